This design comes from an exercise in tuning for small area and a short achievable clock period on the open sky130 flow, not from production work.
At most, simulation tests tie the RTL to the original design; equivalence was not proved.
Order is by start time. A run may have started before the one above it ended, and the first run may already hold edits.
Not every run is shown, and edits may drop behaviour that the tests do not exercise.
For runs 1, 2 and 4 to 7, only the layout was checked, not whether the RTL still works.

File: config.mk
export PLATFORM = sky130hd
export DESIGN_NAME = rs37_decoder
export DESIGN_NICKNAME = rs37_decoder
export VERILOG_FILES = /design/flow/design.v
export SDC_FILE = /design/flow/constraint.sdc
export NUM_CORES = 4
export LEC_CHECK = 0
export CAP_MARGIN = 20
export CORE_MARGIN = 2
export CORE_UTILIZATION = 40
export PLACE_DENSITY = 0.6
export SLEW_MARGIN = 20
File: run.sh
#!/bin/bash
# synth_recipe.tcl (not shown) runs the flow's synth.tcl, then flattens the netlist and writes it again
# the make line also repeats each setting of config.mk as NAME=value (left out here)
make -C /OpenROAD-flow-scripts/flow DESIGN_CONFIG=/design/flow/config.mk WORK_HOME=/design/flow/orfs CLKGATE_MAP_FILE= SYNTH_SCRIPT=/design/flow/synth_recipe.tcl finish
File: constraint.sdc
create_clock -name core_clock -period 25.0 [get_ports {clk}]
set_input_delay 5.0000 -clock core_clock [delete_from_list [all_inputs] [get_ports {clk}]]
set_output_delay 5.0000 -clock core_clock [all_outputs]
set_load 0.01 [all_outputs]
File: design.v
module rs37_decoder (
    input  wire         clk,
    input  wire         rst,
    input  wire         in_valid,
    input  wire [295:0] in_word,
    input  wire [2:0]   in_poison,
    output reg          out_valid,
    output reg  [255:0] out_data,
    output reg  [1:0]   out_result,
    output reg  [7:0]   out_sym_a,
    output reg  [7:0]   out_sym_b
);
    function [7:0] gf_mul;
        input [7:0] a;
        input [7:0] b;
        reg   [7:0] p;
        reg   [7:0] t;
        integer     i;
        begin
            p = 8'd0;
            t = a;
            for (i = 0; i < 8; i = i + 1) begin
                if (b[i])
                    p = p ^ t;
                t = {t[6:0], 1'b0} ^ (t[7] ? 8'h1D : 8'h00);
            end
            gf_mul = p;
        end
    endfunction
    function [7:0] gf_sq;
        input [7:0] a;
        begin
            gf_sq[0] = a[0] ^ a[4] ^ a[6] ^ a[7];
            gf_sq[1] = a[7];
            gf_sq[2] = a[1] ^ a[4] ^ a[5] ^ a[6];
            gf_sq[3] = a[4] ^ a[6];
            gf_sq[4] = a[2] ^ a[4] ^ a[5] ^ a[7];
            gf_sq[5] = a[5];
            gf_sq[6] = a[3] ^ a[5] ^ a[6];
            gf_sq[7] = a[6];
        end
    endfunction
    function [7:0] qsolve;
        input [7:0] a;
        begin
            qsolve[0] = 1'b0;
            qsolve[1] = a[0] ^ a[2] ^ a[4];
            qsolve[2] = a[0] ^ a[3] ^ a[4] ^ a[6];
            qsolve[3] = a[1] ^ a[2] ^ a[3] ^ a[4];
            qsolve[4] = a[0] ^ a[7];
            qsolve[5] = a[1] ^ a[2] ^ a[3] ^ a[4] ^ a[6];
            qsolve[6] = a[0] ^ a[1] ^ a[2] ^ a[4] ^ a[7];
            qsolve[7] = a[0] ^ a[1] ^ a[2] ^ a[4];
        end
    endfunction
    function [7:0] gf_inv;
        input [7:0] a;
        begin
            case (a)
                8'h00: gf_inv = 8'h00;
                8'h01: gf_inv = 8'h01;
                8'h02: gf_inv = 8'h8E;
                8'h03: gf_inv = 8'hF4;
                8'h04: gf_inv = 8'h47;
                8'h05: gf_inv = 8'hA7;
                8'h06: gf_inv = 8'h7A;
                8'h07: gf_inv = 8'hBA;
                8'h08: gf_inv = 8'hAD;
                8'h09: gf_inv = 8'h9D;
                8'h0A: gf_inv = 8'hDD;
                8'h0B: gf_inv = 8'h98;
                8'h0C: gf_inv = 8'h3D;
                8'h0D: gf_inv = 8'hAA;
                8'h0E: gf_inv = 8'h5D;
                8'h0F: gf_inv = 8'h96;
                8'h10: gf_inv = 8'hD8;
                8'h11: gf_inv = 8'h72;
                8'h12: gf_inv = 8'hC0;
                8'h13: gf_inv = 8'h58;
                8'h14: gf_inv = 8'hE0;
                8'h15: gf_inv = 8'h3E;
                8'h16: gf_inv = 8'h4C;
                8'h17: gf_inv = 8'h66;
                8'h18: gf_inv = 8'h90;
                8'h19: gf_inv = 8'hDE;
                8'h1A: gf_inv = 8'h55;
                8'h1B: gf_inv = 8'h80;
                8'h1C: gf_inv = 8'hA0;
                8'h1D: gf_inv = 8'h83;
                8'h1E: gf_inv = 8'h4B;
                8'h1F: gf_inv = 8'h2A;
                8'h20: gf_inv = 8'h6C;
                8'h21: gf_inv = 8'hED;
                8'h22: gf_inv = 8'h39;
                8'h23: gf_inv = 8'h51;
                8'h24: gf_inv = 8'h60;
                8'h25: gf_inv = 8'h56;
                8'h26: gf_inv = 8'h2C;
                8'h27: gf_inv = 8'h8A;
                8'h28: gf_inv = 8'h70;
                8'h29: gf_inv = 8'hD0;
                8'h2A: gf_inv = 8'h1F;
                8'h2B: gf_inv = 8'h4A;
                8'h2C: gf_inv = 8'h26;
                8'h2D: gf_inv = 8'h8B;
                8'h2E: gf_inv = 8'h33;
                8'h2F: gf_inv = 8'h6E;
                8'h30: gf_inv = 8'h48;
                8'h31: gf_inv = 8'h89;
                8'h32: gf_inv = 8'h6F;
                8'h33: gf_inv = 8'h2E;
                8'h34: gf_inv = 8'hA4;
                8'h35: gf_inv = 8'hC3;
                8'h36: gf_inv = 8'h40;
                8'h37: gf_inv = 8'h5E;
                8'h38: gf_inv = 8'h50;
                8'h39: gf_inv = 8'h22;
                8'h3A: gf_inv = 8'hCF;
                8'h3B: gf_inv = 8'hA9;
                8'h3C: gf_inv = 8'hAB;
                8'h3D: gf_inv = 8'h0C;
                8'h3E: gf_inv = 8'h15;
                8'h3F: gf_inv = 8'hE1;
                8'h40: gf_inv = 8'h36;
                8'h41: gf_inv = 8'h5F;
                8'h42: gf_inv = 8'hF8;
                8'h43: gf_inv = 8'hD5;
                8'h44: gf_inv = 8'h92;
                8'h45: gf_inv = 8'h4E;
                8'h46: gf_inv = 8'hA6;
                8'h47: gf_inv = 8'h04;
                8'h48: gf_inv = 8'h30;
                8'h49: gf_inv = 8'h88;
                8'h4A: gf_inv = 8'h2B;
                8'h4B: gf_inv = 8'h1E;
                8'h4C: gf_inv = 8'h16;
                8'h4D: gf_inv = 8'h67;
                8'h4E: gf_inv = 8'h45;
                8'h4F: gf_inv = 8'h93;
                8'h50: gf_inv = 8'h38;
                8'h51: gf_inv = 8'h23;
                8'h52: gf_inv = 8'h68;
                8'h53: gf_inv = 8'h8C;
                8'h54: gf_inv = 8'h81;
                8'h55: gf_inv = 8'h1A;
                8'h56: gf_inv = 8'h25;
                8'h57: gf_inv = 8'h61;
                8'h58: gf_inv = 8'h13;
                8'h59: gf_inv = 8'hC1;
                8'h5A: gf_inv = 8'hCB;
                8'h5B: gf_inv = 8'h63;
                8'h5C: gf_inv = 8'h97;
                8'h5D: gf_inv = 8'h0E;
                8'h5E: gf_inv = 8'h37;
                8'h5F: gf_inv = 8'h41;
                8'h60: gf_inv = 8'h24;
                8'h61: gf_inv = 8'h57;
                8'h62: gf_inv = 8'hCA;
                8'h63: gf_inv = 8'h5B;
                8'h64: gf_inv = 8'hB9;
                8'h65: gf_inv = 8'hC4;
                8'h66: gf_inv = 8'h17;
                8'h67: gf_inv = 8'h4D;
                8'h68: gf_inv = 8'h52;
                8'h69: gf_inv = 8'h8D;
                8'h6A: gf_inv = 8'hEF;
                8'h6B: gf_inv = 8'hB3;
                8'h6C: gf_inv = 8'h20;
                8'h6D: gf_inv = 8'hEC;
                8'h6E: gf_inv = 8'h2F;
                8'h6F: gf_inv = 8'h32;
                8'h70: gf_inv = 8'h28;
                8'h71: gf_inv = 8'hD1;
                8'h72: gf_inv = 8'h11;
                8'h73: gf_inv = 8'hD9;
                8'h74: gf_inv = 8'hE9;
                8'h75: gf_inv = 8'hFB;
                8'h76: gf_inv = 8'hDA;
                8'h77: gf_inv = 8'h79;
                8'h78: gf_inv = 8'hDB;
                8'h79: gf_inv = 8'h77;
                8'h7A: gf_inv = 8'h06;
                8'h7B: gf_inv = 8'hBB;
                8'h7C: gf_inv = 8'h84;
                8'h7D: gf_inv = 8'hCD;
                8'h7E: gf_inv = 8'hFE;
                8'h7F: gf_inv = 8'hFC;
                8'h80: gf_inv = 8'h1B;
                8'h81: gf_inv = 8'h54;
                8'h82: gf_inv = 8'hA1;
                8'h83: gf_inv = 8'h1D;
                8'h84: gf_inv = 8'h7C;
                8'h85: gf_inv = 8'hCC;
                8'h86: gf_inv = 8'hE4;
                8'h87: gf_inv = 8'hB0;
                8'h88: gf_inv = 8'h49;
                8'h89: gf_inv = 8'h31;
                8'h8A: gf_inv = 8'h27;
                8'h8B: gf_inv = 8'h2D;
                8'h8C: gf_inv = 8'h53;
                8'h8D: gf_inv = 8'h69;
                8'h8E: gf_inv = 8'h02;
                8'h8F: gf_inv = 8'hF5;
                8'h90: gf_inv = 8'h18;
                8'h91: gf_inv = 8'hDF;
                8'h92: gf_inv = 8'h44;
                8'h93: gf_inv = 8'h4F;
                8'h94: gf_inv = 8'h9B;
                8'h95: gf_inv = 8'hBC;
                8'h96: gf_inv = 8'h0F;
                8'h97: gf_inv = 8'h5C;
                8'h98: gf_inv = 8'h0B;
                8'h99: gf_inv = 8'hDC;
                8'h9A: gf_inv = 8'hBD;
                8'h9B: gf_inv = 8'h94;
                8'h9C: gf_inv = 8'hAC;
                8'h9D: gf_inv = 8'h09;
                8'h9E: gf_inv = 8'hC7;
                8'h9F: gf_inv = 8'hA2;
                8'hA0: gf_inv = 8'h1C;
                8'hA1: gf_inv = 8'h82;
                8'hA2: gf_inv = 8'h9F;
                8'hA3: gf_inv = 8'hC6;
                8'hA4: gf_inv = 8'h34;
                8'hA5: gf_inv = 8'hC2;
                8'hA6: gf_inv = 8'h46;
                8'hA7: gf_inv = 8'h05;
                8'hA8: gf_inv = 8'hCE;
                8'hA9: gf_inv = 8'h3B;
                8'hAA: gf_inv = 8'h0D;
                8'hAB: gf_inv = 8'h3C;
                8'hAC: gf_inv = 8'h9C;
                8'hAD: gf_inv = 8'h08;
                8'hAE: gf_inv = 8'hBE;
                8'hAF: gf_inv = 8'hB7;
                8'hB0: gf_inv = 8'h87;
                8'hB1: gf_inv = 8'hE5;
                8'hB2: gf_inv = 8'hEE;
                8'hB3: gf_inv = 8'h6B;
                8'hB4: gf_inv = 8'hEB;
                8'hB5: gf_inv = 8'hF2;
                8'hB6: gf_inv = 8'hBF;
                8'hB7: gf_inv = 8'hAF;
                8'hB8: gf_inv = 8'hC5;
                8'hB9: gf_inv = 8'h64;
                8'hBA: gf_inv = 8'h07;
                8'hBB: gf_inv = 8'h7B;
                8'hBC: gf_inv = 8'h95;
                8'hBD: gf_inv = 8'h9A;
                8'hBE: gf_inv = 8'hAE;
                8'hBF: gf_inv = 8'hB6;
                8'hC0: gf_inv = 8'h12;
                8'hC1: gf_inv = 8'h59;
                8'hC2: gf_inv = 8'hA5;
                8'hC3: gf_inv = 8'h35;
                8'hC4: gf_inv = 8'h65;
                8'hC5: gf_inv = 8'hB8;
                8'hC6: gf_inv = 8'hA3;
                8'hC7: gf_inv = 8'h9E;
                8'hC8: gf_inv = 8'hD2;
                8'hC9: gf_inv = 8'hF7;
                8'hCA: gf_inv = 8'h62;
                8'hCB: gf_inv = 8'h5A;
                8'hCC: gf_inv = 8'h85;
                8'hCD: gf_inv = 8'h7D;
                8'hCE: gf_inv = 8'hA8;
                8'hCF: gf_inv = 8'h3A;
                8'hD0: gf_inv = 8'h29;
                8'hD1: gf_inv = 8'h71;
                8'hD2: gf_inv = 8'hC8;
                8'hD3: gf_inv = 8'hF6;
                8'hD4: gf_inv = 8'hF9;
                8'hD5: gf_inv = 8'h43;
                8'hD6: gf_inv = 8'hD7;
                8'hD7: gf_inv = 8'hD6;
                8'hD8: gf_inv = 8'h10;
                8'hD9: gf_inv = 8'h73;
                8'hDA: gf_inv = 8'h76;
                8'hDB: gf_inv = 8'h78;
                8'hDC: gf_inv = 8'h99;
                8'hDD: gf_inv = 8'h0A;
                8'hDE: gf_inv = 8'h19;
                8'hDF: gf_inv = 8'h91;
                8'hE0: gf_inv = 8'h14;
                8'hE1: gf_inv = 8'h3F;
                8'hE2: gf_inv = 8'hE6;
                8'hE3: gf_inv = 8'hF0;
                8'hE4: gf_inv = 8'h86;
                8'hE5: gf_inv = 8'hB1;
                8'hE6: gf_inv = 8'hE2;
                8'hE7: gf_inv = 8'hF1;
                8'hE8: gf_inv = 8'hFA;
                8'hE9: gf_inv = 8'h74;
                8'hEA: gf_inv = 8'hF3;
                8'hEB: gf_inv = 8'hB4;
                8'hEC: gf_inv = 8'h6D;
                8'hED: gf_inv = 8'h21;
                8'hEE: gf_inv = 8'hB2;
                8'hEF: gf_inv = 8'h6A;
                8'hF0: gf_inv = 8'hE3;
                8'hF1: gf_inv = 8'hE7;
                8'hF2: gf_inv = 8'hB5;
                8'hF3: gf_inv = 8'hEA;
                8'hF4: gf_inv = 8'h03;
                8'hF5: gf_inv = 8'h8F;
                8'hF6: gf_inv = 8'hD3;
                8'hF7: gf_inv = 8'hC9;
                8'hF8: gf_inv = 8'h42;
                8'hF9: gf_inv = 8'hD4;
                8'hFA: gf_inv = 8'hE8;
                8'hFB: gf_inv = 8'h75;
                8'hFC: gf_inv = 8'h7F;
                8'hFD: gf_inv = 8'hFF;
                8'hFE: gf_inv = 8'h7E;
                8'hFF: gf_inv = 8'hFD;
                default: gf_inv = 8'h00;
            endcase
        end
    endfunction
    function [5:0] loc_idx;
        input [7:0] x;
        begin
            case (x)
                8'h25: loc_idx = 6'd0;
                8'h9C: loc_idx = 6'd1;
                8'h4E: loc_idx = 6'd2;
                8'h27: loc_idx = 6'd3;
                8'h9D: loc_idx = 6'd4;
                8'hC0: loc_idx = 6'd5;
                8'h60: loc_idx = 6'd6;
                8'h30: loc_idx = 6'd7;
                8'h18: loc_idx = 6'd8;
                8'h0C: loc_idx = 6'd9;
                8'h06: loc_idx = 6'd10;
                8'h03: loc_idx = 6'd11;
                8'h8F: loc_idx = 6'd12;
                8'hC9: loc_idx = 6'd13;
                8'hEA: loc_idx = 6'd14;
                8'h75: loc_idx = 6'd15;
                8'hB4: loc_idx = 6'd16;
                8'h5A: loc_idx = 6'd17;
                8'h2D: loc_idx = 6'd18;
                8'h98: loc_idx = 6'd19;
                8'h4C: loc_idx = 6'd20;
                8'h26: loc_idx = 6'd21;
                8'h13: loc_idx = 6'd22;
                8'h87: loc_idx = 6'd23;
                8'hCD: loc_idx = 6'd24;
                8'hE8: loc_idx = 6'd25;
                8'h74: loc_idx = 6'd26;
                8'h3A: loc_idx = 6'd27;
                8'h1D: loc_idx = 6'd28;
                8'h80: loc_idx = 6'd29;
                8'h40: loc_idx = 6'd30;
                8'h20: loc_idx = 6'd31;
                8'h10: loc_idx = 6'd32;
                8'h08: loc_idx = 6'd33;
                8'h04: loc_idx = 6'd34;
                8'h02: loc_idx = 6'd35;
                8'h01: loc_idx = 6'd36;
                default: loc_idx = 6'd63;
            endcase
        end
    endfunction
    reg         v1;
    reg         m1;
    reg [295:0] w1;
    always @(posedge clk) begin
        if (rst)
            v1 <= 1'b0;
        else
            v1 <= in_valid;
        w1 <= in_word;
        m1 <= (in_poison[0] & in_poison[1]) | (in_poison[0] & in_poison[2]) |
              (in_poison[1] & in_poison[2]);
    end
    wire [39:0] syn;
    wire sx0 = w1[114] ^ w1[202];
    wire sx1 = w1[59] ^ w1[141];
    wire sx2 = w1[68] ^ w1[140];
    wire sx3 = w1[112] ^ w1[200];
    wire sx4 = w1[121] ^ w1[130];
    wire sx5 = w1[122] ^ w1[210];
    wire sx6 = w1[43] ^ w1[70];
    wire sx7 = w1[50] ^ w1[132];
    wire sx8 = w1[33] ^ w1[60];
    wire sx9 = w1[48] ^ w1[78];
    wire sx10 = w1[57] ^ w1[129];
    wire sx11 = w1[62] ^ w1[79];
    wire sx12 = w1[123] ^ w1[211];
    wire sx13 = w1[124] ^ w1[212];
    wire sx14 = w1[157] ^ sx4;
    wire sx15 = w1[12] ^ w1[180];
    wire sx16 = w1[16] ^ w1[160];
    wire sx17 = w1[17] ^ w1[161];
    wire sx18 = w1[26] ^ w1[170];
    wire sx19 = w1[28] ^ w1[172];
    wire sx20 = w1[29] ^ w1[173];
    wire sx21 = w1[37] ^ w1[181];
    wire sx22 = w1[38] ^ w1[182];
    wire sx23 = w1[42] ^ w1[69];
    wire sx24 = w1[56] ^ w1[128];
    wire sx25 = w1[104] ^ w1[192];
    wire sx26 = w1[1] ^ w1[55];
    wire sx27 = w1[6] ^ w1[86];
    wire sx28 = w1[7] ^ w1[87];
    wire sx29 = w1[8] ^ w1[32];
    wire sx30 = w1[23] ^ w1[191];
    wire sx31 = w1[39] ^ w1[183];
    wire sx32 = w1[40] ^ w1[85];
    wire sx33 = w1[95] ^ w1[287];
    wire sx34 = w1[120] ^ w1[147];
    wire sx35 = w1[126] ^ w1[214];
    wire sx36 = w1[131] ^ w1[167];
    wire sx37 = w1[133] ^ w1[221];
    wire sx38 = w1[134] ^ w1[222];
    wire sx39 = w1[139] ^ w1[150];
    wire sx40 = w1[105] ^ sx1;
    wire sx41 = w1[3] ^ w1[27];
    wire sx42 = w1[25] ^ w1[169];
    wire sx43 = w1[49] ^ w1[94];
    wire sx44 = w1[52] ^ w1[148];
    wire sx45 = w1[53] ^ w1[77];
    wire sx46 = w1[67] ^ w1[75];
    wire sx47 = w1[113] ^ w1[201];
    wire sx48 = w1[135] ^ w1[223];
    wire sx49 = w1[13] ^ sx21;
    wire sx50 = w1[14] ^ sx22;
    wire sx51 = w1[151] ^ sx2;
    wire sx52 = w1[158] ^ sx5;
    wire sx53 = w1[9] ^ w1[63];
    wire sx54 = w1[18] ^ w1[162];
    wire sx55 = w1[19] ^ w1[163];
    wire sx56 = w1[21] ^ w1[165];
    wire sx57 = w1[30] ^ w1[174];
    wire sx58 = w1[31] ^ w1[175];
    wire sx59 = w1[34] ^ w1[61];
    wire sx60 = w1[41] ^ w1[71];
    wire sx61 = w1[44] ^ w1[188];
    wire sx62 = w1[65] ^ w1[73];
    wire sx63 = w1[66] ^ w1[74];
    wire sx64 = w1[96] ^ w1[159];
    wire sx65 = w1[116] ^ w1[143];
    wire sx66 = w1[117] ^ w1[189];
    wire sx67 = w1[152] ^ w1[224];
    wire sx68 = w1[2] ^ sx18;
    wire sx69 = w1[36] ^ sx15;
    wire sx70 = w1[97] ^ sx0;
    wire sx71 = w1[142] ^ sx8;
    wire sx72 = w1[177] ^ sx9;
    wire sx73 = w1[0] ^ w1[24];
    wire sx74 = w1[5] ^ w1[246];
    wire sx75 = w1[10] ^ w1[154];
    wire sx76 = w1[11] ^ w1[35];
    wire sx77 = w1[22] ^ w1[46];
    wire sx78 = w1[58] ^ w1[277];
    wire sx79 = w1[84] ^ w1[209];
    wire sx80 = w1[115] ^ w1[203];
    wire sx81 = w1[125] ^ w1[213];
    wire sx82 = w1[127] ^ w1[215];
    wire sx83 = w1[136] ^ w1[149];
    wire sx84 = w1[137] ^ w1[219];
    wire sx85 = w1[138] ^ w1[155];
    wire sx86 = w1[190] ^ w1[270];
    wire sx87 = w1[225] ^ w1[279];
    wire sx88 = w1[251] ^ w1[262];
    wire sx89 = w1[15] ^ sx31;
    wire sx90 = w1[47] ^ sx30;
    wire sx91 = w1[171] ^ sx41;
    wire sx92 = w1[220] ^ sx7;
    wire sx93 = w1[240] ^ sx3;
    wire sx94 = w1[249] ^ sx10;
    wire sx95 = sx11 ^ sx23;
    wire sx96 = w1[166] ^ sx14;
    wire sx97 = w1[20] ^ w1[164];
    wire sx98 = w1[54] ^ w1[144];
    wire sx99 = w1[82] ^ w1[274];
    wire sx100 = w1[93] ^ w1[285];
    wire sx101 = w1[106] ^ w1[261];
    wire sx102 = w1[153] ^ w1[228];
    wire sx103 = w1[156] ^ w1[208];
    wire sx104 = w1[176] ^ w1[256];
    wire sx105 = w1[196] ^ w1[255];
    wire sx106 = w1[198] ^ w1[278];
    wire sx107 = w1[226] ^ w1[271];
    wire sx108 = w1[229] ^ w1[238];
    wire sx109 = w1[236] ^ w1[263];
    wire sx110 = w1[4] ^ sx6;
    wire sx111 = w1[51] ^ sx12;
    wire sx112 = w1[64] ^ sx67;
    wire sx113 = w1[145] ^ sx19;
    wire sx114 = w1[146] ^ sx20;
    wire sx115 = w1[252] ^ sx13;
    wire sx116 = w1[253] ^ sx34;
    wire sx117 = w1[276] ^ sx16;
    wire sx118 = w1[45] ^ w1[237];
    wire sx119 = w1[72] ^ w1[178];
    wire sx120 = w1[83] ^ w1[235];
    wire sx121 = w1[107] ^ w1[195];
    wire sx122 = w1[108] ^ w1[244];
    wire sx123 = w1[168] ^ w1[231];
    wire sx124 = w1[185] ^ w1[233];
    wire sx125 = w1[206] ^ w1[254];
    wire sx126 = w1[216] ^ w1[260];
    wire sx127 = w1[109] ^ sx17;
    wire sx128 = w1[218] ^ sx32;
    wire sx129 = w1[227] ^ sx29;
    wire sx130 = w1[239] ^ sx37;
    wire sx131 = w1[245] ^ sx39;
    wire sx132 = w1[269] ^ sx24;
    wire sx133 = w1[286] ^ sx43;
    wire sx134 = sx26 ^ sx46;
    wire sx135 = sx27 ^ sx56;
    wire sx136 = sx35 ^ sx38;
    wire sx137 = sx45 ^ sx60;
    wire sx138 = w1[76] ^ sx52;
    wire sx139 = w1[193] ^ sx40;
    wire sx140 = w1[90] ^ w1[242];
    wire sx141 = w1[91] ^ w1[243];
    wire sx142 = w1[99] ^ w1[267];
    wire sx143 = w1[119] ^ w1[234];
    wire sx144 = w1[184] ^ w1[232];
    wire sx145 = w1[187] ^ w1[199];
    wire sx146 = w1[258] ^ w1[268];
    wire sx147 = w1[179] ^ sx76;
    wire sx148 = w1[197] ^ sx33;
    wire sx149 = w1[207] ^ sx28;
    wire sx150 = w1[217] ^ sx58;
    wire sx151 = w1[230] ^ sx44;
    wire sx152 = w1[250] ^ sx63;
    wire sx153 = sx36 ^ sx84;
    wire sx154 = sx48 ^ sx59;
    wire sx155 = sx53 ^ sx102;
    wire sx156 = sx77 ^ sx86;
    wire sx157 = w1[248] ^ sx51;
    wire sx158 = w1[257] ^ sx72;
    wire sx159 = w1[259] ^ sx68;
    wire sx160 = sx25 ^ sx71;
    wire sx161 = sx42 ^ sx94;
    wire sx162 = sx54 ^ sx91;
    wire sx163 = w1[74] ^ w1[110];
    wire sx164 = w1[80] ^ w1[92];
    wire sx165 = w1[81] ^ w1[273];
    wire sx166 = w1[98] ^ w1[266];
    wire sx167 = w1[101] ^ w1[111];
    wire sx168 = w1[264] ^ w1[275];
    wire sx169 = w1[89] ^ sx65;
    wire sx170 = w1[205] ^ sx83;
    wire sx171 = w1[241] ^ sx47;
    wire sx172 = w1[265] ^ sx62;
    wire sx173 = sx81 ^ sx101;
    wire sx174 = w1[204] ^ sx115;
    wire sx175 = w1[247] ^ sx92;
    wire sx176 = sx49 ^ sx75;
    wire sx177 = sx50 ^ sx85;
    wire sx178 = sx55 ^ sx110;
    wire sx179 = sx57 ^ sx89;
    wire sx180 = sx69 ^ sx73;
    wire sx181 = sx82 ^ sx112;
    wire sx182 = w1[88] ^ w1[100];
    wire sx183 = w1[102] ^ sx79;
    wire sx184 = w1[103] ^ sx78;
    wire sx185 = w1[118] ^ sx61;
    wire sx186 = w1[186] ^ sx123;
    wire sx187 = sx64 ^ sx108;
    wire sx188 = sx66 ^ sx100;
    wire sx189 = sx80 ^ sx121;
    wire sx190 = sx88 ^ sx107;
    wire sx191 = w1[194] ^ sx70;
    wire sx192 = sx0 ^ sx90;
    wire sx193 = sx93 ^ sx134;
    wire sx194 = sx95 ^ sx133;
    wire sx195 = sx97 ^ sx114;
    wire sx196 = sx103 ^ sx116;
    wire sx197 = sx104 ^ sx117;
    wire sx198 = sx113 ^ sx150;
    wire sx199 = sx141 ^ sx148;
    wire sx200 = sx96 ^ sx178;
    wire sx201 = sx162 ^ sx179;
    wire sx202 = w1[53] ^ sx74;
    wire sx203 = w1[67] ^ sx99;
    wire sx204 = w1[224] ^ sx106;
    wire sx205 = w1[235] ^ sx105;
    wire sx206 = w1[261] ^ sx87;
    wire sx207 = w1[272] ^ sx164;
    wire sx208 = w1[278] ^ sx163;
    wire sx209 = sx125 ^ sx140;
    wire sx210 = w1[52] ^ sx155;
    wire sx211 = w1[78] ^ sx111;
    wire sx212 = w1[86] ^ sx154;
    wire sx213 = sx17 ^ sx153;
    wire sx214 = sx38 ^ sx156;
    wire sx215 = sx49 ^ sx118;
    wire sx216 = sx120 ^ sx147;
    wire sx217 = sx127 ^ sx129;
    wire sx218 = sx33 ^ sx175;
    wire sx219 = sx98 ^ sx180;
    wire sx220 = sx109 ^ sx138;
    wire sx221 = sx126 ^ sx181;
    wire sx222 = sx137 ^ sx159;
    wire sx223 = sx146 ^ sx158;
    wire sx224 = w1[5] ^ w1[50];
    wire sx225 = w1[7] ^ w1[178];
    wire sx226 = w1[32] ^ w1[288];
    wire sx227 = w1[51] ^ w1[191];
    wire sx228 = w1[56] ^ w1[76];
    wire sx229 = w1[63] ^ w1[263];
    wire sx230 = w1[65] ^ w1[153];
    wire sx231 = w1[69] ^ w1[85];
    wire sx232 = w1[79] ^ w1[271];
    wire sx233 = w1[80] ^ w1[280];
    wire sx234 = w1[92] ^ w1[284];
    wire sx235 = w1[100] ^ w1[252];
    wire sx236 = w1[104] ^ w1[180];
    wire sx237 = w1[132] ^ w1[220];
    wire sx238 = w1[137] ^ w1[217];
    wire sx239 = w1[151] ^ w1[234];
    wire sx240 = w1[190] ^ w1[267];
    wire sx241 = w1[219] ^ w1[251];
    wire sx242 = w1[222] ^ w1[270];
    wire sx243 = w1[255] ^ w1[295];
    wire sx244 = w1[35] ^ sx11;
    wire sx245 = w1[41] ^ sx124;
    wire sx246 = w1[73] ^ sx145;
    wire sx247 = w1[75] ^ sx167;
    wire sx248 = w1[82] ^ sx119;
    wire sx249 = w1[96] ^ sx144;
    wire sx250 = w1[127] ^ sx28;
    wire sx251 = w1[131] ^ sx142;
    wire sx252 = w1[233] ^ sx165;
    wire sx253 = w1[237] ^ sx25;
    wire sx254 = w1[240] ^ sx166;
    wire sx255 = w1[250] ^ sx168;
    wire sx256 = w1[254] ^ sx107;
    wire sx257 = w1[260] ^ sx6;
    wire sx258 = sx24 ^ sx143;
    wire sx259 = sx36 ^ sx47;
    wire sx260 = sx62 ^ sx122;
    wire sx261 = w1[59] ^ sx132;
    wire sx262 = w1[61] ^ sx188;
    wire sx263 = w1[77] ^ sx130;
    wire sx264 = w1[84] ^ sx69;
    wire sx265 = w1[93] ^ sx184;
    wire sx266 = w1[95] ^ sx131;
    wire sx267 = w1[169] ^ sx169;
    wire sx268 = w1[184] ^ sx187;
    wire sx269 = w1[189] ^ sx149;
    wire sx270 = w1[244] ^ sx135;
    wire sx271 = w1[266] ^ sx151;
    wire sx272 = w1[294] ^ sx183;
    wire sx273 = sx64 ^ sx185;
    wire sx274 = sx88 ^ sx136;
    wire sx275 = sx171 ^ sx172;
    wire sx276 = w1[44] ^ sx139;
    wire sx277 = w1[129] ^ sx160;
    wire sx278 = w1[156] ^ sx191;
    wire sx279 = w1[186] ^ sx197;
    wire sx280 = w1[289] ^ sx174;
    wire sx281 = sx10 ^ sx157;
    wire sx282 = sx50 ^ sx195;
    wire sx283 = sx128 ^ sx193;
    wire sx284 = sx138 ^ sx152;
    wire sx285 = sx170 ^ sx176;
    wire sx286 = sx201 ^ sx219;
    wire sx287 = w1[1] ^ w1[281];
    wire sx288 = w1[2] ^ w1[13];
    wire sx289 = w1[3] ^ w1[14];
    wire sx290 = w1[6] ^ w1[227];
    wire sx291 = w1[10] ^ w1[149];
    wire sx292 = w1[11] ^ w1[81];
    wire sx293 = w1[15] ^ w1[148];
    wire sx294 = w1[21] ^ w1[45];
    wire sx295 = w1[22] ^ w1[146];
    wire sx296 = w1[33] ^ w1[209];
    wire sx297 = w1[40] ^ w1[70];
    wire sx298 = w1[47] ^ w1[226];
    wire sx299 = w1[54] ^ w1[110];
    wire sx300 = w1[55] ^ w1[71];
    wire sx301 = w1[58] ^ w1[120];
    wire sx302 = w1[62] ^ w1[230];
    wire sx303 = w1[64] ^ w1[232];
    wire sx304 = w1[72] ^ w1[168];
    wire sx305 = w1[83] ^ w1[208];
    wire sx306 = w1[87] ^ w1[128];
    wire sx307 = w1[89] ^ w1[257];
    wire sx308 = w1[90] ^ w1[204];
    wire sx309 = w1[99] ^ w1[171];
    wire sx310 = w1[101] ^ w1[293];
    wire sx311 = w1[102] ^ w1[147];
    wire sx312 = w1[105] ^ w1[141];
    wire sx313 = w1[107] ^ w1[118];
    wire sx314 = w1[108] ^ w1[246];
    wire sx315 = w1[111] ^ w1[119];
    wire sx316 = w1[114] ^ w1[282];
    wire sx317 = w1[115] ^ w1[207];
    wire sx318 = w1[121] ^ w1[243];
    wire sx319 = w1[140] ^ w1[170];
    wire sx320 = w1[142] ^ w1[259];
    wire sx321 = w1[143] ^ w1[231];
    wire sx322 = w1[144] ^ w1[264];
    wire sx323 = w1[145] ^ w1[177];
    wire sx324 = w1[159] ^ w1[238];
    wire sx325 = w1[164] ^ w1[284];
    wire sx326 = w1[165] ^ w1[262];
    wire sx327 = w1[194] ^ w1[253];
    wire sx328 = w1[197] ^ w1[268];
    wire sx329 = w1[199] ^ w1[247];
    wire sx330 = w1[201] ^ w1[205];
    wire sx331 = w1[265] ^ w1[287];
    wire sx332 = w1[24] ^ sx182;
    wire sx333 = w1[46] ^ sx242;
    wire sx334 = w1[49] ^ sx3;
    wire sx335 = w1[68] ^ sx29;
    wire sx336 = w1[79] ^ sx59;
    wire sx337 = w1[88] ^ sx226;
    wire sx338 = w1[103] ^ sx100;
    wire sx339 = w1[109] ^ sx87;
    wire sx340 = w1[118] ^ sx79;
    wire sx341 = w1[122] ^ sx124;
    wire sx342 = w1[126] ^ sx119;
    wire sx343 = w1[136] ^ sx233;
    wire sx344 = w1[138] ^ sx27;
    wire sx345 = w1[150] ^ sx34;
    wire sx346 = w1[157] ^ sx231;
    wire sx347 = w1[176] ^ sx39;
    wire sx348 = w1[179] ^ sx44;
    wire sx349 = w1[188] ^ sx65;
    wire sx350 = w1[218] ^ sx109;
    wire sx351 = w1[223] ^ sx74;
    wire sx352 = w1[228] ^ sx61;
    wire sx353 = w1[236] ^ sx20;
    wire sx354 = w1[241] ^ sx7;
    wire sx355 = w1[242] ^ sx80;
    wire sx356 = w1[248] ^ sx146;
    wire sx357 = w1[256] ^ sx122;
    wire sx358 = w1[269] ^ sx16;
    wire sx359 = w1[279] ^ sx26;
    wire sx360 = w1[292] ^ sx235;
    wire sx361 = sx6 ^ sx311;
    wire sx362 = sx13 ^ sx103;
    wire sx363 = sx15 ^ sx30;
    wire sx364 = sx18 ^ sx316;
    wire sx365 = sx19 ^ sx182;
    wire sx366 = sx48 ^ sx229;
    wire sx367 = sx57 ^ sx317;
    wire sx368 = sx83 ^ sx236;
    wire sx369 = sx300 ^ sx315;
    wire sx370 = w1[57] ^ sx173;
    wire sx371 = w1[91] ^ sx70;
    wire sx372 = w1[97] ^ sx245;
    wire sx373 = w1[112] ^ sx186;
    wire sx374 = w1[143] ^ sx246;
    wire sx375 = w1[159] ^ sx149;
    wire sx376 = w1[206] ^ sx208;
    wire sx377 = w1[239] ^ sx90;
    wire sx378 = w1[242] ^ sx127;
    wire sx379 = sx5 ^ sx203;
    wire sx380 = sx12 ^ sx147;
    wire sx381 = sx14 ^ sx130;
    wire sx382 = sx35 ^ sx40;
    wire sx383 = sx53 ^ sx247;
    wire sx384 = sx66 ^ sx248;
    wire sx385 = sx72 ^ sx82;
    wire sx386 = sx78 ^ sx207;
    wire sx387 = sx93 ^ sx112;
    wire sx388 = sx105 ^ sx209;
    wire sx389 = sx106 ^ sx252;
    wire sx390 = sx189 ^ sx251;
    wire sx391 = sx254 ^ sx365;
    wire sx392 = w1[23] ^ sx194;
    wire sx393 = w1[123] ^ sx199;
    wire sx394 = w1[221] ^ sx261;
    wire sx395 = w1[258] ^ sx161;
    wire sx396 = sx9 ^ sx214;
    wire sx397 = sx23 ^ sx269;
    wire sx398 = sx32 ^ sx215;
    wire sx399 = sx37 ^ sx216;
    wire sx400 = sx52 ^ sx217;
    wire sx401 = sx55 ^ sx267;
    wire sx402 = sx95 ^ sx198;
    wire sx403 = sx96 ^ sx295;
    wire sx404 = sx128 ^ sx192;
    wire sx405 = sx135 ^ sx211;
    wire sx406 = sx136 ^ sx210;
    wire sx407 = sx143 ^ sx177;
    wire sx408 = sx152 ^ sx212;
    wire sx409 = sx157 ^ sx379;
    wire sx410 = sx158 ^ sx290;
    wire sx411 = sx196 ^ sx256;
    wire sx412 = sx213 ^ sx340;
    wire sx413 = sx243 ^ sx266;
    wire sx414 = w1[239] ^ sx223;
    wire sx415 = w1[291] ^ sx221;
    wire sx416 = sx81 ^ sx276;
    wire sx417 = sx87 ^ sx280;
    wire sx418 = sx200 ^ sx285;
    wire sx419 = w1[0] ^ w1[117];
    wire sx420 = w1[4] ^ w1[196];
    wire sx421 = w1[5] ^ w1[229];
    wire sx422 = w1[6] ^ w1[286];
    wire sx423 = w1[7] ^ w1[12];
    wire sx424 = w1[9] ^ w1[105];
    wire sx425 = w1[13] ^ w1[245];
    wire sx426 = w1[20] ^ w1[106];
    wire sx427 = w1[27] ^ w1[283];
    wire sx428 = w1[33] ^ w1[212];
    wire sx429 = w1[34] ^ w1[60];
    wire sx430 = w1[36] ^ w1[72];
    wire sx431 = w1[39] ^ w1[43];
    wire sx432 = w1[42] ^ w1[133];
    wire sx433 = w1[45] ^ w1[137];
    wire sx434 = w1[48] ^ w1[130];
    wire sx435 = w1[58] ^ w1[138];
    wire sx436 = w1[61] ^ w1[188];
    wire sx437 = w1[63] ^ w1[247];
    wire sx438 = w1[66] ^ w1[135];
    wire sx439 = w1[69] ^ w1[108];
    wire sx440 = w1[70] ^ w1[158];
    wire sx441 = w1[88] ^ w1[216];
    wire sx442 = w1[94] ^ w1[134];
    wire sx443 = w1[94] ^ w1[238];
    wire sx444 = w1[98] ^ w1[177];
    wire sx445 = w1[98] ^ w1[190];
    wire sx446 = w1[106] ^ w1[290];
    wire sx447 = w1[110] ^ w1[213];
    wire sx448 = w1[116] ^ w1[268];
    wire sx449 = w1[117] ^ w1[231];
    wire sx450 = w1[119] ^ w1[241];
    wire sx451 = w1[124] ^ w1[187];
    wire sx452 = w1[125] ^ w1[267];
    wire sx453 = w1[136] ^ w1[181];
    wire sx454 = w1[138] ^ w1[246];
    wire sx455 = w1[139] ^ w1[155];
    wire sx456 = w1[139] ^ w1[219];
    wire sx457 = w1[146] ^ w1[178];
    wire sx458 = w1[148] ^ w1[252];
    wire sx459 = w1[149] ^ w1[269];
    wire sx460 = w1[150] ^ w1[187];
    wire sx461 = w1[153] ^ w1[193];
    wire sx462 = w1[154] ^ w1[166];
    wire sx463 = w1[173] ^ w1[275];
    wire sx464 = w1[176] ^ w1[260];
    wire sx465 = w1[186] ^ w1[258];
    wire sx466 = w1[192] ^ w1[210];
    wire sx467 = w1[195] ^ w1[198];
    wire sx468 = w1[199] ^ w1[254];
    wire sx469 = w1[200] ^ w1[211];
    wire sx470 = w1[216] ^ w1[293];
    wire sx471 = w1[227] ^ w1[291];
    wire sx472 = w1[229] ^ w1[270];
    wire sx473 = w1[250] ^ w1[251];
    wire sx474 = w1[262] ^ w1[266];
    wire sx475 = w1[4] ^ sx230;
    wire sx476 = w1[14] ^ sx240;
    wire sx477 = w1[17] ^ sx121;
    wire sx478 = w1[19] ^ sx97;
    wire sx479 = w1[29] ^ sx75;
    wire sx480 = w1[30] ^ sx85;
    wire sx481 = w1[32] ^ sx240;
    wire sx482 = w1[40] ^ sx29;
    wire sx483 = w1[42] ^ sx140;
    wire sx484 = w1[49] ^ sx165;
    wire sx485 = w1[51] ^ sx145;
    wire sx486 = w1[54] ^ sx1;
    wire sx487 = w1[64] ^ sx63;
    wire sx488 = w1[65] ^ sx45;
    wire sx489 = w1[68] ^ sx32;
    wire sx490 = w1[77] ^ sx42;
    wire sx491 = w1[83] ^ sx310;
    wire sx492 = w1[85] ^ sx225;
    wire sx493 = w1[87] ^ sx163;
    wire sx494 = w1[103] ^ sx321;
    wire sx495 = w1[104] ^ sx238;
    wire sx496 = w1[107] ^ sx31;
    wire sx497 = w1[128] ^ sx74;
    wire sx498 = w1[130] ^ sx5;
    wire sx499 = w1[131] ^ sx65;
    wire sx500 = w1[141] ^ sx108;
    wire sx501 = w1[142] ^ sx302;
    wire sx502 = w1[147] ^ sx46;
    wire sx503 = w1[160] ^ sx4;
    wire sx504 = w1[161] ^ sx126;
    wire sx505 = w1[162] ^ sx314;
    wire sx506 = w1[163] ^ sx224;
    wire sx507 = w1[166] ^ sx2;
    wire sx508 = w1[168] ^ sx293;
    wire sx509 = w1[182] ^ sx8;
    wire sx510 = w1[185] ^ sx41;
    wire sx511 = w1[189] ^ sx61;
    wire sx512 = w1[193] ^ sx312;
    wire sx513 = w1[194] ^ sx99;
    wire sx514 = w1[208] ^ sx16;
    wire sx515 = w1[209] ^ sx2;
    wire sx516 = w1[217] ^ sx8;
    wire sx517 = w1[233] ^ sx76;
    wire sx518 = w1[236] ^ sx60;
    wire sx519 = w1[243] ^ sx58;
    wire sx520 = w1[249] ^ sx298;
    wire sx521 = w1[257] ^ sx79;
    wire sx522 = w1[260] ^ sx234;
    wire sx523 = w1[263] ^ sx167;
    wire sx524 = w1[275] ^ sx55;
    wire sx525 = w1[276] ^ sx144;
    wire sx526 = w1[277] ^ sx56;
    wire sx527 = w1[281] ^ sx66;
    wire sx528 = w1[286] ^ sx308;
    wire sx529 = w1[290] ^ sx84;
    wire sx530 = w1[292] ^ sx420;
    wire sx531 = sx1 ^ sx86;
    wire sx532 = sx3 ^ sx85;
    wire sx533 = sx7 ^ sx120;
    wire sx534 = sx12 ^ sx299;
    wire sx535 = sx21 ^ sx452;
    wire sx536 = sx22 ^ sx47;
    wire sx537 = sx27 ^ sx125;
    wire sx538 = sx28 ^ sx239;
    wire sx539 = sx43 ^ sx54;
    wire sx540 = sx43 ^ sx77;
    wire sx541 = sx46 ^ sx303;
    wire sx542 = sx48 ^ sx325;
    wire sx543 = sx64 ^ sx291;
    wire sx544 = sx73 ^ sx104;
    wire sx545 = sx73 ^ sx320;
    wire sx546 = sx75 ^ sx166;
    wire sx547 = sx80 ^ sx123;
    wire sx548 = sx98 ^ sx292;
    wire sx549 = sx98 ^ sx296;
    wire sx550 = sx99 ^ sx142;
    wire sx551 = sx105 ^ sx228;
    wire sx552 = sx108 ^ sx237;
    wire sx553 = sx118 ^ sx297;
    wire sx554 = sx119 ^ sx330;
    wire sx555 = sx120 ^ sx447;
    wire sx556 = sx142 ^ sx230;
    wire sx557 = sx164 ^ sx168;
    wire sx558 = sx227 ^ sx309;
    wire sx559 = sx227 ^ sx470;
    wire sx560 = sx232 ^ sx294;
    wire sx561 = sx239 ^ sx319;
    wire sx562 = sx241 ^ sx322;
    wire sx563 = sx287 ^ sx307;
    wire sx564 = sx301 ^ sx445;
    wire sx565 = sx304 ^ sx437;
    wire sx566 = sx305 ^ sx431;
    wire sx567 = sx306 ^ sx318;
    wire sx568 = sx323 ^ sx331;
    wire sx569 = sx426 ^ sx472;
    wire sx570 = w1[18] ^ sx131;
    wire sx571 = w1[25] ^ sx151;
    wire sx572 = w1[52] ^ sx68;
    wire sx573 = w1[62] ^ sx129;
    wire sx574 = w1[96] ^ sx255;
    wire sx575 = w1[129] ^ sx137;
    wire sx576 = w1[140] ^ sx117;
    wire sx577 = w1[151] ^ sx366;
    wire sx578 = w1[154] ^ sx190;
    wire sx579 = w1[172] ^ sx185;
    wire sx580 = w1[175] ^ sx184;
    wire sx581 = w1[179] ^ sx257;
    wire sx582 = w1[180] ^ sx350;
    wire sx583 = w1[183] ^ sx253;
    wire sx584 = w1[199] ^ sx206;
    wire sx585 = w1[204] ^ sx186;
    wire sx586 = w1[228] ^ sx205;
    wire sx587 = w1[230] ^ sx155;
    wire sx588 = w1[237] ^ sx89;
    wire sx589 = w1[255] ^ sx345;
    wire sx590 = w1[264] ^ sx151;
    wire sx591 = w1[272] ^ sx249;
    wire sx592 = w1[283] ^ sx91;
    wire sx593 = sx3 ^ sx253;
    wire sx594 = sx13 ^ sx202;
    wire sx595 = sx25 ^ sx51;
    wire sx596 = sx26 ^ sx113;
    wire sx597 = sx36 ^ sx113;
    wire sx598 = sx40 ^ sx132;
    wire sx599 = sx42 ^ sx169;
    wire sx600 = sx51 ^ sx94;
    wire sx601 = sx63 ^ sx206;
    wire sx602 = sx67 ^ sx260;
    wire sx603 = sx68 ^ sx513;
    wire sx604 = sx70 ^ sx92;
    wire sx605 = sx71 ^ sx116;
    wire sx606 = sx71 ^ sx130;
    wire sx607 = sx78 ^ sx93;
    wire sx608 = sx90 ^ sx564;
    wire sx609 = sx92 ^ sx313;
    wire sx610 = sx95 ^ sx204;
    wire sx611 = sx101 ^ sx131;
    wire sx612 = sx109 ^ sx244;
    wire sx613 = sx111 ^ sx173;
    wire sx614 = sx111 ^ sx524;
    wire sx615 = sx114 ^ sx346;
    wire sx616 = sx115 ^ sx132;
    wire sx617 = sx116 ^ sx552;
    wire sx618 = sx125 ^ sx339;
    wire sx619 = sx133 ^ sx171;
    wire sx620 = sx134 ^ sx258;
    wire sx621 = sx137 ^ sx562;
    wire sx622 = sx148 ^ sx153;
    wire sx623 = sx150 ^ sx467;
    wire sx624 = sx154 ^ sx333;
    wire sx625 = sx170 ^ sx172;
    wire sx626 = sx173 ^ sx343;
    wire sx627 = sx183 ^ sx474;
    wire sx628 = sx189 ^ sx347;
    wire sx629 = sx190 ^ sx228;
    wire sx630 = sx202 ^ sx344;
    wire sx631 = sx203 ^ sx480;
    wire sx632 = sx204 ^ sx288;
    wire sx633 = sx205 ^ sx477;
    wire sx634 = sx207 ^ sx349;
    wire sx635 = sx208 ^ sx354;
    wire sx636 = sx209 ^ sx250;
    wire sx637 = sx225 ^ sx336;
    wire sx638 = sx249 ^ sx327;
    wire sx639 = sx250 ^ sx496;
    wire sx640 = sx255 ^ sx495;
    wire sx641 = sx257 ^ sx358;
    wire sx642 = sx258 ^ sx463;
    wire sx643 = sx260 ^ sx289;
    wire sx644 = sx324 ^ sx361;
    wire sx645 = sx328 ^ sx359;
    wire sx646 = sx329 ^ sx369;
    wire sx647 = sx332 ^ sx368;
    wire sx648 = sx335 ^ sx360;
    wire sx649 = sx337 ^ sx355;
    wire sx650 = sx342 ^ sx493;
    wire sx651 = sx348 ^ sx534;
    wire sx652 = sx351 ^ sx363;
    wire sx653 = sx353 ^ sx449;
    wire sx654 = sx364 ^ sx500;
    wire sx655 = sx367 ^ sx479;
    wire sx656 = sx438 ^ sx508;
    wire sx657 = sx442 ^ sx541;
    wire sx658 = sx466 ^ sx529;
    wire sx659 = sx468 ^ sx543;
    wire sx660 = sx525 ^ sx557;
    wire sx661 = w1[31] ^ sx160;
    wire sx662 = w1[81] ^ sx196;
    wire sx663 = w1[121] ^ sx161;
    wire sx664 = w1[152] ^ sx139;
    wire sx665 = w1[174] ^ sx272;
    wire sx666 = w1[207] ^ sx273;
    wire sx667 = w1[225] ^ sx275;
    wire sx668 = w1[278] ^ sx385;
    wire sx669 = sx19 ^ sx174;
    wire sx670 = sx35 ^ sx197;
    wire sx671 = sx110 ^ sx274;
    wire sx672 = sx118 ^ sx268;
    wire sx673 = sx129 ^ sx270;
    wire sx674 = sx135 ^ sx391;
    wire sx675 = sx139 ^ sx551;
    wire sx676 = sx159 ^ sx510;
    wire sx677 = sx161 ^ sx362;
    wire sx678 = sx162 ^ sx638;
    wire sx679 = sx175 ^ sx380;
    wire sx680 = sx176 ^ sx211;
    wire sx681 = sx177 ^ sx190;
    wire sx682 = sx180 ^ sx616;
    wire sx683 = sx188 ^ sx382;
    wire sx684 = sx191 ^ sx268;
    wire sx685 = sx192 ^ sx517;
    wire sx686 = sx193 ^ sx490;
    wire sx687 = sx195 ^ sx575;
    wire sx688 = sx198 ^ sx326;
    wire sx689 = sx199 ^ sx478;
    wire sx690 = sx210 ^ sx422;
    wire sx691 = sx213 ^ sx352;
    wire sx692 = sx224 ^ sx386;
    wire sx693 = sx263 ^ sx356;
    wire sx694 = sx264 ^ sx618;
    wire sx695 = sx265 ^ sx271;
    wire sx696 = sx270 ^ sx423;
    wire sx697 = sx272 ^ sx659;
    wire sx698 = sx274 ^ sx568;
    wire sx699 = sx357 ^ sx600;
    wire sx700 = sx371 ^ sx381;
    wire sx701 = sx372 ^ sx609;
    wire sx702 = sx373 ^ sx560;
    wire sx703 = sx374 ^ sx565;
    wire sx704 = sx378 ^ sx453;
    wire sx705 = sx383 ^ sx425;
    wire sx706 = sx384 ^ sx388;
    wire sx707 = sx390 ^ sx651;
    wire sx708 = sx428 ^ sx652;
    wire sx709 = sx434 ^ sx605;
    wire sx710 = sx485 ^ sx636;
    wire sx711 = sx503 ^ sx647;
    wire sx712 = sx507 ^ sx604;
    wire sx713 = sx515 ^ sx593;
    wire sx714 = sx528 ^ sx620;
    wire sx715 = sx532 ^ sx642;
    wire sx716 = sx550 ^ sx644;
    wire sx717 = sx566 ^ sx656;
    wire sx718 = w1[111] ^ sx283;
    wire sx719 = w1[243] ^ sx411;
    wire sx720 = w1[276] ^ sx282;
    wire sx721 = sx96 ^ sx222;
    wire sx722 = sx104 ^ sx394;
    wire sx723 = sx128 ^ sx281;
    wire sx724 = sx156 ^ sx393;
    wire sx725 = sx160 ^ sx218;
    wire sx726 = sx181 ^ sx398;
    wire sx727 = sx194 ^ sx408;
    wire sx728 = sx200 ^ sx279;
    wire sx729 = sx201 ^ sx406;
    wire sx730 = sx218 ^ sx405;
    wire sx731 = sx220 ^ sx259;
    wire sx732 = sx220 ^ sx691;
    wire sx733 = sx221 ^ sx377;
    wire sx734 = sx222 ^ sx262;
    wire sx735 = sx223 ^ sx533;
    wire sx736 = sx277 ^ sx561;
    wire sx737 = sx278 ^ sx454;
    wire sx738 = sx279 ^ sx556;
    wire sx739 = sx281 ^ sx341;
    wire sx740 = sx283 ^ sx661;
    wire sx741 = sx284 ^ sx370;
    wire sx742 = sx284 ^ sx673;
    wire sx743 = sx334 ^ sx402;
    wire sx744 = sx392 ^ sx653;
    wire sx745 = sx395 ^ sx547;
    wire sx746 = sx397 ^ sx403;
    wire sx747 = sx399 ^ sx413;
    wire sx748 = sx401 ^ sx432;
    wire sx749 = sx409 ^ sx410;
    wire sx750 = sx590 ^ sx693;
    wire sx751 = sx598 ^ sx689;
    wire sx752 = sx615 ^ sx686;
    wire sx753 = sx628 ^ sx680;
    wire sx754 = sx666 ^ sx706;
    wire sx755 = sx286 ^ sx527;
    wire sx756 = sx400 ^ sx415;
    wire sx757 = sx414 ^ sx717;
    wire sx758 = sx416 ^ sx572;
    wire sx759 = sx417 ^ sx748;
    wire sx760 = sx418 ^ sx582;
    wire sx761 = sx531 ^ sx729;
    wire sx762 = sx654 ^ sx728;
    wire sx763 = sx672 ^ sx730;
    wire sx764 = w1[48] ^ w1[120];
    wire sx765 = w1[248] ^ w1[288];
    wire sx766 = sx24 ^ sx25;
    wire sx767 = sx304 ^ sx322;
    wire sx768 = sx441 ^ sx764;
    wire sx769 = sx765 ^ sx343;
    wire sx770 = sx482 ^ sx514;
    wire sx771 = sx544 ^ sx766;
    wire sx772 = sx767 ^ sx768;
    wire sx773 = sx387 ^ sx591;
    wire sx774 = sx769 ^ sx770;
    wire sx775 = sx771 ^ sx772;
    wire sx776 = sx773 ^ sx774;
    wire sx777 = sx775 ^ sx776;
    wire sx778 = w1[289] ^ sx17;
    wire sx779 = sx238 ^ sx296;
    wire sx780 = sx323 ^ sx424;
    wire sx781 = sx461 ^ sx484;
    wire sx782 = sx563 ^ sx778;
    wire sx783 = sx779 ^ sx780;
    wire sx784 = sx372 ^ sx781;
    wire sx785 = sx782 ^ sx783;
    wire sx786 = sx663 ^ sx667;
    wire sx787 = sx784 ^ sx785;
    wire sx788 = sx786 ^ sx787;
    wire sx789 = w1[34] ^ w1[50];
    wire sx790 = w1[218] ^ w1[226];
    wire sx791 = w1[234] ^ w1[282];
    wire sx792 = sx0 ^ sx54;
    wire sx793 = sx435 ^ sx446;
    wire sx794 = sx457 ^ sx465;
    wire sx795 = sx789 ^ sx790;
    wire sx796 = sx791 ^ sx152;
    wire sx797 = sx483 ^ sx498;
    wire sx798 = sx546 ^ sx792;
    wire sx799 = sx793 ^ sx794;
    wire sx800 = sx795 ^ sx603;
    wire sx801 = sx796 ^ sx797;
    wire sx802 = sx798 ^ sx799;
    wire sx803 = sx800 ^ sx801;
    wire sx804 = sx802 ^ sx803;
    wire sx805 = w1[43] ^ w1[59];
    wire sx806 = w1[187] ^ w1[259];
    wire sx807 = sx141 ^ sx241;
    wire sx808 = sx455 ^ sx471;
    wire sx809 = sx805 ^ sx806;
    wire sx810 = sx502 ^ sx807;
    wire sx811 = sx808 ^ sx809;
    wire sx812 = sx216 ^ sx390;
    wire sx813 = sx592 ^ sx614;
    wire sx814 = sx810 ^ sx811;
    wire sx815 = sx812 ^ sx813;
    wire sx816 = sx814 ^ sx815;
    wire sx817 = w1[60] ^ w1[76];
    wire sx818 = w1[100] ^ w1[156];
    wire sx819 = w1[236] ^ w1[276];
    wire sx820 = sx2 ^ sx44;
    wire sx821 = sx97 ^ sx122;
    wire sx822 = sx237 ^ sx448;
    wire sx823 = sx817 ^ sx818;
    wire sx824 = sx819 ^ sx352;
    wire sx825 = sx522 ^ sx530;
    wire sx826 = sx820 ^ sx821;
    wire sx827 = sx822 ^ sx823;
    wire sx828 = sx264 ^ sx824;
    wire sx829 = sx825 ^ sx826;
    wire sx830 = sx827 ^ sx669;
    wire sx831 = sx828 ^ sx829;
    wire sx832 = sx830 ^ sx831;
    wire sx833 = w1[109] ^ w1[141];
    wire sx834 = w1[197] ^ w1[205];
    wire sx835 = w1[245] ^ w1[253];
    wire sx836 = w1[261] ^ sx20;
    wire sx837 = sx37 ^ sx45;
    wire sx838 = sx81 ^ sx310;
    wire sx839 = sx421 ^ sx459;
    wire sx840 = sx833 ^ sx834;
    wire sx841 = sx835 ^ sx346;
    wire sx842 = sx526 ^ sx836;
    wire sx843 = sx837 ^ sx838;
    wire sx844 = sx839 ^ sx840;
    wire sx845 = sx215 ^ sx262;
    wire sx846 = sx841 ^ sx842;
    wire sx847 = sx843 ^ sx844;
    wire sx848 = sx845 ^ sx846;
    wire sx849 = sx847 ^ sx848;
    wire sx850 = w1[78] ^ w1[102];
    wire sx851 = w1[118] ^ w1[150];
    wire sx852 = w1[166] ^ w1[246];
    wire sx853 = w1[262] ^ w1[286];
    wire sx854 = w1[294] ^ sx57;
    wire sx855 = sx106 ^ sx299;
    wire sx856 = sx440 ^ sx443;
    wire sx857 = sx850 ^ sx851;
    wire sx858 = sx852 ^ sx853;
    wire sx859 = sx50 ^ sx136;
    wire sx860 = sx156 ^ sx501;
    wire sx861 = sx537 ^ sx854;
    wire sx862 = sx855 ^ sx856;
    wire sx863 = sx857 ^ sx858;
    wire sx864 = sx859 ^ sx860;
    wire sx865 = sx861 ^ sx862;
    wire sx866 = sx863 ^ sx864;
    wire sx867 = sx865 ^ sx866;
    wire sx868 = w1[167] ^ w1[279];
    wire sx869 = sx33 ^ sx58;
    wire sx870 = sx82 ^ sx232;
    wire sx871 = sx243 ^ sx868;
    wire sx872 = sx89 ^ sx494;
    wire sx873 = sx869 ^ sx870;
    wire sx874 = sx871 ^ sx375;
    wire sx875 = sx377 ^ sx577;
    wire sx876 = sx646 ^ sx872;
    wire sx877 = sx873 ^ sx874;
    wire sx878 = sx875 ^ sx876;
    wire sx879 = sx877 ^ sx878;
    wire sx880 = w1[106] ^ sx13;
    wire sx881 = sx241 ^ sx459;
    wire sx882 = sx464 ^ sx51;
    wire sx883 = sx52 ^ sx204;
    wire sx884 = sx245 ^ sx259;
    wire sx885 = sx880 ^ sx881;
    wire sx886 = sx139 ^ sx263;
    wire sx887 = sx587 ^ sx589;
    wire sx888 = sx649 ^ sx882;
    wire sx889 = sx883 ^ sx884;
    wire sx890 = sx885 ^ sx277;
    wire sx891 = sx397 ^ sx886;
    wire sx892 = sx887 ^ sx888;
    wire sx893 = sx889 ^ sx286;
    wire sx894 = sx737 ^ sx890;
    wire sx895 = sx891 ^ sx892;
    wire sx896 = sx763 ^ sx893;
    wire sx897 = sx894 ^ sx895;
    wire sx898 = sx896 ^ sx897;
    wire sx899 = w1[16] ^ w1[24];
    wire sx900 = w1[185] ^ sx23;
    wire sx901 = sx237 ^ sx329;
    wire sx902 = sx441 ^ sx444;
    wire sx903 = sx899 ^ sx169;
    wire sx904 = sx336 ^ sx512;
    wire sx905 = sx519 ^ sx538;
    wire sx906 = sx900 ^ sx901;
    wire sx907 = sx902 ^ sx214;
    wire sx908 = sx373 ^ sx571;
    wire sx909 = sx596 ^ sx606;
    wire sx910 = sx626 ^ sx903;
    wire sx911 = sx904 ^ sx905;
    wire sx912 = sx906 ^ sx200;
    wire sx913 = sx684 ^ sx907;
    wire sx914 = sx908 ^ sx909;
    wire sx915 = sx910 ^ sx911;
    wire sx916 = sx417 ^ sx753;
    wire sx917 = sx912 ^ sx913;
    wire sx918 = sx914 ^ sx915;
    wire sx919 = sx916 ^ sx917;
    wire sx920 = sx918 ^ sx919;
    wire sx921 = w1[2] ^ w1[26];
    wire sx922 = w1[80] ^ w1[99];
    wire sx923 = w1[272] ^ sx122;
    wire sx924 = sx140 ^ sx444;
    wire sx925 = sx460 ^ sx921;
    wire sx926 = sx922 ^ sx149;
    wire sx927 = sx154 ^ sx335;
    wire sx928 = sx497 ^ sx516;
    wire sx929 = sx554 ^ sx923;
    wire sx930 = sx924 ^ sx925;
    wire sx931 = sx585 ^ sx599;
    wire sx932 = sx610 ^ sx633;
    wire sx933 = sx641 ^ sx658;
    wire sx934 = sx926 ^ sx927;
    wire sx935 = sx928 ^ sx929;
    wire sx936 = sx930 ^ sx406;
    wire sx937 = sx662 ^ sx681;
    wire sx938 = sx685 ^ sx687;
    wire sx939 = sx931 ^ sx932;
    wire sx940 = sx933 ^ sx934;
    wire sx941 = sx935 ^ sx416;
    wire sx942 = sx936 ^ sx937;
    wire sx943 = sx938 ^ sx939;
    wire sx944 = sx940 ^ sx755;
    wire sx945 = sx763 ^ sx941;
    wire sx946 = sx942 ^ sx943;
    wire sx947 = sx944 ^ sx945;
    wire sx948 = sx946 ^ sx947;
    wire sx949 = w1[234] ^ sx7;
    wire sx950 = sx42 ^ sx58;
    wire sx951 = sx102 ^ sx235;
    wire sx952 = sx309 ^ sx131;
    wire sx953 = sx206 ^ sx244;
    wire sx954 = sx246 ^ sx259;
    wire sx955 = sx348 ^ sx358;
    wire sx956 = sx364 ^ sx505;
    wire sx957 = sx949 ^ sx950;
    wire sx958 = sx951 ^ sx212;
    wire sx959 = sx382 ^ sx389;
    wire sx960 = sx596 ^ sx621;
    wire sx961 = sx952 ^ sx953;
    wire sx962 = sx954 ^ sx955;
    wire sx963 = sx956 ^ sx957;
    wire sx964 = sx713 ^ sx958;
    wire sx965 = sx959 ^ sx960;
    wire sx966 = sx961 ^ sx962;
    wire sx967 = sx963 ^ sx724;
    wire sx968 = sx754 ^ sx964;
    wire sx969 = sx965 ^ sx966;
    wire sx970 = sx756 ^ sx760;
    wire sx971 = sx967 ^ sx968;
    wire sx972 = sx969 ^ sx970;
    wire sx973 = sx971 ^ sx972;
    wire sx974 = w1[3] ^ w1[92];
    wire sx975 = w1[101] ^ w1[145];
    wire sx976 = w1[203] ^ w1[212];
    wire sx977 = w1[283] ^ sx86;
    wire sx978 = sx124 ^ sx238;
    wire sx979 = sx302 ^ sx974;
    wire sx980 = sx975 ^ sx976;
    wire sx981 = sx172 ^ sx506;
    wire sx982 = sx977 ^ sx978;
    wire sx983 = sx979 ^ sx980;
    wire sx984 = sx179 ^ sx196;
    wire sx985 = sx199 ^ sx216;
    wire sx986 = sx376 ^ sx578;
    wire sx987 = sx579 ^ sx584;
    wire sx988 = sx603 ^ sx648;
    wire sx989 = sx981 ^ sx982;
    wire sx990 = sx983 ^ sx407;
    wire sx991 = sx687 ^ sx696;
    wire sx992 = sx704 ^ sx984;
    wire sx993 = sx985 ^ sx986;
    wire sx994 = sx987 ^ sx988;
    wire sx995 = sx989 ^ sx722;
    wire sx996 = sx733 ^ sx990;
    wire sx997 = sx991 ^ sx992;
    wire sx998 = sx993 ^ sx994;
    wire sx999 = sx995 ^ sx996;
    wire sx1000 = sx997 ^ sx998;
    wire sx1001 = sx999 ^ sx1000;
    wire sx1002 = w1[93] ^ w1[139];
    wire sx1003 = w1[164] ^ w1[244];
    wire sx1004 = w1[248] ^ sx10;
    wire sx1005 = sx56 ^ sx234;
    wire sx1006 = sx242 ^ sx433;
    wire sx1007 = sx458 ^ sx1002;
    wire sx1008 = sx1003 ^ sx350;
    wire sx1009 = sx475 ^ sx509;
    wire sx1010 = sx555 ^ sx559;
    wire sx1011 = sx1004 ^ sx1005;
    wire sx1012 = sx1006 ^ sx1007;
    wire sx1013 = sx585 ^ sx601;
    wire sx1014 = sx623 ^ sx627;
    wire sx1015 = sx1008 ^ sx1009;
    wire sx1016 = sx1010 ^ sx1011;
    wire sx1017 = sx1012 ^ sx410;
    wire sx1018 = sx705 ^ sx715;
    wire sx1019 = sx1013 ^ sx1014;
    wire sx1020 = sx1015 ^ sx1016;
    wire sx1021 = sx286 ^ sx719;
    wire sx1022 = sx746 ^ sx1017;
    wire sx1023 = sx1018 ^ sx1019;
    wire sx1024 = sx1020 ^ sx1021;
    wire sx1025 = sx1022 ^ sx1023;
    wire sx1026 = sx1024 ^ sx1025;
    wire sx1027 = w1[23] ^ w1[48];
    wire sx1028 = w1[66] ^ w1[214];
    wire sx1029 = w1[227] ^ w1[244];
    wire sx1030 = w1[245] ^ sx44;
    wire sx1031 = sx145 ^ sx435;
    wire sx1032 = sx456 ^ sx1027;
    wire sx1033 = sx1028 ^ sx1029;
    wire sx1034 = sx338 ^ sx351;
    wire sx1035 = sx476 ^ sx540;
    wire sx1036 = sx1030 ^ sx1031;
    wire sx1037 = sx1032 ^ sx1033;
    wire sx1038 = sx576 ^ sx583;
    wire sx1039 = sx586 ^ sx637;
    wire sx1040 = sx1034 ^ sx1035;
    wire sx1041 = sx1036 ^ sx1037;
    wire sx1042 = sx395 ^ sx411;
    wire sx1043 = sx665 ^ sx688;
    wire sx1044 = sx1038 ^ sx1039;
    wire sx1045 = sx1040 ^ sx1041;
    wire sx1046 = sx418 ^ sx718;
    wire sx1047 = sx731 ^ sx1042;
    wire sx1048 = sx1043 ^ sx1044;
    wire sx1049 = sx1045 ^ sx1046;
    wire sx1050 = sx1047 ^ sx1048;
    wire sx1051 = sx1049 ^ sx1050;
    wire sx1052 = w1[67] ^ w1[149];
    wire sx1053 = w1[155] ^ w1[215];
    wire sx1054 = w1[250] ^ sx144;
    wire sx1055 = sx293 ^ sx328;
    wire sx1056 = sx1052 ^ sx1053;
    wire sx1057 = sx187 ^ sx497;
    wire sx1058 = sx537 ^ sx1054;
    wire sx1059 = sx1055 ^ sx1056;
    wire sx1060 = sx573 ^ sx580;
    wire sx1061 = sx619 ^ sx1057;
    wire sx1062 = sx1058 ^ sx1059;
    wire sx1063 = sx282 ^ sx404;
    wire sx1064 = sx413 ^ sx664;
    wire sx1065 = sx679 ^ sx713;
    wire sx1066 = sx1060 ^ sx1061;
    wire sx1067 = sx1062 ^ sx721;
    wire sx1068 = sx732 ^ sx1063;
    wire sx1069 = sx1064 ^ sx1065;
    wire sx1070 = sx1066 ^ sx1067;
    wire sx1071 = sx1068 ^ sx1069;
    wire sx1072 = sx1070 ^ sx1071;
    wire sx1073 = w1[58] ^ w1[229];
    wire sx1074 = w1[256] ^ w1[261];
    wire sx1075 = sx57 ^ sx97;
    wire sx1076 = sx126 ^ sx303;
    wire sx1077 = sx314 ^ sx321;
    wire sx1078 = sx1073 ^ sx1074;
    wire sx1079 = sx91 ^ sx111;
    wire sx1080 = sx115 ^ sx117;
    wire sx1081 = sx171 ^ sx254;
    wire sx1082 = sx345 ^ sx518;
    wire sx1083 = sx1075 ^ sx1076;
    wire sx1084 = sx1077 ^ sx1078;
    wire sx1085 = sx176 ^ sx192;
    wire sx1086 = sx381 ^ sx595;
    wire sx1087 = sx629 ^ sx649;
    wire sx1088 = sx1079 ^ sx1080;
    wire sx1089 = sx1081 ^ sx1082;
    wire sx1090 = sx1083 ^ sx1084;
    wire sx1091 = sx219 ^ sx396;
    wire sx1092 = sx412 ^ sx1085;
    wire sx1093 = sx1086 ^ sx1087;
    wire sx1094 = sx1088 ^ sx1089;
    wire sx1095 = sx1090 ^ sx727;
    wire sx1096 = sx1091 ^ sx1092;
    wire sx1097 = sx1093 ^ sx1094;
    wire sx1098 = sx758 ^ sx1095;
    wire sx1099 = sx1096 ^ sx1097;
    wire sx1100 = sx1098 ^ sx1099;
    wire sx1101 = w1[116] ^ w1[271];
    wire sx1102 = sx307 ^ sx450;
    wire sx1103 = sx1101 ^ sx134;
    wire sx1104 = sx251 ^ sx355;
    wire sx1105 = sx488 ^ sx526;
    wire sx1106 = sx567 ^ sx1102;
    wire sx1107 = sx177 ^ sx370;
    wire sx1108 = sx571 ^ sx577;
    wire sx1109 = sx1103 ^ sx1104;
    wire sx1110 = sx1105 ^ sx1106;
    wire sx1111 = sx280 ^ sx398;
    wire sx1112 = sx400 ^ sx664;
    wire sx1113 = sx671 ^ sx678;
    wire sx1114 = sx685 ^ sx1107;
    wire sx1115 = sx1108 ^ sx1109;
    wire sx1116 = sx1110 ^ sx725;
    wire sx1117 = sx743 ^ sx1111;
    wire sx1118 = sx1112 ^ sx1113;
    wire sx1119 = sx1114 ^ sx1115;
    wire sx1120 = sx1116 ^ sx1117;
    wire sx1121 = sx1118 ^ sx1119;
    wire sx1122 = sx1120 ^ sx1121;
    wire sx1123 = w1[112] ^ w1[116];
    wire sx1124 = w1[144] ^ w1[160];
    wire sx1125 = w1[290] ^ sx39;
    wire sx1126 = sx101 ^ sx121;
    wire sx1127 = sx233 ^ sx308;
    wire sx1128 = sx419 ^ sx473;
    wire sx1129 = sx1123 ^ sx1124;
    wire sx1130 = sx341 ^ sx356;
    wire sx1131 = sx357 ^ sx482;
    wire sx1132 = sx1125 ^ sx1126;
    wire sx1133 = sx1127 ^ sx1128;
    wire sx1134 = sx1129 ^ sx194;
    wire sx1135 = sx391 ^ sx594;
    wire sx1136 = sx635 ^ sx1130;
    wire sx1137 = sx1131 ^ sx1132;
    wire sx1138 = sx1133 ^ sx412;
    wire sx1139 = sx684 ^ sx1134;
    wire sx1140 = sx1135 ^ sx1136;
    wire sx1141 = sx1137 ^ sx719;
    wire sx1142 = sx720 ^ sx733;
    wire sx1143 = sx736 ^ sx1138;
    wire sx1144 = sx1139 ^ sx1140;
    wire sx1145 = sx760 ^ sx761;
    wire sx1146 = sx1141 ^ sx1142;
    wire sx1147 = sx1143 ^ sx1144;
    wire sx1148 = sx1145 ^ sx1146;
    wire sx1149 = sx1147 ^ sx1148;
    wire sx1150 = w1[37] ^ w1[211];
    wire sx1151 = sx54 ^ sx292;
    wire sx1152 = sx330 ^ sx1150;
    wire sx1153 = sx489 ^ sx520;
    wire sx1154 = sx563 ^ sx1151;
    wire sx1155 = sx1152 ^ sx178;
    wire sx1156 = sx198 ^ sx271;
    wire sx1157 = sx371 ^ sx588;
    wire sx1158 = sx594 ^ sx607;
    wire sx1159 = sx633 ^ sx1153;
    wire sx1160 = sx1154 ^ sx394;
    wire sx1161 = sx396 ^ sx407;
    wire sx1162 = sx676 ^ sx694;
    wire sx1163 = sx705 ^ sx1155;
    wire sx1164 = sx1156 ^ sx1157;
    wire sx1165 = sx1158 ^ sx1159;
    wire sx1166 = sx415 ^ sx725;
    wire sx1167 = sx738 ^ sx742;
    wire sx1168 = sx744 ^ sx1160;
    wire sx1169 = sx1161 ^ sx1162;
    wire sx1170 = sx1163 ^ sx1164;
    wire sx1171 = sx1165 ^ sx1166;
    wire sx1172 = sx1167 ^ sx1168;
    wire sx1173 = sx1169 ^ sx1170;
    wire sx1174 = sx1171 ^ sx1172;
    wire sx1175 = sx1173 ^ sx1174;
    wire sx1176 = w1[28] ^ w1[38];
    wire sx1177 = w1[46] ^ w1[82];
    wire sx1178 = w1[225] ^ w1[247];
    wire sx1179 = sx34 ^ sx103;
    wire sx1180 = sx430 ^ sx451;
    wire sx1181 = sx1176 ^ sx1177;
    wire sx1182 = sx1178 ^ sx114;
    wire sx1183 = sx205 ^ sx360;
    wire sx1184 = sx368 ^ sx476;
    wire sx1185 = sx483 ^ sx488;
    wire sx1186 = sx516 ^ sx1179;
    wire sx1187 = sx1180 ^ sx1181;
    wire sx1188 = sx375 ^ sx376;
    wire sx1189 = sx570 ^ sx573;
    wire sx1190 = sx588 ^ sx622;
    wire sx1191 = sx627 ^ sx657;
    wire sx1192 = sx1182 ^ sx1183;
    wire sx1193 = sx1184 ^ sx1185;
    wire sx1194 = sx1186 ^ sx1187;
    wire sx1195 = sx690 ^ sx692;
    wire sx1196 = sx1188 ^ sx1189;
    wire sx1197 = sx1190 ^ sx1191;
    wire sx1198 = sx1192 ^ sx1193;
    wire sx1199 = sx1194 ^ sx414;
    wire sx1200 = sx723 ^ sx1195;
    wire sx1201 = sx1196 ^ sx1197;
    wire sx1202 = sx1198 ^ sx762;
    wire sx1203 = sx1199 ^ sx1200;
    wire sx1204 = sx1201 ^ sx1202;
    wire sx1205 = sx1203 ^ sx1204;
    wire sx1206 = w1[171] ^ w1[218];
    wire sx1207 = w1[230] ^ w1[279];
    wire sx1208 = sx60 ^ sx62;
    wire sx1209 = sx231 ^ sx427;
    wire sx1210 = sx460 ^ sx1206;
    wire sx1211 = sx1207 ^ sx14;
    wire sx1212 = sx334 ^ sx520;
    wire sx1213 = sx535 ^ sx545;
    wire sx1214 = sx549 ^ sx559;
    wire sx1215 = sx1208 ^ sx1209;
    wire sx1216 = sx1210 ^ sx157;
    wire sx1217 = sx265 ^ sx383;
    wire sx1218 = sx389 ^ sx617;
    wire sx1219 = sx630 ^ sx637;
    wire sx1220 = sx655 ^ sx1211;
    wire sx1221 = sx1212 ^ sx1213;
    wire sx1222 = sx1214 ^ sx1215;
    wire sx1223 = sx1216 ^ sx1217;
    wire sx1224 = sx1218 ^ sx1219;
    wire sx1225 = sx1220 ^ sx1221;
    wire sx1226 = sx1222 ^ sx732;
    wire sx1227 = sx751 ^ sx1223;
    wire sx1228 = sx1224 ^ sx1225;
    wire sx1229 = sx757 ^ sx1226;
    wire sx1230 = sx1227 ^ sx1228;
    wire sx1231 = sx1229 ^ sx1230;
    wire sx1232 = sx106 ^ sx123;
    wire sx1233 = sx429 ^ sx456;
    wire sx1234 = sx132 ^ sx342;
    wire sx1235 = sx359 ^ sx486;
    wire sx1236 = sx499 ^ sx511;
    wire sx1237 = sx522 ^ sx536;
    wire sx1238 = sx538 ^ sx539;
    wire sx1239 = sx545 ^ sx553;
    wire sx1240 = sx569 ^ sx1232;
    wire sx1241 = sx1233 ^ sx387;
    wire sx1242 = sx631 ^ sx1234;
    wire sx1243 = sx1235 ^ sx1236;
    wire sx1244 = sx1237 ^ sx1238;
    wire sx1245 = sx1239 ^ sx1240;
    wire sx1246 = sx402 ^ sx663;
    wire sx1247 = sx679 ^ sx697;
    wire sx1248 = sx1241 ^ sx1242;
    wire sx1249 = sx1243 ^ sx1244;
    wire sx1250 = sx1245 ^ sx742;
    wire sx1251 = sx750 ^ sx1246;
    wire sx1252 = sx1247 ^ sx1248;
    wire sx1253 = sx1249 ^ sx1250;
    wire sx1254 = sx1251 ^ sx1252;
    wire sx1255 = sx1253 ^ sx1254;
    wire sx1256 = w1[271] ^ sx83;
    wire sx1257 = sx294 ^ sx301;
    wire sx1258 = sx324 ^ sx473;
    wire sx1259 = sx69 ^ sx114;
    wire sx1260 = sx494 ^ sx498;
    wire sx1261 = sx1256 ^ sx1257;
    wire sx1262 = sx1258 ^ sx275;
    wire sx1263 = sx584 ^ sx587;
    wire sx1264 = sx614 ^ sx639;
    wire sx1265 = sx641 ^ sx1259;
    wire sx1266 = sx1260 ^ sx1261;
    wire sx1267 = sx396 ^ sx677;
    wire sx1268 = sx712 ^ sx1262;
    wire sx1269 = sx1263 ^ sx1264;
    wire sx1270 = sx1265 ^ sx1266;
    wire sx1271 = sx734 ^ sx740;
    wire sx1272 = sx747 ^ sx1267;
    wire sx1273 = sx1268 ^ sx1269;
    wire sx1274 = sx1270 ^ sx1271;
    wire sx1275 = sx1272 ^ sx1273;
    wire sx1276 = sx1274 ^ sx1275;
    wire sx1277 = w1[15] ^ w1[86];
    wire sx1278 = w1[114] ^ w1[125];
    wire sx1279 = w1[181] ^ w1[210];
    wire sx1280 = sx59 ^ sx74;
    wire sx1281 = sx99 ^ sx100;
    wire sx1282 = sx144 ^ sx318;
    wire sx1283 = sx433 ^ sx1277;
    wire sx1284 = sx1278 ^ sx1279;
    wire sx1285 = sx337 ^ sx487;
    wire sx1286 = sx518 ^ sx539;
    wire sx1287 = sx1280 ^ sx1281;
    wire sx1288 = sx1282 ^ sx1283;
    wire sx1289 = sx1284 ^ sx266;
    wire sx1290 = sx273 ^ sx608;
    wire sx1291 = sx632 ^ sx1285;
    wire sx1292 = sx1286 ^ sx1287;
    wire sx1293 = sx1288 ^ sx671;
    wire sx1294 = sx694 ^ sx703;
    wire sx1295 = sx707 ^ sx1289;
    wire sx1296 = sx1290 ^ sx1291;
    wire sx1297 = sx1292 ^ sx722;
    wire sx1298 = sx735 ^ sx736;
    wire sx1299 = sx752 ^ sx1293;
    wire sx1300 = sx1294 ^ sx1295;
    wire sx1301 = sx1296 ^ sx1297;
    wire sx1302 = sx1298 ^ sx1299;
    wire sx1303 = sx1300 ^ sx1301;
    wire sx1304 = sx1302 ^ sx1303;
    wire sx1305 = w1[8] ^ w1[84];
    wire sx1306 = w1[95] ^ w1[97];
    wire sx1307 = w1[226] ^ w1[269];
    wire sx1308 = sx168 ^ sx440;
    wire sx1309 = sx469 ^ sx1305;
    wire sx1310 = sx1306 ^ sx1307;
    wire sx1311 = sx367 ^ sx502;
    wire sx1312 = sx509 ^ sx511;
    wire sx1313 = sx558 ^ sx1308;
    wire sx1314 = sx1309 ^ sx1310;
    wire sx1315 = sx159 ^ sx612;
    wire sx1316 = sx619 ^ sx624;
    wire sx1317 = sx630 ^ sx643;
    wire sx1318 = sx646 ^ sx650;
    wire sx1319 = sx1311 ^ sx1312;
    wire sx1320 = sx1313 ^ sx1314;
    wire sx1321 = sx675 ^ sx711;
    wire sx1322 = sx1315 ^ sx1316;
    wire sx1323 = sx1317 ^ sx1318;
    wire sx1324 = sx1319 ^ sx1320;
    wire sx1325 = sx726 ^ sx735;
    wire sx1326 = sx739 ^ sx1321;
    wire sx1327 = sx1322 ^ sx1323;
    wire sx1328 = sx1324 ^ sx759;
    wire sx1329 = sx1325 ^ sx1326;
    wire sx1330 = sx1327 ^ sx1328;
    wire sx1331 = sx1329 ^ sx1330;
    wire sx1332 = w1[9] ^ w1[132];
    wire sx1333 = w1[202] ^ w1[240];
    wire sx1334 = w1[259] ^ sx37;
    wire sx1335 = sx167 ^ sx297;
    wire sx1336 = sx331 ^ sx443;
    wire sx1337 = sx446 ^ sx469;
    wire sx1338 = sx1332 ^ sx1333;
    wire sx1339 = sx14 ^ sx94;
    wire sx1340 = sx189 ^ sx244;
    wire sx1341 = sx332 ^ sx333;
    wire sx1342 = sx504 ^ sx519;
    wire sx1343 = sx554 ^ sx555;
    wire sx1344 = sx1334 ^ sx1335;
    wire sx1345 = sx1336 ^ sx1337;
    wire sx1346 = sx1338 ^ sx267;
    wire sx1347 = sx579 ^ sx583;
    wire sx1348 = sx629 ^ sx632;
    wire sx1349 = sx645 ^ sx1339;
    wire sx1350 = sx1340 ^ sx1341;
    wire sx1351 = sx1342 ^ sx1343;
    wire sx1352 = sx1344 ^ sx1345;
    wire sx1353 = sx282 ^ sx678;
    wire sx1354 = sx683 ^ sx708;
    wire sx1355 = sx710 ^ sx1346;
    wire sx1356 = sx1347 ^ sx1348;
    wire sx1357 = sx1349 ^ sx1350;
    wire sx1358 = sx1351 ^ sx1352;
    wire sx1359 = sx738 ^ sx749;
    wire sx1360 = sx1353 ^ sx1354;
    wire sx1361 = sx1355 ^ sx1356;
    wire sx1362 = sx1357 ^ sx1358;
    wire sx1363 = sx1359 ^ sx1360;
    wire sx1364 = sx1361 ^ sx1362;
    wire sx1365 = sx1363 ^ sx1364;
    wire sx1366 = w1[54] ^ w1[126];
    wire sx1367 = w1[146] ^ w1[201];
    wire sx1368 = w1[277] ^ sx9;
    wire sx1369 = sx31 ^ sx88;
    wire sx1370 = sx124 ^ sx232;
    wire sx1371 = sx289 ^ sx458;
    wire sx1372 = sx1366 ^ sx1367;
    wire sx1373 = sx492 ^ sx523;
    wire sx1374 = sx1368 ^ sx1369;
    wire sx1375 = sx1370 ^ sx1371;
    wire sx1376 = sx1372 ^ sx262;
    wire sx1377 = sx570 ^ sx586;
    wire sx1378 = sx626 ^ sx635;
    wire sx1379 = sx640 ^ sx655;
    wire sx1380 = sx1373 ^ sx1374;
    wire sx1381 = sx1375 ^ sx276;
    wire sx1382 = sx401 ^ sx674;
    wire sx1383 = sx699 ^ sx700;
    wire sx1384 = sx708 ^ sx714;
    wire sx1385 = sx716 ^ sx1376;
    wire sx1386 = sx1377 ^ sx1378;
    wire sx1387 = sx1379 ^ sx1380;
    wire sx1388 = sx1381 ^ sx1382;
    wire sx1389 = sx1383 ^ sx1384;
    wire sx1390 = sx1385 ^ sx1386;
    wire sx1391 = sx1387 ^ sx756;
    wire sx1392 = sx1388 ^ sx1389;
    wire sx1393 = sx1390 ^ sx1391;
    wire sx1394 = sx1392 ^ sx1393;
    wire sx1395 = w1[41] ^ sx11;
    wire sx1396 = sx287 ^ sx327;
    wire sx1397 = sx419 ^ sx421;
    wire sx1398 = sx436 ^ sx465;
    wire sx1399 = sx72 ^ sx338;
    wire sx1400 = sx347 ^ sx354;
    wire sx1401 = sx361 ^ sx523;
    wire sx1402 = sx548 ^ sx1395;
    wire sx1403 = sx1396 ^ sx1397;
    wire sx1404 = sx1398 ^ sx263;
    wire sx1405 = sx264 ^ sx599;
    wire sx1406 = sx623 ^ sx625;
    wire sx1407 = sx631 ^ sx648;
    wire sx1408 = sx660 ^ sx1399;
    wire sx1409 = sx1400 ^ sx1401;
    wire sx1410 = sx1402 ^ sx1403;
    wire sx1411 = sx403 ^ sx404;
    wire sx1412 = sx690 ^ sx710;
    wire sx1413 = sx1404 ^ sx1405;
    wire sx1414 = sx1406 ^ sx1407;
    wire sx1415 = sx1408 ^ sx1409;
    wire sx1416 = sx1410 ^ sx741;
    wire sx1417 = sx751 ^ sx1411;
    wire sx1418 = sx1412 ^ sx1413;
    wire sx1419 = sx1414 ^ sx1415;
    wire sx1420 = sx1416 ^ sx1417;
    wire sx1421 = sx1418 ^ sx1419;
    wire sx1422 = sx1420 ^ sx1421;
    wire sx1423 = w1[102] ^ w1[133];
    wire sx1424 = w1[136] ^ w1[158];
    wire sx1425 = w1[198] ^ w1[282];
    wire sx1426 = sx24 ^ sx53;
    wire sx1427 = sx141 ^ sx145;
    wire sx1428 = sx1423 ^ sx1424;
    wire sx1429 = sx1425 ^ sx153;
    wire sx1430 = sx487 ^ sx491;
    wire sx1431 = sx569 ^ sx1426;
    wire sx1432 = sx1427 ^ sx1428;
    wire sx1433 = sx660 ^ sx1429;
    wire sx1434 = sx1430 ^ sx1431;
    wire sx1435 = sx1432 ^ sx222;
    wire sx1436 = sx392 ^ sx662;
    wire sx1437 = sx695 ^ sx696;
    wire sx1438 = sx698 ^ sx1433;
    wire sx1439 = sx1434 ^ sx739;
    wire sx1440 = sx740 ^ sx753;
    wire sx1441 = sx754 ^ sx1435;
    wire sx1442 = sx1436 ^ sx1437;
    wire sx1443 = sx1438 ^ sx1439;
    wire sx1444 = sx1440 ^ sx1441;
    wire sx1445 = sx1442 ^ sx1443;
    wire sx1446 = sx1444 ^ sx1445;
    wire sx1447 = w1[0] ^ w1[53];
    wire sx1448 = w1[245] ^ sx84;
    wire sx1449 = sx229 ^ sx288;
    wire sx1450 = sx305 ^ sx1447;
    wire sx1451 = sx117 ^ sx248;
    wire sx1452 = sx481 ^ sx548;
    wire sx1453 = sx1448 ^ sx1449;
    wire sx1454 = sx1450 ^ sx174;
    wire sx1455 = sx212 ^ sx275;
    wire sx1456 = sx581 ^ sx592;
    wire sx1457 = sx634 ^ sx657;
    wire sx1458 = sx1451 ^ sx1452;
    wire sx1459 = sx1453 ^ sx393;
    wire sx1460 = sx407 ^ sx668;
    wire sx1461 = sx675 ^ sx695;
    wire sx1462 = sx697 ^ sx699;
    wire sx1463 = sx701 ^ sx702;
    wire sx1464 = sx1454 ^ sx1455;
    wire sx1465 = sx1456 ^ sx1457;
    wire sx1466 = sx1458 ^ sx746;
    wire sx1467 = sx1459 ^ sx1460;
    wire sx1468 = sx1461 ^ sx1462;
    wire sx1469 = sx1463 ^ sx1464;
    wire sx1470 = sx1465 ^ sx1466;
    wire sx1471 = sx1467 ^ sx1468;
    wire sx1472 = sx1469 ^ sx1470;
    wire sx1473 = sx1471 ^ sx1472;
    wire sx1474 = w1[44] ^ w1[51];
    wire sx1475 = w1[71] ^ w1[113];
    wire sx1476 = w1[135] ^ w1[169];
    wire sx1477 = w1[220] ^ sx45;
    wire sx1478 = sx143 ^ sx166;
    wire sx1479 = sx234 ^ sx306;
    wire sx1480 = sx451 ^ sx1474;
    wire sx1481 = sx1475 ^ sx1476;
    wire sx1482 = sx89 ^ sx110;
    wire sx1483 = sx170 ^ sx186;
    wire sx1484 = sx252 ^ sx363;
    wire sx1485 = sx481 ^ sx486;
    wire sx1486 = sx489 ^ sx521;
    wire sx1487 = sx540 ^ sx544;
    wire sx1488 = sx1477 ^ sx1478;
    wire sx1489 = sx1479 ^ sx1480;
    wire sx1490 = sx1481 ^ sx265;
    wire sx1491 = sx378 ^ sx384;
    wire sx1492 = sx597 ^ sx610;
    wire sx1493 = sx643 ^ sx645;
    wire sx1494 = sx1482 ^ sx1483;
    wire sx1495 = sx1484 ^ sx1485;
    wire sx1496 = sx1486 ^ sx1487;
    wire sx1497 = sx1488 ^ sx1489;
    wire sx1498 = sx709 ^ sx1490;
    wire sx1499 = sx1491 ^ sx1492;
    wire sx1500 = sx1493 ^ sx1494;
    wire sx1501 = sx1495 ^ sx1496;
    wire sx1502 = sx1497 ^ sx737;
    wire sx1503 = sx741 ^ sx747;
    wire sx1504 = sx1498 ^ sx1499;
    wire sx1505 = sx1500 ^ sx1501;
    wire sx1506 = sx1502 ^ sx1503;
    wire sx1507 = sx1504 ^ sx1505;
    wire sx1508 = sx1506 ^ sx1507;
    wire sx1509 = w1[1] ^ w1[70];
    wire sx1510 = w1[109] ^ w1[128];
    wire sx1511 = w1[132] ^ w1[176];
    wire sx1512 = w1[216] ^ w1[252];
    wire sx1513 = sx226 ^ sx236;
    wire sx1514 = sx439 ^ sx457;
    wire sx1515 = sx1509 ^ sx1510;
    wire sx1516 = sx1511 ^ sx1512;
    wire sx1517 = sx499 ^ sx542;
    wire sx1518 = sx1513 ^ sx1514;
    wire sx1519 = sx1515 ^ sx1516;
    wire sx1520 = sx273 ^ sx376;
    wire sx1521 = sx386 ^ sx576;
    wire sx1522 = sx613 ^ sx621;
    wire sx1523 = sx1517 ^ sx1518;
    wire sx1524 = sx1519 ^ sx220;
    wire sx1525 = sx278 ^ sx667;
    wire sx1526 = sx674 ^ sx709;
    wire sx1527 = sx1520 ^ sx1521;
    wire sx1528 = sx1522 ^ sx1523;
    wire sx1529 = sx726 ^ sx745;
    wire sx1530 = sx1524 ^ sx1525;
    wire sx1531 = sx1526 ^ sx1527;
    wire sx1532 = sx1528 ^ sx761;
    wire sx1533 = sx1529 ^ sx1530;
    wire sx1534 = sx1531 ^ sx1532;
    wire sx1535 = sx1533 ^ sx1534;
    wire sx1536 = w1[191] ^ w1[265];
    wire sx1537 = sx20 ^ sx77;
    wire sx1538 = sx450 ^ sx1536;
    wire sx1539 = sx50 ^ sx70;
    wire sx1540 = sx247 ^ sx256;
    wire sx1541 = sx475 ^ sx484;
    wire sx1542 = sx514 ^ sx546;
    wire sx1543 = sx553 ^ sx1537;
    wire sx1544 = sx1538 ^ sx375;
    wire sx1545 = sx607 ^ sx617;
    wire sx1546 = sx1539 ^ sx1540;
    wire sx1547 = sx1541 ^ sx1542;
    wire sx1548 = sx1543 ^ sx277;
    wire sx1549 = sx408 ^ sx668;
    wire sx1550 = sx683 ^ sx688;
    wire sx1551 = sx704 ^ sx707;
    wire sx1552 = sx1544 ^ sx1545;
    wire sx1553 = sx1546 ^ sx1547;
    wire sx1554 = sx721 ^ sx1548;
    wire sx1555 = sx1549 ^ sx1550;
    wire sx1556 = sx1551 ^ sx1552;
    wire sx1557 = sx1553 ^ sx759;
    wire sx1558 = sx1554 ^ sx1555;
    wire sx1559 = sx1556 ^ sx1557;
    wire sx1560 = sx1558 ^ sx1559;
    wire sx1561 = w1[20] ^ w1[155];
    wire sx1562 = w1[167] ^ w1[182];
    wire sx1563 = w1[184] ^ w1[224];
    wire sx1564 = w1[284] ^ sx61;
    wire sx1565 = sx76 ^ sx126;
    wire sx1566 = sx298 ^ sx319;
    wire sx1567 = sx462 ^ sx1561;
    wire sx1568 = sx1562 ^ sx1563;
    wire sx1569 = sx155 ^ sx512;
    wire sx1570 = sx549 ^ sx567;
    wire sx1571 = sx1564 ^ sx1565;
    wire sx1572 = sx1566 ^ sx1567;
    wire sx1573 = sx1568 ^ sx161;
    wire sx1574 = sx215 ^ sx217;
    wire sx1575 = sx388 ^ sx601;
    wire sx1576 = sx624 ^ sx625;
    wire sx1577 = sx658 ^ sx1569;
    wire sx1578 = sx1570 ^ sx1571;
    wire sx1579 = sx1572 ^ sx278;
    wire sx1580 = sx405 ^ sx669;
    wire sx1581 = sx670 ^ sx692;
    wire sx1582 = sx716 ^ sx1573;
    wire sx1583 = sx1574 ^ sx1575;
    wire sx1584 = sx1576 ^ sx1577;
    wire sx1585 = sx1578 ^ sx718;
    wire sx1586 = sx744 ^ sx750;
    wire sx1587 = sx1579 ^ sx1580;
    wire sx1588 = sx1581 ^ sx1582;
    wire sx1589 = sx1583 ^ sx1584;
    wire sx1590 = sx1585 ^ sx1586;
    wire sx1591 = sx1587 ^ sx1588;
    wire sx1592 = sx1589 ^ sx1590;
    wire sx1593 = sx1591 ^ sx1592;
    wire sx1594 = w1[47] ^ w1[57];
    wire sx1595 = w1[158] ^ w1[165];
    wire sx1596 = w1[178] ^ w1[195];
    wire sx1597 = w1[232] ^ sx165;
    wire sx1598 = sx325 ^ sx429;
    wire sx1599 = sx461 ^ sx471;
    wire sx1600 = sx1594 ^ sx1595;
    wire sx1601 = sx1596 ^ sx127;
    wire sx1602 = sx187 ^ sx338;
    wire sx1603 = sx1597 ^ sx1598;
    wire sx1604 = sx1599 ^ sx1600;
    wire sx1605 = sx269 ^ sx589;
    wire sx1606 = sx597 ^ sx602;
    wire sx1607 = sx612 ^ sx634;
    wire sx1608 = sx640 ^ sx1601;
    wire sx1609 = sx1602 ^ sx1603;
    wire sx1610 = sx1604 ^ sx285;
    wire sx1611 = sx670 ^ sx676;
    wire sx1612 = sx681 ^ sx682;
    wire sx1613 = sx712 ^ sx1605;
    wire sx1614 = sx1606 ^ sx1607;
    wire sx1615 = sx1608 ^ sx1609;
    wire sx1616 = sx724 ^ sx752;
    wire sx1617 = sx1610 ^ sx1611;
    wire sx1618 = sx1612 ^ sx1613;
    wire sx1619 = sx1614 ^ sx1615;
    wire sx1620 = sx757 ^ sx1616;
    wire sx1621 = sx1617 ^ sx1618;
    wire sx1622 = sx1619 ^ sx1620;
    wire sx1623 = sx1621 ^ sx1622;
    wire sx1624 = w1[66] ^ w1[124];
    wire sx1625 = w1[172] ^ w1[249];
    wire sx1626 = w1[280] ^ sx424;
    wire sx1627 = sx430 ^ sx462;
    wire sx1628 = sx464 ^ sx1624;
    wire sx1629 = sx1625 ^ sx133;
    wire sx1630 = sx136 ^ sx349;
    wire sx1631 = sx353 ^ sx530;
    wire sx1632 = sx542 ^ sx1626;
    wire sx1633 = sx1627 ^ sx1628;
    wire sx1634 = sx177 ^ sx261;
    wire sx1635 = sx271 ^ sx380;
    wire sx1636 = sx389 ^ sx591;
    wire sx1637 = sx602 ^ sx606;
    wire sx1638 = sx611 ^ sx1629;
    wire sx1639 = sx1630 ^ sx1631;
    wire sx1640 = sx1632 ^ sx1633;
    wire sx1641 = sx404 ^ sx412;
    wire sx1642 = sx702 ^ sx711;
    wire sx1643 = sx1634 ^ sx1635;
    wire sx1644 = sx1636 ^ sx1637;
    wire sx1645 = sx1638 ^ sx1639;
    wire sx1646 = sx1640 ^ sx734;
    wire sx1647 = sx749 ^ sx1641;
    wire sx1648 = sx1642 ^ sx1643;
    wire sx1649 = sx1644 ^ sx1645;
    wire sx1650 = sx1646 ^ sx1647;
    wire sx1651 = sx1648 ^ sx1649;
    wire sx1652 = sx1650 ^ sx1651;
    wire sx1653 = w1[60] ^ w1[89];
    wire sx1654 = w1[113] ^ w1[120];
    wire sx1655 = w1[237] ^ w1[273];
    wire sx1656 = w1[285] ^ sx12;
    wire sx1657 = sx102 ^ sx291;
    wire sx1658 = sx312 ^ sx326;
    wire sx1659 = sx1653 ^ sx1654;
    wire sx1660 = sx1655 ^ sx202;
    wire sx1661 = sx339 ^ sx362;
    wire sx1662 = sx491 ^ sx492;
    wire sx1663 = sx504 ^ sx535;
    wire sx1664 = sx1656 ^ sx1657;
    wire sx1665 = sx1658 ^ sx1659;
    wire sx1666 = sx214 ^ sx374;
    wire sx1667 = sx385 ^ sx611;
    wire sx1668 = sx622 ^ sx1660;
    wire sx1669 = sx1661 ^ sx1662;
    wire sx1670 = sx1663 ^ sx1664;
    wire sx1671 = sx1665 ^ sx409;
    wire sx1672 = sx701 ^ sx715;
    wire sx1673 = sx1666 ^ sx1667;
    wire sx1674 = sx1668 ^ sx1669;
    wire sx1675 = sx1670 ^ sx727;
    wire sx1676 = sx745 ^ sx1671;
    wire sx1677 = sx1672 ^ sx1673;
    wire sx1678 = sx1674 ^ sx755;
    wire sx1679 = sx1675 ^ sx1676;
    wire sx1680 = sx1677 ^ sx1678;
    wire sx1681 = sx1679 ^ sx1680;
    wire sx1682 = w1[198] ^ w1[274];
    wire sx1683 = sx39 ^ sx98;
    wire sx1684 = sx313 ^ sx320;
    wire sx1685 = sx436 ^ sx448;
    wire sx1686 = sx1682 ^ sx49;
    wire sx1687 = sx344 ^ sx366;
    wire sx1688 = sx505 ^ sx536;
    wire sx1689 = sx1683 ^ sx1684;
    wire sx1690 = sx1685 ^ sx574;
    wire sx1691 = sx578 ^ sx595;
    wire sx1692 = sx608 ^ sx613;
    wire sx1693 = sx650 ^ sx1686;
    wire sx1694 = sx1687 ^ sx1688;
    wire sx1695 = sx1689 ^ sx218;
    wire sx1696 = sx399 ^ sx665;
    wire sx1697 = sx677 ^ sx714;
    wire sx1698 = sx1690 ^ sx1691;
    wire sx1699 = sx1692 ^ sx1693;
    wire sx1700 = sx1694 ^ sx743;
    wire sx1701 = sx1695 ^ sx1696;
    wire sx1702 = sx1697 ^ sx1698;
    wire sx1703 = sx1699 ^ sx762;
    wire sx1704 = sx1700 ^ sx1701;
    wire sx1705 = sx1702 ^ sx1703;
    wire sx1706 = sx1704 ^ sx1705;
    wire sx1707 = w1[75] ^ w1[115];
    wire sx1708 = w1[205] ^ w1[235];
    wire sx1709 = w1[295] ^ sx66;
    wire sx1710 = sx427 ^ sx439;
    wire sx1711 = sx455 ^ sx1707;
    wire sx1712 = sx1708 ^ sx369;
    wire sx1713 = sx501 ^ sx506;
    wire sx1714 = sx521 ^ sx558;
    wire sx1715 = sx1709 ^ sx1710;
    wire sx1716 = sx1711 ^ sx217;
    wire sx1717 = sx387 ^ sx574;
    wire sx1718 = sx580 ^ sx581;
    wire sx1719 = sx639 ^ sx1712;
    wire sx1720 = sx1713 ^ sx1714;
    wire sx1721 = sx1715 ^ sx682;
    wire sx1722 = sx698 ^ sx700;
    wire sx1723 = sx703 ^ sx1716;
    wire sx1724 = sx1717 ^ sx1718;
    wire sx1725 = sx1719 ^ sx1720;
    wire sx1726 = sx720 ^ sx723;
    wire sx1727 = sx731 ^ sx1721;
    wire sx1728 = sx1722 ^ sx1723;
    wire sx1729 = sx1724 ^ sx1725;
    wire sx1730 = sx758 ^ sx1726;
    wire sx1731 = sx1727 ^ sx1728;
    wire sx1732 = sx1729 ^ sx1730;
    wire sx1733 = sx1731 ^ sx1732;
    assign syn[0] = sx777;
    assign syn[1] = sx788;
    assign syn[2] = sx804;
    assign syn[3] = sx816;
    assign syn[4] = sx832;
    assign syn[5] = sx849;
    assign syn[6] = sx867;
    assign syn[7] = sx879;
    assign syn[8] = sx898;
    assign syn[9] = sx920;
    assign syn[10] = sx948;
    assign syn[11] = sx973;
    assign syn[12] = sx1001;
    assign syn[13] = sx1026;
    assign syn[14] = sx1051;
    assign syn[15] = sx1072;
    assign syn[16] = sx1100;
    assign syn[17] = sx1122;
    assign syn[18] = sx1149;
    assign syn[19] = sx1175;
    assign syn[20] = sx1205;
    assign syn[21] = sx1231;
    assign syn[22] = sx1255;
    assign syn[23] = sx1276;
    assign syn[24] = sx1304;
    assign syn[25] = sx1331;
    assign syn[26] = sx1365;
    assign syn[27] = sx1394;
    assign syn[28] = sx1422;
    assign syn[29] = sx1446;
    assign syn[30] = sx1473;
    assign syn[31] = sx1508;
    assign syn[32] = sx1535;
    assign syn[33] = sx1560;
    assign syn[34] = sx1593;
    assign syn[35] = sx1623;
    assign syn[36] = sx1652;
    assign syn[37] = sx1681;
    assign syn[38] = sx1706;
    assign syn[39] = sx1733;
    wire [7:0] s0 = syn[7:0];
    wire [7:0] s1 = syn[15:8];
    wire [7:0] s2 = syn[23:16];
    wire [7:0] s3 = syn[31:24];
    wire [7:0] s4 = syn[39:32];
    wire [7:0] det  = gf_mul(s0, s2) ^ gf_sq(s1);
    wire [7:0] n1   = gf_mul(s0, s3) ^ gf_mul(s1, s2);
    wire [7:0] n2   = gf_sq(s2) ^ gf_mul(s1, s3);
    wire       two  = det != 8'd0;
    wire [7:0] a_c  = two ? det : s0;
    wire [7:0] b_c  = two ? n2 : s2;
    wire [7:0] k_c  = gf_mul(a_c, s4) ^ gf_mul(n1, s3) ^ gf_mul(b_c, s2);
    reg         v2, m2, nz2, two2, kz2, n1z2;
    reg [255:0] d2;
    reg [7:0]   s0_2, lsel2, inva2, invn2, n2d2, s1d2;
    always @(posedge clk) begin
        if (rst)
            v2 <= 1'b0;
        else
            v2 <= v1;
        m2    <= m1;
        d2    <= w1[255:0];
        nz2   <= syn != 40'd0;
        two2  <= two;
        kz2   <= k_c == 8'd0;
        n1z2  <= n1 == 8'd0;
        s0_2  <= s0;
        lsel2 <= two ? n1 : s1;
        inva2 <= gf_inv(a_c);
        invn2 <= gf_inv(n1);
        n2d2  <= gf_mul(n2, det);
        s1d2  <= gf_mul(s1, det);
    end
    wire [7:0] l1  = gf_mul(lsel2, inva2);           
    wire [7:0] cq  = gf_mul(n2d2, gf_sq(invn2));     
    wire [7:0] z   = qsolve(cq);
    wire [7:0] x1  = two2 ? gf_mul(l1, z) : l1;
    wire [7:0] x2  = x1 ^ l1;
    wire [7:0] y1  = two2 ? (gf_mul(s1d2, invn2) ^ gf_mul(s0_2, z ^ 8'h01)) : s0_2;
    wire [7:0] y2  = y1 ^ s0_2;
    localparam [8*37-1:0] ALOC = 296'h01020408102040801D3A74E8CD8713264C982D5AB475EAC98F03060C183060C09D274E9C25;
    reg [36:0] hit1, hit2;
    integer k;
    always @(*) begin
        for (k = 0; k < 37; k = k + 1) begin
            hit1[k] = x1 == ALOC[8*k +: 8];
            hit2[k] = x2 == ALOC[8*k +: 8];
        end
    end
    wire ok = nz2 & ~m2 & kz2 & (|hit1) &
              (two2 ? (~cq[5] & (|hit2)) : n1z2);
    wire ok2 = ok & two2;
    wire [5:0] p1 = ok  ? loc_idx(x1) : 6'd63;
    wire [5:0] p2 = ok2 ? loc_idx(x2) : 6'd63;
    wire       swp = p2 < p1;
    wire [5:0] pa = swp ? p2 : p1;
    wire [5:0] pb = swp ? p1 : p2;
    reg [255:0] data_c;
    integer b;
    always @(*) begin
        for (b = 0; b < 256; b = b + 1)
            data_c[b] = d2[b] ^ (ok & hit1[b/8] & y1[b%8]) ^ (ok2 & hit2[b/8] & y2[b%8]);
    end
    always @(posedge clk) begin
        if (rst)
            out_valid <= 1'b0;
        else
            out_valid <= v2;
        out_data   <= data_c;
        out_result <= m2 ? 2'd3 : (!nz2 ? 2'd0 : (ok ? 2'd1 : 2'd2));
        out_sym_a  <= {{2{&pa}}, pa};
        out_sym_b  <= {{2{&pb}}, pb};
    end
endmodule
==> results of run 1 <==
-- critical path, delay by kind of cell, from the launching register on --
family                   cells  cell delay, ps
AO/OA/AOI/OAI                9            2420
adder cells (fa/ha/maj)      1             310
multiplexers                 1             420
buffers and inverters        5            1370
XOR/XNOR                     7            3920
flip-flops                   1             970
AND/OR/NAND/NOR              7            1680
-- synthesized netlist by cell type, drive strengths merged, types with 12 or more instances --
cell type and n:
xnor2 2042, dfxtp 881, nand2 879, nor2 775, xor2 511, xnor3 440, clkbuf 360, a21oi 258
o21ai 251, buf 163, nor3 117, nand3 89, nor2b 88, inv 80, mux2i 78, xor3 60
a211oi 44, o211ai 42, o22ai 42, nand2b 41, ha 37, and2 34, mux2 31, nor4 31
a22oi 30, nand4 27, or3 25, a31oi 24, and3 22, or2 22, a221oi 21, o31ai 17
o21a 15, a311oi 14, o221ai 14, a2111oi 12, a21o 12
-- cell families after synthesis --
group	count (synthesis)	synth area share
multiplexers	114	0.01755
flip-flops	881	0.2466
XOR/XNOR	3053	0.4778
AND/OR/NAND/NOR	2201	0.1348
AO/OA/AOI/OAI	914	0.08212
buffers and inverters	606	0.03450
adder cells (fa/ha/maj)	38	0.006614
-- per-stage QoR --
stage,util,std cells,instance area (sq um)
floorplan,-,7807,71510
global placement,0.4517,10480,80410
detailed placement,0.4519,10480,80460
CTS,0.4703,10650,83730
global route,0.4706,10656,83780
finish,0.4707,10665,83800
-- layer usage --
layer | global-route usage | vias to the layer above | share of wire
met5 | 0 | - | 0.00033
met4 | 0.3578 | 20 | 0.099
met3 | 0.08579 | 1154 | 0.094
met2 | 0.6761 | 4483 | 0.43
met1 | 0.5457 | 30754 | 0.37
li1 | - | 26376 | -
-- final timing paths --
| kind | start | end | slack (ps) | depth (start not counted) |
|---|---|---|---|---|
| min reg2reg | m1 | m2 | 340 | 0 |
| max reg2reg | invn2[6] | out_sym_b[1] | 13780 | 30 |
| min | m1 | m2 | 340 | 0 |
| max | invn2[6] | out_sym_b[1] | 13780 | 30 |
-- layout make-up --
| type | instances | area, sq um |
|---|---|---|
| Antenna cell | 15 | 37.54 |
| Clock buffer | 116 | 2544 |
| Clock inverter | 54 | 725.7 |
| Fill cell | 16997 | 94230 |
| Inverter | 83 | 311.5 |
| Multi-Input combinational cell | 6320 | 51840 |
| Sequential cell | 881 | 17640 |
| Tap cell | 2355 | 2947 |
| Timing Repair Buffer | 841 | 7755 |
==> impl_metrics.py, run 1 <==
metrics = {
    "placed_design": {
        "io_buffers": 576,
        "dp_slack_ps": 13850,
        "place_congestion": 1.143,
        "dp_hpwl_um": 331500,
    },
    "timing": {
        "max_freq_mhz": 89.11,
        "clock_skew_ps": 90.43,
        "setup-tns-final_ps": 0,
        "hold_viol": 0,
        "tightest_slew_ps": 1287,
        "postLayoutSetupSlackWorst_ps": 13780,
        "fin_crit_ps": 11220,
        "slew_viol_final": 0,
        "min_period_over_period": 0.4489,
        "holdWs_ps": 340.1,
        "setup_violations": 0,
        "relSlewSlack": 0.1391,
        "rsz0062_at_grt": "false",
    },
    "cts": {
        "cts_setup_buffers": 0,
        "clock_tree.root_cell": "clkbuf_16",
        "clock_path_buffers": 3,
        "worstSkewPairLatency_ps": 800,
        "postCtsHoldBufs": 0,
        "cts_sinks": 881,
        "cts_tree": "built",
        "htreeDepth": 3,
        "clk_pin_slew_ps": 60,
        "numCtsBuffers": 92,
        "ctsResizeCount": 0,
    },
    "setup_path": {
        "cpPeakStageDelay_ps": 1030,
        "crit_slowest_cell": "xor3_1",
        "worstSetupEndpointType": "flip-flop",
        "crit_fanout": 23,
        "worstSetupStartpointType": "flip-flop",
        "setup.worst_path.class": "reg -> reg",
        "worstPathRequired_ps": 25630,
        "critPathArrivalTime_ps": 11850,
    },
    "global_routing": {
        "grt_max_degree": 81,
        "overflow": 0,
        "grt_pass1_wl_um": 541800,
        "grt_pass1_vias": 57986,
        "grt_util_all_layers": 0.4437,
        "antenna_found_initial": 49,
    },
    "floorplanning": {
        "std_cell_rows": 155,
        "initial_core_util": 0.4017,
        "io_pins": 577,
        "core_area_sq_um": 178000,
        "die-area_sq_um": 182200,
        "die_h_um": 426.8,
        "die_w_um": 426.8,
    },
    "logic_synthesis": {
        "ys_types": 117,
        "yosys.area.top_type_share": 0.2466,
        "synth-edff-count": 0,
        "ys.flop_type": "dfxtp_1",
        "ys_warn_count": 1,
        "synth.avg_cell_area_sq_um": 9.159,
        "netlist_area_sq_um": 71510,
        "synth-seq-cells": 881,
        "yosys-top-cells-area": "dfxtp_1 (25%), xnor2_1 (25%), xnor3_1 (13%)",
        "yosysTopAreaCell": "dfxtp_1",
        "async_flop_share": 0,
        "syn-num-nets": 8146,
        "seq_area_frac_synth": 0.2466,
        "synthesis.instances": 7807,
    },
    "run_status": {
        "outcome": "finished clean",
    },
    "layout": {
        "layout-drive-gt1-share": 0.07920,
        "fin_nets": 8558,
        "syn_to_final_growth_pct": 17.19,
        "largest-register": "w1",
        "mostFrequentLayoutCells": "xnor2_1 (1977), dfxtp_1 (879), nand2_1 (875)",
        "final_common_cell": "xnor2_1",
        "reg.largest.list": "w1 (296), d2 (256), out_data (256)",
        "largest_register_ffs": 296,
    },
    "detailed_routing": {
        "postRouteWirelength_um": 416800,
        "viasPerCell": 5.887,
        "drc": 0,
        "ant_nets": 0,
        "first_pass_iters": 6,
        "drt_iter0_drc": 9659,
        "wl_per_cell_um": 39.08,
        "vias": 62787,
    },
    "job": {
        "maxCapViolCount": 0,
    },
    "worst_hold_path": {
        "hold_class": "reg -> reg",
    },
}
Power of run 1 is left out: the tool's default activity adds up to more than one toggle a clock period on the data nets, which glitch-free logic cannot reach.
==> run 2, diff against run 1 <==
--- a/config.mk
+++ b/config.mk
@@ -7,3 +7,3 @@
 export LEC_CHECK = 0
-export CAP_MARGIN = 20
+export CAP_MARGIN = 60
 export CORE_MARGIN = 2
@@ -11,2 +11,2 @@
 export PLACE_DENSITY = 0.6
-export SLEW_MARGIN = 20
+export SLEW_MARGIN = 80
==> run 2 against run 1 <==
Area after synthesis did not move. Clock skew fell by 31 ps. Non-clock buffer count rose by 891. First-iteration DRC count fell by 3.2%. Critical path type unchanged. Critical endpoint is now out_sym_a[4]. Largest cell class unchanged. Highest routed layer unchanged.
==> impl_metrics.py, run 2 <==
metrics = {
    "detailed_routing": {
        "drc": 0,
        "drt_iter0_drc": 9350,
        "postRouteWirelength_um": 427000,
        "vias": 67272,
        "ant_nets": 0,
        "wl_per_cell_um": 36.94,
        "viasPerCell": 5.819,
        "first_pass_iters": 6,
    },
    "global_routing": {
        "antenna_found_initial": 33,
        "grt_max_degree": 38,
        "grt_pass1_vias": 63661,
        "grt_util_all_layers": 0.4561,
        "overflow": 0,
        "grt_pass1_wl_um": 561600,
    },
    "logic_synthesis": {
        "synthesis.instances": 7807,
        "ys.flop_type": "dfxtp_1",
        "syn-num-nets": 8146,
        "synth_common_cells": "xnor2_1 (2006), dfxtp_1 (881), nand2_1 (875)",
        "yosys.area.top_type_share": 0.2466,
        "synth-edff-count": 0,
        "ys_warn_count": 1,
        "synth-seq-cells": 881,
        "synthMuxAreaShare": 0.01755,
        "yosysTopAreaCell": "dfxtp_1",
        "synth.most_common_cell": "xnor2_1",
        "netlist_area_sq_um": 71510,
        "synth-xor-area-share": 0.4778,
        "synth_compound_area_frac": 0.08212,
        "synth_comb_area_leader": "XOR/XNOR gates",
        "synth.avg_cell_area_sq_um": 9.159,
        "async_flop_share": 0,
        "synthSimpleGateAreaFrac": 0.1348,
        "ys_types": 117,
        "yosys-top-cells-area": "dfxtp_1 (25%), xnor2_1 (25%), xnor3_1 (13%)",
        "seq_area_frac_synth": 0.2466,
        "synthAdderAreaFrac": 0.006614,
    },
    "timing": {
        "slew_viol_final": 0,
        "max_freq_mhz": 87.87,
        "clock_skew_ps": 59.81,
        "holdWs_ps": 332.1,
        "tightest_slew_ps": 359.3,
        "relSlewSlack": 0.7604,
        "rsz0062_at_grt": "false",
        "fin_crit_ps": 11380,
        "min_period_over_period": 0.4552,
        "setup-tns-final_ps": 0,
        "hold_viol": 0,
        "setup_violations": 0,
    },
    "job": {
        "maxCapViolCount": 0,
    },
    "layout": {
        "layout-drive-gt1-share": 0.3179,
        "fillers": 15082,
        "largest-register": "w1",
        "mostFrequentLayoutCells": "xnor2_1 (1296), nand2_1 (851), nor2_1 (686)",
        "final_common_cell": "xnor2_1",
        "seq_area_sq_um": 18410,
        "reg.largest.list": "w1 (296), d2 (256), out_data (256)",
        "largest_register_ffs": 296,
        "fin_nets": 9449,
        "syn_to_final_growth_pct": 43.96,
        "fin_cells": 11560,
        "fin_area_sq_um": 102900,
        "multi_input_area_sq_um": 62890,
    },
    "floorplanning": {
        "io_pins": 577,
        "core_area_sq_um": 178000,
        "die-area_sq_um": 182200,
        "die_h_um": 426.8,
        "std_cell_rows": 155,
        "initial_core_util": 0.4017,
        "die_w_um": 426.8,
    },
    "cts": {
        "ctsResizeCount": 0,
        "htreeDepth": 3,
        "cts_tree": "built",
        "clock_path_buffers": 3,
        "clock_tree.root_cell": "clkbuf_16",
        "numCtsBuffers": 92,
        "clk_pin_slew_ps": 60,
        "postCtsHoldBufs": 0,
        "cts_sinks": 881,
        "worstSkewPairLatency_ps": 780,
        "cts_setup_buffers": 0,
    },
    "setup_path": {
        "worstSetupEndpointType": "flip-flop",
        "cpPeakStageDelay_ps": 710,
        "crit_top_cell": "buf_1",
        "worstPathRequired_ps": 25620,
        "crit_slowest_cell": "xnor3_4",
        "critPathArrivalTime_ps": 12000,
        "cp.buffers_inverters": 13,
        "worstSetupStartpointType": "flip-flop",
        "cpLargestDelayFamily": "buffers and inverters",
        "crit_fanout": 19,
        "setup.worst_path.class": "reg -> reg",
    },
    "worst_hold_path": {
        "hold_class": "reg -> reg",
    },
    "placed_design": {
        "dp_cells": 11327,
        "placed_cell_area_sq_um": 97130,
        "io_buffers": 576,
        "place_congestion": 1.143,
        "dp_hpwl_um": 347200,
    },
    "run_status": {
        "outcome": "finished clean",
    },
}
-- run 2: cells by family (layout without fill, tap and decap cells) --
group,count (synthesis),count (layout)
AOI/OAI and AO/OA,914,914
xor gates and xnor gates,3053,3053
adders and majority gates,38,38
buffers and inverters,606,1988
DFF,881,881
muxes,114,114
other,0,16
and+or+nand+nor,2201,2201
-- run 2: per-stage QoR --
| step | utilization | setup slack (ps) |
|---|---|---|
| final | 0.5782 | 13620 |
| after global routing | 0.5781 | 13200 |
| after CTS | 0.5631 | 13800 |
| after detailed placement | 0.5456 | 13820 |
| after global placement | 0.4517 | 13910 |
| after floorplan | - | 17120 |
-- run 2: area by class of cell --
type / instances / share of cell area
multi-input cells: 6320 / 0.6109
flip-flops and latches: 881 / 0.1788
diodes: 16 / 0.0003889
well taps: 2355 / 0.02862
inverters: 83 / 0.003513
repair buffers: 1732 / 0.1475
clock buffers: 122 / 0.02484
clock inverters: 51 / 0.005469
-- run 2: worst reg2reg max path: cells and delay by family (launching register included) --
kind | cells | cell delay (ps)
adder cells (fa/ha/maj) | 1 | 230
AND/OR/NAND/NOR | 7 | 1840
flip-flops | 1 | 500
buffers and inverters | 13 | 4160
multiplexers | 2 | 700
AO/OA/AOI/OAI | 9 | 1840
XOR/XNOR | 6 | 2000
-- run 2: path summary, 6_finish.rpt --
path / startpoint / cells past startpoint / to / slack [ps]
min reg2reg: m1 / 0 / m2 / 330
min: m1 / 0 / m2 / 330
max reg2reg: lsel2[4] / 38 / out_sym_a[4] / 13620
max: lsel2[4] / 38 / out_sym_a[4] / 13620
-- run 2: routing by layer --
layer / global-route usage / share of wire / vias up / wire (um)
met5: 0 / 0.00020 / - / 84
met4: 0.3579 / 0.10 / 12 / 42660
met3: 0.1036 / 0.10 / 1339 / 44790
met2: 0.7008 / 0.43 / 4925 / 185700
met1: 0.5513 / 0.36 / 32816 / 153800
li1: - / - / 28180 / -
Power of run 2 is left out for the same reason.
==> run 3, diff against run 2 <==
--- a/design.v
+++ b/design.v
@@ -55,263 +55,66 @@
     endfunction
-    function [7:0] gf_inv;
+    function [7:0] to_tw;
+        input [7:0] a;
+        begin
+            to_tw[0] = a[0] ^ a[1] ^ a[3] ^ a[5];
+            to_tw[1] = a[1] ^ a[4] ^ a[7];
+            to_tw[2] = a[7];
+            to_tw[3] = a[1] ^ a[6];
+            to_tw[4] = a[4] ^ a[7];
+            to_tw[5] = a[1] ^ a[3] ^ a[4];
+            to_tw[6] = a[2] ^ a[5] ^ a[6];
+            to_tw[7] = a[5];
+        end
+    endfunction
+    function [7:0] from_tw;
         input [7:0] a;
         begin
+            from_tw[0] = a[0] ^ a[2] ^ a[4] ^ a[5] ^ a[7];
+            from_tw[1] = a[1] ^ a[4];
+            from_tw[2] = a[1] ^ a[3] ^ a[4] ^ a[6] ^ a[7];
+            from_tw[3] = a[1] ^ a[2] ^ a[5];
+            from_tw[4] = a[2] ^ a[4];
+            from_tw[5] = a[7];
+            from_tw[6] = a[1] ^ a[3] ^ a[4];
+            from_tw[7] = a[2];
+        end
+    endfunction
+    function [3:0] gf16_mul;
+        input [3:0] a;
+        input [3:0] b;
+        reg   [3:0] p;
+        reg   [3:0] t;
+        integer     i;
+        begin
+            p = 4'd0;
+            t = a;
+            for (i = 0; i < 4; i = i + 1) begin
+                if (b[i])
+                    p = p ^ t;
+                t = {t[2:0], 1'b0} ^ (t[3] ? 4'h3 : 4'h0);
+            end
+            gf16_mul = p;
+        end
+    endfunction
+    function [3:0] gf16_inv;
+        input [3:0] a;
+        begin
             case (a)
-                8'h00: gf_inv = 8'h00;
-                8'h01: gf_inv = 8'h01;
-                8'h02: gf_inv = 8'h8E;
-                8'h03: gf_inv = 8'hF4;
-                8'h04: gf_inv = 8'h47;
-                8'h05: gf_inv = 8'hA7;
-                8'h06: gf_inv = 8'h7A;
-                8'h07: gf_inv = 8'hBA;
-                8'h08: gf_inv = 8'hAD;
-                8'h09: gf_inv = 8'h9D;
-                8'h0A: gf_inv = 8'hDD;
-                8'h0B: gf_inv = 8'h98;
-                8'h0C: gf_inv = 8'h3D;
-                8'h0D: gf_inv = 8'hAA;
-                8'h0E: gf_inv = 8'h5D;
-                8'h0F: gf_inv = 8'h96;
-                8'h10: gf_inv = 8'hD8;
-                8'h11: gf_inv = 8'h72;
-                8'h12: gf_inv = 8'hC0;
-                8'h13: gf_inv = 8'h58;
-                8'h14: gf_inv = 8'hE0;
-                8'h15: gf_inv = 8'h3E;
-                8'h16: gf_inv = 8'h4C;
-                8'h17: gf_inv = 8'h66;
-                8'h18: gf_inv = 8'h90;
-                8'h19: gf_inv = 8'hDE;
-                8'h1A: gf_inv = 8'h55;
-                8'h1B: gf_inv = 8'h80;
-                8'h1C: gf_inv = 8'hA0;
-                8'h1D: gf_inv = 8'h83;
-                8'h1E: gf_inv = 8'h4B;
-                8'h1F: gf_inv = 8'h2A;
-                8'h20: gf_inv = 8'h6C;
-                8'h21: gf_inv = 8'hED;
-                8'h22: gf_inv = 8'h39;
-                8'h23: gf_inv = 8'h51;
-                8'h24: gf_inv = 8'h60;
-                8'h25: gf_inv = 8'h56;
-                8'h26: gf_inv = 8'h2C;
-                8'h27: gf_inv = 8'h8A;
-                8'h28: gf_inv = 8'h70;
-                8'h29: gf_inv = 8'hD0;
-                8'h2A: gf_inv = 8'h1F;
-                8'h2B: gf_inv = 8'h4A;
-                8'h2C: gf_inv = 8'h26;
-                8'h2D: gf_inv = 8'h8B;
-                8'h2E: gf_inv = 8'h33;
-                8'h2F: gf_inv = 8'h6E;
-                8'h30: gf_inv = 8'h48;
-                8'h31: gf_inv = 8'h89;
-                8'h32: gf_inv = 8'h6F;
-                8'h33: gf_inv = 8'h2E;
-                8'h34: gf_inv = 8'hA4;
-                8'h35: gf_inv = 8'hC3;
-                8'h36: gf_inv = 8'h40;
-                8'h37: gf_inv = 8'h5E;
-                8'h38: gf_inv = 8'h50;
-                8'h39: gf_inv = 8'h22;
-                8'h3A: gf_inv = 8'hCF;
-                8'h3B: gf_inv = 8'hA9;
-                8'h3C: gf_inv = 8'hAB;
-                8'h3D: gf_inv = 8'h0C;
-                8'h3E: gf_inv = 8'h15;
-                8'h3F: gf_inv = 8'hE1;
-                8'h40: gf_inv = 8'h36;
-                8'h41: gf_inv = 8'h5F;
-                8'h42: gf_inv = 8'hF8;
-                8'h43: gf_inv = 8'hD5;
-                8'h44: gf_inv = 8'h92;
-                8'h45: gf_inv = 8'h4E;
-                8'h46: gf_inv = 8'hA6;
-                8'h47: gf_inv = 8'h04;
-                8'h48: gf_inv = 8'h30;
-                8'h49: gf_inv = 8'h88;
-                8'h4A: gf_inv = 8'h2B;
-                8'h4B: gf_inv = 8'h1E;
-                8'h4C: gf_inv = 8'h16;
-                8'h4D: gf_inv = 8'h67;
-                8'h4E: gf_inv = 8'h45;
-                8'h4F: gf_inv = 8'h93;
-                8'h50: gf_inv = 8'h38;
-                8'h51: gf_inv = 8'h23;
-                8'h52: gf_inv = 8'h68;
-                8'h53: gf_inv = 8'h8C;
-                8'h54: gf_inv = 8'h81;
-                8'h55: gf_inv = 8'h1A;
-                8'h56: gf_inv = 8'h25;
-                8'h57: gf_inv = 8'h61;
-                8'h58: gf_inv = 8'h13;
-                8'h59: gf_inv = 8'hC1;
-                8'h5A: gf_inv = 8'hCB;
-                8'h5B: gf_inv = 8'h63;
-                8'h5C: gf_inv = 8'h97;
-                8'h5D: gf_inv = 8'h0E;
-                8'h5E: gf_inv = 8'h37;
-                8'h5F: gf_inv = 8'h41;
-                8'h60: gf_inv = 8'h24;
-                8'h61: gf_inv = 8'h57;
-                8'h62: gf_inv = 8'hCA;
-                8'h63: gf_inv = 8'h5B;
-                8'h64: gf_inv = 8'hB9;
-                8'h65: gf_inv = 8'hC4;
-                8'h66: gf_inv = 8'h17;
-                8'h67: gf_inv = 8'h4D;
-                8'h68: gf_inv = 8'h52;
-                8'h69: gf_inv = 8'h8D;
-                8'h6A: gf_inv = 8'hEF;
-                8'h6B: gf_inv = 8'hB3;
-                8'h6C: gf_inv = 8'h20;
-                8'h6D: gf_inv = 8'hEC;
-                8'h6E: gf_inv = 8'h2F;
-                8'h6F: gf_inv = 8'h32;
-                8'h70: gf_inv = 8'h28;
-                8'h71: gf_inv = 8'hD1;
-                8'h72: gf_inv = 8'h11;
-                8'h73: gf_inv = 8'hD9;
-                8'h74: gf_inv = 8'hE9;
-                8'h75: gf_inv = 8'hFB;
-                8'h76: gf_inv = 8'hDA;
-                8'h77: gf_inv = 8'h79;
-                8'h78: gf_inv = 8'hDB;
-                8'h79: gf_inv = 8'h77;
-                8'h7A: gf_inv = 8'h06;
-                8'h7B: gf_inv = 8'hBB;
-                8'h7C: gf_inv = 8'h84;
-                8'h7D: gf_inv = 8'hCD;
-                8'h7E: gf_inv = 8'hFE;
-                8'h7F: gf_inv = 8'hFC;
-                8'h80: gf_inv = 8'h1B;
-                8'h81: gf_inv = 8'h54;
-                8'h82: gf_inv = 8'hA1;
-                8'h83: gf_inv = 8'h1D;
-                8'h84: gf_inv = 8'h7C;
-                8'h85: gf_inv = 8'hCC;
-                8'h86: gf_inv = 8'hE4;
-                8'h87: gf_inv = 8'hB0;
-                8'h88: gf_inv = 8'h49;
-                8'h89: gf_inv = 8'h31;
-                8'h8A: gf_inv = 8'h27;
-                8'h8B: gf_inv = 8'h2D;
-                8'h8C: gf_inv = 8'h53;
-                8'h8D: gf_inv = 8'h69;
-                8'h8E: gf_inv = 8'h02;
-                8'h8F: gf_inv = 8'hF5;
-                8'h90: gf_inv = 8'h18;
-                8'h91: gf_inv = 8'hDF;
-                8'h92: gf_inv = 8'h44;
-                8'h93: gf_inv = 8'h4F;
-                8'h94: gf_inv = 8'h9B;
-                8'h95: gf_inv = 8'hBC;
-                8'h96: gf_inv = 8'h0F;
-                8'h97: gf_inv = 8'h5C;
-                8'h98: gf_inv = 8'h0B;
-                8'h99: gf_inv = 8'hDC;
-                8'h9A: gf_inv = 8'hBD;
-                8'h9B: gf_inv = 8'h94;
-                8'h9C: gf_inv = 8'hAC;
-                8'h9D: gf_inv = 8'h09;
-                8'h9E: gf_inv = 8'hC7;
-                8'h9F: gf_inv = 8'hA2;
-                8'hA0: gf_inv = 8'h1C;
-                8'hA1: gf_inv = 8'h82;
-                8'hA2: gf_inv = 8'h9F;
-                8'hA3: gf_inv = 8'hC6;
-                8'hA4: gf_inv = 8'h34;
-                8'hA5: gf_inv = 8'hC2;
-                8'hA6: gf_inv = 8'h46;
-                8'hA7: gf_inv = 8'h05;
-                8'hA8: gf_inv = 8'hCE;
-                8'hA9: gf_inv = 8'h3B;
-                8'hAA: gf_inv = 8'h0D;
-                8'hAB: gf_inv = 8'h3C;
-                8'hAC: gf_inv = 8'h9C;
-                8'hAD: gf_inv = 8'h08;
-                8'hAE: gf_inv = 8'hBE;
-                8'hAF: gf_inv = 8'hB7;
-                8'hB0: gf_inv = 8'h87;
-                8'hB1: gf_inv = 8'hE5;
-                8'hB2: gf_inv = 8'hEE;
-                8'hB3: gf_inv = 8'h6B;
-                8'hB4: gf_inv = 8'hEB;
-                8'hB5: gf_inv = 8'hF2;
-                8'hB6: gf_inv = 8'hBF;
-                8'hB7: gf_inv = 8'hAF;
-                8'hB8: gf_inv = 8'hC5;
-                8'hB9: gf_inv = 8'h64;
-                8'hBA: gf_inv = 8'h07;
-                8'hBB: gf_inv = 8'h7B;
-                8'hBC: gf_inv = 8'h95;
-                8'hBD: gf_inv = 8'h9A;
-                8'hBE: gf_inv = 8'hAE;
-                8'hBF: gf_inv = 8'hB6;
-                8'hC0: gf_inv = 8'h12;
-                8'hC1: gf_inv = 8'h59;
-                8'hC2: gf_inv = 8'hA5;
-                8'hC3: gf_inv = 8'h35;
-                8'hC4: gf_inv = 8'h65;
-                8'hC5: gf_inv = 8'hB8;
-                8'hC6: gf_inv = 8'hA3;
-                8'hC7: gf_inv = 8'h9E;
-                8'hC8: gf_inv = 8'hD2;
-                8'hC9: gf_inv = 8'hF7;
-                8'hCA: gf_inv = 8'h62;
-                8'hCB: gf_inv = 8'h5A;
-                8'hCC: gf_inv = 8'h85;
-                8'hCD: gf_inv = 8'h7D;
-                8'hCE: gf_inv = 8'hA8;
-                8'hCF: gf_inv = 8'h3A;
-                8'hD0: gf_inv = 8'h29;
-                8'hD1: gf_inv = 8'h71;
-                8'hD2: gf_inv = 8'hC8;
-                8'hD3: gf_inv = 8'hF6;
-                8'hD4: gf_inv = 8'hF9;
-                8'hD5: gf_inv = 8'h43;
-                8'hD6: gf_inv = 8'hD7;
-                8'hD7: gf_inv = 8'hD6;
-                8'hD8: gf_inv = 8'h10;
-                8'hD9: gf_inv = 8'h73;
-                8'hDA: gf_inv = 8'h76;
-                8'hDB: gf_inv = 8'h78;
-                8'hDC: gf_inv = 8'h99;
-                8'hDD: gf_inv = 8'h0A;
-                8'hDE: gf_inv = 8'h19;
-                8'hDF: gf_inv = 8'h91;
-                8'hE0: gf_inv = 8'h14;
-                8'hE1: gf_inv = 8'h3F;
-                8'hE2: gf_inv = 8'hE6;
-                8'hE3: gf_inv = 8'hF0;
-                8'hE4: gf_inv = 8'h86;
-                8'hE5: gf_inv = 8'hB1;
-                8'hE6: gf_inv = 8'hE2;
-                8'hE7: gf_inv = 8'hF1;
-                8'hE8: gf_inv = 8'hFA;
-                8'hE9: gf_inv = 8'h74;
-                8'hEA: gf_inv = 8'hF3;
-                8'hEB: gf_inv = 8'hB4;
-                8'hEC: gf_inv = 8'h6D;
-                8'hED: gf_inv = 8'h21;
-                8'hEE: gf_inv = 8'hB2;
-                8'hEF: gf_inv = 8'h6A;
-                8'hF0: gf_inv = 8'hE3;
-                8'hF1: gf_inv = 8'hE7;
-                8'hF2: gf_inv = 8'hB5;
-                8'hF3: gf_inv = 8'hEA;
-                8'hF4: gf_inv = 8'h03;
-                8'hF5: gf_inv = 8'h8F;
-                8'hF6: gf_inv = 8'hD3;
-                8'hF7: gf_inv = 8'hC9;
-                8'hF8: gf_inv = 8'h42;
-                8'hF9: gf_inv = 8'hD4;
-                8'hFA: gf_inv = 8'hE8;
-                8'hFB: gf_inv = 8'h75;
-                8'hFC: gf_inv = 8'h7F;
-                8'hFD: gf_inv = 8'hFF;
-                8'hFE: gf_inv = 8'h7E;
-                8'hFF: gf_inv = 8'hFD;
-                default: gf_inv = 8'h00;
+                4'h0: gf16_inv = 4'h0;
+                4'h1: gf16_inv = 4'h1;
+                4'h2: gf16_inv = 4'h9;
+                4'h3: gf16_inv = 4'hE;
+                4'h4: gf16_inv = 4'hD;
+                4'h5: gf16_inv = 4'hB;
+                4'h6: gf16_inv = 4'h7;
+                4'h7: gf16_inv = 4'h6;
+                4'h8: gf16_inv = 4'hF;
+                4'h9: gf16_inv = 4'h2;
+                4'hA: gf16_inv = 4'hC;
+                4'hB: gf16_inv = 4'h5;
+                4'hC: gf16_inv = 4'hA;
+                4'hD: gf16_inv = 4'h4;
+                4'hE: gf16_inv = 4'h3;
+                4'hF: gf16_inv = 4'h8;
+                default: gf16_inv = 4'h0;
             endcase
@@ -319,2 +122,14 @@
     endfunction
+    function [7:0] gf_inv;
+        input [7:0] a;
+        reg   [7:0] t;
+        reg   [3:0] d;
+        begin
+            t = to_tw(a);
+            d = gf16_mul(gf16_mul(t[7:4], t[7:4]), 4'd15) ^ gf16_mul(t[7:4], t[3:0]) ^
+                gf16_mul(t[3:0], t[3:0]);
+            d = gf16_inv(d);
+            gf_inv = from_tw({gf16_mul(t[7:4], d), gf16_mul(t[7:4] ^ t[3:0], d)});
+        end
+    endfunction
     function [5:0] loc_idx;
@@ -364,2 +179,3 @@
     endfunction
+    localparam [8*37-1:0] ALOC = 296'h01020408102040801D3A74E8CD8713264C982D5AB475EAC98F03060C183060C09D274E9C25;
     reg         v1;
@@ -2156,12 +1972,5 @@
     wire [7:0] s4 = syn[39:32];
-    wire [7:0] det  = gf_mul(s0, s2) ^ gf_sq(s1);
-    wire [7:0] n1   = gf_mul(s0, s3) ^ gf_mul(s1, s2);
-    wire [7:0] n2   = gf_sq(s2) ^ gf_mul(s1, s3);
-    wire       two  = det != 8'd0;
-    wire [7:0] a_c  = two ? det : s0;
-    wire [7:0] b_c  = two ? n2 : s2;
-    wire [7:0] k_c  = gf_mul(a_c, s4) ^ gf_mul(n1, s3) ^ gf_mul(b_c, s2);
-    reg         v2, m2, nz2, two2, kz2, n1z2;
+    reg         v2, m2, nz2;
     reg [255:0] d2;
-    reg [7:0]   s0_2, lsel2, inva2, invn2, n2d2, s1d2;
+    reg [7:0]   s0_2, s1_2, s2_2, s3_2, s4_2, det2, n1_2, n2_2;
     always @(posedge clk) begin
@@ -2171,23 +1980,44 @@
             v2 <= v1;
-        m2    <= m1;
-        d2    <= w1[255:0];
-        nz2   <= syn != 40'd0;
-        two2  <= two;
-        kz2   <= k_c == 8'd0;
-        n1z2  <= n1 == 8'd0;
-        s0_2  <= s0;
-        lsel2 <= two ? n1 : s1;
-        inva2 <= gf_inv(a_c);
-        invn2 <= gf_inv(n1);
-        n2d2  <= gf_mul(n2, det);
-        s1d2  <= gf_mul(s1, det);
+        m2   <= m1;
+        d2   <= w1[255:0];
+        nz2  <= syn != 40'd0;
+        s0_2 <= s0;
+        s1_2 <= s1;
+        s2_2 <= s2;
+        s3_2 <= s3;
+        s4_2 <= s4;
+        det2 <= gf_mul(s0, s2) ^ gf_sq(s1);
+        n1_2 <= gf_mul(s0, s3) ^ gf_mul(s1, s2);
+        n2_2 <= gf_sq(s2) ^ gf_mul(s1, s3);
     end
-    wire [7:0] l1  = gf_mul(lsel2, inva2);           
-    wire [7:0] cq  = gf_mul(n2d2, gf_sq(invn2));     
-    wire [7:0] z   = qsolve(cq);
-    wire [7:0] x1  = two2 ? gf_mul(l1, z) : l1;
-    wire [7:0] x2  = x1 ^ l1;
-    wire [7:0] y1  = two2 ? (gf_mul(s1d2, invn2) ^ gf_mul(s0_2, z ^ 8'h01)) : s0_2;
-    wire [7:0] y2  = y1 ^ s0_2;
-    localparam [8*37-1:0] ALOC = 296'h01020408102040801D3A74E8CD8713264C982D5AB475EAC98F03060C183060C09D274E9C25;
+    wire       two  = det2 != 8'd0;
+    wire [7:0] a_c  = two ? det2 : s0_2;
+    wire [7:0] b_c  = two ? n2_2 : s2_2;
+    wire [7:0] k_c  = gf_mul(a_c, s4_2) ^ gf_mul(n1_2, s3_2) ^ gf_mul(b_c, s2_2);
+    wire [7:0] inva = gf_inv(a_c);
+    wire [7:0] invn = gf_inv(n1_2);
+    reg         v3, m3, nz3, two3, kz3, n1z3;
+    reg [255:0] d3;
+    reg [7:0]   s0_3, l1_3, c3, q3;
+    always @(posedge clk) begin
+        if (rst)
+            v3 <= 1'b0;
+        else
+            v3 <= v2;
+        m3   <= m2;
+        d3   <= d2;
+        nz3  <= nz2;
+        two3 <= two;
+        kz3  <= k_c == 8'd0;
+        n1z3 <= n1_2 == 8'd0;
+        s0_3 <= s0_2;
+        l1_3 <= gf_mul(two ? n1_2 : s1_2, inva);              
+        c3   <= gf_mul(gf_mul(n2_2, det2), gf_sq(invn));      
+        q3   <= gf_mul(gf_mul(s1_2, det2), invn);             
+    end
+    wire [7:0] z   = qsolve(c3);
+    wire [7:0] x1  = two3 ? gf_mul(l1_3, z) : l1_3;
+    wire [7:0] x2  = x1 ^ l1_3;
+    wire [7:0] y1  = two3 ? (q3 ^ gf_mul(s0_3, z ^ 8'h01)) : s0_3;
+    wire [7:0] y2  = y1 ^ s0_3;
     reg [36:0] hit1, hit2;
@@ -2200,10 +2030,9 @@
     end
-    wire ok = nz2 & ~m2 & kz2 & (|hit1) &
-              (two2 ? (~cq[5] & (|hit2)) : n1z2);
-    wire ok2 = ok & two2;
-    wire [5:0] p1 = ok  ? loc_idx(x1) : 6'd63;
-    wire [5:0] p2 = ok2 ? loc_idx(x2) : 6'd63;
-    wire       swp = p2 < p1;
-    wire [5:0] pa = swp ? p2 : p1;
-    wire [5:0] pb = swp ? p1 : p2;
+    wire ok  = nz3 & ~m3 & kz3 & (|hit1) & (two3 ? (~c3[5] & (|hit2)) : n1z3);
+    wire ok2 = ok & two3;
+    wire [5:0] i1  = loc_idx(x1);
+    wire [5:0] i2  = loc_idx(x2);
+    wire       swp = two3 & (i2 < i1);
+    wire [5:0] pa  = ok  ? (swp ? i2 : i1) : 6'd63;
+    wire [5:0] pb  = ok2 ? (swp ? i1 : i2) : 6'd63;
     reg [255:0] data_c;
@@ -2212,3 +2041,3 @@
         for (b = 0; b < 256; b = b + 1)
-            data_c[b] = d2[b] ^ (ok & hit1[b/8] & y1[b%8]) ^ (ok2 & hit2[b/8] & y2[b%8]);
+            data_c[b] = d3[b] ^ (ok & hit1[b/8] & y1[b%8]) ^ (ok2 & hit2[b/8] & y2[b%8]);
     end
@@ -2218,5 +2047,5 @@
         else
-            out_valid <= v2;
+            out_valid <= v3;
         out_data   <= data_c;
-        out_result <= m2 ? 2'd3 : (!nz2 ? 2'd0 : (ok ? 2'd1 : 2'd2));
+        out_result <= m3 ? 2'd3 : (!nz3 ? 2'd0 : (ok ? 2'd1 : 2'd2));
         out_sym_a  <= {{2{&pa}}, pa};
--- a/config.mk
+++ b/config.mk
@@ -7,3 +7,3 @@
 export LEC_CHECK = 0
-export CAP_MARGIN = 60
+export CAP_MARGIN = 20
 export CORE_MARGIN = 2
@@ -11,2 +11,2 @@
 export PLACE_DENSITY = 0.6
-export SLEW_MARGIN = 80
+export SLEW_MARGIN = 20
==> run 3 against run 2 <==
Count of clock-buffer cells in the layout up 48. Synthesized cell count down 6.0%. Highest routed layer unchanged. Area after synthesis down 4.1%. Clock skew up 16 ps. Critical path depth down 20. Design area down 20%. Worst setup slack better by 3100 ps. Via count down 14%. Register-to-register slack better by 3100 ps.
==> impl_metrics.py, run 3 <==
metrics = {
    "cts": {
        "numCtsBuffers": 119,
        "cts_sinks": 1188,
        "htreeDepth": 3,
        "clk_pin_slew_ps": 60,
        "cts_setup_buffers": 0,
        "postCtsHoldBufs": 0,
        "cts_tree": "built",
        "ctsResizeCount": 0,
        "clock_tree.root_cell": "clkbuf_16",
        "worstSkewPairLatency_ps": 810,
        "clock_path_buffers": 3,
    },
    "logic_synthesis": {
        "synth.avg_cell_area_sq_um": 9.352,
        "synth_common_cells": "xnor2_1 (2451), dfxtp_1 (1188), nand2_1 (730)",
        "synth-edff-count": 0,
        "synthesis.instances": 7335,
        "ys_warn_count": 1,
        "seq_area_frac_synth": 0.3467,
        "synth-seq-cells": 1188,
        "ys_types": 119,
        "yosys.area.top_type_share": 0.3467,
        "netlist_area_sq_um": 68590,
        "synth.most_common_cell": "xnor2_1",
        "async_flop_share": 0,
        "yosysTopAreaCell": "dfxtp_1",
        "ys.flop_type": "dfxtp_1",
        "syn-num-nets": 7663,
        "yosys-top-cells-area": "dfxtp_1 (35%), xnor2_1 (31%), xor2_1 (7.9%)",
    },
    "timing": {
        "max_freq_mhz": 120.2,
        "relSlewSlack": 0.1297,
        "fin_crit_ps": 8319,
        "hold_viol": 0,
        "min_period_over_period": 0.3327,
        "clock_skew_ps": 76.17,
        "setup-tns-final_ps": 0,
        "tightest_slew_ps": 1301,
        "slew_viol_final": 0,
        "setup_violations": 0,
        "rsz0062_at_grt": "false",
    },
    "placed_design": {
        "place_congestion": 1.083,
        "io_buffers": 576,
        "dp_hpwl_um": 301700,
    },
    "setup_path": {
        "critPathArrivalTime_ps": 8960,
        "crit_fanout": 71,
        "setup.worst_path.class": "reg -> reg",
        "worstPathRequired_ps": 25640,
        "worstSetupStartpointType": "flip-flop",
        "worstSetupEndpointType": "flip-flop",
    },
    "job": {
        "maxCapViolCount": 0,
    },
    "detailed_routing": {
        "drt_iter0_drc": 7672,
        "postRouteWirelength_um": 376200,
        "first_pass_iters": 7,
        "wl_per_cell_um": 36.45,
        "viasPerCell": 5.578,
        "ant_nets": 0,
        "vias": 57569,
        "drc": 0,
    },
    "floorplanning": {
        "io_pins": 577,
        "die_w_um": 418.1,
        "initial_core_util": 0.4038,
        "die-area_sq_um": 174800,
        "core_area_sq_um": 169800,
        "die_h_um": 418.1,
        "std_cell_rows": 151,
    },
    "global_routing": {
        "grt_max_degree": 76,
        "grt_pass1_vias": 54020,
        "grt_pass1_wl_um": 491300,
        "grt_util_all_layers": 0.4176,
        "overflow": 0,
        "antenna_found_initial": 41,
    },
    "worst_hold_path": {
        "hold_class": "reg -> reg",
    },
    "layout": {
        "final_common_cell": "xnor2_1",
        "largest-register": "w1",
        "fin_nets": 8303,
        "fillers": 16161,
        "layout-drive-gt1-share": 0.08295,
        "mostFrequentLayoutCells": "xnor2_1 (2426), dfxtp_1 (1187), nand2_1 (730)",
        "largest_register_ffs": 296,
        "syn_to_final_growth_pct": 20.20,
    },
    "run_status": {
        "outcome": "finished clean",
    },
}
-- run 3: cell count changes after synthesis, moves of 120 or more --
cell,change
dfxtp_1,+307
nand2_1,-145
nor2_1,-328
o22ai_1,+190
xnor2_1,+445
xnor3_1,-364
xor2_1,+120
-- run 3: area by class of cell --
class / instances / area, sq um / area share
timing repair buffer: 875 / 8018 / 0.09724
multi-input combinational: 5694 / 43260 / 0.5247
sequential: 1188 / 23780 / 0.2885
inverter: 97 / 366.6 / 0.004446
antenna: 26 / 65.06 / 0.0007891
clock inverter: 53 / 716.9 / 0.008696
clock buffer: 170 / 3460 / 0.04196
tap: 2218 / 2775 / 0.03366
-- run 3: kinds of logic (layout without fill, tap and decap cells) --
logic type	after synthesis	in the layout	synth area share
AOI/OAI and AO/OA	776	776	0.07391
xor gates and xnor gates	3183	3183	0.4287
adders and majority gates	28	28	0.005034
buffers and inverters	453	1195	0.02769
DFF	1188	1188	0.3467
muxes	84	84	0.01277
other	0	26	0
and+or+nand+nor	1623	1623	0.1052
-- run 3: path summary, 6_finish.rpt --
| path | from | to | slack (ps) | cells after the start |
|---|---|---|---|---|
| worst min-delay path | d2[233] | d3[233] | 280 | 0 |
| worst max register to register | c3[4] | out_data[33] | 16680 | 18 |
| worst min register to register | d2[233] | d3[233] | 280 | 0 |
| worst max-delay path | c3[4] | out_data[33] | 16680 | 18 |
-- run 3: per-stage QoR --
step                      utilization  hold slack (ps)  area (sq um)  cells  worst slack [ps]
after global placement         0.4601            309.7         78150  10071             16710
after CTS                      0.4847            281.2         82330  10294             16640
after detailed placement       0.4601            312.1         78150  10071             16650
after floorplan                     -            309.6         68590   7335             18460
final                          0.4854            283.9         82450  10321             16680
after global routing           0.4851            289.9         82390  10296             16010
-- run 3: routing by layer --
layer | up-vias | part of all wire | track usage
li1 | 25042 | - | -
met2 | 3477 | 0.44 | 0.6361
met3 | 1003 | 0.085 | 0.08802
met1 | 28037 | 0.38 | 0.5000
met4 | 10 | 0.10 | 0.3605
met5 | - | 0.00016 | 0
-- run 3: critical path, cell delays in order, from the launching register on --
cell     delay (ps)
dfxtp_1         510
xor3_2          620
xnor2_2         670
nor2_1          120
xnor3_1         240
xnor3_1         370
xnor2_2         320
nand2_1         290
nor2_1          730
nand4_1         780
and4_1          530
nand4_1         200
a22o_1          170
and2_4          560
buf_4           730
nand3_1         150
buf_4           340
o22ai_1         290
xor2_1          390
Power of run 3 is left out for the same reason.
==> run 4, diff against run 3 <==
--- a/design.v
+++ b/design.v
@@ -55,66 +55,263 @@
     endfunction
-    function [7:0] to_tw;
-        input [7:0] a;
-        begin
-            to_tw[0] = a[0] ^ a[1] ^ a[3] ^ a[5];
-            to_tw[1] = a[1] ^ a[4] ^ a[7];
-            to_tw[2] = a[7];
-            to_tw[3] = a[1] ^ a[6];
-            to_tw[4] = a[4] ^ a[7];
-            to_tw[5] = a[1] ^ a[3] ^ a[4];
-            to_tw[6] = a[2] ^ a[5] ^ a[6];
-            to_tw[7] = a[5];
-        end
-    endfunction
-    function [7:0] from_tw;
+    function [7:0] gf_inv;
         input [7:0] a;
         begin
-            from_tw[0] = a[0] ^ a[2] ^ a[4] ^ a[5] ^ a[7];
-            from_tw[1] = a[1] ^ a[4];
-            from_tw[2] = a[1] ^ a[3] ^ a[4] ^ a[6] ^ a[7];
-            from_tw[3] = a[1] ^ a[2] ^ a[5];
-            from_tw[4] = a[2] ^ a[4];
-            from_tw[5] = a[7];
-            from_tw[6] = a[1] ^ a[3] ^ a[4];
-            from_tw[7] = a[2];
-        end
-    endfunction
-    function [3:0] gf16_mul;
-        input [3:0] a;
-        input [3:0] b;
-        reg   [3:0] p;
-        reg   [3:0] t;
-        integer     i;
-        begin
-            p = 4'd0;
-            t = a;
-            for (i = 0; i < 4; i = i + 1) begin
-                if (b[i])
-                    p = p ^ t;
-                t = {t[2:0], 1'b0} ^ (t[3] ? 4'h3 : 4'h0);
-            end
-            gf16_mul = p;
-        end
-    endfunction
-    function [3:0] gf16_inv;
-        input [3:0] a;
-        begin
             case (a)
-                4'h0: gf16_inv = 4'h0;
-                4'h1: gf16_inv = 4'h1;
-                4'h2: gf16_inv = 4'h9;
-                4'h3: gf16_inv = 4'hE;
-                4'h4: gf16_inv = 4'hD;
-                4'h5: gf16_inv = 4'hB;
-                4'h6: gf16_inv = 4'h7;
-                4'h7: gf16_inv = 4'h6;
-                4'h8: gf16_inv = 4'hF;
-                4'h9: gf16_inv = 4'h2;
-                4'hA: gf16_inv = 4'hC;
-                4'hB: gf16_inv = 4'h5;
-                4'hC: gf16_inv = 4'hA;
-                4'hD: gf16_inv = 4'h4;
-                4'hE: gf16_inv = 4'h3;
-                4'hF: gf16_inv = 4'h8;
-                default: gf16_inv = 4'h0;
+                8'h00: gf_inv = 8'h00;
+                8'h01: gf_inv = 8'h01;
+                8'h02: gf_inv = 8'h8E;
+                8'h03: gf_inv = 8'hF4;
+                8'h04: gf_inv = 8'h47;
+                8'h05: gf_inv = 8'hA7;
+                8'h06: gf_inv = 8'h7A;
+                8'h07: gf_inv = 8'hBA;
+                8'h08: gf_inv = 8'hAD;
+                8'h09: gf_inv = 8'h9D;
+                8'h0A: gf_inv = 8'hDD;
+                8'h0B: gf_inv = 8'h98;
+                8'h0C: gf_inv = 8'h3D;
+                8'h0D: gf_inv = 8'hAA;
+                8'h0E: gf_inv = 8'h5D;
+                8'h0F: gf_inv = 8'h96;
+                8'h10: gf_inv = 8'hD8;
+                8'h11: gf_inv = 8'h72;
+                8'h12: gf_inv = 8'hC0;
+                8'h13: gf_inv = 8'h58;
+                8'h14: gf_inv = 8'hE0;
+                8'h15: gf_inv = 8'h3E;
+                8'h16: gf_inv = 8'h4C;
+                8'h17: gf_inv = 8'h66;
+                8'h18: gf_inv = 8'h90;
+                8'h19: gf_inv = 8'hDE;
+                8'h1A: gf_inv = 8'h55;
+                8'h1B: gf_inv = 8'h80;
+                8'h1C: gf_inv = 8'hA0;
+                8'h1D: gf_inv = 8'h83;
+                8'h1E: gf_inv = 8'h4B;
+                8'h1F: gf_inv = 8'h2A;
+                8'h20: gf_inv = 8'h6C;
+                8'h21: gf_inv = 8'hED;
+                8'h22: gf_inv = 8'h39;
+                8'h23: gf_inv = 8'h51;
+                8'h24: gf_inv = 8'h60;
+                8'h25: gf_inv = 8'h56;
+                8'h26: gf_inv = 8'h2C;
+                8'h27: gf_inv = 8'h8A;
+                8'h28: gf_inv = 8'h70;
+                8'h29: gf_inv = 8'hD0;
+                8'h2A: gf_inv = 8'h1F;
+                8'h2B: gf_inv = 8'h4A;
+                8'h2C: gf_inv = 8'h26;
+                8'h2D: gf_inv = 8'h8B;
+                8'h2E: gf_inv = 8'h33;
+                8'h2F: gf_inv = 8'h6E;
+                8'h30: gf_inv = 8'h48;
+                8'h31: gf_inv = 8'h89;
+                8'h32: gf_inv = 8'h6F;
+                8'h33: gf_inv = 8'h2E;
+                8'h34: gf_inv = 8'hA4;
+                8'h35: gf_inv = 8'hC3;
+                8'h36: gf_inv = 8'h40;
+                8'h37: gf_inv = 8'h5E;
+                8'h38: gf_inv = 8'h50;
+                8'h39: gf_inv = 8'h22;
+                8'h3A: gf_inv = 8'hCF;
+                8'h3B: gf_inv = 8'hA9;
+                8'h3C: gf_inv = 8'hAB;
+                8'h3D: gf_inv = 8'h0C;
+                8'h3E: gf_inv = 8'h15;
+                8'h3F: gf_inv = 8'hE1;
+                8'h40: gf_inv = 8'h36;
+                8'h41: gf_inv = 8'h5F;
+                8'h42: gf_inv = 8'hF8;
+                8'h43: gf_inv = 8'hD5;
+                8'h44: gf_inv = 8'h92;
+                8'h45: gf_inv = 8'h4E;
+                8'h46: gf_inv = 8'hA6;
+                8'h47: gf_inv = 8'h04;
+                8'h48: gf_inv = 8'h30;
+                8'h49: gf_inv = 8'h88;
+                8'h4A: gf_inv = 8'h2B;
+                8'h4B: gf_inv = 8'h1E;
+                8'h4C: gf_inv = 8'h16;
+                8'h4D: gf_inv = 8'h67;
+                8'h4E: gf_inv = 8'h45;
+                8'h4F: gf_inv = 8'h93;
+                8'h50: gf_inv = 8'h38;
+                8'h51: gf_inv = 8'h23;
+                8'h52: gf_inv = 8'h68;
+                8'h53: gf_inv = 8'h8C;
+                8'h54: gf_inv = 8'h81;
+                8'h55: gf_inv = 8'h1A;
+                8'h56: gf_inv = 8'h25;
+                8'h57: gf_inv = 8'h61;
+                8'h58: gf_inv = 8'h13;
+                8'h59: gf_inv = 8'hC1;
+                8'h5A: gf_inv = 8'hCB;
+                8'h5B: gf_inv = 8'h63;
+                8'h5C: gf_inv = 8'h97;
+                8'h5D: gf_inv = 8'h0E;
+                8'h5E: gf_inv = 8'h37;
+                8'h5F: gf_inv = 8'h41;
+                8'h60: gf_inv = 8'h24;
+                8'h61: gf_inv = 8'h57;
+                8'h62: gf_inv = 8'hCA;
+                8'h63: gf_inv = 8'h5B;
+                8'h64: gf_inv = 8'hB9;
+                8'h65: gf_inv = 8'hC4;
+                8'h66: gf_inv = 8'h17;
+                8'h67: gf_inv = 8'h4D;
+                8'h68: gf_inv = 8'h52;
+                8'h69: gf_inv = 8'h8D;
+                8'h6A: gf_inv = 8'hEF;
+                8'h6B: gf_inv = 8'hB3;
+                8'h6C: gf_inv = 8'h20;
+                8'h6D: gf_inv = 8'hEC;
+                8'h6E: gf_inv = 8'h2F;
+                8'h6F: gf_inv = 8'h32;
+                8'h70: gf_inv = 8'h28;
+                8'h71: gf_inv = 8'hD1;
+                8'h72: gf_inv = 8'h11;
+                8'h73: gf_inv = 8'hD9;
+                8'h74: gf_inv = 8'hE9;
+                8'h75: gf_inv = 8'hFB;
+                8'h76: gf_inv = 8'hDA;
+                8'h77: gf_inv = 8'h79;
+                8'h78: gf_inv = 8'hDB;
+                8'h79: gf_inv = 8'h77;
+                8'h7A: gf_inv = 8'h06;
+                8'h7B: gf_inv = 8'hBB;
+                8'h7C: gf_inv = 8'h84;
+                8'h7D: gf_inv = 8'hCD;
+                8'h7E: gf_inv = 8'hFE;
+                8'h7F: gf_inv = 8'hFC;
+                8'h80: gf_inv = 8'h1B;
+                8'h81: gf_inv = 8'h54;
+                8'h82: gf_inv = 8'hA1;
+                8'h83: gf_inv = 8'h1D;
+                8'h84: gf_inv = 8'h7C;
+                8'h85: gf_inv = 8'hCC;
+                8'h86: gf_inv = 8'hE4;
+                8'h87: gf_inv = 8'hB0;
+                8'h88: gf_inv = 8'h49;
+                8'h89: gf_inv = 8'h31;
+                8'h8A: gf_inv = 8'h27;
+                8'h8B: gf_inv = 8'h2D;
+                8'h8C: gf_inv = 8'h53;
+                8'h8D: gf_inv = 8'h69;
+                8'h8E: gf_inv = 8'h02;
+                8'h8F: gf_inv = 8'hF5;
+                8'h90: gf_inv = 8'h18;
+                8'h91: gf_inv = 8'hDF;
+                8'h92: gf_inv = 8'h44;
+                8'h93: gf_inv = 8'h4F;
+                8'h94: gf_inv = 8'h9B;
+                8'h95: gf_inv = 8'hBC;
+                8'h96: gf_inv = 8'h0F;
+                8'h97: gf_inv = 8'h5C;
+                8'h98: gf_inv = 8'h0B;
+                8'h99: gf_inv = 8'hDC;
+                8'h9A: gf_inv = 8'hBD;
+                8'h9B: gf_inv = 8'h94;
+                8'h9C: gf_inv = 8'hAC;
+                8'h9D: gf_inv = 8'h09;
+                8'h9E: gf_inv = 8'hC7;
+                8'h9F: gf_inv = 8'hA2;
+                8'hA0: gf_inv = 8'h1C;
+                8'hA1: gf_inv = 8'h82;
+                8'hA2: gf_inv = 8'h9F;
+                8'hA3: gf_inv = 8'hC6;
+                8'hA4: gf_inv = 8'h34;
+                8'hA5: gf_inv = 8'hC2;
+                8'hA6: gf_inv = 8'h46;
+                8'hA7: gf_inv = 8'h05;
+                8'hA8: gf_inv = 8'hCE;
+                8'hA9: gf_inv = 8'h3B;
+                8'hAA: gf_inv = 8'h0D;
+                8'hAB: gf_inv = 8'h3C;
+                8'hAC: gf_inv = 8'h9C;
+                8'hAD: gf_inv = 8'h08;
+                8'hAE: gf_inv = 8'hBE;
+                8'hAF: gf_inv = 8'hB7;
+                8'hB0: gf_inv = 8'h87;
+                8'hB1: gf_inv = 8'hE5;
+                8'hB2: gf_inv = 8'hEE;
+                8'hB3: gf_inv = 8'h6B;
+                8'hB4: gf_inv = 8'hEB;
+                8'hB5: gf_inv = 8'hF2;
+                8'hB6: gf_inv = 8'hBF;
+                8'hB7: gf_inv = 8'hAF;
+                8'hB8: gf_inv = 8'hC5;
+                8'hB9: gf_inv = 8'h64;
+                8'hBA: gf_inv = 8'h07;
+                8'hBB: gf_inv = 8'h7B;
+                8'hBC: gf_inv = 8'h95;
+                8'hBD: gf_inv = 8'h9A;
+                8'hBE: gf_inv = 8'hAE;
+                8'hBF: gf_inv = 8'hB6;
+                8'hC0: gf_inv = 8'h12;
+                8'hC1: gf_inv = 8'h59;
+                8'hC2: gf_inv = 8'hA5;
+                8'hC3: gf_inv = 8'h35;
+                8'hC4: gf_inv = 8'h65;
+                8'hC5: gf_inv = 8'hB8;
+                8'hC6: gf_inv = 8'hA3;
+                8'hC7: gf_inv = 8'h9E;
+                8'hC8: gf_inv = 8'hD2;
+                8'hC9: gf_inv = 8'hF7;
+                8'hCA: gf_inv = 8'h62;
+                8'hCB: gf_inv = 8'h5A;
+                8'hCC: gf_inv = 8'h85;
+                8'hCD: gf_inv = 8'h7D;
+                8'hCE: gf_inv = 8'hA8;
+                8'hCF: gf_inv = 8'h3A;
+                8'hD0: gf_inv = 8'h29;
+                8'hD1: gf_inv = 8'h71;
+                8'hD2: gf_inv = 8'hC8;
+                8'hD3: gf_inv = 8'hF6;
+                8'hD4: gf_inv = 8'hF9;
+                8'hD5: gf_inv = 8'h43;
+                8'hD6: gf_inv = 8'hD7;
+                8'hD7: gf_inv = 8'hD6;
+                8'hD8: gf_inv = 8'h10;
+                8'hD9: gf_inv = 8'h73;
+                8'hDA: gf_inv = 8'h76;
+                8'hDB: gf_inv = 8'h78;
+                8'hDC: gf_inv = 8'h99;
+                8'hDD: gf_inv = 8'h0A;
+                8'hDE: gf_inv = 8'h19;
+                8'hDF: gf_inv = 8'h91;
+                8'hE0: gf_inv = 8'h14;
+                8'hE1: gf_inv = 8'h3F;
+                8'hE2: gf_inv = 8'hE6;
+                8'hE3: gf_inv = 8'hF0;
+                8'hE4: gf_inv = 8'h86;
+                8'hE5: gf_inv = 8'hB1;
+                8'hE6: gf_inv = 8'hE2;
+                8'hE7: gf_inv = 8'hF1;
+                8'hE8: gf_inv = 8'hFA;
+                8'hE9: gf_inv = 8'h74;
+                8'hEA: gf_inv = 8'hF3;
+                8'hEB: gf_inv = 8'hB4;
+                8'hEC: gf_inv = 8'h6D;
+                8'hED: gf_inv = 8'h21;
+                8'hEE: gf_inv = 8'hB2;
+                8'hEF: gf_inv = 8'h6A;
+                8'hF0: gf_inv = 8'hE3;
+                8'hF1: gf_inv = 8'hE7;
+                8'hF2: gf_inv = 8'hB5;
+                8'hF3: gf_inv = 8'hEA;
+                8'hF4: gf_inv = 8'h03;
+                8'hF5: gf_inv = 8'h8F;
+                8'hF6: gf_inv = 8'hD3;
+                8'hF7: gf_inv = 8'hC9;
+                8'hF8: gf_inv = 8'h42;
+                8'hF9: gf_inv = 8'hD4;
+                8'hFA: gf_inv = 8'hE8;
+                8'hFB: gf_inv = 8'h75;
+                8'hFC: gf_inv = 8'h7F;
+                8'hFD: gf_inv = 8'hFF;
+                8'hFE: gf_inv = 8'h7E;
+                8'hFF: gf_inv = 8'hFD;
+                default: gf_inv = 8'h00;
             endcase
@@ -122,14 +319,2 @@
     endfunction
-    function [7:0] gf_inv;
-        input [7:0] a;
-        reg   [7:0] t;
-        reg   [3:0] d;
-        begin
-            t = to_tw(a);
-            d = gf16_mul(gf16_mul(t[7:4], t[7:4]), 4'd15) ^ gf16_mul(t[7:4], t[3:0]) ^
-                gf16_mul(t[3:0], t[3:0]);
-            d = gf16_inv(d);
-            gf_inv = from_tw({gf16_mul(t[7:4], d), gf16_mul(t[7:4] ^ t[3:0], d)});
-        end
-    endfunction
     function [5:0] loc_idx;
@@ -1972,5 +2157,28 @@
     wire [7:0] s4 = syn[39:32];
-    reg         v2, m2, nz2;
-    reg [255:0] d2;
-    reg [7:0]   s0_2, s1_2, s2_2, s3_2, s4_2, det2, n1_2, n2_2;
+    wire nz = syn != 40'd0;
+    wire [255:0] d = w1[255:0];
+    wire m = m1;
+    wire [7:0] det = gf_mul(s0, s2) ^ gf_sq(s1);
+    wire [7:0] n1 = gf_mul(s0, s3) ^ gf_mul(s1, s2);
+    wire [7:0] n2 = gf_sq(s2) ^ gf_mul(s1, s3);
+    wire two = det != 8'd0;
+    wire [7:0] a_c = two ? det : s0;
+    wire [7:0] b_c = two ? n2 : s2;
+    wire [7:0] lsel = two ? n1 : s1;
+    reg v2;
+    reg [7:0] s0_r2;
+    reg [7:0] s1_r2;
+    reg [7:0] s2_r2;
+    reg [7:0] s3_r2;
+    reg [7:0] s4_r2;
+    reg nz_r2;
+    reg [255:0] d_r2;
+    reg m_r2;
+    reg [7:0] det_r2;
+    reg [7:0] n1_r2;
+    reg [7:0] n2_r2;
+    reg two_r2;
+    reg [7:0] a_c_r2;
+    reg [7:0] b_c_r2;
+    reg [7:0] lsel_r2;
     always @(posedge clk) begin
@@ -1980,23 +2188,41 @@
             v2 <= v1;
-        m2   <= m1;
-        d2   <= w1[255:0];
-        nz2  <= syn != 40'd0;
-        s0_2 <= s0;
-        s1_2 <= s1;
-        s2_2 <= s2;
-        s3_2 <= s3;
-        s4_2 <= s4;
-        det2 <= gf_mul(s0, s2) ^ gf_sq(s1);
-        n1_2 <= gf_mul(s0, s3) ^ gf_mul(s1, s2);
-        n2_2 <= gf_sq(s2) ^ gf_mul(s1, s3);
+        s0_r2 <= s0;
+        s1_r2 <= s1;
+        s2_r2 <= s2;
+        s3_r2 <= s3;
+        s4_r2 <= s4;
+        nz_r2 <= nz;
+        d_r2 <= d;
+        m_r2 <= m;
+        det_r2 <= det;
+        n1_r2 <= n1;
+        n2_r2 <= n2;
+        two_r2 <= two;
+        a_c_r2 <= a_c;
+        b_c_r2 <= b_c;
+        lsel_r2 <= lsel;
     end
-    wire       two  = det2 != 8'd0;
-    wire [7:0] a_c  = two ? det2 : s0_2;
-    wire [7:0] b_c  = two ? n2_2 : s2_2;
-    wire [7:0] k_c  = gf_mul(a_c, s4_2) ^ gf_mul(n1_2, s3_2) ^ gf_mul(b_c, s2_2);
-    wire [7:0] inva = gf_inv(a_c);
-    wire [7:0] invn = gf_inv(n1_2);
-    reg         v3, m3, nz3, two3, kz3, n1z3;
-    reg [255:0] d3;
-    reg [7:0]   s0_3, l1_3, c3, q3;
+    wire kz = (gf_mul(a_c_r2, s4_r2) ^ gf_mul(n1_r2, s3_r2) ^ gf_mul(b_c_r2, s2_r2)) == 8'd0;
+    wire n1z = n1_r2 == 8'd0;
+    wire [7:0] inva = gf_inv(a_c_r2);
+    wire [7:0] invn = gf_inv(n1_r2);
+    wire [7:0] n2d = gf_mul(n2_r2, det_r2);
+    wire [7:0] s1d = gf_mul(s1_r2, det_r2);
+    wire [7:0] l1 = gf_mul(lsel_r2, inva);
+    wire [7:0] cq = gf_mul(n2d, gf_sq(invn));
+    wire [7:0] q = two_r2 ? gf_mul(s1d, invn) : s0_r2;
+    wire [7:0] z = two_r2 ? qsolve(cq) : 8'h01;
+    wire en1 = nz_r2 & ~m_r2 & kz & (two_r2 ? ~cq[5] : n1z);
+    wire en2 = nz_r2 & ~m_r2 & kz & two_r2 & ~cq[5];
+    reg v3;
+    reg [7:0] s0_r3;
+    reg nz_r3;
+    reg [255:0] d_r3;
+    reg m_r3;
+    reg two_r3;
+    reg [7:0] l1_r3;
+    reg [7:0] q_r3;
+    reg [7:0] z_r3;
+    reg en1_r3;
+    reg en2_r3;
     always @(posedge clk) begin
@@ -2006,18 +2232,17 @@
             v3 <= v2;
-        m3   <= m2;
-        d3   <= d2;
-        nz3  <= nz2;
-        two3 <= two;
-        kz3  <= k_c == 8'd0;
-        n1z3 <= n1_2 == 8'd0;
-        s0_3 <= s0_2;
-        l1_3 <= gf_mul(two ? n1_2 : s1_2, inva);              
-        c3   <= gf_mul(gf_mul(n2_2, det2), gf_sq(invn));      
-        q3   <= gf_mul(gf_mul(s1_2, det2), invn);             
+        s0_r3 <= s0_r2;
+        nz_r3 <= nz_r2;
+        d_r3 <= d_r2;
+        m_r3 <= m_r2;
+        two_r3 <= two_r2;
+        l1_r3 <= l1;
+        q_r3 <= q;
+        z_r3 <= z;
+        en1_r3 <= en1;
+        en2_r3 <= en2;
     end
-    wire [7:0] z   = qsolve(c3);
-    wire [7:0] x1  = two3 ? gf_mul(l1_3, z) : l1_3;
-    wire [7:0] x2  = x1 ^ l1_3;
-    wire [7:0] y1  = two3 ? (q3 ^ gf_mul(s0_3, z ^ 8'h01)) : s0_3;
-    wire [7:0] y2  = y1 ^ s0_3;
+    wire [7:0] x1 = gf_mul(l1_r3, z_r3);
+    wire [7:0] x2 = x1 ^ l1_r3;
+    wire [7:0] y1 = q_r3 ^ gf_mul(s0_r3, z_r3 ^ 8'h01);
+    wire [7:0] y2 = y1 ^ s0_r3;
     reg [36:0] hit1, hit2;
@@ -2030,8 +2255,8 @@
     end
-    wire ok  = nz3 & ~m3 & kz3 & (|hit1) & (two3 ? (~c3[5] & (|hit2)) : n1z3);
-    wire ok2 = ok & two3;
+    wire ok  = (|hit1) & (en1_r3 & ~two_r3 | en2_r3 & (|hit2));
+    wire ok2 = ok & two_r3;
     wire [5:0] i1  = loc_idx(x1);
     wire [5:0] i2  = loc_idx(x2);
-    wire       swp = two3 & (i2 < i1);
-    wire [5:0] pa  = ok  ? (swp ? i2 : i1) : 6'd63;
+    wire       swp = i2 < i1;
+    wire [5:0] pa  = ok  ? ((ok2 & swp) ? i2 : i1) : 6'd63;
     wire [5:0] pb  = ok2 ? (swp ? i1 : i2) : 6'd63;
@@ -2041,3 +2266,3 @@
         for (b = 0; b < 256; b = b + 1)
-            data_c[b] = d3[b] ^ (ok & hit1[b/8] & y1[b%8]) ^ (ok2 & hit2[b/8] & y2[b%8]);
+            data_c[b] = d_r3[b] ^ (ok & hit1[b/8] & y1[b%8]) ^ (ok2 & hit2[b/8] & y2[b%8]);
     end
@@ -2049,3 +2274,3 @@
         out_data   <= data_c;
-        out_result <= m3 ? 2'd3 : (!nz3 ? 2'd0 : (ok ? 2'd1 : 2'd2));
+        out_result <= m_r3 ? 2'd3 : (!nz_r3 ? 2'd0 : (ok ? 2'd1 : 2'd2));
         out_sym_a  <= {{2{&pa}}, pa};
==> run 4 against run 3 <==
Worst hold slack improved by 8.1 ps. Clock skew down 8.1 ps. Fmax fell by 22%. Global-route usage grew 2.9 points. Design area up 6.9%. Core utilization fell by 0.41 points. Area after synthesis grew 7.6%. Flip-flop and latch count up 41. Worst setup slack got worse by 2300 ps. Die area grew 7.5%.
==> impl_metrics.py, run 4 <==
metrics = {
    "run_status": {
        "outcome": "finished clean",
    },
    "detailed_routing": {
        "ant_nets": 0,
        "drt_iter0_drc": 10581,
        "vias": 64167,
        "dr_wl_met3_um": 57300,
        "drc": 0,
        "first_pass_iters": 19,
        "viasPerCell": 5.950,
        "m1WireLength_um": 166800,
        "wl_per_cell_um": 40.10,
        "top_layer": "met5",
        "postRouteWirelength_um": 432400,
        "wl_met2_um": 174200,
    },
    "cts": {
        "postCtsHoldBufs": 0,
        "clock_tree.root_cell": "clkbuf_16",
        "worstSkewPairLatency_ps": 860,
        "cts_sinks": 1229,
        "clk_pin_slew_ps": 60,
        "cts_setup_buffers": 0,
        "numCtsBuffers": 136,
        "htreeDepth": 4,
        "clock_path_buffers": 3,
        "ctsResizeCount": 0,
        "cts_tree": "built",
    },
    "floorplanning": {
        "die_h_um": 433.5,
        "initial_core_util": 0.4030,
        "io_pins": 577,
        "die_w_um": 433.5,
        "core_area_sq_um": 183100,
        "std_cell_rows": 157,
        "die-area_sq_um": 187900,
    },
    "setup_path": {
        "cpPeakStageDelay_ps": 950,
        "worstSetupEndpointType": "flip-flop",
        "path_cells": "xnor3_1, xnor2_1, xnor3_1, xnor2_2, inv_2, xnor2_2, xnor3_1, nor2_1, xnor2_1, xnor3_1, xnor3_1, nor3b_2, and4_4, a31oi_1, buf_4, inv_1, ha_1, nand2_1, a21boi_0, o221ai_1, o32ai_1, a311oi_1, a31o_1",
        "crit_fanout": 18,
        "critPathArrivalTime_ps": 11430,
        "cp.buffers_inverters": 3,
        "setup.worst_path.class": "reg -> reg",
        "reg2reg_slack_ps": 14370,
        "r2r-start": "w1[87]",
        "rr_worst_depth": 23,
        "crit_top_cell": "xnor3_1",
        "crit_slowest_cell": "ha_1",
        "cpLargestDelayFamily": "XOR/XNOR gates",
        "worstPathRequired_ps": 25790,
        "worstSetupStartpointType": "flip-flop",
        "startpoint": "w1[87]",
    },
    "logic_synthesis": {
        "netlist_area_sq_um": 73780,
        "synthesis.instances": 7668,
        "synth-edff-count": 0,
        "yosys-top-cells-area": "dfxtp_1 (33%), xnor2_1 (21%), xnor3_1 (10%)",
        "ys.flop_type": "dfxtp_1",
        "synth.most_common_cell": "xnor2_1",
        "async_flop_share": 0,
        "synth.avg_cell_area_sq_um": 9.621,
        "synth_common_cells": "xnor2_1 (1802), dfxtp_1 (1229), nand2_1 (822)",
        "yosysTopAreaCell": "dfxtp_1",
        "ys_types": 93,
        "ys_warn_count": 1,
        "seq_area_frac_synth": 0.3335,
        "syn-num-nets": 8009,
        "synth-seq-cells": 1229,
        "yosys.area.top_type_share": 0.3335,
    },
    "global_routing": {
        "grt_util_all_layers": 0.4469,
        "grt_pass1_vias": 59444,
        "antenna_found_initial": 90,
        "grt_pass1_wl_um": 559300,
        "overflow": 0,
        "grt_max_degree": 74,
    },
    "timing": {
        "clock_skew_ps": 68.06,
        "tightest_slew_ps": 1394,
        "hold_viol": 0,
        "fin_crit_ps": 10630,
        "max_freq_mhz": 94.04,
        "min_period_over_period": 0.4253,
        "rsz0062_at_grt": "false",
        "holdWs_ps": 292.0,
        "setup_violations": 0,
        "setup-tns-final_ps": 0,
        "relSlewSlack": 0.06388,
        "slew_viol_final": 0,
    },
    "layout": {
        "fin_util": 0.4813,
        "largest_register_ffs": 296,
        "fin_nets": 8499,
        "seq_area_sq_um": 24600,
        "layout-drive-gt1-share": 0.07748,
        "final_common_cell": "xnor2_1",
        "syn_to_final_growth_pct": 19.45,
        "mostFrequentLayoutCells": "xnor2_1 (1758), dfxtp_1 (1229), nand2_1 (822)",
        "multi_input_area_sq_um": 47250,
        "fin_area_sq_um": 88120,
        "fillers": 17173,
        "largest-register": "w1",
    },
    "job": {
        "maxCapViolCount": 0,
    },
    "placed_design": {
        "dp_hpwl_um": 347100,
        "io_buffers": 576,
        "placed_cell_area_sq_um": 83040,
        "place_congestion": 1.146,
    },
    "worst_hold_path": {
        "hold_depth": 0,
        "min_to": "d_r3[62]",
        "min_from": "d_r2[62]",
        "hold_class": "reg -> reg",
    },
}
[run 4: cell count changes after synthesis, moves of 28 or more]
cell,change
a21oi_1,+133
a31oi_1,+28
clkbuf_1,+124
dfxtp_1,+41
mux2i_1,-28
nand2_1,+92
nor4_1,+28
o21ai_0,+83
xnor2_1,-649
xnor3_1,+272
xor2_1,+92
xor3_1,+33
[run 4: worst max-delay path by stage]
stage / to / depth (start not counted)
finish: flip-flop / 23
global route: flip-flop / 22
CTS: flip-flop / 23
detailed placement: flip-flop / 23
global placement: flip-flop / 22
floorplan: flip-flop / 23
[run 4: worst register-to-register path: cells and delay by family (launching register included)]
kind / cells / cell delay [ps]
AO/OA/AOI/OAI: 6 / 1300
flip-flops: 1 / 820
adder cells (fa/ha/maj): 1 / 950
XOR/XNOR: 9 / 5000
buffers and inverters: 3 / 1340
AND/OR/NAND/NOR: 4 / 1200
[run 4: layout make-up]
class,instances,area share
timing repair buffer,845,0.08838
tap,2464,0.03498
inverter,106,0.004515
multi-input combinational,5840,0.5362
sequential,1229,0.2792
antenna,60,0.001704
clock inverter,74,0.01354
clock buffer,166,0.04149
[run 4: kinds of logic after synthesis]
| logic type | after synthesis | synth area share |
|---|---|---|
| mux | 65 | 0.009633 |
| flops | 1229 | 0.3335 |
| simple gates | 1708 | 0.09972 |
| compound gates | 1110 | 0.09596 |
| buf+inv | 599 | 0.03241 |
| xor+xnor | 2917 | 0.4220 |
| fa+ha+maj | 40 | 0.006750 |
[run 4: stage by stage]
stage          worst slack [ps]  cells
6_report                  14370  10784
5_1_grt                   14200  10761
4_1_cts                   14820  10722
3_5_place_dp              14850  10482
3_3_place_gp              14790  10479
2_1_floorplan             18370   7668
[run 4: per-layer routing]
layer	up-vias	track usage
met2	4999	0.6309
met3	1120	0.1688
li1	26440	-
met5	-	0.004163
met4	28	0.2825
met1	31580	0.5688
Power of run 4 is left out for the same reason.
==> run 5, diff against run 4 <==
--- a/design.v
+++ b/design.v
@@ -2163,6 +2163,2 @@
     wire [7:0] n2 = gf_sq(s2) ^ gf_mul(s1, s3);
-    wire two = det != 8'd0;
-    wire [7:0] a_c = two ? det : s0;
-    wire [7:0] b_c = two ? n2 : s2;
-    wire [7:0] lsel = two ? n1 : s1;
     reg v2;
@@ -2179,6 +2175,2 @@
     reg [7:0] n2_r2;
-    reg two_r2;
-    reg [7:0] a_c_r2;
-    reg [7:0] b_c_r2;
-    reg [7:0] lsel_r2;
     always @(posedge clk) begin
@@ -2199,10 +2191,10 @@
         n2_r2 <= n2;
-        two_r2 <= two;
-        a_c_r2 <= a_c;
-        b_c_r2 <= b_c;
-        lsel_r2 <= lsel;
     end
-    wire kz = (gf_mul(a_c_r2, s4_r2) ^ gf_mul(n1_r2, s3_r2) ^ gf_mul(b_c_r2, s2_r2)) == 8'd0;
+    wire two = det_r2 != 8'd0;
+    wire [7:0] a_c = two ? det_r2 : s0_r2;
+    wire [7:0] b_c = two ? n2_r2 : s2_r2;
+    wire [7:0] lsel = two ? n1_r2 : s1_r2;
+    wire kz = (gf_mul(a_c, s4_r2) ^ gf_mul(n1_r2, s3_r2) ^ gf_mul(b_c, s2_r2)) == 8'd0;
     wire n1z = n1_r2 == 8'd0;
-    wire [7:0] inva = gf_inv(a_c_r2);
+    wire [7:0] inva = gf_inv(a_c);
     wire [7:0] invn = gf_inv(n1_r2);
@@ -2210,8 +2202,5 @@
     wire [7:0] s1d = gf_mul(s1_r2, det_r2);
-    wire [7:0] l1 = gf_mul(lsel_r2, inva);
+    wire [7:0] l1 = gf_mul(lsel, inva);
     wire [7:0] cq = gf_mul(n2d, gf_sq(invn));
-    wire [7:0] q = two_r2 ? gf_mul(s1d, invn) : s0_r2;
-    wire [7:0] z = two_r2 ? qsolve(cq) : 8'h01;
-    wire en1 = nz_r2 & ~m_r2 & kz & (two_r2 ? ~cq[5] : n1z);
-    wire en2 = nz_r2 & ~m_r2 & kz & two_r2 & ~cq[5];
+    wire [7:0] q = two ? gf_mul(s1d, invn) : s0_r2;
     reg v3;
@@ -2222,7 +2211,7 @@
     reg two_r3;
+    reg kz_r3;
+    reg n1z_r3;
     reg [7:0] l1_r3;
+    reg [7:0] cq_r3;
     reg [7:0] q_r3;
-    reg [7:0] z_r3;
-    reg en1_r3;
-    reg en2_r3;
     always @(posedge clk) begin
@@ -2236,13 +2225,43 @@
         m_r3 <= m_r2;
-        two_r3 <= two_r2;
+        two_r3 <= two;
+        kz_r3 <= kz;
+        n1z_r3 <= n1z;
         l1_r3 <= l1;
+        cq_r3 <= cq;
         q_r3 <= q;
-        z_r3 <= z;
-        en1_r3 <= en1;
-        en2_r3 <= en2;
     end
-    wire [7:0] x1 = gf_mul(l1_r3, z_r3);
+    wire [7:0] z = two_r3 ? qsolve(cq_r3) : 8'h01;
+    wire en1 = nz_r3 & ~m_r3 & kz_r3 & (two_r3 ? ~cq_r3[5] : n1z_r3);
+    wire en2 = nz_r3 & ~m_r3 & kz_r3 & two_r3 & ~cq_r3[5];
+    wire [7:0] x1 = gf_mul(l1_r3, z);
     wire [7:0] x2 = x1 ^ l1_r3;
-    wire [7:0] y1 = q_r3 ^ gf_mul(s0_r3, z_r3 ^ 8'h01);
+    wire [7:0] y1 = q_r3 ^ gf_mul(s0_r3, z ^ 8'h01);
     wire [7:0] y2 = y1 ^ s0_r3;
+    reg v4;
+    reg nz_r4;
+    reg [255:0] d_r4;
+    reg m_r4;
+    reg two_r4;
+    reg en1_r4;
+    reg en2_r4;
+    reg [7:0] x1_r4;
+    reg [7:0] x2_r4;
+    reg [7:0] y1_r4;
+    reg [7:0] y2_r4;
+    always @(posedge clk) begin
+        if (rst)
+            v4 <= 1'b0;
+        else
+            v4 <= v3;
+        nz_r4 <= nz_r3;
+        d_r4 <= d_r3;
+        m_r4 <= m_r3;
+        two_r4 <= two_r3;
+        en1_r4 <= en1;
+        en2_r4 <= en2;
+        x1_r4 <= x1;
+        x2_r4 <= x2;
+        y1_r4 <= y1;
+        y2_r4 <= y2;
+    end
     reg [36:0] hit1, hit2;
@@ -2251,10 +2270,10 @@
         for (k = 0; k < 37; k = k + 1) begin
-            hit1[k] = x1 == ALOC[8*k +: 8];
-            hit2[k] = x2 == ALOC[8*k +: 8];
+            hit1[k] = x1_r4 == ALOC[8*k +: 8];
+            hit2[k] = x2_r4 == ALOC[8*k +: 8];
         end
     end
-    wire ok  = (|hit1) & (en1_r3 & ~two_r3 | en2_r3 & (|hit2));
-    wire ok2 = ok & two_r3;
-    wire [5:0] i1  = loc_idx(x1);
-    wire [5:0] i2  = loc_idx(x2);
+    wire ok  = (|hit1) & (en1_r4 & ~two_r4 | en2_r4 & (|hit2));
+    wire ok2 = ok & two_r4;
+    wire [5:0] i1  = loc_idx(x1_r4);
+    wire [5:0] i2  = loc_idx(x2_r4);
     wire       swp = i2 < i1;
@@ -2266,3 +2285,3 @@
         for (b = 0; b < 256; b = b + 1)
-            data_c[b] = d_r3[b] ^ (ok & hit1[b/8] & y1[b%8]) ^ (ok2 & hit2[b/8] & y2[b%8]);
+            data_c[b] = d_r4[b] ^ (ok & hit1[b/8] & y1_r4[b%8]) ^ (ok2 & hit2[b/8] & y2_r4[b%8]);
     end
@@ -2272,5 +2291,5 @@
         else
-            out_valid <= v3;
+            out_valid <= v4;
         out_data   <= data_c;
-        out_result <= m_r3 ? 2'd3 : (!nz_r3 ? 2'd0 : (ok ? 2'd1 : 2'd2));
+        out_result <= m_r4 ? 2'd3 : (!nz_r4 ? 2'd0 : (ok ? 2'd1 : 2'd2));
         out_sym_a  <= {{2{&pa}}, pa};
==> flow/run.sh (new file) <==
#!/bin/bash
# Own flow: the standard layout (standard.sh), whose synthesis runs with a different abc
# script (see synth.tcl). Each tool's output goes to orfs/logs; make's output to flow_make.log.
set -euo pipefail
WORK=$(pwd)
export OWN_WORK=$WORK
export OWN_ABC_SCRIPT=$WORK/flow/abc.script
bash standard.sh SYNTH_SCRIPT=$WORK/flow/synth.tcl finish > $WORK/flow_make.log 2>&1
==> flow/abc.script (new file) <==
strash
dch
map -a
topo
stime -c
buffer -c
upsize -c
dnsize -c
==> flow/synth.tcl (new file) <==
# The standard synthesis (synth_recipe.tcl, unchanged), with one difference: abc maps the
# combinational logic with flow/abc.script (area-oriented mapping, then buffering and sizing)
# instead of ORFS's abc_speed.script. Flip-flops are mapped by dfflibmap as before.
proc abc {args} {
  set i [lsearch -exact $args -script]
  if {$i >= 0} { lset args [expr {$i + 1}] $::env(OWN_ABC_SCRIPT) }
  yosys abc {*}$args
}
source $::env(OWN_WORK)/synth_recipe.tcl
==> standard.sh (new file) <==
#!/bin/bash
# synth_recipe.tcl (not shown) runs the flow's synth.tcl, then flattens the netlist and writes it again
# the make line also repeats each setting of config.mk as NAME=value (left out here)
make -C /OpenROAD-flow-scripts/flow DESIGN_CONFIG=/design/flow/config.mk WORK_HOME=/design/flow/orfs CLKGATE_MAP_FILE= SYNTH_SCRIPT=/design/flow/synth_recipe.tcl "${@:-finish}"
removed: run.sh
==> run 5 against run 4 <==
Die area up 2.1%. Clock skew down 27 ps. First-iteration DRC count down 13%. Non-clock buffer count down 118. Sequential share of layout area up 5.2 points. Count of clock-buffer cells in the layout up 41. Wire length down 3.9%.
==> impl_metrics.py, run 5 <==
metrics = {
    "logic_synthesis": {
        "async_flop_share": 0,
        "synth.avg_cell_area_sq_um": 8.599,
        "synth_common_cells": "xor2_1 (1816), nand2_1 (1545), dfxtp_1 (1490)",
        "seq_area_frac_synth": 0.3960,
        "ys.flop_type": "dfxtp_1",
        "synth-seq-cells": 1490,
        "yosysTopAreaCell": "dfxtp_1",
        "ys_warn_count": 1,
        "syn-num-nets": 9088,
        "synthesis.instances": 8760,
        "ys_types": 66,
        "yosys.area.top_type_share": 0.3960,
        "netlist_area_sq_um": 75320,
        "synth-edff-count": 0,
        "synth.most_common_cell": "xor2_1",
        "yosys-top-cells-area": "dfxtp_1 (40%), xor2_1 (21%), xnor2_1 (15%)",
    },
    "setup_path": {
        "reg2reg_slack_ps": 14770,
        "crit_top_cell": "xor2_1",
        "cp.buffers_inverters": 6,
        "setup.worst_path.class": "reg -> reg",
        "crit_slowest_cell": "dfxtp_1",
        "rr_endpoint": "invn[0]",
        "critPathArrivalTime_ps": 10910,
        "worstSetupEndpointType": "flip-flop",
        "r2r-start": "w1[128]",
        "rr_worst_depth": 29,
        "cpPeakStageDelay_ps": 870,
        "crit_fanout": 49,
        "worstPathRequired_ps": 25680,
        "worstSetupStartpointType": "flip-flop",
        "cpLargestDelayFamily": "XOR/XNOR gates",
    },
    "detailed_routing": {
        "drt_iter0_drc": 9154,
        "wl_per_cell_um": 34.45,
        "first_pass_iters": 6,
        "postRouteWirelength_um": 415700,
        "ant_nets": 0,
        "vias": 65190,
        "viasPerCell": 5.402,
        "drc": 0,
    },
    "layout": {
        "fillers": 17921,
        "largest_register_ffs": 296,
        "layout-drive-gt1-share": 0.06479,
        "fin_cells": 12068,
        "fin_nets": 9744,
        "mostFrequentLayoutCells": "xor2_1 (1813), nand2_1 (1544), dfxtp_1 (1482)",
        "final_common_cell": "xor2_1",
        "syn_to_final_growth_pct": 19.51,
        "largest-register": "w1",
    },
    "timing": {
        "tightest_slew_ps": 1270,
        "max_freq_mhz": 97.75,
        "setup-tns-final_ps": 0,
        "fin_crit_ps": 10230,
        "clock_skew_ps": 41.47,
        "rsz0062_at_grt": "false",
        "relSlewSlack": 0.1507,
        "slew_viol_final": 0,
        "min_period_over_period": 0.4092,
        "hold_viol": 0,
        "setup_violations": 0,
    },
    "cts": {
        "clk_pin_slew_ps": 70,
        "numCtsBuffers": 153,
        "postCtsHoldBufs": 0,
        "clock_path_buffers": 3,
        "ctsResizeCount": 0,
        "htreeDepth": 4,
        "worstSkewPairLatency_ps": 860,
        "cts_sinks": 1490,
        "cts_setup_buffers": 0,
        "clock_tree.root_cell": "clkbuf_16",
        "cts_tree": "built",
    },
    "placed_design": {
        "io_buffers": 576,
        "place_congestion": 1.184,
        "dp_hpwl_um": 343800,
        "dp_cells": 11756,
    },
    "run_status": {
        "outcome": "finished clean",
    },
    "worst_hold_path": {
        "hold_class": "reg -> reg",
        "hold_depth": 0,
        "min_from": "d_r3[89]",
        "min_to": "d_r4[89]",
    },
    "floorplanning": {
        "initial_core_util": 0.4019,
        "io_pins": 577,
        "core_area_sq_um": 187400,
        "die_h_um": 437.9,
        "die_w_um": 437.9,
        "std_cell_rows": 159,
        "die-area_sq_um": 191800,
    },
    "global_routing": {
        "grt_pass1_vias": 61360,
        "grt_util_all_layers": 0.4198,
        "overflow": 0,
        "grt_pass1_wl_um": 543900,
        "grt_max_degree": 64,
        "antenna_found_initial": 56,
    },
    "job": {
        "maxCapViolCount": 0,
    },
}
-- run 5: cell type report --
| type | count | area [sq um] | area share |
|---|---|---|---|
| Antenna cell | 34 | 85.08 | 0.0009451 |
| Clock buffer | 207 | 4323 | 0.04802 |
| Clock inverter | 71 | 1139 | 0.01265 |
| Inverter | 556 | 2092 | 0.02324 |
| Multi-Input combinational cell | 6488 | 42520 | 0.4723 |
| Sequential cell | 1490 | 29840 | 0.3315 |
| Tap cell | 2495 | 3122 | 0.03468 |
| Timing Repair Buffer | 727 | 6903 | 0.07668 |
-- run 5: cells by family after synthesis --
logic type	after synthesis	synth area share
fa+ha+maj	27	0.004452
simple gates	2832	0.1520
xor+xnor	3104	0.3629
buf+inv	782	0.04198
flops	1490	0.3960
compound gates	525	0.04261
-- run 5: worst max path at each step --
stage	slack [ps]	end	depth (start not counted)	from
floorplan	19510	out_sym_a[7]	1	out_sym_a[6]
global placement	14970	invn[0]	30	w1[53]
detailed placement	15280	invn[0]	29	w1[128]
CTS	15240	invn[0]	29	w1[128]
global route	14700	invn[0]	29	w1[128]
finish	14770	invn[0]	29	w1[128]
-- run 5: layer usage --
layer  up-vias  part of all wire  global-route usage
met5         -           0.00037                   0
met4        24             0.061              0.2254
met3       840              0.10              0.1076
met2      4114              0.42              0.6120
met1     31978              0.42              0.5657
li1      28234                 -                   -
-- run 5: worst reg2reg max path: cells and delay by family, from the launching register on --
kind	cells	cell delay (ps)
AO/OA/AOI/OAI	3	520
XOR/XNOR	13	5240
flip-flops	1	870
AND/OR/NAND/NOR	7	1660
buffers and inverters	6	1770
-- run 5: stage by stage --
step	hold slack [ps]	util	area, sq um	setup WS (ps)
final	302.7	0.4804	90020	14770
after CTS	299.7	0.4798	89920	15240
after floorplan	309.6	-	75320	19510
after detailed placement	312.1	0.4507	84460	15280
after global routing	318.6	0.4802	89990	14700
after global placement	309.6	0.4503	84380	14970
Power of run 5 is left out for the same reason.
==> run 6, diff against run 5 <==
--- a/design.v
+++ b/design.v
@@ -2160,5 +2160,2 @@
     wire m = m1;
-    wire [7:0] det = gf_mul(s0, s2) ^ gf_sq(s1);
-    wire [7:0] n1 = gf_mul(s0, s3) ^ gf_mul(s1, s2);
-    wire [7:0] n2 = gf_sq(s2) ^ gf_mul(s1, s3);
     reg v2;
@@ -2172,5 +2169,2 @@
     reg m_r2;
-    reg [7:0] det_r2;
-    reg [7:0] n1_r2;
-    reg [7:0] n2_r2;
     always @(posedge clk) begin
@@ -2188,21 +2182,19 @@
         m_r2 <= m;
-        det_r2 <= det;
-        n1_r2 <= n1;
-        n2_r2 <= n2;
     end
-    wire two = det_r2 != 8'd0;
-    wire [7:0] a_c = two ? det_r2 : s0_r2;
-    wire [7:0] b_c = two ? n2_r2 : s2_r2;
-    wire [7:0] lsel = two ? n1_r2 : s1_r2;
-    wire kz = (gf_mul(a_c, s4_r2) ^ gf_mul(n1_r2, s3_r2) ^ gf_mul(b_c, s2_r2)) == 8'd0;
-    wire n1z = n1_r2 == 8'd0;
+    wire [7:0] det = gf_mul(s0_r2, s2_r2) ^ gf_sq(s1_r2);
+    wire [7:0] n1 = gf_mul(s0_r2, s3_r2) ^ gf_mul(s1_r2, s2_r2);
+    wire [7:0] n2 = gf_sq(s2_r2) ^ gf_mul(s1_r2, s3_r2);
+    wire two = det != 8'd0;
+    wire [7:0] a_c = two ? det : s0_r2;
+    wire [7:0] b_c = two ? n2 : s2_r2;
+    wire [7:0] lsel = two ? n1 : s1_r2;
     wire [7:0] inva = gf_inv(a_c);
-    wire [7:0] invn = gf_inv(n1_r2);
-    wire [7:0] n2d = gf_mul(n2_r2, det_r2);
-    wire [7:0] s1d = gf_mul(s1_r2, det_r2);
-    wire [7:0] l1 = gf_mul(lsel, inva);
-    wire [7:0] cq = gf_mul(n2d, gf_sq(invn));
-    wire [7:0] q = two ? gf_mul(s1d, invn) : s0_r2;
+    wire [7:0] invn = gf_inv(n1);
+    wire [7:0] n2d = gf_mul(n2, det);
+    wire [7:0] s1d = gf_mul(s1_r2, det);
     reg v3;
     reg [7:0] s0_r3;
+    reg [7:0] s2_r3;
+    reg [7:0] s3_r3;
+    reg [7:0] s4_r3;
     reg nz_r3;
@@ -2210,8 +2202,11 @@
     reg m_r3;
+    reg [7:0] n1_r3;
     reg two_r3;
-    reg kz_r3;
-    reg n1z_r3;
-    reg [7:0] l1_r3;
-    reg [7:0] cq_r3;
-    reg [7:0] q_r3;
+    reg [7:0] a_c_r3;
+    reg [7:0] b_c_r3;
+    reg [7:0] lsel_r3;
+    reg [7:0] inva_r3;
+    reg [7:0] invn_r3;
+    reg [7:0] n2d_r3;
+    reg [7:0] s1d_r3;
     always @(posedge clk) begin
@@ -2222,2 +2217,5 @@
         s0_r3 <= s0_r2;
+        s2_r3 <= s2_r2;
+        s3_r3 <= s3_r2;
+        s4_r3 <= s4_r2;
         nz_r3 <= nz_r2;
@@ -2225,15 +2223,23 @@
         m_r3 <= m_r2;
+        n1_r3 <= n1;
         two_r3 <= two;
-        kz_r3 <= kz;
-        n1z_r3 <= n1z;
-        l1_r3 <= l1;
-        cq_r3 <= cq;
-        q_r3 <= q;
+        a_c_r3 <= a_c;
+        b_c_r3 <= b_c;
+        lsel_r3 <= lsel;
+        inva_r3 <= inva;
+        invn_r3 <= invn;
+        n2d_r3 <= n2d;
+        s1d_r3 <= s1d;
     end
-    wire [7:0] z = two_r3 ? qsolve(cq_r3) : 8'h01;
-    wire en1 = nz_r3 & ~m_r3 & kz_r3 & (two_r3 ? ~cq_r3[5] : n1z_r3);
-    wire en2 = nz_r3 & ~m_r3 & kz_r3 & two_r3 & ~cq_r3[5];
-    wire [7:0] x1 = gf_mul(l1_r3, z);
-    wire [7:0] x2 = x1 ^ l1_r3;
-    wire [7:0] y1 = q_r3 ^ gf_mul(s0_r3, z ^ 8'h01);
+    wire kz = (gf_mul(a_c_r3, s4_r3) ^ gf_mul(n1_r3, s3_r3) ^ gf_mul(b_c_r3, s2_r3)) == 8'd0;
+    wire n1z = n1_r3 == 8'd0;
+    wire [7:0] l1 = gf_mul(lsel_r3, inva_r3);
+    wire [7:0] cq = gf_mul(n2d_r3, gf_sq(invn_r3));
+    wire [7:0] q = two_r3 ? gf_mul(s1d_r3, invn_r3) : s0_r3;
+    wire [7:0] z = two_r3 ? qsolve(cq) : 8'h01;
+    wire en1 = nz_r3 & ~m_r3 & kz & (two_r3 ? ~cq[5] : n1z);
+    wire en2 = nz_r3 & ~m_r3 & kz & two_r3 & ~cq[5];
+    wire [7:0] x1 = gf_mul(l1, z);
+    wire [7:0] x2 = x1 ^ l1;
+    wire [7:0] y1 = q ^ gf_mul(s0_r3, z ^ 8'h01);
     wire [7:0] y2 = y1 ^ s0_r3;
==> flow/run.sh (replaced) <==
#!/bin/bash
# Own flow: the standard layout (standard.sh) with two changes:
#  - synthesis maps the combinational logic with flow/abc.script (area-oriented
#    mapping, then buffering and sizing) instead of ORFS's abc_speed.script;
#    the rest of the synthesis is synth_recipe.tcl unchanged (see synth.tcl);
#  - the port buffers are buf_2 cells (ORFS's buffer_ports picks a delay cell,
#    clkdlybuf4s50_1, by default). Every port still gets its buffer.
# The ORFS tools write their logs to orfs/logs; make's output is in flow_make.log.
set -euo pipefail
WORK=$(pwd)
export OWN_WORK=$WORK
export OWN_ABC_SCRIPT=$WORK/flow/abc.script
bash standard.sh SYNTH_SCRIPT=$WORK/flow/synth.tcl \
  "BUFFER_PORTS_ARGS=-buffer_cell sky130_fd_sc_hd__buf_2" finish > $WORK/flow_make.log 2>&1
--- a/config.mk
+++ b/config.mk
@@ -9,4 +9,4 @@
 export CORE_MARGIN = 2
-export CORE_UTILIZATION = 40
-export PLACE_DENSITY = 0.6
+export CORE_UTILIZATION = 50
+export PLACE_DENSITY = 0.65
 export SLEW_MARGIN = 20
==> run 6 against run 5 <==
Synthesized cell count shrank 0.25%. Sequential share of layout area grew 1.9 points. Highest routed layer unchanged. First-iteration DRC count grew 21%. Clock skew up 30 ps. Cell count down 4.2%. Global-route usage grew 8.2 points. Worst setup slack better by 2800 ps.
==> impl_metrics.py, run 6 <==
metrics = {
    "run_status": {
        "outcome": "finished clean",
    },
    "timing": {
        "clock_skew_ps": 71.15,
        "rsz0062_at_grt": "false",
        "slew_viol_final": 0,
        "setup_violations": 0,
        "setup-tns-final_ps": 0,
        "postLayoutSetupSlackWorst_ps": 17580,
        "hold_viol": 0,
        "min_period_over_period": 0.2968,
        "tightest_slew_ps": 1409,
        "holdWs_ps": 308.4,
        "fin_crit_ps": 7420,
        "relSlewSlack": 0.05709,
        "max_freq_mhz": 134.8,
    },
    "logic_synthesis": {
        "synth-seq-cells": 1520,
        "synth.most_common_cell": "xor2_1",
        "synth.avg_cell_area_sq_um": 8.676,
        "yosysTopAreaCell": "dfxtp_1",
        "async_flop_share": 0,
        "netlist_area_sq_um": 75810,
        "synth-edff-count": 0,
        "seq_area_frac_synth": 0.4014,
        "ys_types": 73,
        "synth_common_cells": "xor2_1 (1702), dfxtp_1 (1520), nand2_1 (1396), xnor2_1 (1396), nor2_1 (942)",
        "synthesis.instances": 8738,
        "yosys.area.top_type_share": 0.4014,
        "syn-num-nets": 9077,
        "yosys-top-cells-area": "dfxtp_1 (40%), xor2_1 (20%), xnor2_1 (16%)",
        "ys.flop_type": "dfxtp_1",
        "ys_warn_count": 1,
    },
    "layout": {
        "fin_nets": 9716,
        "mostFrequentLayoutCells": "xor2_1 (1699), dfxtp_1 (1519), nand2_1 (1394)",
        "syn_to_final_growth_pct": 14.55,
        "layout-drive-gt1-share": 0.1229,
        "final_common_cell": "xor2_1",
        "fin_util": 0.5784,
        "largest_register_ffs": 296,
        "largest-register": "w1",
    },
    "cts": {
        "worstSkewPairLatency_ps": 840,
        "cts_sinks": 1520,
        "clock_tree.root_cell": "clkbuf_16",
        "postCtsHoldBufs": 0,
        "cts_setup_buffers": 0,
        "htreeDepth": 4,
        "clk_pin_slew_ps": 70,
        "numCtsBuffers": 146,
        "clock_path_buffers": 3,
        "cts_tree": "built",
        "ctsResizeCount": 0,
    },
    "setup_path": {
        "crit_slowest_cell": "dfxtp_1",
        "cpPeakStageDelay_ps": 720,
        "cpLargestDelayFamily": "simple AND/OR/NAND/NOR gates",
        "setup.worst_path.class": "reg -> reg",
        "critPathArrivalTime_ps": 8120,
        "rr_worst_depth": 25,
        "cp_num_cells": 25,
        "worstSetupEndpointType": "flip-flop",
        "crit_fanout": 35,
        "worstPathRequired_ps": 25700,
        "worstSetupStartpointType": "flip-flop",
        "cp.buffers_inverters": 6,
    },
    "global_routing": {
        "grt_util_all_layers": 0.5017,
        "grt_pass1_wl_um": 535800,
        "grt_pass1_vias": 65346,
        "grt_max_degree": 71,
        "overflow": 0,
        "antenna_found_initial": 58,
    },
    "placed_design": {
        "place_congestion": 1.151,
        "dp_hpwl_um": 319100,
        "io_buffers": 576,
        "dp_slack_ps": 17870,
    },
    "floorplanning": {
        "die_w_um": 393.4,
        "core_area_sq_um": 150100,
        "std_cell_rows": 142,
        "die-area_sq_um": 154700,
        "initial_core_util": 0.5050,
        "io_pins": 577,
        "die_h_um": 393.4,
    },
    "detailed_routing": {
        "vias": 68904,
        "wl_per_cell_um": 35.04,
        "postRouteWirelength_um": 404900,
        "first_pass_iters": 10,
        "drc": 0,
        "viasPerCell": 5.963,
        "drt_iter0_drc": 11104,
        "ant_nets": 0,
    },
    "worst_hold_path": {
        "hold_depth": 0,
        "hold_class": "reg -> reg",
    },
    "job": {
        "maxCapViolCount": 0,
    },
}
[run 6: cell count changes in the layout (fill, tap and decap cells not counted), sizes merged, moves of 65 or more]
cell / delta
xor2: -118
xnor2: +127
buf: +574
nand2: -142
nor2: +65
clkdlybuf4s50: -576
[run 6: final cells by class]
class / count / area [sq um]
diodes: 47 / 117.6
fillers: 12401 / 63290
multi-input cells: 6412 / 42350
repair buffers: 726 / 4023
clock buffers: 193 / 4050
well taps: 2016 / 2522
clock inverters: 71 / 1199
flip-flops and latches: 1520 / 30430
inverters: 571 / 2153
[run 6: cell families (layout without fill, tap and decap cells)]
kind of cell	count (synthesis)	count (layout)	share of synthesized area
xor+xnor	3113	3113	0.3614
simple gates	2703	2703	0.1446
flops	1520	1520	0.4014
buf+inv	806	1561	0.04191
compound gates	558	558	0.04441
fa+ha+maj	38	38	0.006239
other cells	0	47	0
[run 6: per-layer routing]
layer | part of all wire | GRT usage
met3 | 0.15 | 0.2035
met4 | 0.081 | 0.3219
met5 | 0.00065 | 0.004310
met1 | 0.37 | 0.6313
met2 | 0.40 | 0.7050
[run 6: per-stage QoR]
step | instance area [sq um] | std cells
global placement | 81380 | 11240
floorplan | 75810 | 8738
global route | 86760 | 11523
CTS | 86670 | 11505
finish | 86840 | 11556
detailed placement | 81420 | 11241
[run 6: final timing paths]
check,slack (ps),startpoint,end
worst max-delay path,17580,s0_r2[6],inva_r3[7]
worst min-delay path,310,d_r3[65],d_r4[65]
worst max register to register,17580,s0_r2[6],inva_r3[7]
worst min register to register,310,d_r3[65],d_r4[65]
[run 6: worst reg2reg max path, cell delays in order (launching register included)]
cell and delay, ps:
dfxtp_1 720, inv_1 270, xor2_2 300, xor2_2 600, xor2_1 240, nand2_1 80
xor2_1 150, or2_0 220, nand2_1 460, inv_1 260, nor2_1 320, nand3_2 590
inv_2 440, nand2_1 120, nand2_2 320, inv_2 230, ha_1 400, nor2_1 270
inv_1 110, nand2_1 120, nor2_1 110, inv_1 170, o21ai_0 230, o22ai_1 200
o211ai_1 100, a32o_1 270
Power of run 6 is left out for the same reason.
==> run 7, diff against run 6 <==
--- a/design.v
+++ b/design.v
@@ -55,2 +55,3 @@
     endfunction
+    localparam [8*256-1:0] INV_TAB = 2048'hFD7EFF7F75E8D442C9D38F03EAB5E7E36AB2216DB4F374FAF1E2B186F0E63F1491190A9978767310D6D743F9F6C871293AA87D855A62F7D29EA3B86535A55912B6AE9A957B0764C5AFBFF2EB6BEEE587B7BE089C3C0D3BCE0546C234C69F821CA2C709AC94BDDC0B5C0FBC9B4F44DF18F50269532D273149B0E4CC7C1DA1541BFCFECD84BB0677DB79DAFBE9D911D128322FEC20B3EF8D524D17C4B95BCA572441370E9763CBC11361251A818C682338934567161E2B883004A64E92D5F85F36E1150CABA9CF22505E40C3A42E6F89486E338B264A1FD0708A2C56605139ED6C2A4B83A08055DE90664C3EE058C072D8965DAA3D98DD9DADBA7AA747F48E0100;
     function [7:0] gf_inv;
@@ -58,263 +59,6 @@
         begin
-            case (a)
-                8'h00: gf_inv = 8'h00;
-                8'h01: gf_inv = 8'h01;
-                8'h02: gf_inv = 8'h8E;
-                8'h03: gf_inv = 8'hF4;
-                8'h04: gf_inv = 8'h47;
-                8'h05: gf_inv = 8'hA7;
-                8'h06: gf_inv = 8'h7A;
-                8'h07: gf_inv = 8'hBA;
-                8'h08: gf_inv = 8'hAD;
-                8'h09: gf_inv = 8'h9D;
-                8'h0A: gf_inv = 8'hDD;
-                8'h0B: gf_inv = 8'h98;
-                8'h0C: gf_inv = 8'h3D;
-                8'h0D: gf_inv = 8'hAA;
-                8'h0E: gf_inv = 8'h5D;
-                8'h0F: gf_inv = 8'h96;
-                8'h10: gf_inv = 8'hD8;
-                8'h11: gf_inv = 8'h72;
-                8'h12: gf_inv = 8'hC0;
-                8'h13: gf_inv = 8'h58;
-                8'h14: gf_inv = 8'hE0;
-                8'h15: gf_inv = 8'h3E;
-                8'h16: gf_inv = 8'h4C;
-                8'h17: gf_inv = 8'h66;
-                8'h18: gf_inv = 8'h90;
-                8'h19: gf_inv = 8'hDE;
-                8'h1A: gf_inv = 8'h55;
-                8'h1B: gf_inv = 8'h80;
-                8'h1C: gf_inv = 8'hA0;
-                8'h1D: gf_inv = 8'h83;
-                8'h1E: gf_inv = 8'h4B;
-                8'h1F: gf_inv = 8'h2A;
-                8'h20: gf_inv = 8'h6C;
-                8'h21: gf_inv = 8'hED;
-                8'h22: gf_inv = 8'h39;
-                8'h23: gf_inv = 8'h51;
-                8'h24: gf_inv = 8'h60;
-                8'h25: gf_inv = 8'h56;
-                8'h26: gf_inv = 8'h2C;
-                8'h27: gf_inv = 8'h8A;
-                8'h28: gf_inv = 8'h70;
-                8'h29: gf_inv = 8'hD0;
-                8'h2A: gf_inv = 8'h1F;
-                8'h2B: gf_inv = 8'h4A;
-                8'h2C: gf_inv = 8'h26;
-                8'h2D: gf_inv = 8'h8B;
-                8'h2E: gf_inv = 8'h33;
-                8'h2F: gf_inv = 8'h6E;
-                8'h30: gf_inv = 8'h48;
-                8'h31: gf_inv = 8'h89;
-                8'h32: gf_inv = 8'h6F;
-                8'h33: gf_inv = 8'h2E;
-                8'h34: gf_inv = 8'hA4;
-                8'h35: gf_inv = 8'hC3;
-                8'h36: gf_inv = 8'h40;
-                8'h37: gf_inv = 8'h5E;
-                8'h38: gf_inv = 8'h50;
-                8'h39: gf_inv = 8'h22;
-                8'h3A: gf_inv = 8'hCF;
-                8'h3B: gf_inv = 8'hA9;
-                8'h3C: gf_inv = 8'hAB;
-                8'h3D: gf_inv = 8'h0C;
-                8'h3E: gf_inv = 8'h15;
-                8'h3F: gf_inv = 8'hE1;
-                8'h40: gf_inv = 8'h36;
-                8'h41: gf_inv = 8'h5F;
-                8'h42: gf_inv = 8'hF8;
-                8'h43: gf_inv = 8'hD5;
-                8'h44: gf_inv = 8'h92;
-                8'h45: gf_inv = 8'h4E;
-                8'h46: gf_inv = 8'hA6;
-                8'h47: gf_inv = 8'h04;
-                8'h48: gf_inv = 8'h30;
-                8'h49: gf_inv = 8'h88;
-                8'h4A: gf_inv = 8'h2B;
-                8'h4B: gf_inv = 8'h1E;
-                8'h4C: gf_inv = 8'h16;
-                8'h4D: gf_inv = 8'h67;
-                8'h4E: gf_inv = 8'h45;
-                8'h4F: gf_inv = 8'h93;
-                8'h50: gf_inv = 8'h38;
-                8'h51: gf_inv = 8'h23;
-                8'h52: gf_inv = 8'h68;
-                8'h53: gf_inv = 8'h8C;
-                8'h54: gf_inv = 8'h81;
-                8'h55: gf_inv = 8'h1A;
-                8'h56: gf_inv = 8'h25;
-                8'h57: gf_inv = 8'h61;
-                8'h58: gf_inv = 8'h13;
-                8'h59: gf_inv = 8'hC1;
-                8'h5A: gf_inv = 8'hCB;
-                8'h5B: gf_inv = 8'h63;
-                8'h5C: gf_inv = 8'h97;
-                8'h5D: gf_inv = 8'h0E;
-                8'h5E: gf_inv = 8'h37;
-                8'h5F: gf_inv = 8'h41;
-                8'h60: gf_inv = 8'h24;
-                8'h61: gf_inv = 8'h57;
-                8'h62: gf_inv = 8'hCA;
-                8'h63: gf_inv = 8'h5B;
-                8'h64: gf_inv = 8'hB9;
-                8'h65: gf_inv = 8'hC4;
-                8'h66: gf_inv = 8'h17;
-                8'h67: gf_inv = 8'h4D;
-                8'h68: gf_inv = 8'h52;
-                8'h69: gf_inv = 8'h8D;
-                8'h6A: gf_inv = 8'hEF;
-                8'h6B: gf_inv = 8'hB3;
-                8'h6C: gf_inv = 8'h20;
-                8'h6D: gf_inv = 8'hEC;
-                8'h6E: gf_inv = 8'h2F;
-                8'h6F: gf_inv = 8'h32;
-                8'h70: gf_inv = 8'h28;
-                8'h71: gf_inv = 8'hD1;
-                8'h72: gf_inv = 8'h11;
-                8'h73: gf_inv = 8'hD9;
-                8'h74: gf_inv = 8'hE9;
-                8'h75: gf_inv = 8'hFB;
-                8'h76: gf_inv = 8'hDA;
-                8'h77: gf_inv = 8'h79;
-                8'h78: gf_inv = 8'hDB;
-                8'h79: gf_inv = 8'h77;
-                8'h7A: gf_inv = 8'h06;
-                8'h7B: gf_inv = 8'hBB;
-                8'h7C: gf_inv = 8'h84;
-                8'h7D: gf_inv = 8'hCD;
-                8'h7E: gf_inv = 8'hFE;
-                8'h7F: gf_inv = 8'hFC;
-                8'h80: gf_inv = 8'h1B;
-                8'h81: gf_inv = 8'h54;
-                8'h82: gf_inv = 8'hA1;
-                8'h83: gf_inv = 8'h1D;
-                8'h84: gf_inv = 8'h7C;
-                8'h85: gf_inv = 8'hCC;
-                8'h86: gf_inv = 8'hE4;
-                8'h87: gf_inv = 8'hB0;
-                8'h88: gf_inv = 8'h49;
-                8'h89: gf_inv = 8'h31;
-                8'h8A: gf_inv = 8'h27;
-                8'h8B: gf_inv = 8'h2D;
-                8'h8C: gf_inv = 8'h53;
-                8'h8D: gf_inv = 8'h69;
-                8'h8E: gf_inv = 8'h02;
-                8'h8F: gf_inv = 8'hF5;
-                8'h90: gf_inv = 8'h18;
-                8'h91: gf_inv = 8'hDF;
-                8'h92: gf_inv = 8'h44;
-                8'h93: gf_inv = 8'h4F;
-                8'h94: gf_inv = 8'h9B;
-                8'h95: gf_inv = 8'hBC;
-                8'h96: gf_inv = 8'h0F;
-                8'h97: gf_inv = 8'h5C;
-                8'h98: gf_inv = 8'h0B;
-                8'h99: gf_inv = 8'hDC;
-                8'h9A: gf_inv = 8'hBD;
-                8'h9B: gf_inv = 8'h94;
-                8'h9C: gf_inv = 8'hAC;
-                8'h9D: gf_inv = 8'h09;
-                8'h9E: gf_inv = 8'hC7;
-                8'h9F: gf_inv = 8'hA2;
-                8'hA0: gf_inv = 8'h1C;
-                8'hA1: gf_inv = 8'h82;
-                8'hA2: gf_inv = 8'h9F;
-                8'hA3: gf_inv = 8'hC6;
-                8'hA4: gf_inv = 8'h34;
-                8'hA5: gf_inv = 8'hC2;
-                8'hA6: gf_inv = 8'h46;
-                8'hA7: gf_inv = 8'h05;
-                8'hA8: gf_inv = 8'hCE;
-                8'hA9: gf_inv = 8'h3B;
-                8'hAA: gf_inv = 8'h0D;
-                8'hAB: gf_inv = 8'h3C;
-                8'hAC: gf_inv = 8'h9C;
-                8'hAD: gf_inv = 8'h08;
-                8'hAE: gf_inv = 8'hBE;
-                8'hAF: gf_inv = 8'hB7;
-                8'hB0: gf_inv = 8'h87;
-                8'hB1: gf_inv = 8'hE5;
-                8'hB2: gf_inv = 8'hEE;
-                8'hB3: gf_inv = 8'h6B;
-                8'hB4: gf_inv = 8'hEB;
-                8'hB5: gf_inv = 8'hF2;
-                8'hB6: gf_inv = 8'hBF;
-                8'hB7: gf_inv = 8'hAF;
-                8'hB8: gf_inv = 8'hC5;
-                8'hB9: gf_inv = 8'h64;
-                8'hBA: gf_inv = 8'h07;
-                8'hBB: gf_inv = 8'h7B;
-                8'hBC: gf_inv = 8'h95;
-                8'hBD: gf_inv = 8'h9A;
-                8'hBE: gf_inv = 8'hAE;
-                8'hBF: gf_inv = 8'hB6;
-                8'hC0: gf_inv = 8'h12;
-                8'hC1: gf_inv = 8'h59;
-                8'hC2: gf_inv = 8'hA5;
-                8'hC3: gf_inv = 8'h35;
-                8'hC4: gf_inv = 8'h65;
-                8'hC5: gf_inv = 8'hB8;
-                8'hC6: gf_inv = 8'hA3;
-                8'hC7: gf_inv = 8'h9E;
-                8'hC8: gf_inv = 8'hD2;
-                8'hC9: gf_inv = 8'hF7;
-                8'hCA: gf_inv = 8'h62;
-                8'hCB: gf_inv = 8'h5A;
-                8'hCC: gf_inv = 8'h85;
-                8'hCD: gf_inv = 8'h7D;
-                8'hCE: gf_inv = 8'hA8;
-                8'hCF: gf_inv = 8'h3A;
-                8'hD0: gf_inv = 8'h29;
-                8'hD1: gf_inv = 8'h71;
-                8'hD2: gf_inv = 8'hC8;
-                8'hD3: gf_inv = 8'hF6;
-                8'hD4: gf_inv = 8'hF9;
-                8'hD5: gf_inv = 8'h43;
-                8'hD6: gf_inv = 8'hD7;
-                8'hD7: gf_inv = 8'hD6;
-                8'hD8: gf_inv = 8'h10;
-                8'hD9: gf_inv = 8'h73;
-                8'hDA: gf_inv = 8'h76;
-                8'hDB: gf_inv = 8'h78;
-                8'hDC: gf_inv = 8'h99;
-                8'hDD: gf_inv = 8'h0A;
-                8'hDE: gf_inv = 8'h19;
-                8'hDF: gf_inv = 8'h91;
-                8'hE0: gf_inv = 8'h14;
-                8'hE1: gf_inv = 8'h3F;
-                8'hE2: gf_inv = 8'hE6;
-                8'hE3: gf_inv = 8'hF0;
-                8'hE4: gf_inv = 8'h86;
-                8'hE5: gf_inv = 8'hB1;
-                8'hE6: gf_inv = 8'hE2;
-                8'hE7: gf_inv = 8'hF1;
-                8'hE8: gf_inv = 8'hFA;
-                8'hE9: gf_inv = 8'h74;
-                8'hEA: gf_inv = 8'hF3;
-                8'hEB: gf_inv = 8'hB4;
-                8'hEC: gf_inv = 8'h6D;
-                8'hED: gf_inv = 8'h21;
-                8'hEE: gf_inv = 8'hB2;
-                8'hEF: gf_inv = 8'h6A;
-                8'hF0: gf_inv = 8'hE3;
-                8'hF1: gf_inv = 8'hE7;
-                8'hF2: gf_inv = 8'hB5;
-                8'hF3: gf_inv = 8'hEA;
-                8'hF4: gf_inv = 8'h03;
-                8'hF5: gf_inv = 8'h8F;
-                8'hF6: gf_inv = 8'hD3;
-                8'hF7: gf_inv = 8'hC9;
-                8'hF8: gf_inv = 8'h42;
-                8'hF9: gf_inv = 8'hD4;
-                8'hFA: gf_inv = 8'hE8;
-                8'hFB: gf_inv = 8'h75;
-                8'hFC: gf_inv = 8'h7F;
-                8'hFD: gf_inv = 8'hFF;
-                8'hFE: gf_inv = 8'h7E;
-                8'hFF: gf_inv = 8'hFD;
-                default: gf_inv = 8'h00;
-            endcase
+            gf_inv = INV_TAB[8*a +: 8];
         end
     endfunction
+    localparam [8*256-1:0] IDX_TAB = 2048'h3F3F3F3F3F3F3F3F3F3F3F3F3F3F3F3F3F3F3F3F3F0E3F193F3F3F3F3F3F3F3F3F3F3F3F3F3F3F3F3F3F3F3F3F3F3F3F3F3F183F3F3F0D3F3F3F3F3F3F3F3F053F3F3F3F3F3F3F3F3F3F3F103F3F3F3F3F3F3F3F3F3F3F3F3F3F3F3F3F3F3F3F3F3F04013F3F3F133F3F3F3F3F3F3F3F0C3F3F3F3F3F3F3F173F3F3F3F3F3F1D3F3F3F3F3F3F3F3F3F3F0F1A3F3F3F3F3F3F3F3F3F3F3F3F3F3F3F3F3F3F3F063F3F3F3F3F113F3F3F3F3F3F3F3F3F3F3F023F143F3F3F3F3F3F3F3F3F3F3F1E3F3F3F3F3F1B3F3F3F3F3F3F3F3F3F073F3F123F3F3F3F3F0315003F3F3F3F1F3F3F1C3F3F3F3F083F3F3F3F163F3F203F3F3F093F3F3F213F0A3F220B23243F;
     function [5:0] loc_idx;
@@ -322,42 +66,3 @@
         begin
-            case (x)
-                8'h25: loc_idx = 6'd0;
-                8'h9C: loc_idx = 6'd1;
-                8'h4E: loc_idx = 6'd2;
-                8'h27: loc_idx = 6'd3;
-                8'h9D: loc_idx = 6'd4;
-                8'hC0: loc_idx = 6'd5;
-                8'h60: loc_idx = 6'd6;
-                8'h30: loc_idx = 6'd7;
-                8'h18: loc_idx = 6'd8;
-                8'h0C: loc_idx = 6'd9;
-                8'h06: loc_idx = 6'd10;
-                8'h03: loc_idx = 6'd11;
-                8'h8F: loc_idx = 6'd12;
-                8'hC9: loc_idx = 6'd13;
-                8'hEA: loc_idx = 6'd14;
-                8'h75: loc_idx = 6'd15;
-                8'hB4: loc_idx = 6'd16;
-                8'h5A: loc_idx = 6'd17;
-                8'h2D: loc_idx = 6'd18;
-                8'h98: loc_idx = 6'd19;
-                8'h4C: loc_idx = 6'd20;
-                8'h26: loc_idx = 6'd21;
-                8'h13: loc_idx = 6'd22;
-                8'h87: loc_idx = 6'd23;
-                8'hCD: loc_idx = 6'd24;
-                8'hE8: loc_idx = 6'd25;
-                8'h74: loc_idx = 6'd26;
-                8'h3A: loc_idx = 6'd27;
-                8'h1D: loc_idx = 6'd28;
-                8'h80: loc_idx = 6'd29;
-                8'h40: loc_idx = 6'd30;
-                8'h20: loc_idx = 6'd31;
-                8'h10: loc_idx = 6'd32;
-                8'h08: loc_idx = 6'd33;
-                8'h04: loc_idx = 6'd34;
-                8'h02: loc_idx = 6'd35;
-                8'h01: loc_idx = 6'd36;
-                default: loc_idx = 6'd63;
-            endcase
+            loc_idx = IDX_TAB[8*x +: 6];
         end
==> flow/run.sh (replaced) <==
#!/bin/bash
# Own flow: the standard layout (standard.sh) with these changes:
#  - synthesis maps the combinational logic with flow/abc.script (area-oriented
#    mapping, then buffering and sizing) instead of ORFS's abc_speed.script;
#    the rest of the synthesis is synth_recipe.tcl unchanged (see synth.tcl);
#  - the port buffers are buf_2 cells (ORFS's buffer_ports otherwise picks the
#    delay cell clkdlybuf4s50_1). Every port still gets its buffer;
#  - the delay cells (clkdlybuf4s*, dlygate*, dlymetal*) are added to the
#    platform's don't-use list, so that the resizer buffers long wires with
#    buf_* cells.
# The ORFS tools write their logs to orfs/logs; make's output is in flow_make.log.
set -euo pipefail
WORK=$(pwd)
export OWN_WORK=$WORK
export OWN_ABC_SCRIPT=$WORK/flow/abc.script
DU=$(make -C "$FLOW_HOME" DESIGN_CONFIG=$WORK/config.mk WORK_HOME=$WORK/orfs print-DONT_USE_CELLS 2> $WORK/flow_dontuse.log | sed -n 's/^DONT_USE_CELLS: //p')
[ -n "$DU" ] || { echo "no DONT_USE_CELLS"; exit 1; }
for c in clkdlybuf4s15_1 clkdlybuf4s15_2 clkdlybuf4s18_1 clkdlybuf4s18_2 clkdlybuf4s25_1 \
         clkdlybuf4s25_2 clkdlybuf4s50_1 clkdlybuf4s50_2 dlygate4sd1_1 dlygate4sd2_1 \
         dlygate4sd3_1 dlymetal6s2s_1 dlymetal6s4s_1 dlymetal6s6s_1; do
  DU="$DU sky130_fd_sc_hd__$c"
done
bash standard.sh SYNTH_SCRIPT=$WORK/flow/synth.tcl "DONT_USE_CELLS=$DU" \
  "BUFFER_PORTS_ARGS=-buffer_cell sky130_fd_sc_hd__buf_2" finish > $WORK/flow_make.log 2>&1
--- a/config.mk
+++ b/config.mk
@@ -7,3 +7,3 @@
 export LEC_CHECK = 0
-export CAP_MARGIN = 20
+export CAP_MARGIN = 40
 export CORE_MARGIN = 2
@@ -11,2 +11,2 @@
 export PLACE_DENSITY = 0.65
-export SLEW_MARGIN = 20
+export SLEW_MARGIN = 50
==> run 7 against run 6 <==
Global-route usage increased by 0.26 points. Flip-flop and latch count unchanged. First-iteration DRC count increased by 5.6%. Clock skew decreased by 2.1 ps. Cell count increased by 1.2%. Design area increased by 2.1%. Area after synthesis increased by 1.3%. Fmax increased by 2.3%. Via count increased by 0.48%. Wire length increased by 0.76%. Worst setup slack improved by 170 ps. Die area increased by 1.3%.
==> impl_metrics.py, run 7 <==
metrics = {
    "run_status": {
        "outcome": "finished clean",
    },
    "logic_synthesis": {
        "synth-edff-count": 0,
        "synth-seq-cells": 1520,
        "synth.avg_cell_area_sq_um": 8.642,
        "synth_common_cells": "xor2_1 (1798), dfxtp_1 (1520), nand2_1 (1469)",
        "yosys-top-cells-area": "dfxtp_1 (40%), xor2_1 (21%), xnor2_1 (15%)",
        "seq_area_frac_synth": 0.3964,
        "synth.most_common_cell": "xor2_1",
        "synthesis.instances": 8884,
        "ys_warn_count": 1,
        "yosysTopAreaCell": "dfxtp_1",
        "ys.flop_type": "dfxtp_1",
        "netlist_area_sq_um": 76770,
        "yosys.area.top_type_share": 0.3964,
        "ys_types": 69,
        "syn-num-nets": 9238,
        "async_flop_share": 0,
    },
    "worst_hold_path": {
        "min_from": "d_r2[83]",
        "min_to": "d_r3[83]",
        "hold_class": "reg -> reg",
        "hold_depth": 0,
    },
    "floorplanning": {
        "initial_core_util": 0.5042,
        "io_pins": 577,
        "die-area_sq_um": 156700,
        "die_h_um": 395.8,
        "std_cell_rows": 143,
        "die_w_um": 395.8,
        "core_area_sq_um": 152300,
    },
    "layout": {
        "mostFrequentLayoutCells": "xor2_1 (1734), dfxtp_1 (1472), nand2_1 (1456)",
        "fin_nets": 9867,
        "final_common_cell": "xor2_1",
        "largest-register": "w1",
        "largest_register_ffs": 296,
        "layout-drive-gt1-share": 0.1405,
        "syn_to_final_growth_pct": 15.46,
    },
    "global_routing": {
        "grt_pass1_vias": 65757,
        "grt_util_all_layers": 0.5043,
        "overflow": 0,
        "antenna_found_initial": 72,
        "grt_max_degree": 64,
        "grt_pass1_wl_um": 542100,
    },
    "timing": {
        "fin_crit_ps": 7253,
        "rsz0062_at_grt": "false",
        "setup-tns-final_ps": 0,
        "hold_viol": 0,
        "relSlewSlack": 0.3848,
        "min_period_over_period": 0.2901,
        "tightest_slew_ps": 919.7,
        "max_freq_mhz": 137.9,
        "slew_viol_final": 0,
        "clock_skew_ps": 69.07,
        "setup_violations": 0,
    },
    "detailed_routing": {
        "first_pass_iters": 10,
        "wl_per_cell_um": 34.90,
        "drt_iter0_drc": 11729,
        "postRouteWirelength_um": 408000,
        "viasPerCell": 5.922,
        "vias": 69234,
        "drc": 0,
        "ant_nets": 0,
    },
    "cts": {
        "cts_setup_buffers": 0,
        "numCtsBuffers": 145,
        "cts_sinks": 1520,
        "ctsResizeCount": 0,
        "clock_path_buffers": 3,
        "cts_tree": "built",
        "clock_tree.root_cell": "clkbuf_16",
        "clk_pin_slew_ps": 70,
        "worstSkewPairLatency_ps": 870,
        "postCtsHoldBufs": 0,
        "htreeDepth": 4,
    },
    "setup_path": {
        "worstSetupStartpointType": "flip-flop",
        "rr_worst_depth": 29,
        "crit_top_cell": "nand2_1",
        "crit_fanout": 17,
        "r2r-start": "s0_r2[7]",
        "setup.worst_path.class": "reg -> reg",
        "cpPeakStageDelay_ps": 580,
        "worstPathRequired_ps": 25650,
        "critPathArrivalTime_ps": 7900,
        "worstSetupEndpointType": "flip-flop",
        "startpoint": "s0_r2[7]",
        "reg2reg_slack_ps": 17750,
        "crit_slowest_cell": "dfxtp_2",
        "rr_endpoint": "inva_r3[6]",
    },
    "placed_design": {
        "io_buffers": 576,
        "dp_hpwl_um": 325100,
        "place_congestion": 1.179,
    },
    "job": {
        "maxCapViolCount": 0,
    },
}
run 7: cell families after synthesis:
logic type,after synthesis,share of synthesized area
DFF,1520,0.3964
and+or+nand+nor,2699,0.1426
buffers and inverters,825,0.04203
AOI/OAI and AO/OA,663,0.05262
xor gates and xnor gates,3124,0.3578
adders and majority gates,53,0.008605
run 7: layout make-up:
type / count / area [sq um]
Clock inverter: 75 / 991.0
Tap cell: 2030 / 2540
Inverter: 568 / 2151
Fill cell: 12948 / 63620
Timing Repair Buffer: 739 / 3652
Clock buffer: 188 / 4040
Multi-Input combinational cell: 6539 / 44700
Sequential cell: 1520 / 30490
Antenna cell: 31 / 77.57
run 7: metal layers:
| metal | part of all wire | global-route usage | vias up |
|---|---|---|---|
| met4 | 0.10 | 0.3931 | 22 |
| met3 | 0.14 | 0.1803 | 1678 |
| met1 | 0.36 | 0.6239 | 32781 |
| li1 | - | - | 28690 |
| met5 | 0.00093 | 0.01016 | - |
| met2 | 0.39 | 0.7078 | 6063 |
run 7: worst max path at each step:
stage / endpoint / slack (ps)
finish: inva_r3[6] / 17750
detailed placement: inva_r3[6] / 17850
global placement: inva_r3[5] / 17650
CTS: inva_r3[6] / 17810
floorplan: out_sym_a[7] / 19510
global route: inva_r3[6] / 17540
run 7: critical path, delay by kind of cell (launching register included):
kind / cells / cell delay (ps)
flip-flops: 1 / 580
AO/OA/AOI/OAI: 6 / 1090
XOR/XNOR: 2 / 560
buffers and inverters: 5 / 1050
AND/OR/NAND/NOR: 15 / 3480
adder cells (fa/ha/maj): 1 / 320
run 7: per-stage QoR:
step,hold WS [ps],std cells,setup WS [ps],utilization,area (sq um)
3_3_place_gp,309.5,11388,17650,0.5374,81820
4_1_cts,272.9,11657,17810,0.5792,88190
5_1_grt,280.6,11668,17540,0.5818,88590
2_1_floorplan,309.6,8884,19510,-,76770
3_5_place_dp,312.1,11394,17850,0.5462,83160
6_report,266.1,11690,17750,0.5822,88640
Power of run 7 is left out for the same reason.
==> run 8, diff against run 7 <==
--- a/design.v
+++ b/design.v
@@ -1862,5 +1862,8 @@
     wire [7:0] s4 = syn[39:32];
-    wire nz = syn != 40'd0;
+    wire nz = s0 != 8'd0 || s1 != 8'd0 || s2 != 8'd0 || s3 != 8'd0 || s4 != 8'd0;
     wire [255:0] d = w1[255:0];
     wire m = m1;
+    wire [7:0] det = gf_mul(s0, s2) ^ gf_sq(s1);
+    wire [7:0] n1 = gf_mul(s0, s3) ^ gf_mul(s1, s2);
+    wire [7:0] n2 = gf_sq(s2) ^ gf_mul(s1, s3);
     reg v2;
@@ -1874,2 +1877,5 @@
     reg m_r2;
+    reg [7:0] det_r2;
+    reg [7:0] n1_r2;
+    reg [7:0] n2_r2;
     always @(posedge clk) begin
@@ -1887,19 +1893,24 @@
         m_r2 <= m;
+        det_r2 <= det;
+        n1_r2 <= n1;
+        n2_r2 <= n2;
     end
-    wire [7:0] det = gf_mul(s0_r2, s2_r2) ^ gf_sq(s1_r2);
-    wire [7:0] n1 = gf_mul(s0_r2, s3_r2) ^ gf_mul(s1_r2, s2_r2);
-    wire [7:0] n2 = gf_sq(s2_r2) ^ gf_mul(s1_r2, s3_r2);
-    wire two = det != 8'd0;
-    wire [7:0] a_c = two ? det : s0_r2;
-    wire [7:0] b_c = two ? n2 : s2_r2;
-    wire [7:0] lsel = two ? n1 : s1_r2;
+    wire two = det_r2 != 8'd0;
+    wire [7:0] a_c = two ? det_r2 : s0_r2;
+    wire [7:0] b_c = two ? n2_r2 : s2_r2;
+    wire [7:0] lsel = two ? n1_r2 : s1_r2;
+    wire kz = (gf_mul(a_c, s4_r2) ^ gf_mul(n1_r2, s3_r2) ^ gf_mul(b_c, s2_r2)) == 8'd0;
+    wire n1z = n1_r2 == 8'd0;
     wire [7:0] inva = gf_inv(a_c);
-    wire [7:0] invn = gf_inv(n1);
-    wire [7:0] n2d = gf_mul(n2, det);
-    wire [7:0] s1d = gf_mul(s1_r2, det);
+    wire [7:0] invn = gf_inv(n1_r2);
+    wire [7:0] n2d = gf_mul(n2_r2, det_r2);
+    wire [7:0] s1d = gf_mul(s1_r2, det_r2);
+    wire [7:0] l1 = gf_mul(lsel, inva);
+    wire [7:0] cq = gf_mul(n2d, gf_sq(invn));
+    wire [7:0] q = two ? gf_mul(s1d, invn) : s0_r2;
+    wire [7:0] z = two ? qsolve(cq) : 8'h01;
+    wire en1 = nz_r2 & ~m_r2 & kz & (two ? ~cq[5] : n1z);
+    wire en2 = nz_r2 & ~m_r2 & kz & two & ~cq[5];
     reg v3;
     reg [7:0] s0_r3;
-    reg [7:0] s2_r3;
-    reg [7:0] s3_r3;
-    reg [7:0] s4_r3;
     reg nz_r3;
@@ -1907,11 +1918,8 @@
     reg m_r3;
-    reg [7:0] n1_r3;
     reg two_r3;
-    reg [7:0] a_c_r3;
-    reg [7:0] b_c_r3;
-    reg [7:0] lsel_r3;
-    reg [7:0] inva_r3;
-    reg [7:0] invn_r3;
-    reg [7:0] n2d_r3;
-    reg [7:0] s1d_r3;
+    reg [7:0] l1_r3;
+    reg [7:0] q_r3;
+    reg [7:0] z_r3;
+    reg en1_r3;
+    reg en2_r3;
     always @(posedge clk) begin
@@ -1922,5 +1930,2 @@
         s0_r3 <= s0_r2;
-        s2_r3 <= s2_r2;
-        s3_r3 <= s3_r2;
-        s4_r3 <= s4_r2;
         nz_r3 <= nz_r2;
@@ -1928,51 +1933,13 @@
         m_r3 <= m_r2;
-        n1_r3 <= n1;
         two_r3 <= two;
-        a_c_r3 <= a_c;
-        b_c_r3 <= b_c;
-        lsel_r3 <= lsel;
-        inva_r3 <= inva;
-        invn_r3 <= invn;
-        n2d_r3 <= n2d;
-        s1d_r3 <= s1d;
+        l1_r3 <= l1;
+        q_r3 <= q;
+        z_r3 <= z;
+        en1_r3 <= en1;
+        en2_r3 <= en2;
     end
-    wire kz = (gf_mul(a_c_r3, s4_r3) ^ gf_mul(n1_r3, s3_r3) ^ gf_mul(b_c_r3, s2_r3)) == 8'd0;
-    wire n1z = n1_r3 == 8'd0;
-    wire [7:0] l1 = gf_mul(lsel_r3, inva_r3);
-    wire [7:0] cq = gf_mul(n2d_r3, gf_sq(invn_r3));
-    wire [7:0] q = two_r3 ? gf_mul(s1d_r3, invn_r3) : s0_r3;
-    wire [7:0] z = two_r3 ? qsolve(cq) : 8'h01;
-    wire en1 = nz_r3 & ~m_r3 & kz & (two_r3 ? ~cq[5] : n1z);
-    wire en2 = nz_r3 & ~m_r3 & kz & two_r3 & ~cq[5];
-    wire [7:0] x1 = gf_mul(l1, z);
-    wire [7:0] x2 = x1 ^ l1;
-    wire [7:0] y1 = q ^ gf_mul(s0_r3, z ^ 8'h01);
+    wire [7:0] x1 = gf_mul(l1_r3, z_r3);
+    wire [7:0] x2 = x1 ^ l1_r3;
+    wire [7:0] y1 = q_r3 ^ gf_mul(s0_r3, z_r3 ^ 8'h01);
     wire [7:0] y2 = y1 ^ s0_r3;
-    reg v4;
-    reg nz_r4;
-    reg [255:0] d_r4;
-    reg m_r4;
-    reg two_r4;
-    reg en1_r4;
-    reg en2_r4;
-    reg [7:0] x1_r4;
-    reg [7:0] x2_r4;
-    reg [7:0] y1_r4;
-    reg [7:0] y2_r4;
-    always @(posedge clk) begin
-        if (rst)
-            v4 <= 1'b0;
-        else
-            v4 <= v3;
-        nz_r4 <= nz_r3;
-        d_r4 <= d_r3;
-        m_r4 <= m_r3;
-        two_r4 <= two_r3;
-        en1_r4 <= en1;
-        en2_r4 <= en2;
-        x1_r4 <= x1;
-        x2_r4 <= x2;
-        y1_r4 <= y1;
-        y2_r4 <= y2;
-    end
     reg [36:0] hit1, hit2;
@@ -1981,10 +1948,10 @@
         for (k = 0; k < 37; k = k + 1) begin
-            hit1[k] = x1_r4 == ALOC[8*k +: 8];
-            hit2[k] = x2_r4 == ALOC[8*k +: 8];
+            hit1[k] = x1 == ALOC[8*k +: 8];
+            hit2[k] = x2 == ALOC[8*k +: 8];
         end
     end
-    wire ok  = (|hit1) & (en1_r4 & ~two_r4 | en2_r4 & (|hit2));
-    wire ok2 = ok & two_r4;
-    wire [5:0] i1  = loc_idx(x1_r4);
-    wire [5:0] i2  = loc_idx(x2_r4);
+    wire ok  = (|hit1) & (en1_r3 & ~two_r3 | en2_r3 & (|hit2));
+    wire ok2 = ok & two_r3;
+    wire [5:0] i1  = loc_idx(x1);
+    wire [5:0] i2  = loc_idx(x2);
     wire       swp = i2 < i1;
@@ -1996,3 +1963,3 @@
         for (b = 0; b < 256; b = b + 1)
-            data_c[b] = d_r4[b] ^ (ok & hit1[b/8] & y1_r4[b%8]) ^ (ok2 & hit2[b/8] & y2_r4[b%8]);
+            data_c[b] = d_r3[b] ^ (ok & hit1[b/8] & y1[b%8]) ^ (ok2 & hit2[b/8] & y2[b%8]);
     end
@@ -2002,5 +1969,5 @@
         else
-            out_valid <= v4;
+            out_valid <= v3;
         out_data   <= data_c;
-        out_result <= m_r4 ? 2'd3 : (!nz_r4 ? 2'd0 : (ok ? 2'd1 : 2'd2));
+        out_result <= m_r3 ? 2'd3 : (!nz_r3 ? 2'd0 : (ok ? 2'd1 : 2'd2));
         out_sym_a  <= {{2{&pa}}, pa};
--- a/flow/run.sh
+++ b/flow/run.sh
@@ -3,3 +3,3 @@
 #  - synthesis maps the combinational logic with flow/abc.script (area-oriented
-#    mapping, then buffering and sizing) instead of ORFS's abc_speed.script;
+#    mapping) instead of ORFS's abc_speed.script;
 #    the rest of the synthesis is synth_recipe.tcl unchanged (see synth.tcl);
@@ -9,3 +9,6 @@
 #    platform's don't-use list, so that the resizer buffers long wires with
-#    buf_* cells.
+#    buf_* cells;
+#  - timing repair (repair_timing, as in the standard flow) is asked for a
+#    setup slack margin of OWN_SETUP_MARGIN ns against the design's
+#    constraints, which are unchanged.
 # The ORFS tools write their logs to orfs/logs; make's output is in flow_make.log.
@@ -23,2 +26,3 @@
 bash standard.sh SYNTH_SCRIPT=$WORK/flow/synth.tcl "DONT_USE_CELLS=$DU" \
-  "BUFFER_PORTS_ARGS=-buffer_cell sky130_fd_sc_hd__buf_2" finish > $WORK/flow_make.log 2>&1
+  "BUFFER_PORTS_ARGS=-buffer_cell sky130_fd_sc_hd__buf_2" \
+  SETUP_SLACK_MARGIN=${OWN_SETUP_MARGIN:-19} finish > $WORK/flow_make.log 2>&1
==> flow/abc.script (replaced) <==
strash
dch
map -a
--- a/flow/synth.tcl
+++ b/flow/synth.tcl
@@ -1,3 +1,3 @@
 # The standard synthesis (synth_recipe.tcl, unchanged), with one difference: abc maps the
-# combinational logic with flow/abc.script (area-oriented mapping, then buffering and sizing)
+# combinational logic with flow/abc.script (area-oriented mapping)
 # instead of ORFS's abc_speed.script. Flip-flops are mapped by dfflibmap as before.
--- a/config.mk
+++ b/config.mk
@@ -7,3 +7,3 @@
 export LEC_CHECK = 0
-export CAP_MARGIN = 40
+export CAP_MARGIN = 20
 export CORE_MARGIN = 2
@@ -11,2 +11,2 @@
 export PLACE_DENSITY = 0.65
-export SLEW_MARGIN = 50
+export SLEW_MARGIN = 20
==> run 8 against run 7 <==
Count of clock-buffer cells in the layout fell by 31. Design area fell by 5.0%. Clock skew barely moved. Core utilization rose by 3.2 points. Global-route usage rose by 1.9 points. Highest routed layer unchanged. Worst hold slack improved by 35 ps. Sequential share of layout area fell by 5.5 points. Cell count fell by 3.7%. Still clean on timing, DRC and antenna. First-iteration DRC count fell by 0.30%. Area after synthesis fell by 10%. Critical path depth fell by 28.
==> impl_metrics.py, run 8 <==
metrics = {
    "setup_path": {
        "rr_endpoint": "n1_r2[5]",
        "cp_num_cells": 1,
        "crit_fanout": 1,
        "cpPeakStageDelay_ps": 460,
        "worstSetupEndpointType": "primary output",
        "crit_end": "out_data[24]",
        "setup.worst_path.class": "reg -> out",
        "cp.buffers_inverters": 1,
        "path_cells": "buf_6",
        "rr_worst_depth": 20,
        "reg2reg_slack_ps": 18820,
        "cpLargestDelayFamily": "flip-flops",
        "critPathArrivalTime_ps": 1400,
        "startpoint": "out_data[24]",
        "crit_slowest_cell": "dfxtp_4",
        "worstSetupStartpointType": "flip-flop",
        "worstPathRequired_ps": 20000,
        "r2r-start": "w1[67]",
    },
    "layout": {
        "largest_register_ffs": 296,
        "mostFrequentLayoutCells": "nand2_1 (1720), xor2_1 (1703), xnor2_1 (1260)",
        "final_common_cell": "nand2_1",
        "largest-register": "w1",
        "layout-drive-gt1-share": 0.1831,
        "fin_nets": 9677,
        "fillers": 11291,
        "syn_to_final_growth_pct": 22.09,
        "fin_cells": 11257,
    },
    "worst_hold_path": {
        "hold_depth": 0,
        "hold_class": "reg -> reg",
    },
    "global_routing": {
        "grt_util_all_layers": 0.5236,
        "grt_pass1_vias": 64794,
        "grt_max_degree": 56,
        "grt_pass1_wl_um": 513300,
        "antenna_found_initial": 50,
        "overflow": 0,
    },
    "logic_synthesis": {
        "async_flop_share": 0,
        "synth-edff-count": 0,
        "netlist_area_sq_um": 68940,
        "yosys-top-cells-area": "dfxtp_1 (34%), xor2_1 (23%), xnor2_1 (17%)",
        "ys_warn_count": 1,
        "synth-seq-cells": 1188,
        "ys_types": 46,
        "synth.avg_cell_area_sq_um": 8.197,
        "synth_common_cells": "xor2_1 (1800), nand2_1 (1758), xnor2_1 (1318)",
        "syn-num-nets": 8755,
        "yosys.area.top_type_share": 0.3450,
        "ys.flop_type": "dfxtp_1",
        "synthesis.instances": 8410,
        "seq_area_frac_synth": 0.3450,
        "synth.most_common_cell": "xor2_1",
        "yosysTopAreaCell": "dfxtp_1",
    },
    "timing": {
        "hold_viol": 0,
        "postLayoutSetupSlackWorst_ps": 18600,
        "tightest_slew_ps": 1321,
        "slew_viol_final": 0,
        "fin_crit_ps": 6396,
        "clock_skew_ps": 69.53,
        "min_period_over_period": 0.2558,
        "setup_violations": 0,
        "rsz0062_at_grt": "true",
        "relSlewSlack": 0.1191,
        "max_freq_mhz": 156.4,
        "setup-tns-final_ps": 0,
    },
    "job": {
        "maxCapViolCount": 0,
    },
    "floorplanning": {
        "die_w_um": 375.3,
        "die_h_um": 375.3,
        "initial_core_util": 0.5027,
        "std_cell_rows": 136,
        "io_pins": 577,
        "core_area_sq_um": 137200,
        "die-area_sq_um": 140900,
    },
    "detailed_routing": {
        "top_layer": "met5",
        "drc": 0,
        "m1WireLength_um": 134700,
        "ant_nets": 0,
        "dr_wl_met3_um": 60910,
        "drt_iter0_drc": 11694,
        "wl_per_cell_um": 34.33,
        "first_pass_iters": 10,
        "wl_met2_um": 151100,
        "vias": 69156,
        "postRouteWirelength_um": 386400,
        "viasPerCell": 6.143,
    },
    "cts": {
        "cts_sinks": 1188,
        "clock_path_buffers": 3,
        "numCtsBuffers": 110,
        "htreeDepth": 3,
        "cts_tree": "built",
        "clk_pin_slew_ps": 70,
        "clock_tree.root_cell": "clkbuf_16",
        "worstSkewPairLatency_ps": 800,
    },
    "placed_design": {
        "dp_slack_ps": 16090,
        "place_congestion": 1.221,
        "dp_cells": 10921,
        "io_buffers": 576,
        "dp_hpwl_um": 296900,
    },
    "run_status": {
        "outcome": "finished clean",
    },
}
run 8: cell types whose count changed after synthesis, moves of 76 or more:
cell | before | now
clkinv_1 | 14 | 571
inv_1 | 524 | 0
dfxtp_1 | 1520 | 1188
nand2_1 | 1469 | 1758
clkbuf_1 | 156 | 0
nor2_1 | 842 | 766
run 8: layout make-up:
cell class,count,area (sq um),area share
clock inverter,48,531.8,0.006318
sequential,1188,24290,0.2886
timing repair inverter,1,16.27,0.0001933
multi-input combinational,6648,45610,0.5419
antenna,38,95.09,0.001130
clock buffer,157,3211,0.03814
inverter,571,2305,0.02738
timing repair buffer,812,5857,0.06959
tap,1794,2245,0.02667
run 8: worst min-delay path by stage:
stage,start,to,slack (ps)
global route,d_r2[136],d_r3[136],290
global placement,d_r2[112],d_r3[112],310
floorplan,d_r2[0],d_r3[0],310
detailed placement,d_r2[138],d_r3[138],310
finish,d_r2[136],d_r3[136],300
CTS,d_r2[136],d_r3[136],300
run 8: cells by family (layout without fill, tap and decap cells):
family / Yosys count / count (layout) / share of synthesized area
adders and majority gates: 44 / 44 / 0.007949
buffers and inverters: 575 / 1589 / 0.03142
AOI/OAI and AO/OA: 615 / 615 / 0.05367
xor gates and xnor gates: 3118 / 3118 / 0.3961
DFF: 1188 / 1188 / 0.3450
and+or+nand+nor: 2870 / 2871 / 0.1659
other: 0 / 38 / 0
run 8: metal layers:
metal | track usage | up-vias
met2 | 0.7323 | 6812
met5 | 0.0003431 | -
met3 | 0.2239 | 2078
met1 | 0.6339 | 32254
li1 | - | 27988
met4 | 0.3909 | 24
run 8: stage by stage:
step                hold slack [ps]  cell area (sq um)    util
CTS                           300.2              82100  0.5986
global placement              309.6              75030  0.5471
global route                  293.9              84100  0.6132
finish                        301.0              84170  0.6137
floorplan                     309.6              69010       -
detailed placement            312.1              75070  0.5473
run 8: repair_timing:
item                                   4_1_cts  5_1_grt
resized for setup                          880      379
gates cloned                                 2        0
endpoints found under the hold margin        0        0
setup endpoints to repair                  587      582
pin swaps                                   19       29
hold buffers                                 0        0
setup buffers                               34       57
Power of run 8 is left out for the same reason.
==> run 9, diff against run 8 <==
--- a/flow/run.sh
+++ b/flow/run.sh
@@ -1,6 +1,4 @@
 #!/bin/bash
-# Own flow: the standard layout (standard.sh) with these changes:
-#  - synthesis maps the combinational logic with flow/abc.script (area-oriented
-#    mapping) instead of ORFS's abc_speed.script;
-#    the rest of the synthesis is synth_recipe.tcl unchanged (see synth.tcl);
+# Own flow: the standard layout (standard.sh, with its standard synthesis)
+# with these changes:
 #  - the port buffers are buf_2 cells (ORFS's buffer_ports otherwise picks the
@@ -16,4 +14,2 @@
 WORK=$(pwd)
-export OWN_WORK=$WORK
-export OWN_ABC_SCRIPT=$WORK/flow/abc.script
 DU=$(make -C "$FLOW_HOME" DESIGN_CONFIG=$WORK/config.mk WORK_HOME=$WORK/orfs print-DONT_USE_CELLS 2> $WORK/flow_dontuse.log | sed -n 's/^DONT_USE_CELLS: //p')
@@ -25,3 +21,3 @@
 done
-bash standard.sh SYNTH_SCRIPT=$WORK/flow/synth.tcl "DONT_USE_CELLS=$DU" \
+bash standard.sh "DONT_USE_CELLS=$DU" \
   "BUFFER_PORTS_ARGS=-buffer_cell sky130_fd_sc_hd__buf_2" \
removed: flow/abc.script
removed: flow/synth.tcl
==> run 9 against run 8 <==
Count of clock-buffer cells in the layout decreased by 7. Fmax decreased by 1.6%. Clock skew increased by 1.6 ps. Global-route usage decreased by 0.41 points. Worst setup slack got worse by 100 ps. Register-to-register slack got worse by 320 ps. Die area increased by 13%. Critical endpoint is now n1_r2[3]. Highest routed layer unchanged.
==> impl_metrics.py, run 9 <==
metrics = {
    "layout": {
        "largest-register": "w1",
        "fillers": 13284,
        "layout-drive-gt1-share": 0.1677,
        "fin_area_sq_um": 90480,
        "final_common_cell": "xnor2_1",
        "fin_nets": 9376,
        "syn_to_final_growth_pct": 16.11,
        "mostFrequentLayoutCells": "xnor2_1 (2035), nand2_1 (1056), dfxtp_1 (881)",
        "largest_register_ffs": 296,
    },
    "timing": {
        "rsz0062_at_grt": "true",
        "relSlewSlack": 0.09422,
        "setup_violations": 0,
        "hold_viol": 0,
        "clock_skew_ps": 71.13,
        "slew_viol_final": 0,
        "fin_crit_ps": 6501,
        "max_freq_mhz": 153.8,
        "setup-tns-final_ps": 0,
        "min_period_over_period": 0.2600,
        "tightest_slew_ps": 1349,
    },
    "setup_path": {
        "worstPathRequired_ps": 25710,
        "worstSetupStartpointType": "flip-flop",
        "worstSetupEndpointType": "flip-flop",
        "path_cells": "buf_1, xnor2_1, xnor2_1, xnor2_2, xnor2_1, xor2_1, buf_1, inv_1, xnor2_1, xor2_1, nand2_1, xnor2_1, xor3_1, xnor2_1, xnor2_1",
        "crit_slowest_cell": "dfxtp_1",
        "cpLargestDelayFamily": "XOR/XNOR gates",
        "crit_fanout": 11,
        "critPathArrivalTime_ps": 7210,
        "cpPeakStageDelay_ps": 740,
        "crit_top_cell": "xnor2_1",
        "setup.worst_path.class": "reg -> reg",
        "cp.buffers_inverters": 3,
    },
    "logic_synthesis": {
        "seq_area_frac_synth": 0.3052,
        "ys_types": 101,
        "yosys-top-cells-area": "dfxtp_1 (31%), xnor2_1 (24%), xor2_1 (8.1%)",
        "synth.avg_cell_area_sq_um": 9.068,
        "synth.most_common_cell": "xnor2_1",
        "synth_common_cells": "xnor2_1 (2100), dfxtp_1 (1188), nand2_1 (1060)",
        "yosysTopAreaCell": "dfxtp_1",
        "syn-num-nets": 8938,
        "yosys.area.top_type_share": 0.3052,
        "synthesis.instances": 8593,
        "synth-seq-cells": 1188,
        "ys.flop_type": "dfxtp_1",
        "netlist_area_sq_um": 77920,
        "ys_warn_count": 1,
        "synth-edff-count": 0,
        "async_flop_share": 0,
    },
    "floorplanning": {
        "die-area_sq_um": 159000,
        "std_cell_rows": 144,
        "die_w_um": 398.8,
        "initial_core_util": 0.5047,
        "io_pins": 577,
        "die_h_um": 398.8,
        "core_area_sq_um": 154400,
    },
    "detailed_routing": {
        "drt_iter0_drc": 13871,
        "vias": 73065,
        "postRouteWirelength_um": 428000,
        "drc": 0,
        "first_pass_iters": 14,
        "wl_per_cell_um": 38.15,
        "ant_nets": 0,
        "viasPerCell": 6.513,
    },
    "worst_hold_path": {
        "hold_class": "reg -> reg",
    },
    "cts": {
        "cts_sinks": 1188,
        "htreeDepth": 3,
        "clock_path_buffers": 3,
        "numCtsBuffers": 114,
        "clk_pin_slew_ps": 70,
        "worstSkewPairLatency_ps": 830,
        "cts_tree": "built",
        "clock_tree.root_cell": "clkbuf_16",
    },
    "global_routing": {
        "grt_max_degree": 99,
        "grt_util_all_layers": 0.5194,
        "grt_pass1_vias": 66017,
        "grt_pass1_wl_um": 564500,
        "antenna_found_initial": 65,
        "overflow": 0,
    },
    "placed_design": {
        "io_buffers": 576,
        "place_congestion": 1.199,
        "placed_cell_area_sq_um": 82680,
        "dp_hpwl_um": 331800,
    },
    "job": {
        "maxCapViolCount": 0,
    },
    "run_status": {
        "outcome": "finished clean",
    },
}
## run 9: cell types whose count changed after synthesis, sizes merged, moves of 117 or more
cell	before	now
xnor3	0	252
nand2	1758	1061
xor2	1800	726
nor2	766	462
clkbuf	0	452
buf	4	147
clkinv	571	12
nand3	105	255
o21ai	211	379
xnor2	1318	2111
or2	125	8
## run 9: final cells by class
class,instances,area (sq um),area share
multi-input cells,6713,52680,0.5822
flip-flops and latches,1188,24350,0.2691
repair buffers,919,6205,0.06858
clock buffers,150,3178,0.03513
well taps,2044,2557,0.02827
clock inverters,65,1027,0.01135
inverters,95,370.4,0.004093
diodes,44,110.1,0.001217
## run 9: cell families (layout without fill, tap and decap cells)
| group | count (synthesis) | after routing | share of synthesized area |
|---|---|---|---|
| xor gates and xnor gates | 3126 | 3127 | 0.4048 |
| and+or+nand+nor | 2159 | 2159 | 0.1208 |
| AOI/OAI and AO/OA | 1223 | 1223 | 0.1012 |
| DFF | 1188 | 1188 | 0.3052 |
| buffers and inverters | 694 | 1229 | 0.03550 |
| muxes | 159 | 160 | 0.02553 |
| adders and majority gates | 44 | 44 | 0.007033 |
| other | 0 | 44 | 0 |
## run 9: what timing repair did
action	CTS	global route
setup buffers	13	30
pin swaps	9	9
hold buffers	0	0
cloned	2	0
resized for setup	824	171
setup endpoints to repair	588	412
## run 9: routing by layer
layer  up-vias  part of all wire  GRT usage
met3      1682              0.17     0.2511
li1      29366                 -          -
met2      7018              0.38     0.7051
met1     34971              0.37     0.6536
met4        28             0.083     0.3216
met5         -            0.0010   0.005145
## run 9: metrics by stage
step                cells  setup WS [ps]  hold slack, ps  utilization
global placement    10913          17270           309.7       0.5351
CTS                 11143          18600           289.7       0.5800
finish              11218          18500           290.8       0.5860
detailed placement  10913          17160           312.1       0.5355
global route        11178          18580           288.9       0.5853
floorplan            8593          19510           309.6            -
## run 9: worst paths after layout
path / startpoint / to / slack (ps) / cells past startpoint
max: w1[133] / n1_r2[3] / 18500 / 15
min: d_r2[194] / d_r3[194] / 290 / 0
max reg2reg: w1[133] / n1_r2[3] / 18500 / 15
min reg2reg: d_r2[194] / d_r3[194] / 290 / 0
Power of run 9 is left out for the same reason.
==> run 10, diff against run 9 <==
--- a/flow/run.sh
+++ b/flow/run.sh
@@ -23,2 +23,2 @@
   "BUFFER_PORTS_ARGS=-buffer_cell sky130_fd_sc_hd__buf_2" \
-  SETUP_SLACK_MARGIN=${OWN_SETUP_MARGIN:-19} finish > $WORK/flow_make.log 2>&1
+  SETUP_SLACK_MARGIN=${OWN_SETUP_MARGIN:-18.5} finish > $WORK/flow_make.log 2>&1
==> run 10 against run 9 <==
Die area unchanged. Area after synthesis unchanged. Critical path depth down 1. Flip-flop and latch count unchanged. Fmax down 5.3%. First-iteration DRC count down 3.9%.
==> impl_metrics.py, run 10 <==
metrics = {
    "setup_path": {
        "crit_slowest_cell": "buf_1",
        "crit_fanout": 10,
        "worstSetupStartpointType": "flip-flop",
        "crit_top_cell": "xnor3_1",
        "cpPeakStageDelay_ps": 780,
        "setup.worst_path.class": "reg -> reg",
        "path_cells": "xnor3_1, xnor3_1, xnor3_1, xnor3_1, xnor2_1, buf_1, clkinv_1, xnor2_2, a21oi_1, nor3_1, a31oi_1, xor2_1, xnor2_1, xnor2_1",
        "worstPathRequired_ps": 25650,
        "critPathArrivalTime_ps": 7510,
        "reg2reg_slack_ps": 18140,
        "worstSetupEndpointType": "flip-flop",
    },
    "global_routing": {
        "grt_pass1_vias": 65129,
        "overflow": 0,
        "grt_max_degree": 99,
        "grt_util_all_layers": 0.5129,
        "grt_pass1_wl_um": 557200,
        "antenna_found_initial": 70,
    },
    "layout": {
        "mostFrequentLayoutCells": "xnor2_1 (2048), dfxtp_1 (1139), nand2_1 (1058)",
        "layout-drive-gt1-share": 0.1281,
        "fillers": 13663,
        "fin_area_sq_um": 87660,
        "seq_area_sq_um": 23860,
        "final_common_cell": "xnor2_1",
        "largest-register": "w1",
        "fin_cells": 11171,
        "fin_nets": 9343,
        "multi_input_area_sq_um": 52300,
        "largest_register_ffs": 296,
        "syn_to_final_growth_pct": 12.50,
    },
    "placed_design": {
        "place_congestion": 1.199,
        "io_buffers": 576,
        "dp_hpwl_um": 331800,
        "placed_cell_area_sq_um": 82680,
        "dp_cells": 10913,
    },
    "detailed_routing": {
        "drc": 0,
        "first_pass_iters": 14,
        "drt_iter0_drc": 13328,
        "viasPerCell": 6.460,
        "vias": 72167,
        "ant_nets": 0,
        "wl_per_cell_um": 37.84,
        "postRouteWirelength_um": 422800,
    },
    "cts": {
        "htreeDepth": 3,
        "worstSkewPairLatency_ps": 830,
        "cts_tree": "built",
        "numCtsBuffers": 114,
        "postCtsHoldBufs": 0,
        "cts_sinks": 1188,
        "clk_pin_slew_ps": 70,
        "clock_path_buffers": 3,
        "clock_tree.root_cell": "clkbuf_16",
    },
    "logic_synthesis": {
        "ys.flop_type": "dfxtp_1",
        "async_flop_share": 0,
        "yosys.area.top_type_share": 0.3052,
        "synthesis.instances": 8593,
        "synth_common_cells": "xnor2_1 (2100), dfxtp_1 (1188), nand2_1 (1060)",
        "ys_types": 101,
        "yosys-top-cells-area": "dfxtp_1 (31%), xnor2_1 (24%), xor2_1 (8.1%)",
        "ys_warn_count": 1,
        "syn-num-nets": 8938,
        "yosysTopAreaCell": "dfxtp_1",
        "synth.avg_cell_area_sq_um": 9.068,
        "netlist_area_sq_um": 77920,
        "synth-seq-cells": 1188,
        "synth-edff-count": 0,
        "synth.most_common_cell": "xnor2_1",
        "seq_area_frac_synth": 0.3052,
    },
    "floorplanning": {
        "initial_core_util": 0.5047,
        "die_w_um": 398.8,
        "std_cell_rows": 144,
        "core_area_sq_um": 154400,
        "io_pins": 577,
        "die-area_sq_um": 159000,
        "die_h_um": 398.8,
    },
    "timing": {
        "setup-tns-final_ps": 0,
        "rsz0062_at_grt": "true",
        "min_period_over_period": 0.2745,
        "max_freq_mhz": 145.7,
        "clock_skew_ps": 74.45,
        "setup_violations": 0,
        "hold_viol": 0,
        "slew_viol_final": 0,
        "holdWs_ps": 291.2,
        "fin_crit_ps": 6863,
        "tightest_slew_ps": 1301,
        "relSlewSlack": 0.1286,
    },
    "worst_hold_path": {
        "hold_class": "reg -> reg",
    },
    "run_status": {
        "outcome": "finished clean",
    },
    "job": {
        "maxCapViolCount": 0,
    },
}
run 10: cells by family after synthesis:
group | after synthesis | synth area share
compound gates | 1223 | 0.1012
xor+xnor | 3126 | 0.4048
fa+ha+maj | 44 | 0.007033
buf+inv | 694 | 0.03550
flops | 1188 | 0.3052
mux | 159 | 0.02553
simple gates | 2159 | 0.1208
run 10: final timing paths:
kind                                start         to  cells past startpoint
worst min-delay path            d_r2[194]  d_r3[194]                      0
worst max-delay path               w1[14]  det_r2[6]                     14
worst min register to register  d_r2[194]  d_r3[194]                      0
worst max register to register     w1[14]  det_r2[6]                     14
run 10: per-layer routing:
metal | routed length (um) | part of all wire | track usage | vias to the layer above
li1 | - | - | - | 29309
met3 | 72250 | 0.17 | 0.2560 | 1569
met2 | 160700 | 0.38 | 0.6922 | 6770
met5 | 466 | 0.0011 | 0 | -
met1 | 154000 | 0.36 | 0.6444 | 34475
met4 | 35310 | 0.084 | 0.3167 | 44
run 10: timing repair:
action / CTS / global route
gates cloned: 0 / 2
endpoints found under the setup margin: 305 / 130
pin swaps: 1 / 6
resized for setup: 68 / 86
setup buffers: 2 / 7
run 10: critical path: cells and delay by family (launching register included):
kind / cells / cell delay, ps
XOR/XNOR: 9 / 4120
buffers and inverters: 2 / 1360
flip-flops: 1 / 770
AND/OR/NAND/NOR: 1 / 250
AO/OA/AOI/OAI: 2 / 240
run 10: metrics by stage:
stage                     utilization  setup WS, ps
after floorplan                     -         19510
after global placement         0.5351         17270
after detailed placement       0.5355         17160
after CTS                      0.5641         18500
after global routing           0.5673         18320
final                          0.5677         18140
run 10: cell type report:
type                    instances  area share
multi-input cells            6713      0.5966
repair buffers                886     0.04909
well taps                    2044     0.02917
diodes                         30   0.0008564
flip-flops and latches       1188      0.2722
clock inverters                65     0.01172
clock buffers                 150     0.03625
inverters                      95    0.004111
Power of run 10 is left out for the same reason.
==> run 11, diff against run 10 <==
--- a/flow/run.sh
+++ b/flow/run.sh
@@ -23,2 +23,2 @@
   "BUFFER_PORTS_ARGS=-buffer_cell sky130_fd_sc_hd__buf_2" \
-  SETUP_SLACK_MARGIN=${OWN_SETUP_MARGIN:-18.5} finish > $WORK/flow_make.log 2>&1
+  SETUP_SLACK_MARGIN=${OWN_SETUP_MARGIN:-19.5} finish > $WORK/flow_make.log 2>&1
==> run 11 against run 10 <==
Critical path type is now reg -> out. Worst hold slack got worse by 1.1 ps. Flip-flop and latch count is the same. Via count increased by 1.5%. Still clean on timing, DRC and antenna.
==> impl_metrics.py, run 11 <==
metrics = {
    "global_routing": {
        "grt_pass1_vias": 66356,
        "antenna_found_initial": 55,
        "grt_util_all_layers": 0.5209,
        "grt_max_degree": 72,
        "grt_pass1_wl_um": 566100,
        "overflow": 0,
    },
    "logic_synthesis": {
        "seq_area_frac_synth": 0.3052,
        "yosysTopAreaCell": "dfxtp_1",
        "synth.most_common_cell": "xnor2_1",
        "synth.avg_cell_area_sq_um": 9.068,
        "yosys.area.top_type_share": 0.3052,
        "netlist_area_sq_um": 77920,
        "synthesis.instances": 8593,
        "yosys-top-cells-area": "dfxtp_1 (31%), xnor2_1 (24%), xor2_1 (8.1%)",
        "synth-edff-count": 0,
        "ys_types": 101,
        "syn-num-nets": 8938,
        "synth-seq-cells": 1188,
        "ys.flop_type": "dfxtp_1",
        "ys_warn_count": 1,
        "synth_common_cells": "xnor2_1 (2100), dfxtp_1 (1188), nand2_1 (1060)",
        "async_flop_share": 0,
    },
    "placed_design": {
        "dp_hpwl_um": 331800,
        "io_buffers": 576,
        "place_congestion": 1.199,
    },
    "detailed_routing": {
        "viasPerCell": 6.465,
        "drc": 0,
        "ant_nets": 0,
        "postRouteWirelength_um": 430900,
        "vias": 73279,
        "first_pass_iters": 9,
        "wl_per_cell_um": 38.01,
        "drt_iter0_drc": 13115,
    },
    "setup_path": {
        "critPathArrivalTime_ps": 1400,
        "crit_fanout": 2,
        "crit_slowest_cell": "dfxtp_4",
        "reg2reg_slack_ps": 19320,
        "worstPathRequired_ps": 20000,
        "setup.worst_path.class": "reg -> out",
        "worstSetupEndpointType": "primary output",
        "cp.buffers_inverters": 1,
        "worstSetupStartpointType": "flip-flop",
        "cpLargestDelayFamily": "flip-flops",
        "cpPeakStageDelay_ps": 460,
        "path_cells": "buf_6",
    },
    "timing": {
        "min_period_over_period": 0.2561,
        "fin_crit_ps": 6403,
        "rsz0062_at_grt": "true",
        "max_freq_mhz": 156.2,
        "clock_skew_ps": 77.49,
        "setup_violations": 0,
        "setup-tns-final_ps": 0,
        "hold_viol": 0,
        "tightest_slew_ps": 1237,
        "slew_viol_final": 0,
        "relSlewSlack": 0.1697,
    },
    "job": {
        "maxCapViolCount": 0,
    },
    "cts": {
        "clock_tree.root_cell": "clkbuf_16",
        "cts_tree": "built",
        "numCtsBuffers": 114,
        "worstSkewPairLatency_ps": 830,
        "clock_path_buffers": 3,
        "postCtsHoldBufs": 0,
        "htreeDepth": 3,
        "cts_sinks": 1188,
        "clk_pin_slew_ps": 70,
    },
    "layout": {
        "mostFrequentLayoutCells": "xnor2_1 (1983), nand2_1 (1051), dfxtp_1 (833)",
        "largest_register_ffs": 296,
        "layout-drive-gt1-share": 0.1986,
        "largest-register": "w1",
        "syn_to_final_growth_pct": 19.04,
        "final_common_cell": "xnor2_1",
        "fin_nets": 9512,
    },
    "floorplanning": {
        "initial_core_util": 0.5047,
        "die_h_um": 398.8,
        "std_cell_rows": 144,
        "die-area_sq_um": 159000,
        "core_area_sq_um": 154400,
        "io_pins": 577,
        "die_w_um": 398.8,
    },
    "run_status": {
        "outcome": "finished clean",
    },
    "worst_hold_path": {
        "hold_class": "reg -> reg",
    },
}
run 11: cell counts after synthesis:
Identical to the previous run, type by type.
run 11: cell families (layout without fill, tap and decap cells):
| logic type | Yosys count | in the layout | share of synthesized area |
|---|---|---|---|
| XOR/XNOR | 3126 | 3130 | 0.4048 |
| AND/OR/NAND/NOR | 2159 | 2159 | 0.1208 |
| AO/OA/AOI/OAI | 1223 | 1223 | 0.1012 |
| flip-flops | 1188 | 1188 | 0.3052 |
| buffers and inverters | 694 | 1362 | 0.03550 |
| multiplexers | 159 | 160 | 0.02553 |
| adder cells (fa/ha/maj) | 44 | 44 | 0.007033 |
| other | 0 | 24 | 0 |
run 11: area by class of cell:
cell class	instances	area, sq um
Antenna cell	24	60.06
Clock inverter	65	1027
Inverter	95	390.4
Fill cell	13078	61650
Clock buffer	150	3178
Timing Repair Buffer	1052	7179
Multi-Input combinational cell	6716	53940
Sequential cell	1188	24420
Tap cell	2044	2557
run 11: path summary, 6_finish.rpt:
| kind | cells after the start | startpoint | end |
|---|---|---|---|
| worst max-delay path | 1 | out_data[239] | out_data[239] |
| worst min-delay path | 0 | d_r2[194] | d_r3[194] |
| worst max register to register | 15 | w1[82] | n1_r2[3] |
| worst min register to register | 0 | d_r2[194] | d_r3[194] |
run 11: layer usage:
layer  share of wire  track usage  vias to the layer above  wire [um]
li1                -            -                    29627          -
met1            0.36       0.6465                    34933     154100
met2            0.38       0.7025                     6959     164000
met3            0.17       0.2649                     1716      74370
met4           0.087       0.3345                       44      37630
met5          0.0019     0.007264                        -        822
run 11: timing repair:
| item | CTS | global route |
|---|---|---|
| endpoints found under the setup margin | 594 | 421 |
| gates resized for setup | 1020 | 319 |
| cloned | 4 | 3 |
| pin swaps | 26 | 49 |
| setup buffers | 49 | 124 |
run 11: worst register-to-register path: stages, from the launching register on:
cell and delay (ps):
dfxtp_1 510, xor2_1 170, xnor2_1 950, xnor2_1 530, xnor2_1 610, xnor2_1 240
xnor2_1 220, xnor2_2 470, buf_2 390, nor2_1 120, xnor2_1 160, xnor2_1 290
xnor3_1 460, xnor2_1 150, xnor2_1 230, xnor2_1 140
run 11: stage by stage:
step,utilization,setup slack (ps),cells,hold slack (ps),area (sq um)
after floorplan,-,19510,8593,309.6,77920
after global placement,0.5351,17270,10913,309.7,82620
after detailed placement,0.5355,17160,10913,312.1,82680
after CTS,0.5868,18600,11181,289.7,90610
after global routing,0.6004,18590,11313,288.8,92710
final,0.6007,18600,11334,290.1,92760
Power of run 11 is left out for the same reason.

separate check: timing with driven ports:
In the flow no input, the clock included, has a driving cell. The finished layouts below were timed again as built, in two steps. Step 1 (the two cells are an assumption about what drives the block):
set clk [get_ports {clk}]
set_driving_cell -lib_cell sky130_fd_sc_hd__clkbuf_16 $clk
set_driving_cell -lib_cell sky130_fd_sc_hd__buf_2 [delete_from_list [all_inputs] $clk]
Step 2 adds t to the input delays and takes it off the output delays; t is the mean of the earliest and latest rising clock arrival at the registers after step 1. Input paths then give back, and output paths get back, about the clock's delay inside the block. Slacks: ideal / step 1 / step 2; pairs: ideal / step 1.
run | shift t [ns] | slack for setup (ns) | worst data-port slew with drivers (ns)
run 1 | 0.827 | 13.777 / 13.777 / 13.777 | 0.14
run 2 | 0.823 | 13.620 / 13.620 / 13.620 | 0.15
run 3 | 0.867 | 16.681 / 16.681 / 16.681 | 0.18
run 4 | 0.924 | 14.367 / 14.367 / 14.367 | 0.19
run 5 | 0.923 | 14.769 / 14.769 / 14.769 | 0.21
run 6 | 0.898 | 17.580 / 17.580 / 17.580 | 0.18
run 7 | 0.919 | 17.747 / 17.747 / 17.747 | 0.11
run 8 | 0.855 | 18.604 / 18.518 / 18.824 | 0.13
run 9 | 0.890 | 18.499 / 18.491 / 18.499 | 0.12
run 10 | 0.889 | 18.137 / 18.137 / 18.137 | 0.10
run 11 | 0.893 | 18.597 / 18.498 / 19.318 | 0.12
After both steps setup and hold are still met in every run listed.
